Background: an optimization exercise with open tools, aiming at small area and a short achievable clock period. Do not read the settings as production practice.
Where RTL was checked, it was by simulation tests only, not by an equivalence proof against the original.
Order is by start time. A run may have started before the one above it ended, and the first run may already hold edits.
Not every run is shown, and edits may drop behaviour that the tests do not exercise.
Only the layout flow was run in runs 3 to 7, 11 and 12; the RTL was not checked for function there.
Power figures rest on the tool's default switching activity, not on a simulated workload.

==> design/flow/design.v <==
module fmt_cvt (
    input  wire        clk,
    input  wire        rst,         
    input  wire        in_valid,
    input  wire        in_op,       
    input  wire [3:0]  in_src,
    input  wire [3:0]  in_dst,      
    input  wire [31:0] in_a,
    input  wire [7:0]  in_b,        
    output reg         out_valid,
    output reg  [31:0] out_data
);
    localparam [3:0] F_FP32 = 4'd0;
    localparam [3:0] F_BF16 = 4'd1;
    localparam [3:0] F_FP16 = 4'd2;
    localparam [3:0] F_E4M3 = 4'd3;
    localparam [3:0] F_E5M2 = 4'd4;
    localparam [3:0] F_I8   = 4'd5;
    localparam [3:0] F_G8   = 4'd7;
    localparam [3:0] F_O8S  = 4'd8;
    localparam [3:0] F_O8U  = 4'd9;
    localparam [3:0] F_S32  = 4'd10;
    localparam [3:0] F_U32  = 4'd11;
    reg        r_valid;
    reg        r_op;
    reg [3:0]  r_src, r_dst;
    reg [31:0] r_a;
    reg [7:0]  r_b;
    always @(posedge clk) begin
        if (rst) begin
            r_valid <= 1'b0;
        end else begin
            r_valid <= in_valid;
        end
        if (in_valid) begin
            r_op  <= in_op;
            r_src <= in_src;
            r_dst <= in_dst;
            r_a   <= in_a;
            r_b   <= in_b;
        end
    end
    reg               s_nan, s_inf, s_sign;
    reg        [31:0] s_sig;
    reg signed [10:0] s_exp;
    wire signed [10:0] xs = $signed({3'd0, r_b}) - 11'sd127;    
    always @(*) begin
        s_nan  = 1'b0;
        s_inf  = 1'b0;
        s_sign = 1'b0;
        s_sig  = 32'd0;
        s_exp  = 11'sd0;
        if (!r_op) begin
            case (r_src)
                F_FP32: begin
                    s_sign = r_a[31];
                    if (r_a[30:23] == 8'hff) begin
                        s_nan = (r_a[22:0] != 23'd0);
                        s_inf = (r_a[22:0] == 23'd0);
                    end else if (r_a[30:23] == 8'd0) begin
                        s_sig = {9'd0, r_a[22:0]};
                        s_exp = -11'sd149;
                    end else begin
                        s_sig = {8'd0, 1'b1, r_a[22:0]};
                        s_exp = $signed({3'd0, r_a[30:23]}) - 11'sd150;
                    end
                end
                F_BF16: begin
                    s_sign = r_a[15];
                    if (r_a[14:7] == 8'hff) begin
                        s_nan = (r_a[6:0] != 7'd0);
                        s_inf = (r_a[6:0] == 7'd0);
                    end else if (r_a[14:7] == 8'd0) begin
                        s_sig = {25'd0, r_a[6:0]};
                        s_exp = -11'sd133;
                    end else begin
                        s_sig = {24'd0, 1'b1, r_a[6:0]};
                        s_exp = $signed({3'd0, r_a[14:7]}) - 11'sd134;
                    end
                end
                F_FP16: begin
                    s_sign = r_a[15];
                    if (r_a[14:10] == 5'h1f) begin
                        s_nan = (r_a[9:0] != 10'd0);
                        s_inf = (r_a[9:0] == 10'd0);
                    end else if (r_a[14:10] == 5'd0) begin
                        s_sig = {22'd0, r_a[9:0]};
                        s_exp = -11'sd24;
                    end else begin
                        s_sig = {21'd0, 1'b1, r_a[9:0]};
                        s_exp = $signed({6'd0, r_a[14:10]}) - 11'sd25;
                    end
                end
                F_S32: begin
                    s_sign = r_a[31];
                    s_sig  = r_a[31] ? (32'd0 - r_a) : r_a;
                end
                default: begin  
                    s_sig  = r_a;
                end
            endcase
        end else if (r_b == 8'hff) begin
            s_nan = 1'b1;
        end else begin
            case (r_src)
                F_E4M3: begin
                    s_sign = r_a[7];
                    if (r_a[6:0] == 7'h7f) begin
                        s_nan = 1'b1;
                    end else if (r_a[6:3] == 4'd0) begin
                        s_sig = {29'd0, r_a[2:0]};
                        s_exp = xs - 11'sd9;
                    end else begin
                        s_sig = {28'd0, 1'b1, r_a[2:0]};
                        s_exp = xs + $signed({7'd0, r_a[6:3]}) - 11'sd10;
                    end
                end
                F_E5M2: begin
                    s_sign = r_a[7];
                    if (r_a[6:2] == 5'h1f) begin
                        s_nan = (r_a[1:0] != 2'd0);
                        s_inf = (r_a[1:0] == 2'd0);
                    end else if (r_a[6:2] == 5'd0) begin
                        s_sig = {30'd0, r_a[1:0]};
                        s_exp = xs - 11'sd16;
                    end else begin
                        s_sig = {29'd0, 1'b1, r_a[1:0]};
                        s_exp = xs + $signed({6'd0, r_a[6:2]}) - 11'sd17;
                    end
                end
                F_O8U: begin
                    s_sig = {24'd0, r_a[7:0]};
                    s_exp = xs - 11'sd7;
                end
                default: begin  
                    s_sign = r_a[7];
                    s_sig  = {24'd0, r_a[7] ? (8'd0 - r_a[7:0]) : r_a[7:0]};
                    s_exp  = xs - 11'sd6;
                end
            endcase
        end
    end
    wire       s_zero = (s_sig == 32'd0) && !s_nan && !s_inf;
    wire [3:0] dst    = r_op ? F_FP32 : r_dst;
    reg [5:0] lz;
    integer i;
    always @(*) begin
        lz = 6'd32;
        for (i = 0; i < 32; i = i + 1)
            if (s_sig[i]) lz = 6'd31 - i[5:0];
    end
    wire [31:0]        nsig = s_sig << lz[4:0];
    wire signed [11:0] lg   = $signed({s_exp[10], s_exp}) + 12'sd31 - $signed({6'd0, lz});
    reg [4:0]          mb;       
    reg signed [11:0]  bias;
    reg [4:0]          eb;       
    always @(*) begin
        case (dst)
            F_BF16:  begin mb = 5'd7;  bias = 12'sd127; eb = 5'd8; end
            F_FP16:  begin mb = 5'd10; bias = 12'sd15;  eb = 5'd5; end
            default: begin mb = 5'd23; bias = 12'sd127; eb = 5'd8; end
        endcase
    end
    wire signed [11:0] ebias = lg + bias;                        
    wire signed [11:0] ef    = (ebias > 12'sd1) ? ebias : 12'sd1;
    wire signed [11:0] fdrop = 12'sd31 - $signed({7'd0, mb}) + (ef - ebias);
    wire [5:0]         fd    = (fdrop > 12'sd33) ? 6'd33 : fdrop[5:0];
    wire [65:0] fsh     = {2'b00, nsig, 32'd0} >> fd;
    wire [33:0] f_trunc = fsh[65:32];
    wire        f_guard = fsh[31];
    wire        f_stk   = |fsh[30:0];
    wire [33:0] f_r     = f_trunc + {33'd0, f_guard && (f_stk || f_trunc[0])};
    wire [43:0] f_mag   = ({32'd0, ef} - 44'd1 << mb) + {10'd0, f_r};
    wire [43:0] f_inf   = ((44'd1 << eb) - 44'd1) << mb;
    wire        f_ovf   = !s_zero && (f_mag >= f_inf);
    reg [31:0] fres;
    always @(*) begin
        if (s_nan) begin
            case (dst)
                F_BF16:  fres = 32'h0000_7fc0;
                F_FP16:  fres = 32'h0000_7e00;
                default: fres = 32'h7fc0_0000;
            endcase
        end else begin
            case (dst)
                F_BF16:  fres = {16'd0, s_sign,
                                 (s_inf || f_ovf) ? 15'h7f80 : (s_zero ? 15'd0 : f_mag[14:0])};
                F_FP16:  fres = {16'd0, s_sign,
                                 (s_inf || f_ovf) ? 15'h7c00 : (s_zero ? 15'd0 : f_mag[14:0])};
                default: fres = {s_sign,
                                 (s_inf || f_ovf) ? 31'h7f80_0000 : (s_zero ? 31'd0 : f_mag[30:0])};
            endcase
        end
    end
    wire signed [11:0] nexp = -$signed({s_exp[10], s_exp});      
    wire               i_big = !s_zero && (lg > 12'sd32);        
    wire [5:0]         ish   = (nexp > 12'sd40) ? 6'd40 : (nexp < 12'sd0 ? 6'd0 : nexp[5:0]);
    wire [5:0]         ilsh  = (nexp < 12'sd0 && !i_big) ? (-nexp[5:0]) : 6'd0;
    wire [72:0] ishifted = {1'b0, s_sig, 40'd0} >> ish;
    wire [32:0] i_trunc  = ishifted[72:40];
    wire        i_guard  = ishifted[39];
    wire        i_stk    = |ishifted[38:0];
    wire [32:0] i_rnd    = i_trunc + {32'd0, i_guard && (i_stk || i_trunc[0])};
    wire [65:0] i_left   = {34'd0, s_sig} << ilsh;
    wire [65:0] i_mag    = (nexp < 12'sd0) ? i_left : {33'd0, i_rnd};
    wire        i_huge   = i_big || s_inf || (i_mag > 66'hffff_ffff);
    reg [31:0] ires;
    always @(*) begin
        if (s_nan || s_zero) begin
            ires = 32'd0;
        end else if (dst == F_S32) begin
            if (!s_sign)
                ires = (i_huge || i_mag > 66'h7fff_ffff) ? 32'h7fff_ffff : i_mag[31:0];
            else
                ires = (i_huge || i_mag > 66'h8000_0000) ? 32'h8000_0000 : (32'd0 - i_mag[31:0]);
        end else begin
            if (s_sign)
                ires = 32'd0;
            else
                ires = i_huge ? 32'hffff_ffff : i_mag[31:0];
        end
    end
    wire [31:0] result = (dst == F_S32 || dst == F_U32) ? ires : fres;
    always @(posedge clk) begin
        if (rst) begin
            out_valid <= 1'b0;
        end else begin
            out_valid <= r_valid;
        end
        if (r_valid)
            out_data <= result;
    end
endmodule
==> design/flow/run.sh <==
#!/bin/bash
# synth_recipe.tcl (not shown) runs the flow's synth.tcl, then flattens the netlist and writes it again
# the make line also repeats each setting of config.mk as NAME=value (left out here)
make -C /OpenROAD-flow-scripts/flow DESIGN_CONFIG=/design/flow/config.mk WORK_HOME=/design/flow/orfs CLKGATE_MAP_FILE= SYNTH_SCRIPT=/design/flow/synth_recipe.tcl finish
==> design/flow/config.mk <==
export PLATFORM = sky130hd
export DESIGN_NAME = fmt_cvt
export DESIGN_NICKNAME = fmt_cvt
export VERILOG_FILES = /design/flow/design.v
export SDC_FILE = /design/flow/constraint.sdc
export NUM_CORES = 4
export LEC_CHECK = 0
export CAP_MARGIN = 20
export CORE_MARGIN = 2
export CORE_UTILIZATION = 40
export SLEW_MARGIN = 20
==> design/flow/constraint.sdc <==
create_clock -name core_clock -period 18.0 [get_ports {clk}]
set_input_delay 3.6000 -clock core_clock [delete_from_list [all_inputs] [get_ports {clk}]]
set_output_delay 3.6000 -clock core_clock [all_outputs]
set_load 0.01 [all_outputs]
==> metrics.md, run 1 <==
| Metric | Value |
|---|---|
| Run status | no timing/DRC/antenna violations |
| Main synth FF type | edfxtp_1 |
| CTS root buf | clkbuf_16 |
| Post-route ant nets | 0 |
| Vias post-DR | 36900 |
| FFs w/ async S/R, synth | 0% |
| DR WL/cell | between 20 and 30 um |
| Hold Fails Final Rpt | 0 |
| Distinct cell type count after synthesis | 128 |
| Final setup violation count | 0 |
| Total grt overflow | 0 |
| Core area | 69800 um^2 |
| Die area | 72500 um^2 |
| DRC violations left | 0 |
| Clk_skew | ~0.015 ns |
| Number of synthesized flops with an enable pin | 81 |
| Num CTS Buffers | 9 |
| Pin count of the biggest net entering global routing | 62 |
| Relative slew slack | roughly 6% |
| Number of fill cells | 7274 |
| Hold_sp | r_valid |
| Port Buffer Count | 84 |
| Worst hold path class | reg2reg |
| Placed cell count | 5176 |
| Number of synthesized register bits | 83 |
| Sequential fraction of the synthesis area | just under 9% |
| CP Launch Type | register |
| DP HPWL | 114 mm |
| Crit path max fanout | 42 |
| Max Clk Rate | ~58 MHz |
| Arr. time, crit path | around 17 ns |
| Initial drt markers | 5954 |
| Non-Filler Instances | roughly 5200 |
| Die Wd | 269 um |
| Antenna violations before repair | 2 |
| Setup CP Type | reg2reg |
| # rows | 97 |
| Multi-input gate area | roughly 25000 um^2 |
| Slew Viols, Final | 0 |
| Ports | 85 |
| Initial core utilization | 40.3% |
| Post-Syn Area | 28100 um^2 |
| Total clock sinks | 83 |
| Post-Route WL | 146 mm |
| Worst setup margin | 0.671 ns |
| Latest clock arrival within the worst-skew pair | 0.39 ns |
| CTS tree | done |
| CTS Buffer Depth | 2 |
| Layout cell share with drive strength beyond 1 | 13.6% |
| FF+latch area | 2470 um^2 |
| Nets@finish | roughly 4500 |
| CP Data Required Time | 18.05 ns |
| Slowest stage delay, CP | 0.61 ns |
| Slowest-stage cell, CP | or4_1 |
| Pre-CTS setup slack | -0.383 ns |
| CTS clock-pin slew for the worst setup and hold paths | around 0.070 ns |
| Vias in the first global route | 33200 |
| Reg2reg start | r_a[5] |
| Tmin final | 17.33 ns |
| Vias/cell | 7.06 |
| CP startpoint | r_a[5] |
| Total GRT Usage | 38.0% |
| Synth-to-Final Area Change | 15.0% |
| Synth Warn # | 1 |
| Number of max-cap violations | 0 |
| H-tree Lvls | 3 |
| First-pass GRT wire length | 216 mm |
| CP endpoint kind | register |
| Slew of the pin with the lowest slew margin | approximately 1.4 ns |
| Fin crit share | about 96% |
| Number of hold buffers added after CTS | 0 |
| Die Y-Extent | around 270 um |
| Avg Synthesized Cell Area | 6.78 um^2 |
| Placer congestion estimate | between 1 and 1.5 |
| Syn Inst Count | 4151 |
| First-pass DRT Iterations | 8 |
==> sequential cells by signal, indices dropped and copies added, names as in the netlist <==
signal	count
out_valid	1
r_valid	1
r_a	32
r_b	8
out_data	32
r_op	1
r_dst	4
r_src	4
==> path summary, 6_finish.rpt <==
path,cells after the start,slack [ns],endpoint
max,68,0.67,out_data[24]
min reg2reg,1,0.78,out_data[9]
min,1,0.78,out_data[9]
max reg2reg,68,0.67,out_data[24]
==> metrics by stage <==
step           instance area (um^2)  hold slack (ns)  util [%]  TNS [ns]
6_report                      32400            0.775      46.4         0
5_1_grt                       32400            0.794      46.4     -4.63
4_1_cts                       31600            0.769      45.2         0
3_5_place_dp                  31200            0.763      44.7     -2.13
3_3_place_gp                  31200            0.763      44.7    -0.931
2_1_floorplan                 28200            0.755         -         0
==> cell type report <==
cell class,instances,area share (%)
multi-input cells,3669,76.4
clock buffers,11,0.719
diodes,1,0.00773
well taps,940,3.64
inverters,128,1.48
flip-flops and latches,83,7.64
clock inverters,5,0.197
repair buffers,393,9.93
==> synth_stat cells, types with 48 or more instances <==
library cell  number  share of area (%)
ha_1             157                7.0
nor3_1           178                3.2
inv_1            118                1.6
nand4_1           70                1.6
buf_2             69                1.2
mux2i_1           64                2.3
xor2_1            63                2.0
nor4_1            65                1.4
o21ai_0          277                4.9
nor2_1           403                5.4
and3_1            56                1.2
o211ai_1          81                2.2
a21oi_1          287                5.1
edfxtp_1          81                8.6
a31oi_1           73                1.6
xnor2_1          113                3.5
nand2_1          396                5.3
a211oi_1          95                2.5
nand3_1          153                2.7
o21a_1            52                1.4
a21o_1            48                1.3
o22ai_1           69                1.5
clkbuf_1         183                2.4
==> cells in the final DEF (no fill, tap or decap), drive strengths merged, types with 70 or more instances in the layout <==
cell type,Yosys,final
a211oi,99,99
nor4,74,74
a21oi,287,287
o22ai,70,70
clkdlybuf4s50,0,83
o211ai,81,81
edfxtp,81,81
buf,96,310
a31oi,74,74
ha,157,157
inv,125,125
o21ai,291,291
nor3,182,182
nand2,396,396
nand4,70,70
nand3,153,153
xnor2,114,114
nor2,405,405
==> worst max-delay path: cells and delay by family (launching register included) <==
| kind | cells | cell delay (ns) |
|---|---|---|
| buffers and inverters | 5 | 0.78 |
| muxes | 1 | 0.30 |
| DFF | 1 | 0.39 |
| adders and majority gates | 7 | 2.34 |
| xor gates and xnor gates | 2 | 0.38 |
| AOI/OAI and AO/OA | 26 | 5.69 |
| and+or+nand+nor | 27 | 7.03 |
==> routing by layer <==
| metal | vias up | GRT usage (%) | share of wire (%) |
|---|---|---|---|
| met3 | 513 | 7.72 | 12 |
| met4 | 2 | 18.1 | 5.7 |
| met1 | 17300 | 52.1 | 41 |
| li1 | 16400 | - | - |
| met2 | 2675 | 56.5 | 42 |
| met5 | - | 0 | 0.012 |
==> cells by family (layout without fill, tap and decap cells) <==
| group | after synthesis | count (layout) | synth area share [%] |
|---|---|---|---|
| buffers and inverters | 408 | 537 | 5.86 |
| AOI/OAI and AO/OA | 1537 | 1537 | 38.0 |
| other | 2 | 12 | 0.0267 |
| xor gates and xnor gates | 180 | 180 | 5.73 |
| DFF | 83 | 83 | 8.79 |
| and+or+nand+nor | 1685 | 1685 | 30.6 |
| muxes | 91 | 91 | 3.41 |
| adders and majority gates | 165 | 165 | 7.55 |
==> timing repair <==
item | 4_1_cts | 5_1_grt
setup buffers | 3 | 34
setup endpoints to repair | 27 | 31
gates resized for setup | 15 | 131
pin swaps | 1 | 36
Power of run 1 is left out: the tool's default activity adds up to more than one toggle a clock period on the data nets, which glitch-free logic cannot reach.
==> inputs of run 2 (changes only) <==
==> design/flow/design.v (replaced) <==
module fmt_cvt (
    input  wire        clk,
    input  wire        rst,         
    input  wire        in_valid,
    input  wire        in_op,       
    input  wire [3:0]  in_src,
    input  wire [3:0]  in_dst,      
    input  wire [31:0] in_a,
    input  wire [7:0]  in_b,        
    output reg         out_valid,
    output reg  [31:0] out_data
);
    reg        v0, op;
    reg [3:0]  src, dst;
    reg [31:0] a;
    reg [7:0]  xb;
    always @(posedge clk) begin
        if (rst) v0 <= 1'b0;
        else     v0 <= in_valid;
        op  <= in_op;
        src <= in_src;
        dst <= in_dst;
        a   <= in_a;
        xb  <= in_b;
    end
    wire f32  = !op && !src[3] && !src[1] && !src[0];
    wire bf16 = !op && !src[3] && src[0];
    wire fp16 = !op && !src[3] && src[1];
    wire s32  = !op && src[3] && !src[0];
    wire e4m3 = op && !src[3] && !src[2];
    wire e5m2 = op && !src[3] && src[2] && !src[0];
    wire i8s  = op && ((!src[3] && src[2] && src[0]) || (src[3] && !src[0]));
    wire o8u  = op && src[3] && src[0];
    wire d_int = !op && dst[3];
    wire d_u32 = d_int && dst[0];
    wire d_bf  = !op && !dst[3] && dst[0];
    wire d_h   = !op && !dst[3] && dst[1];
    reg  [7:0]  E;          
    reg  [31:0] mmask;      
    reg  [31:0] hid;        
    reg  signed [10:0] off;  
    reg         emax, mzero;
    always @(*) begin
        E = 8'd0; mmask = 32'hffff_ffff; hid = 32'd0; off = 11'sd0;
        emax = 1'b0; mzero = 1'b0;
        if (f32) begin
            E = a[30:23]; mmask = 32'h007f_ffff; hid = 32'h0080_0000; off = 11'sd150;
            emax = &a[30:23]; mzero = ~|a[22:0];
        end else if (bf16) begin
            E = a[14:7]; mmask = 32'h7f; hid = 32'h80; off = 11'sd134;
            emax = &a[14:7]; mzero = ~|a[6:0];
        end else if (fp16) begin
            E = {3'd0, a[14:10]}; mmask = 32'h3ff; hid = 32'h400; off = 11'sd25;
            emax = &a[14:10]; mzero = ~|a[9:0];
        end else if (e4m3) begin
            E = {4'd0, a[6:3]}; mmask = 32'h7; hid = 32'h8; off = 11'sd137;
        end else if (e5m2) begin
            E = {3'd0, a[6:2]}; mmask = 32'h3; hid = 32'h4; off = 11'sd144;
            emax = &a[6:2]; mzero = ~|a[1:0];
        end else if (i8s) begin
            mmask = 32'hff; off = 11'sd133;
        end else if (o8u) begin
            mmask = 32'hff; off = 11'sd134;
        end
    end
    wire isfl   = f32 || bf16 || fp16 || e4m3 || e5m2;
    wire ezero  = (E == 8'd0);
    wire xnan   = op && (xb == 8'hff);
    wire s_nan  = xnan || (emax && !mzero) || (e4m3 && (a[6:0] == 7'h7f));
    wire s_inf  = !xnan && emax && mzero;
    wire s_sign = (f32 || s32) ? a[31] : (bf16 || fp16) ? a[15] : (e4m3 || e5m2 || i8s) ? a[7] : 1'b0;
    wire        neg_in = (s32 && a[31]) || (i8s && a[7]);
    wire [31:0] hidb   = (isfl && !ezero) ? hid : 32'd0;
    wire [31:0] sig    = ((a ^ {32{neg_in}}) & mmask) | hidb;
    wire [31:0] tzin   = (a & mmask) | hidb;
    wire [32:0] lzin = {sig, neg_in};
    reg [5:0] p1;
    reg       lzv;
    reg [5:0] tz;
    integer i;
    always @(*) begin
        p1 = 6'd0;
        for (i = 0; i < 33; i = i + 1)
            if (lzin[i]) p1 = i[5:0];
        lzv = |sig;
        tz = 6'd32;
        for (i = 31; i >= 0; i = i - 1)
            if (tzin[i]) tz = i[5:0];
    end
    wire s_zero = !lzv && !neg_in;
    wire [7:0]  eeff = {E[7:1], E[0] | (isfl && ezero)};
    wire [8:0]  ep   = (op ? {1'b0, xb} : 9'd0) + {1'b0, eeff};
    wire signed [10:0] kt = (d_int ? 11'sd32 : d_h ? -11'sd14 : -11'sd126) + off;
    wire signed [10:0] T  = kt - $signed({2'b00, ep});
    wire [5:0]  c1 = d_bf ? 6'd24 : d_h ? 6'd21 : 6'd8;            
    wire signed [10:0] ku = kt + (d_int ? -11'sd1 : $signed({5'd0, c1}));
    wire signed [10:0] us = ku - $signed({2'b00, ep});
    wire [6:0]  usc = (us > 11'sd64) ? 7'd64 : us[6:0];
    wire        pgeT = (T < 11'sd0) || ((T < 11'sd32) && (p1 > T[5:0]));
    wire        normal = !s_zero && pgeT;
    wire [6:0]  un  = {1'b0, c1} - 7'd1 + {1'b0, p1};
    wire [6:0]  u   = (!d_int && normal) ? un : usc;
    wire signed [10:0] E1 = $signed({5'd0, p1}) - T;
    wire        fovf = normal && (E1 >= (d_h ? 11'sd31 : 11'sd255));
    wire        sp_nan = s_nan;
    wire        sp_inf = s_inf || (d_int ? (pgeT && !s_zero) : fovf);
    reg        v1, n1, sn1, si1, sg1, ng1, di1, du1, db1, dh1;
    reg [31:0] sig1;
    reg [6:0]  u1;
    reg [5:0]  tz1;
    reg [7:0]  e1;
    always @(posedge clk) begin
        if (rst) v1 <= 1'b0;
        else     v1 <= v0;
        sig1 <= sig;
        u1   <= u;
        tz1  <= tz;
        e1   <= E1[7:0];
        n1   <= normal;
        sn1  <= sp_nan;
        si1  <= sp_inf;
        sg1  <= s_sign;
        ng1  <= neg_in;
        di1  <= d_int;
        du1  <= d_u32;
        db1  <= d_bf;
        dh1  <= d_h;
    end
    wire [63:0] Z   = {sig1, {32{ng1}}} >> u1;
    wire [32:0] R   = Z[33:1];
    wire        g   = Z[0];
    wire [7:0]  kd  = {1'b0, u1} - {2'b00, tz1} - 8'd32;
    wire        inc = kd[7] ? ng1 : (kd == 8'd0) ? R[0] : g;
    reg [32:0] W;
    always @(*) begin
        W = R;
        if (!di1 && n1) begin
            if (db1)      W = {25'd0, e1, R[6:0]};
            else if (dh1) W = {18'd0, e1[4:0], R[9:0]};
            else          W = {2'd0, e1, R[22:0]};
        end
    end
    wire        negout = di1 && !du1 && sg1;
    wire [33:0] X = ({1'b0, W} ^ {34{negout}}) + {33'd0, inc ^ negout};
    reg [31:0] result;
    always @(*) begin
        if (di1) begin
            if (sn1)
                result = 32'd0;
            else if (du1)
                result = sg1 ? 32'd0 : (si1 || X[32]) ? 32'hffff_ffff : X[31:0];
            else if (!sg1)
                result = (si1 || X[32] || X[31]) ? 32'h7fff_ffff : X[31:0];
            else if (si1)
                result = 32'h8000_0000;
            else if (!X[33])
                result = 32'd0;
            else
                result = (X[32] && X[31]) ? X[31:0] : 32'h8000_0000;
        end else if (db1) begin
            result = sn1 ? 32'h0000_7fc0 : si1 ? {16'd0, sg1, 15'h7f80} : {16'd0, sg1, X[14:0]};
        end else if (dh1) begin
            result = sn1 ? 32'h0000_7e00 : si1 ? {16'd0, sg1, 15'h7c00} : {16'd0, sg1, X[14:0]};
        end else begin
            result = sn1 ? 32'h7fc0_0000 : si1 ? {sg1, 31'h7f80_0000} : {sg1, X[30:0]};
        end
    end
    always @(posedge clk) begin
        if (rst) out_valid <= 1'b0;
        else     out_valid <= v1;
        out_data <= result;
    end
endmodule
--- a/design/flow/config.mk
+++ b/design/flow/config.mk
@@ -6,4 +6,5 @@
 export NUM_CORES = 4
 export LEC_CHECK = 0
+export ABC_AREA = 1
 export CAP_MARGIN = 20
 export CORE_MARGIN = 2
==> metrics.md, run 2 <==
| Metric | Value |
|---|---|
| Number of synthesized register bits | 145 (+75%) |
| Syn Inst Count | 1959 (-53%) |
| Slew Viols, Final | 0 (unchanged) |
| Worst hold path class | reg2reg |
| Run status | no timing/DRC/antenna violations |
| Ranking of synthesized cells by area | dfxtp_1 24%, nand2_1 15%, inv_1 8.0% |
| Design Area, Final | 13900 um^2 (-57%) |
| Die area | 32100 um^2 (-56%) |
| Num CTS Buffers | 17 (+8) |
| Synth area leader | dfxtp_1 |
| Hold_sp | v1 |
| Post-route ant nets | 0 (unchanged) |
| Clk_skew | 0.0126 ns (-0.00205 ns) |
| Synth-to-Final Area Change | 13.4% |
| Reg2reg start | op |
| Most frequent cells in the layout | 502 x nand2_1, 262 x inv_1, 176 x nor2_1, 145 x dfxtp_1, 129 x nand3_1 |
| RSZ-0062 raised after global routing | no |
| DRC violations left | 0 (unchanged) |
| Most common cell after layout, fill and taps aside | nand2_1 |
| Multi-input gate area | 7990 um^2 (-68%) |
| Pin count of the biggest net entering global routing | 41 (-34%) |
| Setup CP Type | reg2reg |
| Ports | 85 (unchanged) |
| FF+latch area | 2900 um^2 (+17%) |
| FFs w/ async S/R, synth | 0% (unchanged) |
| Fin crit share | 41.2% (-55 points) |
| Sum Neg Setup Slack | 0 ns (unchanged) |
| Pre-CTS setup slack | 10.66 ns (+11.04 ns) |
| Nets@finish | 2131 (-53%) |
| Post-CTS setup buffers | 0 (-3) |
| Vias in the first global route | 11700 (-65%) |
| Commonest cells in the netlist | 502 x nand2_1, 262 x inv_1, 176 x nor2_1 |
| Antenna violations before repair | 0 (-2) |
| Diodes inserted | 0 (-1) |
| Total grt overflow | 0 (unchanged) |
| Relative slew slack | 38.4% (+32 points) |
| CP startpoint | op |
| Crit path max fanout | 22 (-48%) |
| First-pass GRT wire length | 58.6 mm (-73%) |
| H-tree Lvls | 4 (+1) |
| Avg Synthesized Cell Area | 6.26 um^2 (-7.7%) |
| Total GRT Usage | 23.4% (-15 points) |
| VDD IR-drop max | 0.0000944 V |
| PD cells | 149 nW/um^2 |
| DP HPWL | 29.0 mm (-75%) |
| Total clock sinks | 145 (+75%) |
| Vias post-DR | 12600 (-66%) |
| Hold Fails Final Rpt | 0 (unchanged) |
| Placer congestion estimate | 0.939 (-11%) |
| CP Buf/Inv Count | 5 (unchanged) |
| CP Data Required Time | 18.31 ns (+0.26 ns) |
| Slowest stage delay, CP | 0.76 ns (+0.15 ns) |
| Slew of the pin with the lowest slew margin | 0.923 ns (-0.487 ns) |
| Top Family by Delay on Critical Path | compound AO/OA/AOI/OAI gates |
| Area share of the largest cell type after synthesis | 23.7% (+15 points) |
| Die Wd | 179 um (-33%) |
| Number of fill cells | 3168 (-56%) |
| Gates resized, CTS repair | 0 (-15) |
| Most instantiated library cell after synthesis | nand2_1 |
| # rows | 64 (-34%) |
| CP Launch Type | register |
| CTS Buffer Depth | 2 (unchanged) |
| Slowest-stage cell, CP | dfxtp_1 |
| Port Buffer Count | 83 (-1.2%) |
| CTS root buf | clkbuf_16 |
| Number of hold buffers added after CTS | 0 (unchanged) |
| Top flop regs | a (32), out_data (32), sig1 (32) |
| Post-Syn Area | 12300 um^2 (-56%) |
| First-pass DRT Iterations | 7 (-1) |
| Synth Warn # | 1 (unchanged) |
| Main synth FF type | dfxtp_1 |
| Arr. time, crit path | 7.73 ns (-9.65 ns) |
| Initial core utilization | 40.4% (+0.063 points) |
| Latest clock arrival within the worst-skew pair | 0.44 ns (+0.05 ns) |
| Placed Area | 13300 um^2 (-57%) |
| Most common cell on crit path | a21oi_1 |
| Tmin final | 7.42 ns (-9.91 ns) |
| Sequential fraction of the synthesis area | 23.7% (+15 points) |
| Layout cell share with drive strength beyond 1 | 4.56% (-9.1 points) |
| Initial drt markers | 962 (-84%) |
| Leakage | 0.00674 uW |
| Max Clk Rate | 135 MHz (+130%) |
| DR WL/cell | 15.0 um (-46%) |
| Vias/cell | 5.21 (-26%) |
| Number of max-cap violations | 0 (unchanged) |
| CTS tree | done |
| CTS clock-pin slew for the worst setup and hold paths | 0.06 ns (about the same) |
| Worst setup margin | 10.58 ns (+9.91 ns) |
| Distinct cell type count after synthesis | 65 (-49%) |
| Die Y-Extent | 179 um (-33%) |
| Post-Route WL | 36.3 mm (-75%) |
| Core area | 30300 um^2 (-57%) |
| Number of synthesized flops with an enable pin | 0 (-100%) |
| Final setup violation count | 0 (unchanged) |
| CP endpoint kind | register |
run 2: cell count changes in the layout (fill, tap and decap cells not counted), sizes merged, moves of 96 or more:
cell   before  now
a21oi     287   85
buf       310   11
dfxtp       2  145
ha        157   61
inv       125  277
nand2     396  510
nor2      405  183
nor3      182   44
run 2: where the power goes:
part           total, uW  switching [uW]  internal [uW]
Clock                332             147            185
Combinational       1300             845            458
Sequential           434            44.0            390
Total               2070            1040           1030
run 2: layout make-up:
cell class | instances | share of cell area [%]
Clock inverter | 12 | 0.729
Tap cell | 396 | 3.57
Inverter | 277 | 7.50
Timing Repair Buffer | 94 | 6.57
Sequential cell | 145 | 20.9
Clock buffer | 19 | 3.26
Multi-Input combinational cell | 1471 | 57.5
run 2: kinds of logic after synthesis:
logic type               after synthesis  synth area share (%)
AND/OR/NAND/NOR                      915                  31.8
AO/OA/AOI/OAI                        372                  17.0
buffers and inverters                343                  11.2
flip-flops                           145                  23.7
XOR/XNOR                             104                  7.55
adder cells (fa/ha/maj)               73                  8.19
multiplexers                           7                 0.572
run 2: worst register-to-register path: cells and delay by family (launching register included):
kind                     cells  cell delay [ns]
flip-flops                   1             0.76
XOR/XNOR                     1             0.21
AND/OR/NAND/NOR             15             2.23
buffers and inverters        5             0.89
AO/OA/AOI/OAI               13             2.39
adder cells (fa/ha/maj)      2             0.81
run 2: worst paths after layout:
path	slack, ns	cells after the start	end
worst max-delay path	10.58	36	si1
worst min-delay path	0.41	2	out_valid
worst max register to register	10.58	36	si1
worst min register to register	0.41	2	out_valid
run 2: per-stage QoR:
stage          cells  total power (uW)  util, %  hold slack [ns]
2_1_floorplan   1959              1390        -            0.388
3_3_place_gp    2383              1720     44.0            0.395
6_report        2414              2070     45.8            0.412
4_1_cts         2414              2070     45.8            0.413
5_1_grt         2414              2270     45.8            0.425
3_5_place_dp    2383              1730     44.0            0.394
run 2: per-layer routing:
layer / GRT usage (%) / part of all wire [%] / vias up
li1: - / - / 6432
met5: 0 / 0 / -
met1: 30.5 / 46 / 5709
met2: 38.6 / 46 / 356
met3: 3.01 / 4.7 / 72
met4: 10.2 / 3.6 / 0
==> inputs of run 3 (changes only) <==
==> design/flow/design.v (replaced) <==
module fmt_cvt (
    input  wire        clk,
    input  wire        rst,         
    input  wire        in_valid,
    input  wire        in_op,       
    input  wire [3:0]  in_src,
    input  wire [3:0]  in_dst,      
    input  wire [31:0] in_a,
    input  wire [7:0]  in_b,        
    output reg         out_valid,
    output reg  [31:0] out_data
);
    reg        v0, op;
    reg [3:0]  src, dst;
    reg [31:0] a;
    reg [7:0]  xb;
    always @(posedge clk) begin
        if (rst) v0 <= 1'b0;
        else     v0 <= in_valid;
        op  <= in_op;
        src <= in_src;
        dst <= in_dst;
        a   <= in_a;
        xb  <= in_b;
    end
    wire f32  = !op && !src[3] && !src[1] && !src[0];
    wire bf16 = !op && !src[3] && src[0];
    wire fp16 = !op && !src[3] && src[1];
    wire s32  = !op && src[3] && !src[0];
    wire e4m3 = op && !src[3] && !src[2];
    wire e5m2 = op && !src[3] && src[2] && !src[0];
    wire i8s  = op && ((!src[3] && src[2] && src[0]) || (src[3] && !src[0]));
    wire o8u  = op && src[3] && src[0];
    wire isfl = f32 || bf16 || fp16 || e4m3 || e5m2;
    wire d_int = !op && dst[3];
    wire d_u32 = d_int && dst[0];
    wire d_bf  = !op && !dst[3] && dst[0];
    wire d_h   = !op && !dst[3] && dst[1];
    reg  [7:0]  E;
    reg  [31:0] mmask;
    reg  [31:0] hid;
    reg  [4:0]  w;
    reg  [7:0]  off;
    reg         emax, mzero;
    always @(*) begin
        E = 8'd0; mmask = 32'hffff_ffff; hid = 32'd0; w = 5'd0; off = 8'd0;
        emax = 1'b0; mzero = 1'b0;
        if (f32) begin
            E = a[30:23]; mmask = 32'h007f_ffff; hid = 32'h0080_0000; w = 5'd23; off = 8'd150;
            emax = &a[30:23]; mzero = ~|a[22:0];
        end else if (bf16) begin
            E = a[14:7]; mmask = 32'h7f; hid = 32'h80; w = 5'd7; off = 8'd134;
            emax = &a[14:7]; mzero = ~|a[6:0];
        end else if (fp16) begin
            E = {3'd0, a[14:10]}; mmask = 32'h3ff; hid = 32'h400; w = 5'd10; off = 8'd25;
            emax = &a[14:10]; mzero = ~|a[9:0];
        end else if (e4m3) begin
            E = {4'd0, a[6:3]}; mmask = 32'h7; hid = 32'h8; w = 5'd3; off = 8'd137;
        end else if (e5m2) begin
            E = {3'd0, a[6:2]}; mmask = 32'h3; hid = 32'h4; w = 5'd2; off = 8'd144;
            emax = &a[6:2]; mzero = ~|a[1:0];
        end else if (i8s) begin
            mmask = 32'hff; off = 8'd133;
        end else if (o8u) begin
            mmask = 32'hff; off = 8'd134;
        end
    end
    wire ezero  = (E == 8'd0);
    wire xnan   = op && (xb == 8'hff);
    wire s_nan  = xnan || (emax && !mzero) || (e4m3 && (a[6:0] == 7'h7f));
    wire s_inf  = !xnan && emax && mzero;
    wire s_sign = (f32 || s32) ? a[31] : (bf16 || fp16) ? a[15] : (e4m3 || e5m2 || i8s) ? a[7] : 1'b0;
    wire        inv_m = !d_int && ((s32 && a[31]) || (i8s && a[7]));
    wire        inv_s = d_int && !d_u32 && isfl && s_sign;
    wire        inv   = inv_m || inv_s;
    wire        ext   = inv_s || (d_int && s32 && a[31]);
    wire [31:0] hidb  = (isfl && !ezero) ? hid : 32'd0;
    wire [31:0] sig   = (((a ^ {32{inv}}) & mmask) | hidb) ^ ({32{inv_s}} & ~mmask);
    wire [31:0] tzin  = (a & mmask) | hidb;
    wire [32:0] lzin = {sig, inv_m};
    reg [5:0] p1;
    reg       lzv;
    reg [5:0] tz;
    integer i;
    always @(*) begin
        p1 = 6'd0;
        for (i = 0; i < 33; i = i + 1)
            if (lzin[i]) p1 = i[5:0];
        lzv = |sig;
        tz = 6'd32;
        for (i = 31; i >= 0; i = i - 1)
            if (tzin[i]) tz = i[5:0];
    end
    wire s_zero = !lzv && !inv;
    wire [7:0]  eeff = {E[7:1], E[0] | (isfl && ezero)};
    wire [7:0]  xa   = op ? xb : 8'd0;
    wire [9:0]  kt2  = (d_int ? {2'b00, off} + 10'd31 : {2'b00, off} - (d_h ? 10'd14 : 10'd126)) + 10'd2;
    wire [9:0]  o1   = {2'b11, ~xa};
    wire [9:0]  o2   = {2'b11, ~eeff};
    wire [9:0]  cs_s = o1 ^ o2 ^ kt2;
    wire [9:0]  cs_c = {(o1[8:0] & o2[8:0]) | (o1[8:0] & kt2[8:0]) | (o2[8:0] & kt2[8:0]), 1'b0};
    wire [9:0]  T    = cs_s + cs_c;
    wire        big  = d_int && (f32 || bf16) && (E >= 8'd159);
    wire        sp_inf = s_inf || big;
    reg        v1, z1, sn1, si1, sg1, iv1, ex1, di1, du1, db1, dh1;
    reg [31:0] sig1;
    reg [9:0]  t1;
    reg [5:0]  p11;
    reg [5:0]  tz1;
    always @(posedge clk) begin
        if (rst) v1 <= 1'b0;
        else     v1 <= v0;
        sig1 <= sig;
        t1   <= T;
        p11  <= p1;
        tz1  <= tz;
        z1   <= s_zero;
        sn1  <= s_nan;
        si1  <= sp_inf;
        sg1  <= s_sign;
        iv1  <= inv;
        ex1  <= ext;
        di1  <= d_int;
        du1  <= d_u32;
        db1  <= d_bf;
        dh1  <= d_h;
    end
    wire signed [9:0] ts = $signed(t1);
    wire [5:0]  c1 = db1 ? 6'd24 : dh1 ? 6'd21 : 6'd8;            
    wire        normal = !di1 && !z1 && ((ts < 10'sd0) || ((ts < 10'sd32) && (p11 > t1[5:0])));
    wire [5:0]  un  = c1 - 6'd1 + p11;
    wire signed [10:0] us = $signed({ts[9], ts}) + (di1 ? 11'sd0 : $signed({5'd0, c1}));
    wire [5:0]  usc = us[10] ? 6'd0 : (us > 11'sd63) ? 6'd63 : us[5:0];
    wire [5:0]  u   = normal ? un : usc;
    wire signed [10:0] E1 = $signed({5'd0, p11}) - $signed({ts[9], ts});
    wire        fovf = normal && (E1 >= (dh1 ? 11'sd31 : 11'sd255));
    wire [95:0] Y   = {{32{ex1}}, sig1, {32{iv1}}};
    wire [95:0] Zf  = Y >> u;
    wire [32:0] Z   = Zf[32:0];
    wire [31:0] R   = Z[32:1];
    wire        g   = Z[0];
    wire [6:0]  kd  = {1'b0, u} - {1'b0, tz1} - 7'd32;
    wire        inc = kd[6] ? iv1 : (kd == 7'd0) ? R[0] : g;
    reg        v2, n2, i2, sn2, si2, sg2, ex2, di2, du2, db2, dh2;
    reg [31:0] r2;
    reg [7:0]  e2;
    always @(posedge clk) begin
        if (rst) v2 <= 1'b0;
        else     v2 <= v1;
        r2   <= R;
        i2   <= inc;
        e2   <= E1[7:0];
        n2   <= normal;
        sn2  <= sn1;
        si2  <= si1 || fovf;
        sg2  <= sg1;
        ex2  <= ex1;
        di2  <= di1;
        du2  <= du1;
        db2  <= db1;
        dh2  <= dh1;
    end
    reg [32:0] W;
    always @(*) begin
        W = {ex2, r2};
        if (n2) begin
            if (db2)      W = {18'd0, e2, r2[6:0]};
            else if (dh2) W = {18'd0, e2[4:0], r2[9:0]};
            else          W = {2'd0, e2, r2[22:0]};
        end
    end
    wire [32:0] cy;
    wire [8:0]  gc;
    assign gc[0] = i2;
    genvar k;
    generate
        for (k = 0; k < 8; k = k + 1) begin : g_grp
            assign gc[k+1] = gc[k] & (&W[4*k+3:4*k]);
        end
        for (k = 0; k < 33; k = k + 1) begin : g_bit
            if (k % 4 == 0) begin : g_f
                assign cy[k] = gc[k/4];
            end else begin : g_r
                assign cy[k] = gc[k/4] & (&W[k-1:(k/4)*4]);
            end
        end
    endgenerate
    wire [32:0] X = W ^ cy;
    reg [31:0] result;
    always @(*) begin
        if (di2) begin
            if (sn2)
                result = 32'd0;
            else if (du2)
                result = sg2 ? 32'd0 : (si2 || X[32]) ? 32'hffff_ffff : X[31:0];
            else if (si2 || (X[32] != X[31]))
                result = sg2 ? 32'h8000_0000 : 32'h7fff_ffff;
            else
                result = X[31:0];
        end else if (db2) begin
            result = sn2 ? 32'h0000_7fc0 : si2 ? {16'd0, sg2, 15'h7f80} : {16'd0, sg2, X[14:0]};
        end else if (dh2) begin
            result = sn2 ? 32'h0000_7e00 : si2 ? {16'd0, sg2, 15'h7c00} : {16'd0, sg2, X[14:0]};
        end else begin
            result = sn2 ? 32'h7fc0_0000 : si2 ? {sg2, 31'h7f80_0000} : {sg2, X[30:0]};
        end
    end
    always @(posedge clk) begin
        if (rst) out_valid <= 1'b0;
        else     out_valid <= v2;
        out_data <= result;
    end
endmodule
--- a/design/flow/config.mk
+++ b/design/flow/config.mk
@@ -6,5 +6,4 @@
 export NUM_CORES = 4
 export LEC_CHECK = 0
-export ABC_AREA = 1
 export CAP_MARGIN = 20
 export CORE_MARGIN = 2
==> metrics.md, run 3 <==
| Metric | Value |
|---|---|
| Run status | no timing/DRC/antenna violations |
| Sum Neg Setup Slack | 0 ns (unchanged) |
| Top Family by Delay on Critical Path | simple AND/OR/NAND/NOR gates |
| Num CTS Buffers | 17 (unchanged) |
| Relative slew slack | 22.8% (-16 points) |
| Most frequent cells in the layout | 198 x dfxtp_1, 138 x nor2_1, 129 x nand2_1, 128 x a21oi_1, 113 x o21ai_0 |
| Hold EP | du2 |
| H-tree Lvls | 4 (unchanged) |
| Number of hold buffers added after CTS | 0 (unchanged) |
| Arr. time, crit path | 6.53 ns (-1.20 ns) |
| CTS clock-pin slew for the worst setup and hold paths | 0.08 ns (+0.02 ns) |
| Reg2reg start | p11[0] |
| Post-route ant nets | 0 (unchanged) |
| Slowest stage delay, CP | 0.65 ns (-0.11 ns) |
| Die area | 35400 um^2 (+11%) |
| Hold_sp | du1 |
| CP Data Required Time | 18.39 ns (+0.08 ns) |
| Gates resized, CTS repair | 0 (unchanged) |
| Total clock sinks | 198 (+37%) |
| Number of synthesized flops with an enable pin | 0 (unchanged) |
| CTS root buf | clkbuf_16 |
| Worst hold path class | reg2reg |
| FFs w/ async S/R, synth | 0% (unchanged) |
| Synth-to-Final Area Change | 11.5% |
| CP Buf/Inv Count | 5 (unchanged) |
| FF-to-FF End | i2 |
| Die Y-Extent | 188 um (+5.1%) |
| Setup slack, reg-to-reg | 11.86 ns (+1.28 ns) |
| Fin crit share | 34.1% (-7.1 points) |
| Leakage | 0.00613 uW (-9.1%) |
| Area share of the largest cell type after synthesis | 29.2% (+5.5 points) |
| Distinct cell type count after synthesis | 89 (+37%) |
| Post-Route WL | 40.0 mm (+10%) |
| Slowest-stage cell, CP | clkinv_1 |
| Port Buffer Count | 83 (unchanged) |
| Final setup violation count | 0 (unchanged) |
| Max Clk Rate | 163 MHz (+21%) |
| Pin count of the biggest net entering global routing | 43 (+4.9%) |
| Core area | 33400 um^2 (+10%) |
| Hold Fails Final Rpt | 0 (unchanged) |
| CTS tree | done |
| Crit path cell chain | inv_1, ha_1, inv_1, fa_1, a211oi_1, nor2_1, or4_1, nand2_1, inv_2, a22oi_1, buf_4, clkinv_1, ha_1, ha_1, xor2_1, nor3_1, a31oi_1, o22ai_1, nand3_1, and3_1, o31a_1, a211oi_2 |
| # rows | 67 (+4.7%) |
| Synth Warn # | 1 (unchanged) |
| DR WL/cell | 18.5 um (+23%) |
| VDD IR-drop max | 0.0000870 V (-7.8%) |
| Tmin final | 6.14 ns (-1.28 ns) |
| Nets@finish | 1817 (-15%) |
| Initial drt markers | 1208 (+26%) |
| Die Wd | 188 um (+5.1%) |
| Worst Reg-to-Reg Cells | 22 (-39%) |
| Total grt overflow | 0 (unchanged) |
| Ports | 85 (unchanged) |
| Number of synthesized register bits | 198 (+37%) |
| Ranking of synthesized cells by area | dfxtp_1 29%, mux2i_1 6.6%, ha_1 5.1% |
| Commonest cells in the netlist | 198 x dfxtp_1, 139 x nor2_1, 129 x nand2_1 |
| Antenna violations before repair | 0 (unchanged) |
| RSZ-0062 raised after global routing | no |
| Placer congestion estimate | 0.972 (+3.5%) |
| DP HPWL | 30.4 mm (+4.6%) |
| Sequential fraction of the synthesis area | 29.2% (+5.5 points) |
| Number of max-cap violations | 0 (unchanged) |
| Synth area leader | dfxtp_1 |
| Diodes inserted | 0 (unchanged) |
| First-pass DRT Iterations | 5 (-2) |
| Crit path max fanout | 26 (+18%) |
| PD cells | 183 nW/um^2 (+23%) |
| Slew Viols, Final | 0 (unchanged) |
| Post-CTS setup buffers | 0 (unchanged) |
| Initial core utilization | 40.6% (+0.20 points) |
| Slew of the pin with the lowest slew margin | 1.16 ns (+0.232 ns) |
| Latest clock arrival within the worst-skew pair | 0.47 ns (+0.03 ns) |
| First-pass GRT wire length | 63.5 mm (+8.4%) |
| CTS Buffer Depth | 2 (unchanged) |
| Avg Synthesized Cell Area | 8.00 um^2 (+28%) |
| Most instantiated library cell after synthesis | dfxtp_1 |
| Post-Syn Area | 13600 um^2 (+11%) |
| Hold path depth | 0 (-2) |
| Fin util | 45.3% (-0.53 points) |
| Setup CP Type | reg2reg |
| Vias/cell | 5.82 (+12%) |
| Layout cell share with drive strength beyond 1 | 6.02% (+1.5 points) |
| Syn Inst Count | 1698 (-13%) |
| Vias in the first global route | 11700 (+0.39%) |
| Most common cell on crit path | ha_1 |
| Vias post-DR | 12600 (-0.0080%) |
| Main synth FF type | dfxtp_1 |
| Number of fill cells | 3333 (+5.2%) |
| Most common cell after layout, fill and taps aside | dfxtp_1 |
| DRC violations left | 0 (unchanged) |
| CP Launch Type | register |
| CP endpoint kind | register |
| Clk_skew | 0.0162 ns (+0.00354 ns) |
| Total GRT Usage | 22.5% (-0.92 points) |
run 3: cell families (layout without fill, tap and decap cells):
logic type / Yosys count / in the layout / share of synthesized area, %
muxes: 113 / 113 / 8.54
buffers and inverters: 232 / 245 / 7.07
adders and majority gates: 68 / 68 / 6.91
and+or+nand+nor: 478 / 478 / 17.2
AOI/OAI and AO/OA: 536 / 536 / 26.4
DFF: 198 / 198 / 29.2
xor gates and xnor gates: 73 / 73 / 4.71
run 3: stage by stage:
stage	hold slack [ns]	cell area (um^2)	cells	setup WS (ns)	power, uW
after CTS	0.375	15100	2159	11.96	2770
after floorplan	0.310	13600	1698	13.35	1940
after global placement	0.364	14600	2127	12.06	2370
after global routing	0.382	15100	2159	11.41	2990
final	0.370	15100	2159	11.86	2770
after detailed placement	0.365	14600	2127	11.99	2380
run 3: worst max-delay path by stage:
stage / slack (ns) / from / cells after the start / endpoint
floorplan: 13.35 / p11[0] / 27 / i2
CTS: 11.96 / p11[0] / 22 / i2
detailed placement: 11.99 / p11[0] / 22 / i2
global placement: 12.06 / p11[0] / 22 / i2
finish: 11.86 / p11[0] / 22 / i2
global route: 11.41 / dh1 / 21 / i2
run 3: layout make-up:
class,instances,area (um^2),share of cell area [%]
Clock inverter,13,138,0.909
Multi-Input combinational cell,1268,8670,57.3
Timing Repair Buffer,98,943,6.23
Inverter,115,432,2.85
Sequential cell,198,3960,26.2
Clock buffer,19,433,2.86
Tap cell,448,561,3.70
run 3: layer usage:
layer	vias up	GRT usage [%]	wire [um]
met1	5900	28.8	17700
met5	-	0	0
li1	6132	-	-
met3	62	3.05	2010
met2	474	38.7	19200
met4	0	7.81	1020
run 3: power breakdown:
| part | switching [uW] | total, uW | leakage, uW | internal [uW] |
|---|---|---|---|---|
| combinational | 1030 | 1740 | 0.00419 | 710 |
| sequential | 95.5 | 659 | 0.00166 | 564 |
| clock | 181 | 376 | 0.000278 | 195 |
| total | 1310 | 2770 | 0.00613 | 1470 |
run 3: worst reg2reg max path, delay by kind of cell, from the launching register on:
kind            cells  cell delay (ns)
buf+inv             5             1.53
fa+ha+maj           4             1.39
xor+xnor            1             0.17
simple gates        6             1.65
compound gates      6             1.05
flops               1             0.30
==> inputs of run 4 (changes only) <==
--- a/design/flow/config.mk
+++ b/design/flow/config.mk
@@ -6,4 +6,5 @@
 export NUM_CORES = 4
 export LEC_CHECK = 0
+export ABC_AREA = 1
 export CAP_MARGIN = 20
 export CORE_MARGIN = 2
==> metrics.md, run 4 <==
| Metric | Value |
|---|---|
| Avg Synthesized Cell Area | 6.73 um^2 (-16%) |
| FFs w/ async S/R, synth | 0% (unchanged) |
| Total clock sinks | 198 (unchanged) |
| RSZ-0062 raised after global routing | no |
| Worst hold path class | reg2reg |
| Number of synthesized flops with an enable pin | 0 (unchanged) |
| Area share of the largest cell type after synthesis | 30.8% (+1.6 points) |
| Synth Warn # | 1 (unchanged) |
| Slowest stage delay, CP | 0.71 ns (+0.06 ns) |
| FF-to-FF End | i2 |
| Worst setup margin | 12.63 ns (+0.773 ns) |
| H-tree Lvls | 4 (unchanged) |
| Layout cell share with drive strength beyond 1 | 5.20% (-0.82 points) |
| Most common cell after layout, fill and taps aside | nand2_1 |
| Number of synthesized register bits | 198 (unchanged) |
| Sum Neg Setup Slack | 0 ns (unchanged) |
| Post-Syn Area | 12900 um^2 (-5.3%) |
| Latest clock arrival within the worst-skew pair | 0.45 ns (-0.02 ns) |
| Max Clk Rate | 186 MHz (+14%) |
| Number of fill cells | 3273 (-1.8%) |
| FF+latch area | 3960 um^2 (unchanged) |
| Setup CP Type | reg2reg |
| Synth area leader | dfxtp_1 |
| Vias post-DR | 12200 (-2.8%) |
| Total grt overflow | 0 (unchanged) |
| Setup slack, reg-to-reg | 12.63 ns (+0.77 ns) |
| Initial core utilization | 40.7% (+0.070 points) |
| Initial drt markers | 702 (-42%) |
| CTS Buffer Depth | 2 (unchanged) |
| Slew Viols, Final | 0 (unchanged) |
| Tmin final | 5.37 ns (-0.773 ns) |
| Clk_skew | 0.0114 ns (-0.00481 ns) |
| Fin crit share | 29.8% (-4.3 points) |
| Gates resized, CTS repair | 0 (unchanged) |
| Distinct cell type count after synthesis | 63 (-29%) |
| CP Launch Type | register |
| DR WL/cell | 15.1 um (-19%) |
| Port Buffer Count | 83 (unchanged) |
| CTS clock-pin slew for the worst setup and hold paths | 0.07 ns (about the same) |
| Total GRT Usage | 21.4% (-1.0 points) |
| Nets@finish | 2067 (+14%) |
| Reg2reg start | dh1 |
| Num CTS Buffers | 17 (unchanged) |
| Hold slack | 0.333 ns (-0.0369 ns) |
| Hold path depth | 0 (unchanged) |
| Main synth FF type | dfxtp_1 |
| Post-CTS setup buffers | 0 (unchanged) |
| Ports | 85 (unchanged) |
| Most common cell on crit path | nand2_1 |
| Relative slew slack | 33.1% (+10 points) |
| Crit path max fanout | 39 (+50%) |
| Slew of the pin with the lowest slew margin | 1.00 ns (-0.155 ns) |
| Vias/cell | 5.17 (-11%) |
| Hold_sp | du1 |
| First-pass GRT wire length | 57.5 mm (-9.4%) |
| Core area | 31600 um^2 (-5.4%) |
| Die Wd | 183 um (-2.6%) |
| Sequential fraction of the synthesis area | 30.8% (+1.6 points) |
| CP Data Required Time | 18.32 ns (-0.07 ns) |
| Placer congestion estimate | 0.940 (-3.3%) |
| Diodes inserted | 0 (unchanged) |
| Hold Fails Final Rpt | 0 (unchanged) |
| Post-route ant nets | 0 (unchanged) |
| Worst Reg-to-Reg Cells | 25 (+14%) |
| Arr. time, crit path | 5.68 ns (-0.85 ns) |
| Multi-input gate area | 7540 um^2 (-13%) |
| Synth-to-Final Area Change | 12.9% |
| Die area | 33600 um^2 (-5.1%) |
| Ranking of synthesized cells by area | dfxtp_1 31%, nand2_1 14%, inv_1 7.7% |
| Antenna violations before repair | 0 (unchanged) |
| Hold EP | du2 |
| Run status | no timing/DRC/antenna violations |
| Pin count of the biggest net entering global routing | 57 (+33%) |
| CTS root buf | clkbuf_16 |
| # rows | 65 (-3.0%) |
| Syn Inst Count | 1912 (+13%) |
| DRC violations left | 0 (unchanged) |
| Number of max-cap violations | 0 (unchanged) |
| Commonest cells in the netlist | 492 x nand2_1, 265 x inv_1, 198 x dfxtp_1 |
| Post-Route WL | 35.6 mm (-11%) |
| Vias in the first global route | 11200 (-4.0%) |
| CP endpoint kind | register |
| Final setup violation count | 0 (unchanged) |
| Slowest-stage cell, CP | inv_1 |
| DP HPWL | 28.5 mm (-6.2%) |
| Die Y-Extent | 183 um (-2.6%) |
| Number of hold buffers added after CTS | 0 (unchanged) |
| CTS tree | done |
| First-pass DRT Iterations | 7 (+2) |
| Most instantiated library cell after synthesis | nand2_1 |
| Most frequent cells in the layout | 492 x nand2_1, 265 x inv_1, 198 x dfxtp_1, 181 x o21ai_0, 143 x nor2_1 |
| Pre-CTS setup slack | 12.61 ns (+0.620 ns) |
[run 4: cell count changes after synthesis, sizes merged, moves of 17 or more]
| cell | change |
|---|---|
| a21oi | -51 |
| a2bb2oi | -23 |
| and2 | -18 |
| clkbuf | -30 |
| inv | +165 |
| mux2 | -23 |
| mux2i | -67 |
| nand2 | +369 |
| nand3 | +34 |
| nor3 | -24 |
| o2111ai | -17 |
| o21ai | +96 |
| xnor2 | -30 |
[run 4: kinds of logic (layout without fill, tap and decap cells)]
kind of cell / Yosys count / in the layout / synth area share [%]
AO/OA/AOI/OAI: 431 / 431 / 19.9
XOR/XNOR: 54 / 54 / 3.68
adder cells (fa/ha/maj): 67 / 67 / 7.22
buffers and inverters: 351 / 400 / 10.6
flip-flops: 198 / 198 / 30.8
multiplexers: 23 / 23 / 1.79
AND/OR/NAND/NOR: 788 / 788 / 26.1
[run 4: layer usage]
layer / vias to the layer above / routed length, um / global-route usage (%) / part of all wire, %
met5: - / 0 / 0 / 0
met4: 0 / 1180 / 8.45 / 3.3
met3: 71 / 1300 / 3.02 / 3.7
met2: 338 / 17100 / 37.5 / 48
met1: 5494 / 16100 / 26.6 / 45
li1: 6315 / - / - / -
[run 4: worst max-delay path, delay by kind of cell (launching register included)]
kind / cells / cell delay, ns
AOI/OAI and AO/OA: 10 / 2.36
buffers and inverters: 4 / 1.11
and+or+nand+nor: 10 / 0.96
DFF: 1 / 0.51
adders and majority gates: 1 / 0.28
[run 4: how the worst max path moves through the flow]
stage / startpoint / end / slack (ns) / depth (start not counted)
floorplan: dh1 / i2 / 13.33 / 27
global placement: dh1 / i2 / 12.65 / 25
detailed placement: dh1 / i2 / 12.61 / 25
CTS: dh1 / i2 / 12.59 / 25
global route: dh1 / i2 / 11.97 / 25
finish: dh1 / i2 / 12.63 / 25
[run 4: layout make-up]
cell class	count	share of cell area [%]
clock buffer	19	2.98
clock inverter	13	0.957
inverter	276	7.15
multi-input combinational	1363	52.0
sequential	198	27.3
tap	402	3.46
timing repair buffer	92	6.19
[run 4: through the flow]
step                util, %  instance area [um^2]  instances
floorplan                 -                 12900       1912
global placement       44.1                 13900       2331
detailed placement     44.1                 13900       2331
CTS                    45.9                 14500       2363
global route           45.9                 14500       2363
finish                 45.9                 14500       2363
Power of run 4 is not shown: the default activity estimate is doubtful for this run.
==> inputs of run 5 (changes only) <==
--- a/design/flow/design.v
+++ b/design/flow/design.v
@@ -11,30 +11,27 @@
     output reg  [31:0] out_data
 );
-    reg        v0, op;
-    reg [3:0]  src, dst;
+    reg        v0, f32, bf16, fp16, s32, e4m3, e5m2, i8s, o8u, isfl;
+    reg        d_int, d_u32, d_bf, d_h;
     reg [31:0] a;
-    reg [7:0]  xb;
+    reg [7:0]  xa;          
     always @(posedge clk) begin
         if (rst) v0 <= 1'b0;
         else     v0 <= in_valid;
-        op  <= in_op;
-        src <= in_src;
-        dst <= in_dst;
-        a   <= in_a;
-        xb  <= in_b;
-    end
-    wire f32  = !op && !src[3] && !src[1] && !src[0];
-    wire bf16 = !op && !src[3] && src[0];
-    wire fp16 = !op && !src[3] && src[1];
-    wire s32  = !op && src[3] && !src[0];
-    wire e4m3 = op && !src[3] && !src[2];
-    wire e5m2 = op && !src[3] && src[2] && !src[0];
-    wire i8s  = op && ((!src[3] && src[2] && src[0]) || (src[3] && !src[0]));
-    wire o8u  = op && src[3] && src[0];
-    wire isfl = f32 || bf16 || fp16 || e4m3 || e5m2;
-    wire d_int = !op && dst[3];
-    wire d_u32 = d_int && dst[0];
-    wire d_bf  = !op && !dst[3] && dst[0];
-    wire d_h   = !op && !dst[3] && dst[1];
+        f32   <= !in_op && !in_src[3] && !in_src[1] && !in_src[0];
+        bf16  <= !in_op && !in_src[3] && in_src[0];
+        fp16  <= !in_op && !in_src[3] && in_src[1];
+        s32   <= !in_op && in_src[3] && !in_src[0];
+        e4m3  <= in_op && !in_src[3] && !in_src[2];
+        e5m2  <= in_op && !in_src[3] && in_src[2] && !in_src[0];
+        i8s   <= in_op && ((!in_src[3] && in_src[2] && in_src[0]) || (in_src[3] && !in_src[0]));
+        o8u   <= in_op && in_src[3] && in_src[0];
+        isfl  <= in_op ? (!in_src[3] && !(in_src[2] && in_src[0])) : !in_src[3];
+        d_int <= !in_op && in_dst[3];
+        d_u32 <= !in_op && in_dst[3] && in_dst[0];
+        d_bf  <= !in_op && !in_dst[3] && in_dst[0];
+        d_h   <= !in_op && !in_dst[3] && in_dst[1];
+        a     <= in_a;
+        xa    <= in_op ? in_b : 8'd0;
+    end
     reg  [7:0]  E;
     reg  [31:0] mmask;
@@ -67,5 +64,5 @@
     end
     wire ezero  = (E == 8'd0);
-    wire xnan   = op && (xb == 8'hff);
+    wire xnan   = (xa == 8'hff);
     wire s_nan  = xnan || (emax && !mzero) || (e4m3 && (a[6:0] == 7'h7f));
     wire s_inf  = !xnan && emax && mzero;
@@ -78,33 +75,68 @@
     wire [31:0] sig   = (((a ^ {32{inv}}) & mmask) | hidb) ^ ({32{inv_s}} & ~mmask);
     wire [31:0] tzin  = (a & mmask) | hidb;
-    wire [32:0] lzin = {sig, inv_m};
-    reg [5:0] p1;
-    reg       lzv;
-    reg [5:0] tz;
-    integer i;
-    always @(*) begin
-        p1 = 6'd0;
-        for (i = 0; i < 33; i = i + 1)
-            if (lzin[i]) p1 = i[5:0];
-        lzv = |sig;
-        tz = 6'd32;
-        for (i = 31; i >= 0; i = i - 1)
-            if (tzin[i]) tz = i[5:0];
-    end
+    wire [31:0] lv0 = sig;
+    wire [15:0] lv1; wire [7:0] lv2; wire [3:0] lv3; wire [1:0] lv4;
+    wire [15:0] lp1; wire [15:0] lp2; wire [11:0] lp3; wire [7:0] lp4; wire [4:0] lp5;
+    wire [15:0] tv1; wire [7:0] tv2; wire [3:0] tv3; wire [1:0] tv4;
+    wire [15:0] tp1; wire [15:0] tp2; wire [11:0] tp3; wire [7:0] tp4; wire [4:0] tp5;
+    genvar q;
+    generate
+        for (q = 0; q < 16; q = q + 1) begin : g_l1
+            assign lv1[q] = sig[2*q+1] | sig[2*q];
+            assign lp1[q] = sig[2*q+1];
+            assign tv1[q] = tzin[2*q+1] | tzin[2*q];
+            assign tp1[q] = !tzin[2*q];
+        end
+        for (q = 0; q < 8; q = q + 1) begin : g_l2
+            assign lv2[q] = lv1[2*q+1] | lv1[2*q];
+            assign lp2[2*q+1:2*q] = lv1[2*q+1] ? {1'b1, lp1[2*q+1]} : {1'b0, lp1[2*q]};
+            assign tv2[q] = tv1[2*q+1] | tv1[2*q];
+            assign tp2[2*q+1:2*q] = tv1[2*q] ? {1'b0, tp1[2*q]} : {1'b1, tp1[2*q+1]};
+        end
+        for (q = 0; q < 4; q = q + 1) begin : g_l3
+            assign lv3[q] = lv2[2*q+1] | lv2[2*q];
+            assign lp3[3*q+2:3*q] = lv2[2*q+1] ? {1'b1, lp2[4*q+3:4*q+2]} : {1'b0, lp2[4*q+1:4*q]};
+            assign tv3[q] = tv2[2*q+1] | tv2[2*q];
+            assign tp3[3*q+2:3*q] = tv2[2*q] ? {1'b0, tp2[4*q+1:4*q]} : {1'b1, tp2[4*q+3:4*q+2]};
+        end
+        for (q = 0; q < 2; q = q + 1) begin : g_l4
+            assign lv4[q] = lv3[2*q+1] | lv3[2*q];
+            assign lp4[4*q+3:4*q] = lv3[2*q+1] ? {1'b1, lp3[6*q+5:6*q+3]} : {1'b0, lp3[6*q+2:6*q]};
+            assign tv4[q] = tv3[2*q+1] | tv3[2*q];
+            assign tp4[4*q+3:4*q] = tv3[2*q] ? {1'b0, tp3[6*q+2:6*q]} : {1'b1, tp3[6*q+5:6*q+3]};
+        end
+    endgenerate
+    assign lp5 = lv4[1] ? {1'b1, lp4[7:4]} : {1'b0, lp4[3:0]};
+    assign tp5 = tv4[0] ? {1'b0, tp4[3:0]} : {1'b1, tp4[7:4]};
+    wire       lzv = lv4[1] | lv4[0];
+    wire [5:0] tz  = (tv4[1] | tv4[0]) ? {1'b0, tp5} : 6'd32;
     wire s_zero = !lzv && !inv;
     wire [7:0]  eeff = {E[7:1], E[0] | (isfl && ezero)};
-    wire [7:0]  xa   = op ? xb : 8'd0;
-    wire [9:0]  kt2  = (d_int ? {2'b00, off} + 10'd31 : {2'b00, off} - (d_h ? 10'd14 : 10'd126)) + 10'd2;
+    wire [5:0]  c1   = d_bf ? 6'd24 : d_h ? 6'd21 : 6'd8;            
+    reg [9:0] ku;
+    always @(*) begin
+        ku = d_int ? 10'd33 : d_bf ? 10'd924 : d_h ? 10'd9 : 10'd908;    
+        if (f32) ku = d_int ? 10'd183 : d_bf ? 10'd50 : d_h ? 10'd159 : 10'd34;
+        if (bf16) ku = d_int ? 10'd167 : d_bf ? 10'd34 : d_h ? 10'd143 : 10'd18;
+        if (fp16) ku = d_int ? 10'd58 : d_bf ? 10'd949 : d_h ? 10'd34 : 10'd933;
+        if (e4m3) ku = d_int ? 10'd170 : d_bf ? 10'd37 : d_h ? 10'd146 : 10'd21;
+        if (e5m2) ku = d_int ? 10'd177 : d_bf ? 10'd44 : d_h ? 10'd153 : 10'd28;
+        if (i8s) ku = d_int ? 10'd166 : d_bf ? 10'd33 : d_h ? 10'd142 : 10'd17;
+        if (o8u) ku = d_int ? 10'd167 : d_bf ? 10'd34 : d_h ? 10'd143 : 10'd18;
+    end
     wire [9:0]  o1   = {2'b11, ~xa};
     wire [9:0]  o2   = {2'b11, ~eeff};
-    wire [9:0]  cs_s = o1 ^ o2 ^ kt2;
-    wire [9:0]  cs_c = {(o1[8:0] & o2[8:0]) | (o1[8:0] & kt2[8:0]) | (o2[8:0] & kt2[8:0]), 1'b0};
-    wire [9:0]  T    = cs_s + cs_c;
+    wire [9:0]  us_s = o1 ^ o2 ^ ku;
+    wire [9:0]  us_c = {(o1[8:0] & o2[8:0]) | (o1[8:0] & ku[8:0]) | (o2[8:0] & ku[8:0]), 1'b0};
+    wire [9:0]  us   = us_s + us_c;
+    wire [5:0]  un   = lzv ? c1 + {1'b0, lp5} : c1 - 6'd1;
+    wire signed [9:0] uss = $signed(us);
+    wire        normal = !d_int && !s_zero && ((uss < 10'sd0) || ((uss < 10'sd64) && (un >= us[5:0])));
     wire        big  = d_int && (f32 || bf16) && (E >= 8'd159);
     wire        sp_inf = s_inf || big;
-    reg        v1, z1, sn1, si1, sg1, iv1, ex1, di1, du1, db1, dh1;
+    reg        v1, n1, sn1, si1, sg1, iv1, ex1, di1, du1, db1, dh1;
     reg [31:0] sig1;
-    reg [9:0]  t1;
-    reg [5:0]  p11;
+    reg [9:0]  us1;
+    reg [5:0]  un1;
     reg [5:0]  tz1;
     always @(posedge clk) begin
@@ -112,8 +144,8 @@
         else     v1 <= v0;
         sig1 <= sig;
-        t1   <= T;
-        p11  <= p1;
+        us1  <= us;
+        un1  <= un;
         tz1  <= tz;
-        z1   <= s_zero;
+        n1   <= normal;
         sn1  <= s_nan;
         si1  <= sp_inf;
@@ -126,13 +158,8 @@
         dh1  <= d_h;
     end
-    wire signed [9:0] ts = $signed(t1);
-    wire [5:0]  c1 = db1 ? 6'd24 : dh1 ? 6'd21 : 6'd8;            
-    wire        normal = !di1 && !z1 && ((ts < 10'sd0) || ((ts < 10'sd32) && (p11 > t1[5:0])));
-    wire [5:0]  un  = c1 - 6'd1 + p11;
-    wire signed [10:0] us = $signed({ts[9], ts}) + (di1 ? 11'sd0 : $signed({5'd0, c1}));
-    wire [5:0]  usc = us[10] ? 6'd0 : (us > 11'sd63) ? 6'd63 : us[5:0];
-    wire [5:0]  u   = normal ? un : usc;
-    wire signed [10:0] E1 = $signed({5'd0, p11}) - $signed({ts[9], ts});
-    wire        fovf = normal && (E1 >= (dh1 ? 11'sd31 : 11'sd255));
+    wire [5:0]  usc = us1[9] ? 6'd0 : (|us1[8:6]) ? 6'd63 : us1[5:0];
+    wire [5:0]  u   = n1 ? un1 : usc;
+    wire [9:0]  E1  = {4'd0, un1} - us1 + 10'd1;
+    wire        fovf = n1 && (E1 >= (dh1 ? 10'd31 : 10'd255));
     wire [95:0] Y   = {{32{ex1}}, sig1, {32{iv1}}};
     wire [95:0] Zf  = Y >> u;
@@ -140,6 +167,9 @@
     wire [31:0] R   = Z[32:1];
     wire        g   = Z[0];
-    wire [6:0]  kd  = {1'b0, u} - {1'b0, tz1} - 7'd32;
-    wire        inc = kd[6] ? iv1 : (kd == 7'd0) ? R[0] : g;
+    wire [6:0]  kdn = {1'b0, un1} - {1'b0, tz1} - 7'd32;
+    wire [6:0]  kds = {1'b0, usc} - {1'b0, tz1} - 7'd32;
+    wire        kneg = n1 ? kdn[6] : kds[6];
+    wire        kzer = n1 ? (kdn == 7'd0) : (kds == 7'd0);
+    wire        inc = kneg ? iv1 : kzer ? R[0] : g;
     reg        v2, n2, i2, sn2, si2, sg2, ex2, di2, du2, db2, dh2;
     reg [31:0] r2;
@@ -151,5 +181,5 @@
         i2   <= inc;
         e2   <= E1[7:0];
-        n2   <= normal;
+        n2   <= n1;
         sn2  <= sn1;
         si2  <= si1 || fovf;
==> metrics.md, run 5 <==
| Metric | Value |
|---|---|
| Multi-input gate area | 7940 um^2 (+5.3%) |
| Post-Route WL | 38.2 mm (+7.2%) |
| Ports | 85 (unchanged) |
| Sum Neg Setup Slack | 0 ns (unchanged) |
| Placer congestion estimate | 0.989 (+5.3%) |
| Pre-CTS setup slack | 12.24 ns (-0.368 ns) |
| FFs w/ async S/R, synth | 0% (unchanged) |
| Post-CTS setup buffers | 0 (unchanged) |
| PD cells | 179 nW/um^2 |
| CTS clock-pin slew for the worst setup and hold paths | 0.06 ns (about the same) |
| Net Switching | 1330 uW |
| Fin util | 46.2% (+0.29 points) |
| Gates resized, CTS repair | 0 (unchanged) |
| Die Wd | 188 um (+2.5%) |
| Area share of the largest cell type after synthesis | 30.0% (-0.77 points) |
| Slowest-stage cell, CP | dfxtp_1 |
| RSZ-0062 raised after global routing | no |
| Worst hold path class | reg2reg |
| First-pass DRT Iterations | 5 (-2) |
| Hold Fails Final Rpt | 0 (unchanged) |
| Most common cell after layout, fill and taps aside | nand2_1 |
| H-tree Lvls | 1 (-3) |
| Total clock sinks | 203 (+2.5%) |
| Die Y-Extent | 188 um (+2.5%) |
| Post-route ant nets | 0 (unchanged) |
| Post-Syn Area | 13500 um^2 (+5.1%) |
| Clk_skew | 0.0274 ns (+0.0160 ns) |
| Number of hold buffers added after CTS | 0 (unchanged) |
| Number of max-cap violations | 0 (unchanged) |
| Fin crit share | 32.2% (+2.4 points) |
| DRC violations left | 0 (unchanged) |
| Reg power frac | 23.4% |
| Clk network pwr share | 17.7% |
| Initial core utilization | 40.4% (-0.22 points) |
| CTS Buffer Depth | 3 (+1) |
| Slowest stage delay, CP | 0.80 ns (+0.09 ns) |
| Avg Synthesized Cell Area | 6.50 um^2 (-3.4%) |
| Distinct cell type count after synthesis | 59 (-6.3%) |
| CTS tree | done |
| Nets@finish | 2251 (+8.9%) |
| Port Buffer Count | 83 (unchanged) |
| Non-Filler Instances | 2584 (+9.4%) |
| Synth Warn # | 1 (unchanged) |
| Run status | no timing/DRC/antenna violations |
| Num CTS Buffers | 24 (+7) |
| Worst setup margin | 12.21 ns (-0.424 ns) |
| Initial drt markers | 865 (+23%) |
| Number of fill cells | 3503 (+7.0%) |
| Placed cell count | 2541 (+9.0%) |
| Slew of the pin with the lowest slew margin | 1.13 ns (+0.128 ns) |
| Comb pwr share | between 50% and 60% |
| Vias post-DR | 13000 (+6.7%) |
| Vias in the first global route | 12100 (+7.3%) |
| CP Launch Type | register |
| Relative slew slack | 24.6% (-8.6 points) |
| Synth area leader | dfxtp_1 |
| Antenna violations before repair | 0 (unchanged) |
| Int Power | 1440 uW |
| Switching part of the total | 48.1% |
| Pin count of the biggest net entering global routing | 67 (+18%) |
| Max Clk Rate | 173 MHz (-7.3%) |
| # rows | 67 (+3.1%) |
| Layout cell share with drive strength beyond 1 | 6.04% (+0.84 points) |
| Number of synthesized register bits | 203 (+2.5%) |
| Most frequent cells in the layout | 603 x nand2_1, 293 x inv_1, 204 x o21ai_0, 203 x dfxtp_1, 124 x nor2_1 |
| Sequential fraction of the synthesis area | 30.0% (-0.77 points) |
| Total grt overflow | 0 (unchanged) |
| VDD IR-drop max | 0.0000801 V |
| CP endpoint kind | register |
| Total GRT Usage | 21.5% (about the same) |
| CTS root buf | clkbuf_16 |
| Latest clock arrival within the worst-skew pair | 0.55 ns (+0.10 ns) |
| Synth-to-Final Area Change | 14.2% |
| Final setup violation count | 0 (unchanged) |
| Core area | 33400 um^2 (+5.7%) |
| Setup CP Type | reg2reg |
| Tmin final | 5.79 ns (+0.424 ns) |
| DR WL/cell | 14.8 um (-2.0%) |
| Diodes inserted | 0 (unchanged) |
| Most common cell on crit path | nand2_1 |
| Slew Viols, Final | 0 (unchanged) |
| Syn Inst Count | 2082 (+8.9%) |
| Vias/cell | 5.05 (-2.4%) |
| Main synth FF type | dfxtp_1 |
| Arr. time, crit path | 6.28 ns (+0.60 ns) |
| Commonest cells in the netlist | 603 x nand2_1, 293 x inv_1, 207 x o21ai_0 |
| First-pass GRT wire length | 61.7 mm (+7.3%) |
| Ranking of synthesized cells by area | dfxtp_1 30%, nand2_1 17%, inv_1 8.1% |
| FF+latch area | 4060 um^2 (+2.5%) |
| Die area | 35300 um^2 (+5.0%) |
| Top Family by Delay on Critical Path | simple AND/OR/NAND/NOR gates |
| Crit path max fanout | 28 (-28%) |
| DP HPWL | 30.2 mm (+6.1%) |
| CP Buf/Inv Count | 3 (-1) |
| Most instantiated library cell after synthesis | nand2_1 |
| CP Data Required Time | 18.49 ns (+0.17 ns) |
| Leakage | 0.00769 uW |
| Number of synthesized flops with an enable pin | 0 (unchanged) |
[run 5: changes by cell type after synthesis, sizes merged, moves of 8 or more]
cell and delta:
inv +31, o311ai -25, nand3 +50, nor4 -8
o21a -16, ha +13, a21oi +13, buf +19
nand2 +120, mux2i -9, nor2 -8, nand4 +9
xor2 -11, clkbuf -13
[run 5: worst reg2reg max path, delay by kind of cell (launching register included)]
kind / cells / cell delay, ns
buffers and inverters: 3 / 0.34
flip-flops: 1 / 0.80
adder cells (fa/ha/maj): 2 / 0.73
AND/OR/NAND/NOR: 16 / 3.03
AO/OA/AOI/OAI: 5 / 0.86
[run 5: worst paths after layout]
check | start | to | slack, ns | cells after the start
worst max-delay path | f32 | n1 | 12.21 | 26
worst min-delay path | du1 | du2 | 0.33 | 0
worst max register to register | f32 | n1 | 12.21 | 26
worst min register to register | du1 | du2 | 0.33 | 0
[run 5: routing by layer]
layer,up-vias,wire [um],global-route usage [%]
li1,6790,-,-
met1,5788,16300,26.2
met2,372,18300,37.9
met3,90,1630,2.25
met4,0,1940,10.1
met5,-,0,0
[run 5: layout make-up]
| type | count | area share (%) |
|---|---|---|
| multi-input cells | 1492 | 51.4 |
| flip-flops and latches | 203 | 26.3 |
| inverters | 306 | 7.47 |
| repair buffers | 93 | 5.91 |
| clock buffers | 28 | 4.18 |
| well taps | 448 | 3.63 |
| clock inverters | 14 | 1.09 |
[run 5: power groups by stage]
stage,combinational (uW),clock [uW],sequential [uW]
final,1630,490,649
after global routing,1850,520,661
after CTS,1620,503,650
after detailed placement,1610,0,660
after global placement,1580,0,658
after floorplan,1180,0,645
[run 5: kinds of logic (layout without fill, tap and decap cells)]
| logic type | Yosys count | in the layout | synth area share (%) |
|---|---|---|---|
| muxes | 14 | 14 | 1.04 |
| DFF | 203 | 203 | 30.0 |
| xor gates and xnor gates | 39 | 39 | 2.53 |
| adders and majority gates | 79 | 79 | 7.92 |
| and+or+nand+nor | 954 | 954 | 30.4 |
| AOI/OAI and AO/OA | 406 | 406 | 16.7 |
| buffers and inverters | 387 | 441 | 11.4 |
[run 5: stage by stage]
stage	hold slack, ns	cell area, um^2	total power (uW)
final	0.329	15400	2770
after global routing	0.332	15400	3030
after CTS	0.329	15400	2770
after detailed placement	0.316	14600	2270
after global placement	0.313	14600	2240
after floorplan	0.310	13500	1820
==> inputs of run 6 (changes only) <==
==> design/flow/design.v: back to that of run 3 <==
--- a/design/flow/config.mk
+++ b/design/flow/config.mk
@@ -9,4 +9,4 @@
 export CAP_MARGIN = 20
 export CORE_MARGIN = 2
-export CORE_UTILIZATION = 40
+export CORE_UTILIZATION = 65
 export SLEW_MARGIN = 20
==> metrics.md, run 6 <==
| Metric | Value |
|---|---|
| DP HPWL | 27.1 mm (-10%) |
| Reg2reg start | dh1 |
| Distinct cell type count after synthesis | 63 (+6.8%) |
| Slew Viols, Final | 0 (unchanged) |
| GRT busiest layer | met2 |
| Layout cell share with drive strength beyond 1 | 5.26% (-0.78 points) |
| Fin util | 74.0% (+28 points) |
| Worst Reg-to-Reg Cells | 26 (unchanged) |
| Synth-to-Final Area Change | 12.0% |
| Final setup violation count | 0 (unchanged) |
| Setup CP Type | reg2reg |
| Hold path depth | 0 (unchanged) |
| Post-Route WL | 35.5 mm (-6.9%) |
| First-pass DRT Iterations | 7 (+2) |
| Synth Warn # | 1 (unchanged) |
| Post-CTS setup buffers | 0 (unchanged) |
| Number of max-cap violations | 0 (unchanged) |
| FF-to-FF End | i2 |
| Synth area leader | dfxtp_1 |
| Antenna violations before repair | 0 (unchanged) |
| Vias/cell | 5.77 (+14%) |
| Number of synthesized register bits | 198 (-2.5%) |
| Placer congestion estimate | 1.00 (+1.4%) |
| CP Data Required Time | 18.30 ns (-0.19 ns) |
| Number of synthesized flops with an enable pin | 0 (unchanged) |
| Hold_sp | sg1 |
| Commonest cells in the netlist | 492 x nand2_1, 265 x inv_1, 198 x dfxtp_1 |
| Diodes inserted | 0 (unchanged) |
| CTS Buffer Depth | 2 (-1) |
| Design Area, Final | 14400 um^2 (-6.7%) |
| Number of hold buffers added after CTS | 0 (unchanged) |
| Run status | no timing/DRC/antenna violations |
| Tmin final | 5.75 ns (-0.0456 ns) |
| Arr. time, crit path | 6.04 ns (-0.24 ns) |
| Port Buffer Count | 83 (unchanged) |
| Number of fill cells | 1599 (-54%) |
| Die area | 20900 um^2 (-41%) |
| FFs w/ async S/R, synth | 0% (unchanged) |
| Post-route ant nets | 0 (unchanged) |
| Latest clock arrival within the worst-skew pair | 0.45 ns (-0.10 ns) |
| DRC violations left | 0 (unchanged) |
| Gates resized, CTS repair | 0 (unchanged) |
| Clk_skew | 0.0176 ns (-0.00986 ns) |
| Hold EP | sg2 |
| Ports | 85 (unchanged) |
| Nets@finish | 2066 (-8.2%) |
| Main synth FF type | dfxtp_1 |
| Relative slew slack | 35.3% (+11 points) |
| Vias in the first global route | 11700 (-2.9%) |
| Fin crit share | 31.9% (-0.25 points) |
| Most instantiated library cell after synthesis | nand2_1 |
| Worst hold path class | reg2reg |
| CP Launch Type | register |
| Pin count of the biggest net entering global routing | 57 (-15%) |
| Initial core utilization | 66.1% (+26 points) |
| Max Clk Rate | 174 MHz (+0.80%) |
| H-tree Lvls | 4 (+3) |
| Area share of the largest cell type after synthesis | 30.8% (+0.77 points) |
| Sum Neg Setup Slack | 0 ns (unchanged) |
| CTS tree | done |
| Met2 Usage GRT | 58.3% (+20 points) |
| Initial drt markers | 1248 (+44%) |
| Placed Area | 13800 um^2 (-5.9%) |
| Total grt overflow | 0 (unchanged) |
| Syn Inst Count | 1912 (-8.2%) |
| CP endpoint kind | register |
| Ranking of synthesized cells by area | dfxtp_1 31%, nand2_1 14%, inv_1 7.7% |
| Setup slack, reg-to-reg | 12.25 ns (+0.05 ns) |
| M1 GR Usage | 41.5% (+15 points) |
| Slew of the pin with the lowest slew margin | 0.970 ns (-0.159 ns) |
| Hold Fails Final Rpt | 0 (unchanged) |
| Die Wd | 145 um (-23%) |
| Total GRT Usage | 34.0% (+13 points) |
| Worst setup margin | 12.25 ns (+0.0456 ns) |
| Sequential fraction of the synthesis area | 30.8% (+0.77 points) |
| Met3 Use GR | 5.00% (+2.8 points) |
| Most common cell after layout, fill and taps aside | nand2_1 |
| Core area | 19500 um^2 (-42%) |
| Avg Synthesized Cell Area | 6.73 um^2 (+3.6%) |
| Most frequent cells in the layout | 492 x nand2_1, 265 x inv_1, 198 x dfxtp_1, 181 x o21ai_0, 143 x nor2_1 |
| First-pass GRT wire length | 56.6 mm (-8.3%) |
| Post-Syn Area | 12900 um^2 (-4.9%) |
| Num CTS Buffers | 17 (-29%) |
| Crit path max fanout | 24 (-14%) |
| DR WL/cell | 16.0 um (+8.2%) |
| CTS root buf | clkbuf_16 |
| Slowest-stage cell, CP | nand2_1 |
| Total clock sinks | 198 (-2.5%) |
| Vias post-DR | 12800 (-1.5%) |
| CTS clock-pin slew for the worst setup and hold paths | 0.08 ns (+0.02 ns) |
| Die Y-Extent | 145 um (-23%) |
| Pre-CTS setup slack | 12.38 ns (+0.137 ns) |
| RSZ-0062 raised after global routing | no |
| # rows | 51 (-24%) |
| Slowest stage delay, CP | 0.70 ns (-0.10 ns) |
run 6: area by class of cell:
type	instances	area, um^2	area share [%]
Inverter	276	1040	7.21
Tap cell	265	332	2.30
Timing Repair Buffer	91	898	6.23
Multi-Input combinational cell	1363	7540	52.3
Clock buffer	19	453	3.14
Clock inverter	13	183	1.27
Sequential cell	198	3960	27.5
run 6: worst max-delay path by stage:
| stage | from | endpoint | depth (start not counted) |
|---|---|---|---|
| floorplan | dh1 | i2 | 27 |
| global placement | n2 | out_data[15] | 20 |
| detailed placement | n2 | out_data[15] | 20 |
| CTS | n2 | out_data[15] | 20 |
| global route | dh1 | i2 | 26 |
| finish | dh1 | i2 | 26 |
run 6: cell families (layout without fill, tap and decap cells):
family                     after synthesis  after routing  share of synthesized area [%]
and+or+nand+nor                        788            788                           26.1
AOI/OAI and AO/OA                      431            431                           19.9
buffers and inverters                  351            399                           10.6
DFF                                    198            198                           30.8
adders and majority gates               67             67                           7.22
xor gates and xnor gates                54             54                           3.68
muxes                                   23             23                           1.79
run 6: metrics by stage:
stage / cells / hold slack [ns]
6_report: 2225 / 0.333
5_1_grt: 2225 / 0.350
4_1_cts: 2224 / 0.335
3_5_place_dp: 2192 / 0.317
3_3_place_gp: 2192 / 0.312
2_1_floorplan: 1912 / 0.310
run 6: layer usage:
| layer | up-vias | part of all wire (%) |
|---|---|---|
| li1 | 6309 | - |
| met1 | 5766 | 41 |
| met2 | 636 | 47 |
| met3 | 138 | 6.8 |
| met4 | 0 | 5.2 |
| met5 | - | 0 |
run 6: worst max-delay path, delay by kind of cell, from the launching register on:
family          cells  cell delay (ns)
simple gates       11             1.95
compound gates      6             1.08
buf+inv             6             1.05
fa+ha+maj           3             1.02
flops               1             0.48
Power of run 6 is not shown: the default activity estimate is doubtful for this run.
==> inputs of run 7 (changes only) <==
--- a/design/flow/design.v
+++ b/design/flow/design.v
@@ -11,30 +11,27 @@
     output reg  [31:0] out_data
 );
-    reg        v0, op;
-    reg [3:0]  src, dst;
+    reg        v0, f32, bf16, fp16, s32, e4m3, e5m2, i8s, o8u, isfl;
+    reg        d_int, d_u32, d_bf, d_h;
     reg [31:0] a;
-    reg [7:0]  xb;
+    reg [7:0]  xa;          
     always @(posedge clk) begin
         if (rst) v0 <= 1'b0;
         else     v0 <= in_valid;
-        op  <= in_op;
-        src <= in_src;
-        dst <= in_dst;
-        a   <= in_a;
-        xb  <= in_b;
-    end
-    wire f32  = !op && !src[3] && !src[1] && !src[0];
-    wire bf16 = !op && !src[3] && src[0];
-    wire fp16 = !op && !src[3] && src[1];
-    wire s32  = !op && src[3] && !src[0];
-    wire e4m3 = op && !src[3] && !src[2];
-    wire e5m2 = op && !src[3] && src[2] && !src[0];
-    wire i8s  = op && ((!src[3] && src[2] && src[0]) || (src[3] && !src[0]));
-    wire o8u  = op && src[3] && src[0];
-    wire isfl = f32 || bf16 || fp16 || e4m3 || e5m2;
-    wire d_int = !op && dst[3];
-    wire d_u32 = d_int && dst[0];
-    wire d_bf  = !op && !dst[3] && dst[0];
-    wire d_h   = !op && !dst[3] && dst[1];
+        f32   <= !in_op && !in_src[3] && !in_src[1] && !in_src[0];
+        bf16  <= !in_op && !in_src[3] && in_src[0];
+        fp16  <= !in_op && !in_src[3] && in_src[1];
+        s32   <= !in_op && in_src[3] && !in_src[0];
+        e4m3  <= in_op && !in_src[3] && !in_src[2];
+        e5m2  <= in_op && !in_src[3] && in_src[2] && !in_src[0];
+        i8s   <= in_op && ((!in_src[3] && in_src[2] && in_src[0]) || (in_src[3] && !in_src[0]));
+        o8u   <= in_op && in_src[3] && in_src[0];
+        isfl  <= in_op ? (!in_src[3] && !(in_src[2] && in_src[0])) : !in_src[3];
+        d_int <= !in_op && in_dst[3];
+        d_u32 <= !in_op && in_dst[3] && in_dst[0];
+        d_bf  <= !in_op && !in_dst[3] && in_dst[0];
+        d_h   <= !in_op && !in_dst[3] && in_dst[1];
+        a     <= in_a;
+        xa    <= in_op ? in_b : 8'd0;
+    end
     reg  [7:0]  E;
     reg  [31:0] mmask;
@@ -67,5 +64,5 @@
     end
     wire ezero  = (E == 8'd0);
-    wire xnan   = op && (xb == 8'hff);
+    wire xnan   = (xa == 8'hff);
     wire s_nan  = xnan || (emax && !mzero) || (e4m3 && (a[6:0] == 7'h7f));
     wire s_inf  = !xnan && emax && mzero;
@@ -78,33 +75,66 @@
     wire [31:0] sig   = (((a ^ {32{inv}}) & mmask) | hidb) ^ ({32{inv_s}} & ~mmask);
     wire [31:0] tzin  = (a & mmask) | hidb;
-    wire [32:0] lzin = {sig, inv_m};
-    reg [5:0] p1;
-    reg       lzv;
-    reg [5:0] tz;
-    integer i;
-    always @(*) begin
-        p1 = 6'd0;
-        for (i = 0; i < 33; i = i + 1)
-            if (lzin[i]) p1 = i[5:0];
-        lzv = |sig;
-        tz = 6'd32;
-        for (i = 31; i >= 0; i = i - 1)
-            if (tzin[i]) tz = i[5:0];
-    end
+    wire [31:0] lv0 = sig;
+    wire [15:0] lv1; wire [7:0] lv2; wire [3:0] lv3; wire [1:0] lv4;
+    wire [15:0] lp1; wire [15:0] lp2; wire [11:0] lp3; wire [7:0] lp4; wire [4:0] lp5;
+    wire [15:0] tv1; wire [7:0] tv2; wire [3:0] tv3; wire [1:0] tv4;
+    wire [15:0] tp1; wire [15:0] tp2; wire [11:0] tp3; wire [7:0] tp4; wire [4:0] tp5;
+    genvar q;
+    generate
+        for (q = 0; q < 16; q = q + 1) begin : g_l1
+            assign lv1[q] = sig[2*q+1] | sig[2*q];
+            assign lp1[q] = sig[2*q+1];
+            assign tv1[q] = tzin[2*q+1] | tzin[2*q];
+            assign tp1[q] = !tzin[2*q];
+        end
+        for (q = 0; q < 8; q = q + 1) begin : g_l2
+            assign lv2[q] = lv1[2*q+1] | lv1[2*q];
+            assign lp2[2*q+1:2*q] = lv1[2*q+1] ? {1'b1, lp1[2*q+1]} : {1'b0, lp1[2*q]};
+            assign tv2[q] = tv1[2*q+1] | tv1[2*q];
+            assign tp2[2*q+1:2*q] = tv1[2*q] ? {1'b0, tp1[2*q]} : {1'b1, tp1[2*q+1]};
+        end
+        for (q = 0; q < 4; q = q + 1) begin : g_l3
+            assign lv3[q] = lv2[2*q+1] | lv2[2*q];
+            assign lp3[3*q+2:3*q] = lv2[2*q+1] ? {1'b1, lp2[4*q+3:4*q+2]} : {1'b0, lp2[4*q+1:4*q]};
+            assign tv3[q] = tv2[2*q+1] | tv2[2*q];
+            assign tp3[3*q+2:3*q] = tv2[2*q] ? {1'b0, tp2[4*q+1:4*q]} : {1'b1, tp2[4*q+3:4*q+2]};
+        end
+        for (q = 0; q < 2; q = q + 1) begin : g_l4
+            assign lv4[q] = lv3[2*q+1] | lv3[2*q];
+            assign lp4[4*q+3:4*q] = lv3[2*q+1] ? {1'b1, lp3[6*q+5:6*q+3]} : {1'b0, lp3[6*q+2:6*q]};
+            assign tv4[q] = tv3[2*q+1] | tv3[2*q];
+            assign tp4[4*q+3:4*q] = tv3[2*q] ? {1'b0, tp3[6*q+2:6*q]} : {1'b1, tp3[6*q+5:6*q+3]};
+        end
+    endgenerate
+    assign lp5 = lv4[1] ? {1'b1, lp4[7:4]} : {1'b0, lp4[3:0]};
+    assign tp5 = tv4[0] ? {1'b0, tp4[3:0]} : {1'b1, tp4[7:4]};
+    wire       lzv = lv4[1] | lv4[0];
+    wire [5:0] tz  = (tv4[1] | tv4[0]) ? {1'b0, tp5} : 6'd32;
     wire s_zero = !lzv && !inv;
     wire [7:0]  eeff = {E[7:1], E[0] | (isfl && ezero)};
-    wire [7:0]  xa   = op ? xb : 8'd0;
-    wire [9:0]  kt2  = (d_int ? {2'b00, off} + 10'd31 : {2'b00, off} - (d_h ? 10'd14 : 10'd126)) + 10'd2;
+    wire [5:0]  c1   = d_bf ? 6'd24 : d_h ? 6'd21 : 6'd8;            
+    reg [9:0] ku;
+    always @(*) begin
+        ku = d_int ? 10'd33 : d_bf ? 10'd924 : d_h ? 10'd9 : 10'd908;    
+        if (f32) ku = d_int ? 10'd183 : d_bf ? 10'd50 : d_h ? 10'd159 : 10'd34;
+        if (bf16) ku = d_int ? 10'd167 : d_bf ? 10'd34 : d_h ? 10'd143 : 10'd18;
+        if (fp16) ku = d_int ? 10'd58 : d_bf ? 10'd949 : d_h ? 10'd34 : 10'd933;
+        if (e4m3) ku = d_int ? 10'd170 : d_bf ? 10'd37 : d_h ? 10'd146 : 10'd21;
+        if (e5m2) ku = d_int ? 10'd177 : d_bf ? 10'd44 : d_h ? 10'd153 : 10'd28;
+        if (i8s) ku = d_int ? 10'd166 : d_bf ? 10'd33 : d_h ? 10'd142 : 10'd17;
+        if (o8u) ku = d_int ? 10'd167 : d_bf ? 10'd34 : d_h ? 10'd143 : 10'd18;
+    end
     wire [9:0]  o1   = {2'b11, ~xa};
     wire [9:0]  o2   = {2'b11, ~eeff};
-    wire [9:0]  cs_s = o1 ^ o2 ^ kt2;
-    wire [9:0]  cs_c = {(o1[8:0] & o2[8:0]) | (o1[8:0] & kt2[8:0]) | (o2[8:0] & kt2[8:0]), 1'b0};
-    wire [9:0]  T    = cs_s + cs_c;
+    wire [9:0]  us_s = o1 ^ o2 ^ ku;
+    wire [9:0]  us_c = {(o1[8:0] & o2[8:0]) | (o1[8:0] & ku[8:0]) | (o2[8:0] & ku[8:0]), 1'b0};
+    wire [9:0]  us   = us_s + us_c;
+    wire [5:0]  un   = lzv ? c1 + {1'b0, lp5} : c1 - 6'd1;
     wire        big  = d_int && (f32 || bf16) && (E >= 8'd159);
     wire        sp_inf = s_inf || big;
     reg        v1, z1, sn1, si1, sg1, iv1, ex1, di1, du1, db1, dh1;
     reg [31:0] sig1;
-    reg [9:0]  t1;
-    reg [5:0]  p11;
+    reg [9:0]  us1;
+    reg [5:0]  un1;
     reg [5:0]  tz1;
     always @(posedge clk) begin
@@ -112,8 +142,8 @@
         else     v1 <= v0;
         sig1 <= sig;
-        t1   <= T;
-        p11  <= p1;
+        us1  <= us;
+        un1  <= un;
         tz1  <= tz;
-        z1   <= s_zero;
+        z1   <= s_zero || d_int;
         sn1  <= s_nan;
         si1  <= sp_inf;
@@ -126,13 +156,9 @@
         dh1  <= d_h;
     end
-    wire signed [9:0] ts = $signed(t1);
-    wire [5:0]  c1 = db1 ? 6'd24 : dh1 ? 6'd21 : 6'd8;            
-    wire        normal = !di1 && !z1 && ((ts < 10'sd0) || ((ts < 10'sd32) && (p11 > t1[5:0])));
-    wire [5:0]  un  = c1 - 6'd1 + p11;
-    wire signed [10:0] us = $signed({ts[9], ts}) + (di1 ? 11'sd0 : $signed({5'd0, c1}));
-    wire [5:0]  usc = us[10] ? 6'd0 : (us > 11'sd63) ? 6'd63 : us[5:0];
-    wire [5:0]  u   = normal ? un : usc;
-    wire signed [10:0] E1 = $signed({5'd0, p11}) - $signed({ts[9], ts});
-    wire        fovf = normal && (E1 >= (dh1 ? 11'sd31 : 11'sd255));
+    wire        n1  = !z1 && (us1[9] || (!(|us1[8:6]) && (un1 >= us1[5:0])));
+    wire [5:0]  usc = us1[9] ? 6'd0 : (|us1[8:6]) ? 6'd63 : us1[5:0];
+    wire [5:0]  u   = n1 ? un1 : usc;
+    wire [9:0]  E1  = {4'd0, un1} - us1 + 10'd1;
+    wire        fovf = n1 && (E1 >= (dh1 ? 10'd31 : 10'd255));
     wire [95:0] Y   = {{32{ex1}}, sig1, {32{iv1}}};
     wire [95:0] Zf  = Y >> u;
@@ -140,6 +166,9 @@
     wire [31:0] R   = Z[32:1];
     wire        g   = Z[0];
-    wire [6:0]  kd  = {1'b0, u} - {1'b0, tz1} - 7'd32;
-    wire        inc = kd[6] ? iv1 : (kd == 7'd0) ? R[0] : g;
+    wire [6:0]  kdn = {1'b0, un1} - {1'b0, tz1} - 7'd32;
+    wire [6:0]  kds = {1'b0, usc} - {1'b0, tz1} - 7'd32;
+    wire        kneg = n1 ? kdn[6] : kds[6];
+    wire        kzer = n1 ? (kdn == 7'd0) : (kds == 7'd0);
+    wire        inc = kneg ? iv1 : kzer ? R[0] : g;
     reg        v2, n2, i2, sn2, si2, sg2, ex2, di2, du2, db2, dh2;
     reg [31:0] r2;
@@ -151,5 +180,5 @@
         i2   <= inc;
         e2   <= E1[7:0];
-        n2   <= normal;
+        n2   <= n1;
         sn2  <= sn1;
         si2  <= si1 || fovf;
--- a/design/flow/config.mk
+++ b/design/flow/config.mk
@@ -9,4 +9,4 @@
 export CAP_MARGIN = 20
 export CORE_MARGIN = 2
-export CORE_UTILIZATION = 65
+export CORE_UTILIZATION = 40
 export SLEW_MARGIN = 20
==> metrics.md, run 7 <==
| Metric | Value |
|---|---|
| Run status | no timing/DRC/antenna violations |
| Fin crit share | 29.4% (-2.5 points) |
| Syn Inst Count | 2131 (+11%) |
| M1 GR Usage | 26.4% (-15 points) |
| Latest clock arrival within the worst-skew pair | 0.54 ns (+0.09 ns) |
| Initial core utilization | 40.6% (-25 points) |
| Vias post-DR | 13200 (+2.4%) |
| # rows | 67 (+31%) |
| Initial drt markers | 871 (-30%) |
| Crit path max fanout | 27 (+13%) |
| Tmin final | 5.29 ns (-0.451 ns) |
| First-pass GRT wire length | 62.0 mm (+9.6%) |
| CP endpoint kind | register |
| Core area | 33400 um^2 (+72%) |
| DRC violations left | 0 (unchanged) |
| Met3 Use GR | 2.27% (-2.7 points) |
| Leakage | 0.00778 uW |
| Distinct cell type count after synthesis | 55 (-13%) |
| FF-to-FF End | un1[5] |
| Area share of the largest cell type after synthesis | 29.9% (-0.90 points) |
| First-pass DRT Iterations | 5 (-2) |
| Most frequent cells in the layout | 638 x nand2_1, 282 x inv_1, 203 x dfxtp_1, 189 x o21ai_0, 161 x nor2_1 |
| CTS clock-pin slew for the worst setup and hold paths | 0.06 ns (-0.02 ns) |
| CTS root buf | clkbuf_16 |
| CP Data Required Time | 18.44 ns (+0.14 ns) |
| Hold_sp | di1 |
| Die Wd | 188 um (+30%) |
| Final setup violation count | 0 (unchanged) |
| Number of fill cells | 3444 (+120%) |
| Met2 Usage GRT | 38.2% (-20 points) |
| Total GRT Usage | 21.5% (-13 points) |
| Total clock sinks | 203 (+2.5%) |
| Diodes inserted | 0 (unchanged) |
| Worst Reg-to-Reg Cells | 21 (-19%) |
| Worst hold path class | reg2reg |
| Arr. time, crit path | 5.73 ns (-0.31 ns) |
| Slew of the pin with the lowest slew margin | 0.994 ns (+0.0238 ns) |
| Num CTS Buffers | 24 (+7) |
| Die Y-Extent | 188 um (+30%) |
| Number of max-cap violations | 0 (unchanged) |
| Synth-to-Final Area Change | 14.1% |
| Hold path depth | 0 (unchanged) |
| Number of hold buffers added after CTS | 0 (unchanged) |
| Post-CTS setup buffers | 0 (unchanged) |
| Number of synthesized register bits | 203 (+2.5%) |
| DR WL/cell | 14.8 um (-7.6%) |
| Most instantiated library cell after synthesis | nand2_1 |
| Hold slack | 0.399 ns (+0.0658 ns) |
| Port Buffer Count | 83 (unchanged) |
| Die area | 35500 um^2 (+69%) |
| Nets@finish | 2295 (+11%) |
| Pin count of the biggest net entering global routing | 66 (+16%) |
| RSZ-0062 raised after global routing | no |
| FF+latch area | 4060 um^2 (+2.5%) |
| Layout cell share with drive strength beyond 1 | 4.94% (-0.32 points) |
| Vias/cell | 4.99 (-14%) |
| VDD IR-drop max | 0.0000887 V |
| PD cells | 180 nW/um^2 |
| Most common cell after layout, fill and taps aside | nand2_1 |
| GRT busiest layer | met2 |
| H-tree Lvls | 1 (-3) |
| Synth area leader | dfxtp_1 |
| DP HPWL | 31.0 mm (+15%) |
| Post-route ant nets | 0 (unchanged) |
| CP Launch Type | register |
| Post-Route WL | 38.9 mm (+9.4%) |
| Sum Neg Setup Slack | 0 ns (unchanged) |
| Number of synthesized flops with an enable pin | 0 (unchanged) |
| Synth Warn # | 1 (unchanged) |
| Total grt overflow | 0 (unchanged) |
| Fin util | 46.4% (-28 points) |
| Antenna violations before repair | 1 (+1) |
| Main synth FF type | dfxtp_1 |
| Avg Synthesized Cell Area | 6.38 um^2 (-5.2%) |
| Sequential fraction of the synthesis area | 29.9% (-0.90 points) |
| Setup CP Type | reg2reg |
| Vias in the first global route | 12100 (+3.7%) |
| Multi-input gate area | 8030 um^2 (+6.5%) |
| CTS tree | done |
| Post-Syn Area | 13600 um^2 (+5.6%) |
| Clk_skew | 0.0280 ns (+0.0104 ns) |
| Setup slack, reg-to-reg | 12.71 ns (+0.45 ns) |
| Hold EP | di2 |
| FFs w/ async S/R, synth | 0% (unchanged) |
| Gates resized, CTS repair | 0 (unchanged) |
| Placer congestion estimate | 0.984 (-1.9%) |
| Ports | 85 (unchanged) |
| Ranking of synthesized cells by area | dfxtp_1 30%, nand2_1 18%, inv_1 7.8% |
| CTS Buffer Depth | 3 (+1) |
| Hold Fails Final Rpt | 0 (unchanged) |
| Reg2reg start | f32 |
| Max Clk Rate | 189 MHz (+8.5%) |
| Commonest cells in the netlist | 638 x nand2_1, 282 x inv_1, 203 x dfxtp_1 |
| Slew Viols, Final | 0 (unchanged) |
| Relative slew slack | 33.1% (-2.2 points) |
-- run 7: cell count changes after synthesis, sizes merged, moves of 9 or more --
cell    previous run  this run
o21a              23         7
nand2            498       653
nand3             74       144
buf               27        36
a22oi             11         2
nor2             152       177
nand3b             1        16
nand4             14        24
inv              275       296
a31oi             17         4
mux2i             23         8
o311ai            28         3
-- run 7: through the flow --
step / cells / total power, uW / instance area, um^2 / setup WS, ns
finish: 2635 / 2790 / 15500 / 12.71
global route: 2635 / 3050 / 15500 / 12.35
CTS: 2634 / 2800 / 15500 / 12.70
detailed placement: 2590 / 2310 / 14700 / 12.71
global placement: 2590 / 2290 / 14700 / 12.81
floorplan: 2131 / 1840 / 13600 / 13.71
-- run 7: layout make-up --
class	instances	share of cell area, %
multi-input cells	1551	51.8
flip-flops and latches	203	26.2
inverters	296	7.17
repair buffers	93	5.89
clock buffers	29	4.19
well taps	448	3.62
clock inverters	15	1.11
-- run 7: worst max path at each step --
stage | from | to | slack (ns) | cells after the start
after floorplan | in_op | s32 | 13.71 | 3
after global placement | f32 | un1[4] | 12.81 | 20
after detailed placement | f32 | un1[4] | 12.71 | 20
after CTS | f32 | un1[4] | 12.70 | 20
after global routing | f32 | un1[5] | 12.35 | 21
final | f32 | un1[5] | 12.71 | 21
-- run 7: report_power, final --
| part | leakage [uW] | switching, uW | internal, uW |
|---|---|---|---|
| registers | 0.00170 | 65.7 | 575 |
| logic | 0.00567 | 1090 | 574 |
| clock network | 0.000409 | 182 | 301 |
-- run 7: per-layer routing --
layer | part of all wire [%] | routed length (um)
met2 | 48 | 18700
met4 | 4.6 | 1780
met1 | 44 | 16900
met3 | 3.9 | 1500
met5 | 0 | 0
-- run 7: critical path: stages (launching register included) --
cell,delay (ns)
dfxtp_1,0.97
inv_2,0.29
nand2_1,0.16
a21oi_1,0.06
nand2_1,0.09
nand3_2,0.42
nand2_2,0.65
inv_1,0.25
o21ai_0,0.29
nand2_1,0.11
nor2_1,0.18
nand3_2,0.11
nor2_4,0.20
nand3_2,0.20
nand4_1,0.22
ha_1,0.30
nand2_1,0.08
inv_1,0.05
a221oi_1,0.34
nand2_1,0.09
nand2_1,0.06
nand2_1,0.05
-- run 7: logic make-up (layout without fill, tap and decap cells) --
family,Yosys count,in the layout,share of synthesized area (%)
DFF,203,203,29.9
adders and majority gates,74,74,7.53
and+or+nand+nor,1046,1046,32.7
xor gates and xnor gates,47,47,3.03
muxes,8,8,0.589
AOI/OAI and AO/OA,376,376,15.2
buffers and inverters,377,433,11.0
==> inputs of run 8 (changes only) <==
--- a/design/flow/design.v
+++ b/design/flow/design.v
@@ -13,6 +13,6 @@
     reg        v0, f32, bf16, fp16, s32, e4m3, e5m2, i8s, o8u, isfl;
     reg        d_int, d_u32, d_bf, d_h;
-    reg [31:0] a;
-    reg [7:0]  xa;          
+    reg        isq;
+    reg [31:0] a;           
     always @(posedge clk) begin
         if (rst) v0 <= 1'b0;
@@ -31,7 +31,8 @@
         d_bf  <= !in_op && !in_dst[3] && in_dst[0];
         d_h   <= !in_op && !in_dst[3] && in_dst[1];
-        a     <= in_a;
-        xa    <= in_op ? in_b : 8'd0;
-    end
+        isq   <= in_op;
+        a     <= {in_op ? in_b : in_a[31:24], in_a[23:0]};
+    end
+    wire [7:0] xa = isq ? a[31:24] : 8'd0;    
     reg  [7:0]  E;
     reg  [31:0] mmask;
==> design/flow/flow/run.sh (new file) <==
#!/bin/bash
set -o pipefail
bash standard.sh SETUP_SLACK_MARGIN=13 finish > standard.log 2>&1
==> design/flow/standard.sh (new file) <==
#!/bin/bash
# synth_recipe.tcl (not shown) runs the flow's synth.tcl, then flattens the netlist and writes it again
# the make line also repeats each setting of config.mk as NAME=value (left out here)
make -C /OpenROAD-flow-scripts/flow DESIGN_CONFIG=/design/flow/config.mk WORK_HOME=/design/flow/orfs CLKGATE_MAP_FILE= SYNTH_SCRIPT=/design/flow/synth_recipe.tcl "${@:-finish}"
removed: design/flow/run.sh
==> metrics.md, run 8 <==
| Metric | Value |
|---|---|
| Run status | no timing/DRC/antenna violations |
| Fin crit share | 27.2% (-2.2 points) |
| Post-Route WL | 38.9 mm (about the same) |
| CTS root buf | clkbuf_16 |
| Setup crit end | out_valid |
| Core area | 33500 um^2 (+0.25%) |
| Die area | 35600 um^2 (+0.39%) |
| Slew of the pin with the lowest slew margin | 0.957 ns (-0.0363 ns) |
| Most frequent cells in the layout | 645 x nand2_1, 263 x inv_1, 195 x dfxtp_1, 170 x nand3_1, 168 x o21ai_0 |
| Area share of and/or/nand/nor cells after synthesis | 34.9% (+2.2 points) |
| Most common cell after layout, fill and taps aside | nand2_1 |
| Crit path cell chain | clkdlybuf4s50_1 |
| Arr. time, crit path | 1.30 ns (-4.43 ns) |
| # rows | 67 (unchanged) |
| DR WL/cell | 14.8 um (+0.45%) |
| Compound-Gate Fraction of Synth Area | 14.8% (-0.36 points) |
| First-pass GRT wire length | 63.2 mm (+1.9%) |
| Clk_skew | 0.0153 ns (-0.0127 ns) |
| Slew Viols, Final | 0 (unchanged) |
| Max Clk Rate | 204 MHz (+8.1%) |
| Vias/cell | 5.09 (+2.0%) |
| Hold_sp | du1 |
| Tmin final | 4.90 ns (-0.398 ns) |
| Synth Warn # | 1 (unchanged) |
| Switching part of the total | 50.5% (+2.5 points) |
| Vias in the first global route | 12300 (+0.97%) |
| Initial core utilization | 40.7% (+0.059 points) |
| Hold Fails Final Rpt | 0 (unchanged) |
| Synth area leader | dfxtp_1 |
| Comb pwr share | 63.6% (+3.9 points) |
| DP HPWL | 30.8 mm (-0.88%) |
| CTS Buffer Depth | 2 (-1) |
| Reg2reg start | d_int |
| Relative slew slack | 36.2% (+3.1 points) |
| Number of synthesized register bits | 196 (-3.4%) |
| Crit path max fanout | 1 (-96%) |
| Post-Syn Area | 13600 um^2 (+0.40%) |
| Adder-cell share of the synthesized area | 7.50% (-0.030 points) |
| CP Launch Type | register |
| FF-to-FF End | un1[4] |
| Port Buffer Count | 83 (unchanged) |
| Setup slack, reg-to-reg | 13.38 ns (+0.67 ns) |
| Ports | 85 (unchanged) |
| Layout cell share with drive strength beyond 1 | 5.51% (+0.57 points) |
| Worst hold path class | reg2reg |
| Sum Neg Setup Slack | 0 ns (unchanged) |
| Cell depth of the worst setup path | 1 (-95%) |
| Pin count of the biggest net entering global routing | 54 (-18%) |
| Worst Reg-to-Reg Cells | 21 (unchanged) |
| CTS clock-pin slew for the worst setup and hold paths | 0.08 ns (+0.02 ns) |
| Commonest cells in the netlist | 646 x nand2_1, 264 x inv_1, 196 x dfxtp_1 |
| CP Data Required Time | 14.40 ns (-4.04 ns) |
| Post-synthesis mux area share | 0.440% (-0.15 points) |
| Latest clock arrival within the worst-skew pair | 0.46 ns (-0.08 ns) |
| VDD IR-drop max | 0.0000950 V (+7.2%) |
| RSZ-0062 raised after global routing | no |
| Setup CP Type | reg2out |
| CP Buf/Inv Count | 1 (-2) |
| Post-CTS setup buffers | 0 (unchanged) |
| Antenna violations before repair | 0 (-1) |
| PD cells | 185 nW/um^2 (+2.8%) |
| Number of synthesized flops with an enable pin | 0 (unchanged) |
| DRC violations left | 0 (unchanged) |
| Combinational family with the most area after synthesis | simple AND/OR/NAND/NOR gates |
| Die Y-Extent | 189 um (+0.19%) |
| Final setup violation count | 0 (unchanged) |
| Top Family by Delay on Critical Path | buffers and inverters |
| Int Power | 1400 uW (-3.4%) |
| Distinct cell type count after synthesis | 60 (+9.1%) |
| Net Switching | 1430 uW (+6.6%) |
| Diodes inserted | 0 (unchanged) |
| Total GRT Usage | 22.1% (+0.56 points) |
| Clk network pwr share | 14.0% (-3.3 points) |
| Leakage | 0.00767 uW (-1.4%) |
| Num CTS Buffers | 17 (-29%) |
| Xor/xnor share of the synthesized area | 2.63% (-0.40 points) |
| CTS tree | done |
| Total grt overflow | 0 (unchanged) |
| Hold slack | 0.330 ns (-0.0689 ns) |
| CP startpoint | out_valid |
| Slowest-stage cell, CP | clkdlybuf4s50_1 |
| Ranking of synthesized cells by area | dfxtp_1 29%, nand2_1 18%, inv_1 7.3% |
| Slowest stage delay, CP | 0.53 ns (-0.44 ns) |
| Area share of the largest cell type after synthesis | 28.8% (-1.1 points) |
| Number of max-cap violations | 0 (unchanged) |
| CP endpoint kind | output pin |
| Reg power frac | 22.5% (-0.5 points) |
| Post-route ant nets | 0 (unchanged) |
| Total clock sinks | 196 (-3.4%) |
| Nets@finish | 2290 (-0.22%) |
| Initial drt markers | 803 (-7.8%) |
| Vias post-DR | 13400 (+1.6%) |
| Avg Synthesized Cell Area | 6.39 um^2 (+0.16%) |
| Placed cell count | 2593 (+0.12%) |
| H-tree Lvls | 4 (+3) |
| Number of hold buffers added after CTS | 0 (unchanged) |
| Non-Filler Instances | 2625 (-0.38%) |
| Most instantiated library cell after synthesis | nand2_1 |
| FFs w/ async S/R, synth | 0% (unchanged) |
| Main synth FF type | dfxtp_1 |
| First-pass DRT Iterations | 6 (+1) |
| Placer congestion estimate | 0.939 (-4.6%) |
| Sequential fraction of the synthesis area | 28.8% (-1.1 points) |
| Die Wd | 189 um (+0.19%) |
| Synth-to-Final Area Change | 12.1% |
| Syn Inst Count | 2136 (+0.23%) |
==> run 8: changes by cell type in the layout (fill, tap and decap cells not counted), sizes merged, moves of 5 or more <==
cell    change
clkbuf     -12
a31oi       +5
nand2       +8
inv        -14
nor2       +10
dfxtp       -7
o21ai      -14
nand4       -7
a21oi       -8
nand3      +35
==> run 8: layer usage <==
metal | track usage [%] | part of all wire [%]
met3 | 2.83 | 4.5
met5 | 0 | 0
met4 | 9.83 | 4.3
met1 | 27.4 | 44
met2 | 38.1 | 47
==> run 8: worst min-delay path by stage <==
stage               endpoint  slack [ns]  depth (start not counted)
floorplan                db2        0.31                          0
global placement         du2        0.31                          0
detailed placement       du2        0.31                          0
CTS                      du2        0.33                          0
global route             du2        0.34                          0
finish                   du2        0.33                          0
==> run 8: cells by family after synthesis <==
group / count (synthesis)
AO/OA/AOI/OAI: 362
XOR/XNOR: 41
AND/OR/NAND/NOR: 1095
buffers and inverters: 362
flip-flops: 196
multiplexers: 6
adder cells (fa/ha/maj): 74
==> run 8: final cells by class <==
| class | instances | area [um^2] |
|---|---|---|
| clock buffer | 17 | 425 |
| clock inverter | 15 | 188 |
| fill | 3535 | 18200 |
| inverter | 280 | 1060 |
| multi-input combinational | 1578 | 8240 |
| sequential | 196 | 3930 |
| tap | 448 | 561 |
| timing repair buffer | 91 | 891 |
==> run 8: through the flow <==
step                      instance area [um^2]  setup WS (ns)  power [uW]  util, %
final                                    15300          13.10        2830     45.6
after floorplan                          13600          13.67        1940        -
after global routing                     15300          13.02        3110     45.6
after CTS                                15300          13.08        2820     45.6
after global placement                   14700          12.86        2400     43.8
after detailed placement                 14700          12.82        2420     43.8
==> run 8: power groups by stage <==
stage	clock network, uW	registers [uW]	logic [uW]
2_1_floorplan	0	634	1310
3_3_place_gp	0	646	1760
3_5_place_dp	0	647	1780
4_1_cts	402	637	1780
5_1_grt	422	648	2040
6_report	394	636	1800
==> run 8: repair_timing <==
| item | CTS | global route |
|---|---|---|
| hold endpoints to repair | 0 | 0 |
| setup endpoints to repair | 0 | 8 |
| gates resized for setup | 0 | 2 |
==> inputs of run 9 (changes only) <==
==> design/flow/flow/run.sh (replaced) <==
#!/bin/bash
set -o pipefail
bash standard.sh SETUP_SLACK_MARGIN=13.5 finish > standard.log 2>&1
==> metrics.md, run 9 <==
| Metric | Value |
|---|---|
| Number of synthesized flops with an enable pin | 0 (unchanged) |
| Reg2reg start | f32 |
| Port Buffer Count | 83 (unchanged) |
| Clk network pwr share | 14.1% (about the same) |
| Total grt overflow | 0 (unchanged) |
| Ranking of synthesized cells by area | dfxtp_1 29%, nand2_1 18%, inv_1 7.3% |
| Fin crit share | 24.9% (-2.3 points) |
| Vias post-DR | 13400 (+0.0075%) |
| Switching part of the total | 51.1% (+0.61 points) |
| Syn Inst Count | 2136 (unchanged) |
| Core area | 33500 um^2 (unchanged) |
| Fin util | 45.3% (-0.33 points) |
| DR WL/cell | 14.8 um (+0.19%) |
| FFs w/ async S/R, synth | 0% (unchanged) |
| Area share of the largest cell type after synthesis | 28.8% (unchanged) |
| Relative slew slack | 41.6% (+5.5 points) |
| Initial drt markers | 840 (+4.6%) |
| CP Data Required Time | 14.40 ns (about the same) |
| CP endpoint kind | output pin |
| Number of synthesized register bits | 196 (unchanged) |
| Latest clock arrival within the worst-skew pair | 0.46 ns (about the same) |
| CTS root buf | clkbuf_16 |
| Main synth FF type | dfxtp_1 |
| Hold_sp | du1 |
| Leakage | 0.00771 uW (+0.47%) |
| Number of fill cells | 3549 (+0.40%) |
| Reg power frac | 22.7% (+0.2 points) |
| Net Switching | 1430 uW (+0.36%) |
| Run status | no timing/DRC/antenna violations |
| First-pass DRT Iterations | 6 (unchanged) |
| CP Launch Type | register |
| Initial core utilization | 40.7% (unchanged) |
| Post-Syn Area | 13600 um^2 (unchanged) |
| Antenna violations before repair | 1 (+1) |
| Comb pwr share | 63.3% (-0.3 points) |
| Final setup violation count | 0 (unchanged) |
| Die Y-Extent | 189 um (unchanged) |
| Setup CP Type | reg2out |
| FF-to-FF End | un1[4] |
| DP HPWL | 30.8 mm (unchanged) |
| Num CTS Buffers | 17 (unchanged) |
| Pin count of the biggest net entering global routing | 54 (unchanged) |
| H-tree Lvls | 4 (unchanged) |
| Slew Viols, Final | 0 (unchanged) |
| Setup slack, reg-to-reg | 13.77 ns (+0.39 ns) |
| Synth-to-Final Area Change | 11.3% |
| DRC violations left | 0 (unchanged) |
| Worst Reg-to-Reg Cells | 22 (+4.8%) |
| Synth area leader | dfxtp_1 |
| Post-route ant nets | 0 (unchanged) |
| Ports | 85 (unchanged) |
| Sequential fraction of the synthesis area | 28.8% (unchanged) |
| Most instantiated library cell after synthesis | nand2_1 |
| Die Wd | 189 um (unchanged) |
| Placer congestion estimate | 0.939 (unchanged) |
| Hold Fails Final Rpt | 0 (unchanged) |
| Diodes inserted | 0 (unchanged) |
| Max Clk Rate | 223 MHz (+9.2%) |
| Tmin final | 4.48 ns (-0.412 ns) |
| Number of max-cap violations | 0 (unchanged) |
| Hold path depth | 0 (unchanged) |
| VDD IR-drop max | 0.0000948 V (-0.23%) |
| Crit path cell chain | buf_2 |
| Slew of the pin with the lowest slew margin | 0.874 ns (-0.0830 ns) |
| Vias in the first global route | 12200 (-0.15%) |
| Post-Route WL | 39.0 mm (+0.22%) |
| Top Family by Delay on Critical Path | flip-flops |
| Nets@finish | 2291 (+0.044%) |
| Distinct cell type count after synthesis | 60 (unchanged) |
| Avg Synthesized Cell Area | 6.39 um^2 (unchanged) |
| Int Power | 1370 uW (-2.1%) |
| CTS tree | done |
| Slowest-stage cell, CP | dfxtp_1 |
| Vias/cell | 5.09 (about the same) |
| Synth Warn # | 1 (unchanged) |
| Layout cell share with drive strength beyond 1 | 7.53% (+2.0 points) |
| Die area | 35600 um^2 (unchanged) |
| Total GRT Usage | 22.0% (-0.028 points) |
| Total clock sinks | 196 (unchanged) |
| Most common cell after layout, fill and taps aside | nand2_1 |
| Worst hold path class | reg2reg |
| CP Buf/Inv Count | 1 (unchanged) |
| Crit path max fanout | 1 (unchanged) |
| Most frequent cells in the layout | 644 x nand2_1, 262 x inv_1, 189 x dfxtp_1, 170 x nand3_1, 168 x o21ai_0 |
| First-pass GRT wire length | 63.1 mm (-0.22%) |
| RSZ-0062 raised after global routing | yes |
| # rows | 67 (unchanged) |
| CTS Buffer Depth | 2 (unchanged) |
| PD cells | 185 nW/um^2 (-0.13%) |
| Hold EP | du2 |
| Sum Neg Setup Slack | 0 ns (unchanged) |
| Arr. time, crit path | 0.88 ns (-0.42 ns) |
| Number of hold buffers added after CTS | 0 (unchanged) |
| Commonest cells in the netlist | 646 x nand2_1, 264 x inv_1, 196 x dfxtp_1 |
| Slowest stage delay, CP | 0.31 ns (-0.22 ns) |
| Clk_skew | 0.0148 ns (-0.000465 ns) |
| CTS clock-pin slew for the worst setup and hold paths | 0.08 ns (about the same) |
## run 9: cell counts after synthesis
No cell type changed its count.
## run 9: what timing repair did
item                                    in CTS  in global routing
endpoints found under the setup margin      54                 68
gates cloned                                 0                  1
gates resized for setup                    134                 19
setup buffers                                0                  0
endpoints found under the hold margin        0                  0
## run 9: per-layer routing
metal / global-route usage [%] / routed length (um)
met5: 0 / 0
met4: 9.77 / 1570
met3: 2.87 / 1760
met2: 38.0 / 18500
met1: 27.4 / 17200
## run 9: power groups by stage
stage               clock network (uW)  logic (uW)  registers, uW
detailed placement                   0        1780            647
global placement                     0        1760            646
global route                       422        2010            648
CTS                                402        1750            635
floorplan                            0        1310            634
finish                             394        1770            636
## run 9: cell families (layout without fill, tap and decap cells)
kind of cell / after synthesis / after routing / synth area share [%]
buffers and inverters: 362 / 404 / 10.9
AO/OA/AOI/OAI: 362 / 362 / 14.8
flip-flops: 196 / 196 / 28.8
XOR/XNOR: 41 / 41 / 2.63
multiplexers: 6 / 6 / 0.440
adder cells (fa/ha/maj): 74 / 74 / 7.50
AND/OR/NAND/NOR: 1095 / 1095 / 34.9
## run 9: through the flow
| stage | setup slack (ns) | std cells | area, um^2 | total power (uW) | hold WS [ns] |
|---|---|---|---|---|---|
| finish | 13.52 | 2626 | 15200 | 2800 | 0.331 |
| global placement | 12.86 | 2593 | 14700 | 2400 | 0.314 |
| floorplan | 13.67 | 2136 | 13600 | 1940 | 0.310 |
| CTS | 13.35 | 2625 | 15100 | 2790 | 0.331 |
| detailed placement | 12.82 | 2593 | 14700 | 2420 | 0.314 |
| global route | 13.48 | 2626 | 15200 | 3080 | 0.342 |
## run 9: how the worst max path moves through the flow
stage            startpoint      endpoint  cells after the start  slack [ns]
3_5_place_dp          in_op           f32                      4       12.82
3_3_place_gp          in_op           f32                      4       12.86
4_1_cts         out_data[0]   out_data[0]                      1       13.35
6_report        out_data[0]   out_data[0]                      1       13.52
2_1_floorplan         in_op          isfl                      3       13.67
5_1_grt        out_data[31]  out_data[31]                      1       13.48
## run 9: area by class of cell
type	instances	area, um^2	share of cell area, %
Sequential cell	196	3930	25.9
Clock buffer	17	425	2.80
Multi-Input combinational cell	1578	8270	54.5
Inverter	280	1060	7.00
Tap cell	448	561	3.69
Timing Repair Buffer	91	739	4.87
Timing Repair inverter	1	5.00	0.0330
Clock inverter	15	188	1.24
==> inputs of run 10 (changes only) <==
==> design/flow/flow/run.sh (replaced) <==
#!/bin/bash
# The standard layout (standard.sh: ORFS synthesis to finish) with two
# changes:
# - synthesis maps the logic with flow/area_map.abc (ABC's area mapper
#   without the delay-driven mapping of ORFS's script); everything else in
#   synthesis, registers included, is ORFS's and the standard flow's script unchanged;
set -euo pipefail
here=$PWD
sed "s#log_cmd abc {\*}\$abc_args#lset abc_args 1 $here/flow/area_map.abc\n  log_cmd abc {*}\$abc_args#" \
    "$FLOW_HOME/scripts/synth.tcl" > "$here/synth_area_map.tcl"
grep -q "area_map.abc" "$here/synth_area_map.tcl"
sed "s#\$::env(SCRIPTS_DIR)/synth.tcl#$here/synth_area_map.tcl#" synth_recipe.tcl > "$here/synth_recipe_area_map.tcl"
grep -q "synth_area_map.tcl" "$here/synth_recipe_area_map.tcl"
bash standard.sh SYNTH_SCRIPT="$here/synth_recipe_area_map.tcl" SETUP_SLACK_MARGIN=13.5 finish > standard.log 2>&1
==> design/flow/flow/area_map.abc (new file) <==
strash
dch
map -a
topo
stime -c
buffer -c
upsize -c
dnsize -c
==> metrics.md, run 10 <==
| Metric | Value |
|---|---|
| Worst hold path class | reg2reg |
| Crit path cell chain | buf_6 |
| Commonest cells in the netlist | 407 x nand2_1, 240 x inv_1, 196 x dfxtp_1 |
| Antenna violations before repair | 0 (-1) |
| Vias post-DR | 12200 (-8.4%) |
| Slowest stage delay, CP | 0.33 ns (+0.02 ns) |
| Most common cell after layout, fill and taps aside | nand2_1 |
| Pre-CTS setup slack | 12.84 ns (+0.0207 ns) |
| Die Wd | 181 um (-4.2%) |
| Die Y-Extent | 181 um (-4.2%) |
| Initial core utilization | 40.7% (about the same) |
| Clk_skew | 0.0149 ns (+0.0000459 ns) |
| Most instantiated library cell after synthesis | nand2_1 |
| CTS clock-pin slew for the worst setup and hold paths | 0.08 ns (about the same) |
| Fin crit share | 25.0% (+0.034 points) |
| CP Launch Type | register |
| Syn Inst Count | 1839 (-14%) |
| Slew Viols, Final | 0 (unchanged) |
| Ranking of synthesized cells by area | dfxtp_1 31%, nand2_1 12%, inv_1 7.2% |
| Run status | no timing/DRC/antenna violations |
| Sequential fraction of the synthesis area | 31.4% (+2.7 points) |
| CTS tree | done |
| Number of max-cap violations | 0 (unchanged) |
| Final setup violation count | 0 (unchanged) |
| Nets@finish | 2041 (-11%) |
| Most frequent cells in the layout | 404 x nand2_1, 233 x inv_1, 176 x dfxtp_1, 174 x o21ai_0, 173 x nor2_1 |
| Distinct cell type count after synthesis | 61 (+1.7%) |
| Main synth FF type | dfxtp_1 |
| CTS root buf | clkbuf_16 |
| Total GRT Usage | 21.7% (-0.33 points) |
| Total grt overflow | 0 (unchanged) |
| Post-Route WL | 37.3 mm (-4.3%) |
| Number of fill cells | 3167 (-11%) |
| DR WL/cell | 16.1 um (+8.1%) |
| Hold slack | 0.333 ns (+0.00278 ns) |
| Vias/cell | 5.27 (+3.6%) |
| Placer congestion estimate | 0.917 (-2.3%) |
| Crit path max fanout | 1 (unchanged) |
| Top Family by Delay on Critical Path | flip-flops |
| Number of synthesized register bits | 196 (unchanged) |
| Tmin final | 4.49 ns (+0.00620 ns) |
| Avg Synthesized Cell Area | 6.79 um^2 (+6.3%) |
| Placed cell count | 2259 (-13%) |
| Hold Fails Final Rpt | 0 (unchanged) |
| Slowest-stage cell, CP | dfxtp_2 |
| Post-Syn Area | 12500 um^2 (-8.5%) |
| Core area | 30700 um^2 (-8.5%) |
| Area share of the largest cell type after synthesis | 31.4% (+2.7 points) |
| CP endpoint kind | output pin |
| Die area | 32600 um^2 (-8.3%) |
| CP Data Required Time | 14.40 ns (about the same) |
| VDD IR-drop max | 0.0000806 V (-15%) |
| Number of hold buffers added after CTS | 0 (unchanged) |
| CP Buf/Inv Count | 1 (unchanged) |
| CTS Buffer Depth | 2 (unchanged) |
| DP HPWL | 28.4 mm (-7.8%) |
| Design Area, Final | 14800 um^2 (-2.8%) |
| Sum Neg Setup Slack | 0 ns (unchanged) |
| Post-route ant nets | 0 (unchanged) |
| Synth-to-Final Area Change | 18.2% |
| Slew of the pin with the lowest slew margin | 0.895 ns (+0.0205 ns) |
| Multi-input gate area | 7590 um^2 (-8.2%) |
| H-tree Lvls | 4 (unchanged) |
| Number of synthesized flops with an enable pin | 0 (unchanged) |
| Layout cell share with drive strength beyond 1 | 12.2% (+4.7 points) |
| Vias in the first global route | 11100 (-8.9%) |
| Setup CP Type | reg2out |
| First-pass DRT Iterations | 6 (unchanged) |
| Latest clock arrival within the worst-skew pair | 0.46 ns (about the same) |
| Pin count of the biggest net entering global routing | 58 (+7.4%) |
| # rows | 64 (-4.5%) |
| Synth Warn # | 1 (unchanged) |
| Total clock sinks | 196 (unchanged) |
| Initial drt markers | 930 (+11%) |
| Worst setup margin | 13.51 ns (-0.00620 ns) |
| FF+latch area | 3960 um^2 (+0.60%) |
| Max Clk Rate | 223 MHz (-0.14%) |
| Leakage | 0.00674 uW (-13%) |
| Placed Area | 13600 um^2 (-7.2%) |
| Synth area leader | dfxtp_1 |
| PD cells | 184 nW/um^2 (-0.27%) |
| Port Buffer Count | 83 (unchanged) |
| Diodes inserted | 0 (unchanged) |
| Non-Filler Instances | 2324 (-12%) |
| First-pass GRT wire length | 57.3 mm (-9.1%) |
| RSZ-0062 raised after global routing | yes |
| Arr. time, crit path | 0.89 ns (about the same) |
| Relative slew slack | 39.7% (-1.9 points) |
| FFs w/ async S/R, synth | 0% (unchanged) |
| Ports | 85 (unchanged) |
| DRC violations left | 0 (unchanged) |
| Num CTS Buffers | 17 (unchanged) |
==> run 10: cell types whose count changed after synthesis, sizes merged, moves of 23 or more <==
| cell | before | now |
|---|---|---|
| o21ai | 212 | 186 |
| a22oi | 2 | 25 |
| o22ai | 5 | 35 |
| nand3 | 179 | 35 |
| nand2 | 661 | 409 |
| a21oi | 77 | 135 |
==> run 10: cells by family after synthesis <==
logic type      Yosys count  synth area share (%)
mux                      15                  1.21
compound gates          462                  21.5
buf+inv                 334                  10.4
flops                   196                  31.4
fa+ha+maj                74                  8.20
simple gates            706                  23.7
xor+xnor                 52                  3.65
==> run 10: report_power, final <==
part           total, uW  internal, uW  switching, uW
Combinational       1690           593           1100
Clock                388           204            185
Sequential           637           567           69.8
==> run 10: timing repair <==
action,4_1_cts,5_1_grt
setup buffers,3,21
gates cloned,1,8
pin swaps,0,11
gates resized for setup,158,96
setup endpoints to repair,86,109
==> run 10: final timing paths <==
kind	slack [ns]	depth (start not counted)	endpoint	startpoint
setup / recovery	13.51	1	out_data[21]	out_data[21]
hold / removal	0.33	0	db2	db1
setup reg to reg	13.63	33	out_data[22]	i2
hold reg to reg	0.33	0	db2	db1
==> run 10: area by class of cell <==
| type | count | share of cell area, % |
|---|---|---|
| repair inverters | 6 | 0.280 |
| inverters | 262 | 6.98 |
| flip-flops and latches | 196 | 26.8 |
| clock inverters | 14 | 1.21 |
| clock buffers | 18 | 2.98 |
| multi-input cells | 1312 | 51.5 |
| repair buffers | 120 | 6.92 |
| well taps | 396 | 3.36 |
==> run 10: stage by stage <==
stage | utilization (%) | total power, uW
3_5_place_dp | 44.4 | 2240
2_1_floorplan | - | 1800
6_report | 48.1 | 2720
4_1_cts | 46.2 | 2620
3_3_place_gp | 44.4 | 2210
5_1_grt | 48.1 | 2970
==> run 10: metal layers <==
metal | GRT usage, % | vias up | part of all wire (%)
met5 | 0 | - | 0
met4 | 8.42 | 0 | 3.6
met3 | 3.21 | 76 | 4.9
met2 | 37.4 | 442 | 48
met1 | 27.2 | 5509 | 43
li1 | - | 6217 | -
==> inputs of run 11 (changes only) <==
--- a/design/flow/design.v
+++ b/design/flow/design.v
@@ -167,8 +167,6 @@
     wire [31:0] R   = Z[32:1];
     wire        g   = Z[0];
-    wire [6:0]  kdn = {1'b0, un1} - {1'b0, tz1} - 7'd32;
-    wire [6:0]  kds = {1'b0, usc} - {1'b0, tz1} - 7'd32;
-    wire        kneg = n1 ? kdn[6] : kds[6];
-    wire        kzer = n1 ? (kdn == 7'd0) : (kds == 7'd0);
+    wire        kneg = !u[5] || (tz1 > {1'b0, u[4:0]});
+    wire        kzer = u[5] && (tz1 == {1'b0, u[4:0]});
     wire        inc = kneg ? iv1 : kzer ? R[0] : g;
     reg        v2, n2, i2, sn2, si2, sg2, ex2, di2, du2, db2, dh2;
--- a/design/flow/config.mk
+++ b/design/flow/config.mk
@@ -10,3 +10,5 @@
 export CORE_MARGIN = 2
 export CORE_UTILIZATION = 40
+export CTS_CLUSTER_DIAMETER = 300
+export CTS_CLUSTER_SIZE = 50
 export SLEW_MARGIN = 20
==> metrics.md, run 11 <==
| Metric | Value |
|---|---|
| CP Buf/Inv Count | 1 (unchanged) |
| Die Y-Extent | 178 um (-1.3%) |
| Post-route ant nets | 0 (unchanged) |
| Post-Route WL | 36.0 mm (-3.5%) |
| Syn Inst Count | 1798 (-2.2%) |
| Layout cell share with drive strength beyond 1 | 11.2% (-0.97 points) |
| Num CTS Buffers | 17 (unchanged) |
| Slowest-stage cell, CP | dfxtp_2 |
| Post-Syn Area | 12200 um^2 (-2.6%) |
| DRC violations left | 0 (unchanged) |
| Total grt overflow | 0 (unchanged) |
| Relative slew slack | 43.3% (+3.6 points) |
| Core area | 29800 um^2 (-2.8%) |
| H-tree Lvls | 4 (unchanged) |
| Max Clk Rate | 222 MHz (-0.13%) |
| # rows | 63 (-1.6%) |
| Vias in the first global route | 10900 (-1.9%) |
| Pre-CTS setup slack | 12.38 ns (-0.464 ns) |
| Initial core utilization | 40.8% (+0.11 points) |
| Most common cell after layout, fill and taps aside | nand2_1 |
| Die Wd | 178 um (-1.3%) |
| Port Buffer Count | 83 (unchanged) |
| Synth area leader | dfxtp_1 |
| Slowest stage delay, CP | 0.33 ns (about the same) |
| Tmin final | 4.50 ns (+0.00600 ns) |
| PD cells | 183 nW/um^2 (-0.88%) |
| Slew of the pin with the lowest slew margin | 0.846 ns (-0.0492 ns) |
| CTS clock-pin slew for the worst setup and hold paths | 0.09 ns (about the same) |
| Nets@finish | 1984 (-2.8%) |
| Initial drt markers | 898 (-3.4%) |
| Run status | no timing/DRC/antenna violations |
| Vias/cell | 5.22 (-1.0%) |
| CP Data Required Time | 14.40 ns (about the same) |
| Most frequent cells in the layout | 319 x nand2_1, 231 x inv_1, 225 x nor2_1, 191 x o21ai_0, 186 x dfxtp_1 |
| Area share of and/or/nand/nor cells after synthesis | 23.5% (-0.13 points) |
| Area share of the largest cell type after synthesis | 32.3% (+0.84 points) |
| Final setup violation count | 0 (unchanged) |
| Leakage | 0.00643 uW (-4.5%) |
| Crit path cell chain | buf_6 |
| Worst hold path class | reg2reg |
| Ports | 85 (unchanged) |
| Adder-cell share of the synthesized area | 6.34% (-1.9 points) |
| Number of synthesized flops with an enable pin | 0 (unchanged) |
| Latest clock arrival within the worst-skew pair | 0.46 ns (about the same) |
| Commonest cells in the netlist | 321 x nand2_1, 234 x inv_1, 233 x nor2_1 |
| Multi-input gate area | 7110 um^2 (-6.3%) |
| Combinational family with the most area after synthesis | compound AO/OA/AOI/OAI gates |
| Diodes inserted | 0 (unchanged) |
| Total GRT Usage | 22.7% (+1.0 points) |
| Number of max-cap violations | 0 (unchanged) |
| FF+latch area | 3950 um^2 (-0.19%) |
| Crit path max fanout | 1 (unchanged) |
| CP endpoint kind | output pin |
| Most instantiated library cell after synthesis | nand2_1 |
| Number of fill cells | 2988 (-5.7%) |
| Total clock sinks | 196 (unchanged) |
| Clk_skew | 0.0153 ns (+0.000396 ns) |
| Xor/xnor share of the synthesized area | 3.17% (-0.48 points) |
| CTS tree | done |
| Distinct cell type count after synthesis | 68 (+11%) |
| Placer congestion estimate | 0.972 (+6.0%) |
| Compound-Gate Fraction of Synth Area | 23.6% (+2.1 points) |
| CP Launch Type | register |
| RSZ-0062 raised after global routing | yes |
| Main synth FF type | dfxtp_1 |
| CTS Buffer Depth | 2 (unchanged) |
| First-pass DRT Iterations | 5 (-1) |
| Synth-to-Final Area Change | 17.3% |
| Number of hold buffers added after CTS | 0 (unchanged) |
| Arr. time, crit path | 0.90 ns (about the same) |
| FFs w/ async S/R, synth | 0% (unchanged) |
| Hold Fails Final Rpt | 0 (unchanged) |
| DP HPWL | 27.9 mm (-1.6%) |
| Antenna violations before repair | 0 (unchanged) |
| CTS root buf | clkbuf_16 |
| Vias post-DR | 11900 (-2.9%) |
| Synth Warn # | 1 (unchanged) |
| Slew Viols, Final | 0 (unchanged) |
| Avg Synthesized Cell Area | 6.76 um^2 (-0.37%) |
| Fin crit share | 25.0% (+0.033 points) |
| Pin count of the biggest net entering global routing | 68 (+17%) |
| Post-synthesis mux area share | 0.576% (-0.64 points) |
| Ranking of synthesized cells by area | dfxtp_1 32%, nand2_1 9.9%, o21ai_0 8.0% |
| DR WL/cell | 15.8 um (-1.7%) |
| VDD IR-drop max | 0.000110 V (+37%) |
| Die area | 31800 um^2 (-2.5%) |
| Number of synthesized register bits | 196 (unchanged) |
| First-pass GRT wire length | 56.7 mm (-1.0%) |
| Sequential fraction of the synthesis area | 32.3% (+0.84 points) |
| Setup CP Type | reg2out |
| Sum Neg Setup Slack | 0 ns (unchanged) |
| Top Family by Delay on Critical Path | flip-flops |
| Worst setup margin | 13.50 ns (-0.00600 ns) |
## run 11: worst paths after layout
path | startpoint | end | slack [ns] | depth (start not counted)
min reg2reg | sg1 | sg2 | 0.33 | 0
min | sg1 | sg2 | 0.33 | 0
max | out_data[16] | out_data[16] | 13.50 | 1
max reg2reg | e5m2 | un1[5] | 13.50 | 22
## run 11: what timing repair did
action,4_1_cts,5_1_grt
setup buffers,14,20
setup endpoints to repair,91,81
resized for setup,162,40
cloned,1,0
pin swaps,8,16
## run 11: power by group
part / switching [uW] / total (uW) / leakage (uW) / internal [uW]
sequential: 59.6 / 624 / 0.00164 / 565
clock: 199 / 402 / 0.000302 / 203
combinational: 1040 / 1580 / 0.00449 / 540
total: 1300 / 2600 / 0.00643 / 1310
## run 11: routing by layer
metal / GRT usage [%] / wire [um]
met5: 0 / 0
met4: 11.0 / 1630
met3: 3.03 / 1650
met2: 39.4 / 17300
met1: 27.7 / 15400
## run 11: cells by family after synthesis
family / count (synthesis)
simple gates: 666
compound gates: 498
buf+inv: 332
flops: 196
fa+ha+maj: 55
xor+xnor: 44
mux: 7
## run 11: final cells by class
type / instances / share of cell area [%]
Inverter: 260 / 7.05
Clock inverter: 15 / 1.41
Sequential cell: 196 / 27.7
Tap cell: 390 / 3.42
Timing Repair Buffer: 131 / 7.59
Multi-Input combinational cell: 1271 / 49.9
Clock buffer: 17 / 2.98
## run 11: stage by stage
step	hold WS (ns)	power [uW]	util, %	instance area, um^2	instances
detailed placement	0.312	2180	44.7	13300	2213
CTS	0.328	2570	46.9	14000	2260
global route	0.345	2850	47.9	14300	2280
finish	0.328	2600	47.9	14300	2280
floorplan	0.310	1750	-	12200	1798
global placement	0.312	2160	44.7	13300	2213
==> inputs of run 12 (changes only) <==
--- a/design/flow/config.mk
+++ b/design/flow/config.mk
@@ -10,5 +10,3 @@
 export CORE_MARGIN = 2
 export CORE_UTILIZATION = 40
-export CTS_CLUSTER_DIAMETER = 300
-export CTS_CLUSTER_SIZE = 50
 export SLEW_MARGIN = 20
==> metrics.md, run 12 <==
| Metric | Value |
|---|---|
| First-pass DRT Iterations | 5 (unchanged) |
| PD cells | 183 nW/um^2 (unchanged) |
| Vias/cell | 5.22 (unchanged) |
| Area share of the largest cell type after synthesis | 32.3% (unchanged) |
| Initial core utilization | 40.8% (unchanged) |
| Slew Viols, Final | 0 (unchanged) |
| Number of max-cap violations | 0 (unchanged) |
| Pin count of the biggest net entering global routing | 68 (unchanged) |
| Distinct cell type count after synthesis | 68 (unchanged) |
| Setup CP Type | reg2out |
| DP HPWL | 27.9 mm (unchanged) |
| Total grt overflow | 0 (unchanged) |
| Die Y-Extent | 178 um (unchanged) |
| Ranking of synthesized cells by area | dfxtp_1 32%, nand2_1 9.9%, o21ai_0 8.0% |
| First-pass GRT wire length | 56.7 mm (unchanged) |
| Placed cell count | 2213 (unchanged) |
| Sequential fraction of the synthesis area | 32.3% (unchanged) |
| Tmin final | 4.50 ns (unchanged) |
| Most frequent cells in the layout | 319 x nand2_1, 231 x inv_1, 225 x nor2_1, 191 x o21ai_0, 186 x dfxtp_1 |
| Total power | 2600 uW (unchanged) |
| Relative slew slack | 43.3% (unchanged) |
| Most common cell after layout, fill and taps aside | nand2_1 |
| Run status | no timing/DRC/antenna violations |
| Worst hold path class | reg2reg |
| Hold slack | 0.328 ns (unchanged) |
| DRC violations left | 0 (unchanged) |
| Post-route ant nets | 0 (unchanged) |
| Placer congestion estimate | 0.972 (unchanged) |
| Diodes inserted | 0 (unchanged) |
| Main synth FF type | dfxtp_1 |
| Num CTS Buffers | 17 (unchanged) |
| Initial drt markers | 898 (unchanged) |
| Slowest stage delay, CP | 0.33 ns (about the same) |
| Nets@finish | 1984 (unchanged) |
| Post-Syn Area | 12200 um^2 (unchanged) |
| Core area | 29800 um^2 (unchanged) |
| Synth area leader | dfxtp_1 |
| Number of synthesized register bits | 196 (unchanged) |
| CTS root buf | clkbuf_16 |
| Slowest-stage cell, CP | dfxtp_2 |
| Synth-to-Final Area Change | 17.3% (unchanged) |
| CP Data Required Time | 14.40 ns (about the same) |
| Non-Filler Instances | 2280 (unchanged) |
| Fin crit share | 25.0% (unchanged) |
| H-tree Lvls | 4 (unchanged) |
| Number of hold buffers added after CTS | 0 (unchanged) |
| Layout cell share with drive strength beyond 1 | 11.2% (unchanged) |
| Slew of the pin with the lowest slew margin | 0.846 ns (unchanged) |
| CTS Buffer Depth | 2 (unchanged) |
| RSZ-0062 raised after global routing | yes |
| Max Clk Rate | 222 MHz (unchanged) |
| Antenna violations before repair | 0 (unchanged) |
| Die area | 31800 um^2 (unchanged) |
| Syn Inst Count | 1798 (unchanged) |
| Post-Route WL | 36.0 mm (unchanged) |
| Crit path cell chain | buf_6 |
| Most instantiated library cell after synthesis | nand2_1 |
| Sum Neg Setup Slack | 0 ns (unchanged) |
| Top Family by Delay on Critical Path | flip-flops |
| Clk_skew | 0.0153 ns (unchanged) |
| CTS clock-pin slew for the worst setup and hold paths | 0.09 ns (about the same) |
| CP Buf/Inv Count | 1 (unchanged) |
| FFs w/ async S/R, synth | 0% (unchanged) |
| CP Launch Type | register |
| Vias in the first global route | 10900 (unchanged) |
| Commonest cells in the netlist | 321 x nand2_1, 234 x inv_1, 233 x nor2_1 |
| Total clock sinks | 196 (unchanged) |
| VDD IR-drop max | 0.000110 V (unchanged) |
| Ports | 85 (unchanged) |
| Avg Synthesized Cell Area | 6.76 um^2 (unchanged) |
| CP endpoint kind | output pin |
| Final setup violation count | 0 (unchanged) |
| Arr. time, crit path | 0.90 ns (about the same) |
| # rows | 63 (unchanged) |
| DR WL/cell | 15.8 um (unchanged) |
| Synth Warn # | 1 (unchanged) |
| Leakage | 0.00643 uW (unchanged) |
| Latest clock arrival within the worst-skew pair | 0.46 ns (about the same) |
| Port Buffer Count | 83 (unchanged) |
| Total GRT Usage | 22.7% (unchanged) |
| Hold Fails Final Rpt | 0 (unchanged) |
| Vias post-DR | 11900 (unchanged) |
| Fin util | 47.9% (unchanged) |
| CTS tree | done |
| Crit path max fanout | 1 (unchanged) |
| Number of synthesized flops with an enable pin | 0 (unchanged) |
| Die Wd | 178 um (unchanged) |
## run 12: cell counts in the layout (fill, tap and decap cells not counted)
No cell type changed its count.
## run 12: worst paths after layout
check                    start            to  slack (ns)  cells after the start
setup reg to reg          e5m2        un1[5]       13.50                     22
hold / removal             sg1           sg2        0.33                      0
setup / recovery  out_data[16]  out_data[16]       13.50                      1
hold reg to reg            sg1           sg2        0.33                      0
## run 12: power by group
part	internal, uW	switching (uW)
Sequential	565	59.6
Combinational	540	1040
Clock	203	199
Total	1310	1300
## run 12: cell families (layout without fill, tap and decap cells)
| kind of cell | Yosys count | in the layout | synth area share, % |
|---|---|---|---|
| simple gates | 666 | 667 | 23.5 |
| compound gates | 498 | 498 | 23.6 |
| buf+inv | 332 | 423 | 10.5 |
| flops | 196 | 196 | 32.3 |
| fa+ha+maj | 55 | 55 | 6.34 |
| xor+xnor | 44 | 44 | 3.17 |
| mux | 7 | 7 | 0.576 |
## run 12: final cells by class
type | instances | area, um^2
clock inverters | 15 | 201
flip-flops and latches | 196 | 3950
repair buffers | 131 | 1080
fillers | 2988 | 15500
multi-input cells | 1271 | 7110
well taps | 390 | 488
inverters | 260 | 1010
clock buffers | 17 | 425
## run 12: per-stage QoR
step | setup slack, ns | cell area (um^2)
2_1_floorplan | 13.69 | 12200
3_3_place_gp | 12.35 | 13300
3_5_place_dp | 12.38 | 13300
4_1_cts | 13.37 | 14000
5_1_grt | 13.26 | 14300
6_report | 13.50 | 14300
## run 12: what timing repair did
item | 4_1_cts | 5_1_grt
pin swaps | 8 | 16
resized for setup | 162 | 40
setup endpoints to repair | 91 | 81
cloned | 1 | 0
setup buffers | 14 | 20
## run 12: layer usage
layer	routed length (um)	GRT usage, %	vias up	part of all wire (%)
met3	1650	3.03	91	4.6
met5	0	0	-	0
met1	15400	27.7	5336	43
met2	17300	39.4	357	48
met4	1630	11.0	0	4.5
li1	-	-	6108	-
==> inputs of run 13 (changes only) <==
--- a/design/flow/design.v
+++ b/design/flow/design.v
@@ -12,20 +12,34 @@
 );
     reg        v0, f32, bf16, fp16, s32, e4m3, e5m2, i8s, o8u, isfl;
+    reg        s_sign, inv_m, inv_s, ext, hidv;
     reg        d_int, d_u32, d_bf, d_h;
     reg        isq;
     reg [31:0] a;           
+    wire i_f32  = !in_op && !in_src[3] && !in_src[1] && !in_src[0];
+    wire i_bf16 = !in_op && !in_src[3] && in_src[0];
+    wire i_fp16 = !in_op && !in_src[3] && in_src[1];
+    wire i_s32  = !in_op && in_src[3] && !in_src[0];
+    wire i_e4m3 = in_op && !in_src[3] && !in_src[2];
+    wire i_e5m2 = in_op && !in_src[3] && in_src[2] && !in_src[0];
+    wire i_i8s  = in_op && ((!in_src[3] && in_src[2] && in_src[0]) || (in_src[3] && !in_src[0]));
+    wire i_isfl = in_op ? (!in_src[3] && !(in_src[2] && in_src[0])) : !in_src[3];
+    wire i_dint = !in_op && in_dst[3];
+    wire i_sign = (i_f32 || i_s32) ? in_a[31] : (i_bf16 || i_fp16) ? in_a[15]
+                : (i_e4m3 || i_e5m2 || i_i8s) ? in_a[7] : 1'b0;
+    wire i_enz  = i_f32 ? |in_a[30:23] : i_bf16 ? |in_a[14:7] : i_fp16 ? |in_a[14:10]
+                : i_e4m3 ? |in_a[6:3] : |in_a[6:2];
     always @(posedge clk) begin
         if (rst) v0 <= 1'b0;
         else     v0 <= in_valid;
-        f32   <= !in_op && !in_src[3] && !in_src[1] && !in_src[0];
-        bf16  <= !in_op && !in_src[3] && in_src[0];
-        fp16  <= !in_op && !in_src[3] && in_src[1];
-        s32   <= !in_op && in_src[3] && !in_src[0];
-        e4m3  <= in_op && !in_src[3] && !in_src[2];
-        e5m2  <= in_op && !in_src[3] && in_src[2] && !in_src[0];
-        i8s   <= in_op && ((!in_src[3] && in_src[2] && in_src[0]) || (in_src[3] && !in_src[0]));
+        f32   <= i_f32;
+        bf16  <= i_bf16;
+        fp16  <= i_fp16;
+        s32   <= i_s32;
+        e4m3  <= i_e4m3;
+        e5m2  <= i_e5m2;
+        i8s   <= i_i8s;
         o8u   <= in_op && in_src[3] && in_src[0];
-        isfl  <= in_op ? (!in_src[3] && !(in_src[2] && in_src[0])) : !in_src[3];
-        d_int <= !in_op && in_dst[3];
+        isfl  <= i_isfl;
+        d_int <= i_dint;
         d_u32 <= !in_op && in_dst[3] && in_dst[0];
         d_bf  <= !in_op && !in_dst[3] && in_dst[0];
@@ -33,4 +47,9 @@
         isq   <= in_op;
         a     <= {in_op ? in_b : in_a[31:24], in_a[23:0]};
+        s_sign <= i_sign;
+        inv_m  <= !i_dint && ((i_s32 && in_a[31]) || (i_i8s && in_a[7]));
+        inv_s  <= i_dint && !in_dst[0] && i_isfl && i_sign;
+        ext    <= i_dint && ((!in_dst[0] && i_isfl && i_sign) || (i_s32 && in_a[31]));
+        hidv   <= i_isfl && i_enz;
     end
     wire [7:0] xa = isq ? a[31:24] : 8'd0;    
@@ -64,14 +83,9 @@
         end
     end
-    wire ezero  = (E == 8'd0);
     wire xnan   = (xa == 8'hff);
     wire s_nan  = xnan || (emax && !mzero) || (e4m3 && (a[6:0] == 7'h7f));
     wire s_inf  = !xnan && emax && mzero;
-    wire s_sign = (f32 || s32) ? a[31] : (bf16 || fp16) ? a[15] : (e4m3 || e5m2 || i8s) ? a[7] : 1'b0;
-    wire        inv_m = !d_int && ((s32 && a[31]) || (i8s && a[7]));
-    wire        inv_s = d_int && !d_u32 && isfl && s_sign;
     wire        inv   = inv_m || inv_s;
-    wire        ext   = inv_s || (d_int && s32 && a[31]);
-    wire [31:0] hidb  = (isfl && !ezero) ? hid : 32'd0;
+    wire [31:0] hidb  = hidv ? hid : 32'd0;
     wire [31:0] sig   = (((a ^ {32{inv}}) & mmask) | hidb) ^ ({32{inv_s}} & ~mmask);
     wire [31:0] tzin  = (a & mmask) | hidb;
@@ -113,5 +127,5 @@
     wire [5:0] tz  = (tv4[1] | tv4[0]) ? {1'b0, tp5} : 6'd32;
     wire s_zero = !lzv && !inv;
-    wire [7:0]  eeff = {E[7:1], E[0] | (isfl && ezero)};
+    wire [7:0]  eeff = {E[7:1], E[0] | (isfl && !hidv)};
     wire [5:0]  c1   = d_bf ? 6'd24 : d_h ? 6'd21 : 6'd8;            
     reg [9:0] ku;
@@ -170,31 +184,35 @@
     wire        kzer = u[5] && (tz1 == {1'b0, u[4:0]});
     wire        inc = kneg ? iv1 : kzer ? R[0] : g;
-    reg        v2, n2, i2, sn2, si2, sg2, ex2, di2, du2, db2, dh2;
-    reg [31:0] r2;
-    reg [7:0]  e2;
+    wire        d16 = db1 || dh1;
+    wire        spc = sn1 || si1 || fovf || (du1 && sg1);
+    reg  [32:0] W;
+    always @(*) begin
+        if (di1) begin
+            if (sn1 || (du1 && sg1))  W = 33'd0;
+            else if (si1)             W = du1 ? 33'h0_ffff_ffff : sg1 ? 33'h1_8000_0000 : 33'h0_7fff_ffff;
+            else                      W = {ex1, R};
+        end else if (sn1) begin
+            W = db1 ? 33'h7fc0 : dh1 ? 33'h7e00 : 33'h7fc0_0000;
+        end else if (si1 || fovf) begin
+            W = db1 ? 33'h7f80 : dh1 ? 33'h7c00 : 33'h7f80_0000;
+        end else if (n1) begin
+            if (db1)      W = {18'd0, E1[7:0], R[6:0]};
+            else if (dh1) W = {18'd0, E1[4:0], R[9:0]};
+            else          W = {2'd0, E1[7:0], R[22:0]};
+        end else begin
+            W = {1'b0, R};
+        end
+    end
+    reg        v2, i2, sg2, di2, du2, d162;
+    reg [32:0] w2;
     always @(posedge clk) begin
         if (rst) v2 <= 1'b0;
         else     v2 <= v1;
-        r2   <= R;
-        i2   <= inc;
-        e2   <= E1[7:0];
-        n2   <= n1;
-        sn2  <= sn1;
-        si2  <= si1 || fovf;
-        sg2  <= sg1;
-        ex2  <= ex1;
+        w2   <= W;
+        i2   <= inc && !spc;
+        sg2  <= sg1 && !sn1;
         di2  <= di1;
         du2  <= du1;
-        db2  <= db1;
-        dh2  <= dh1;
-    end
-    reg [32:0] W;
-    always @(*) begin
-        W = {ex2, r2};
-        if (n2) begin
-            if (db2)      W = {18'd0, e2, r2[6:0]};
-            else if (dh2) W = {18'd0, e2[4:0], r2[9:0]};
-            else          W = {2'd0, e2, r2[22:0]};
-        end
+        d162 <= d16;
     end
     wire [32:0] cy;
@@ -204,5 +222,5 @@
     generate
         for (k = 0; k < 8; k = k + 1) begin : g_grp
-            assign gc[k+1] = gc[k] & (&W[4*k+3:4*k]);
+            assign gc[k+1] = gc[k] & (&w2[4*k+3:4*k]);
         end
         for (k = 0; k < 33; k = k + 1) begin : g_bit
@@ -210,27 +228,18 @@
                 assign cy[k] = gc[k/4];
             end else begin : g_r
-                assign cy[k] = gc[k/4] & (&W[k-1:(k/4)*4]);
+                assign cy[k] = gc[k/4] & (&w2[k-1:(k/4)*4]);
             end
         end
     endgenerate
-    wire [32:0] X = W ^ cy;
-    reg [31:0] result;
-    always @(*) begin
-        if (di2) begin
-            if (sn2)
-                result = 32'd0;
-            else if (du2)
-                result = sg2 ? 32'd0 : (si2 || X[32]) ? 32'hffff_ffff : X[31:0];
-            else if (si2 || (X[32] != X[31]))
-                result = sg2 ? 32'h8000_0000 : 32'h7fff_ffff;
-            else
-                result = X[31:0];
-        end else if (db2) begin
-            result = sn2 ? 32'h0000_7fc0 : si2 ? {16'd0, sg2, 15'h7f80} : {16'd0, sg2, X[14:0]};
-        end else if (dh2) begin
-            result = sn2 ? 32'h0000_7e00 : si2 ? {16'd0, sg2, 15'h7c00} : {16'd0, sg2, X[14:0]};
-        end else begin
-            result = sn2 ? 32'h7fc0_0000 : si2 ? {sg2, 31'h7f80_0000} : {sg2, X[30:0]};
-        end
+    wire [32:0] X = w2 ^ cy;
+    wire        iovf = du2 ? X[32] : (X[32] != X[31]);
+    reg  [31:0] result;
+    always @(*) begin
+        if (di2)
+            result = !iovf ? X[31:0] : du2 ? 32'hffff_ffff : sg2 ? 32'h8000_0000 : 32'h7fff_ffff;
+        else if (d162)
+            result = {16'd0, sg2, X[14:0]};
+        else
+            result = {sg2, X[30:0]};
     end
     always @(posedge clk) begin
==> metrics.md, run 13 <==
| Metric | Value |
|---|---|
| CTS Buffer Depth | 2 (unchanged) |
| Top Family by Delay on Critical Path | flip-flops |
| Sequential fraction of the synthesis area | 32.1% (-0.19 points) |
| Final setup violation count | 0 (unchanged) |
| Worst hold path class | reg2reg |
| Core area | 28800 um^2 (-3.4%) |
| Clk_skew | 0.0130 ns (-0.00230 ns) |
| Initial drt markers | 794 (-12%) |
| Slew of the pin with the lowest slew margin | 0.922 ns (+0.0767 ns) |
| Setup CP Type | reg2out |
| Most common cell after layout, fill and taps aside | nand2_1 |
| Max Clk Rate | 224 MHz (+0.71%) |
| Die Wd | 175 um (-1.7%) |
| Number of synthesized flops with an enable pin | 0 (unchanged) |
| Num CTS Buffers | 17 (unchanged) |
| Ranking of synthesized cells by area | dfxtp_1 32%, nand2_1 11%, o21ai_0 8.1% |
| Sum Neg Setup Slack | 0 ns (unchanged) |
| # rows | 62 (-1.6%) |
| Slew Viols, Final | 0 (unchanged) |
| DP HPWL | 27.6 mm (-0.90%) |
| CP Launch Type | register |
| Antenna violations before repair | 0 (unchanged) |
| Pin count of the biggest net entering global routing | 69 (+1.5%) |
| Most frequent cells in the layout | 345 x nand2_1, 202 x nor2_1, 196 x inv_1, 183 x dfxtp_1, 179 x o21ai_0 |
| DR WL/cell | 16.4 um (+4.2%) |
| Total grt overflow | 0 (unchanged) |
| Synth Warn # | 1 (unchanged) |
| Post-Syn Area | 11700 um^2 (-3.5%) |
| Avg Synthesized Cell Area | 6.85 um^2 (+1.2%) |
| Slowest stage delay, CP | 0.31 ns (-0.02 ns) |
| Synth-to-Final Area Change | 16.8% |
| Hold Fails Final Rpt | 0 (unchanged) |
| Vias post-DR | 11500 (-3.4%) |
| Distinct cell type count after synthesis | 66 (-2.9%) |
| Diodes inserted | 0 (unchanged) |
| CTS root buf | clkbuf_16 |
| CP Data Required Time | 14.40 ns (about the same) |
| Nets@finish | 1881 (-5.2%) |
| FFs w/ async S/R, synth | 0% (unchanged) |
| Die Y-Extent | 175 um (-1.7%) |
| Commonest cells in the netlist | 348 x nand2_1, 213 x nor2_1, 200 x inv_1 |
| H-tree Lvls | 4 (unchanged) |
| Total clock sinks | 188 (-4.1%) |
| Syn Inst Count | 1714 (-4.7%) |
| CTS clock-pin slew for the worst setup and hold paths | 0.07 ns (-0.02 ns) |
| Run status | no timing/DRC/antenna violations |
| CP endpoint kind | output pin |
| Crit path max fanout | 1 (unchanged) |
| Max reg flops | 33 |
| Die area | 30700 um^2 (-3.4%) |
| First-pass DRT Iterations | 6 (+1) |
| Reg with most FFs | w2 |
| Most instantiated library cell after synthesis | nand2_1 |
| Slowest-stage cell, CP | dfxtp_2 |
| Layout cell share with drive strength beyond 1 | 11.4% (+0.21 points) |
| Area share of the largest cell type after synthesis | 32.1% (-0.19 points) |
| Port Buffer Count | 83 (unchanged) |
| Crit path cell chain | buf_2 |
| Main synth FF type | dfxtp_1 |
| Fin crit share | 24.8% (-0.18 points) |
| First-pass GRT wire length | 55.7 mm (-1.7%) |
| DRC violations left | 0 (unchanged) |
| Tmin final | 4.47 ns (-0.0317 ns) |
| RSZ-0062 raised after global routing | yes |
| Initial core utilization | 40.8% (-0.042 points) |
| Number of synthesized register bits | 188 (-4.1%) |
| Post-Route WL | 35.7 mm (-0.90%) |
| Relative slew slack | 38.3% (-5.0 points) |
| Number of hold buffers added after CTS | 0 (unchanged) |
| Post-route ant nets | 0 (unchanged) |
| Placer congestion estimate | 0.935 (-3.7%) |
| Synth area leader | dfxtp_1 |
| Arr. time, crit path | 0.87 ns (-0.03 ns) |
| Vias in the first global route | 10800 (-1.5%) |
| Number of max-cap violations | 0 (unchanged) |
| Vias/cell | 5.30 (+1.6%) |
| Ports | 85 (unchanged) |
| CP Buf/Inv Count | 1 (unchanged) |
| CTS tree | done |
| Total GRT Usage | 22.8% (+0.045 points) |
| Latest clock arrival within the worst-skew pair | 0.43 ns (-0.03 ns) |
[run 13: cell count changes after synthesis, moves of 9 or more]
cell     change
a22oi_1      -9
a31o_2       +9
inv_1       -34
inv_2       -15
nand2_1     +27
nor2_1      -20
o21ai_2     +21
o22ai_1     -36
o31ai_1     +11
[run 13: logic make-up (layout without fill, tap and decap cells)]
kind of cell / Yosys count / in the layout / share of synthesized area [%]
muxes: 11 / 11 / 0.949
buffers and inverters: 277 / 348 / 9.25
and+or+nand+nor: 649 / 649 / 22.8
DFF: 188 / 188 / 32.1
adders and majority gates: 57 / 57 / 6.78
AOI/OAI and AO/OA: 483 / 483 / 24.4
xor gates and xnor gates: 49 / 49 / 3.72
[run 13: repair_timing]
item,in CTS,in global routing
resized for setup,188,52
hold endpoints to repair,0,0
setup buffers,5,7
pin swaps,9,8
cloned,0,3
endpoints found under the setup margin,84,44
[run 13: final timing paths]
check	from	endpoint	slack (ns)	cells after the start
worst max-delay path	out_data[5]	out_data[5]	13.53	1
worst min register to register	ext	ex1	0.33	0
worst max register to register	us1[0]	i2	13.71	24
worst min-delay path	ext	ex1	0.33	0
[run 13: final cells by class]
type | count | area [um^2]
Inverter | 208 | 805
Multi-Input combinational cell | 1249 | 7150
Timing Repair Buffer | 108 | 956
Sequential cell | 188 | 3770
Clock buffer | 20 | 437
Fill cell | 2958 | 15100
Tap cell | 384 | 480
Clock inverter | 12 | 114
[run 13: layer usage]
layer	wire [um]	global-route usage (%)	vias up	part of all wire (%)
li1	-	-	5811	-
met1	15300	27.7	5272	43
met2	17500	40.5	328	49
met3	1560	2.75	79	4.4
met4	1390	9.69	0	3.9
met5	0	0	-	0
[run 13: per-stage QoR]
| stage | hold slack (ns) | instance area (um^2) | setup slack [ns] | util [%] | cells |
|---|---|---|---|---|---|
| floorplan | 0.310 | 11700 | 13.50 | - | 1714 |
| global placement | 0.313 | 12800 | 11.87 | 44.6 | 2122 |
| detailed placement | 0.315 | 12800 | 11.95 | 44.6 | 2122 |
| CTS | 0.330 | 13400 | 13.43 | 46.6 | 2159 |
| global route | 0.334 | 13700 | 13.44 | 47.6 | 2169 |
| finish | 0.329 | 13700 | 13.53 | 47.6 | 2169 |
Power of run 13 is not shown: the default activity estimate is doubtful for this run.
==> inputs of run 14 (changes only) <==
--- a/design/flow/design.v
+++ b/design/flow/design.v
@@ -12,34 +12,20 @@
 );
     reg        v0, f32, bf16, fp16, s32, e4m3, e5m2, i8s, o8u, isfl;
-    reg        s_sign, inv_m, inv_s, ext, hidv;
     reg        d_int, d_u32, d_bf, d_h;
     reg        isq;
     reg [31:0] a;           
-    wire i_f32  = !in_op && !in_src[3] && !in_src[1] && !in_src[0];
-    wire i_bf16 = !in_op && !in_src[3] && in_src[0];
-    wire i_fp16 = !in_op && !in_src[3] && in_src[1];
-    wire i_s32  = !in_op && in_src[3] && !in_src[0];
-    wire i_e4m3 = in_op && !in_src[3] && !in_src[2];
-    wire i_e5m2 = in_op && !in_src[3] && in_src[2] && !in_src[0];
-    wire i_i8s  = in_op && ((!in_src[3] && in_src[2] && in_src[0]) || (in_src[3] && !in_src[0]));
-    wire i_isfl = in_op ? (!in_src[3] && !(in_src[2] && in_src[0])) : !in_src[3];
-    wire i_dint = !in_op && in_dst[3];
-    wire i_sign = (i_f32 || i_s32) ? in_a[31] : (i_bf16 || i_fp16) ? in_a[15]
-                : (i_e4m3 || i_e5m2 || i_i8s) ? in_a[7] : 1'b0;
-    wire i_enz  = i_f32 ? |in_a[30:23] : i_bf16 ? |in_a[14:7] : i_fp16 ? |in_a[14:10]
-                : i_e4m3 ? |in_a[6:3] : |in_a[6:2];
     always @(posedge clk) begin
         if (rst) v0 <= 1'b0;
         else     v0 <= in_valid;
-        f32   <= i_f32;
-        bf16  <= i_bf16;
-        fp16  <= i_fp16;
-        s32   <= i_s32;
-        e4m3  <= i_e4m3;
-        e5m2  <= i_e5m2;
-        i8s   <= i_i8s;
+        f32   <= !in_op && !in_src[3] && !in_src[1] && !in_src[0];
+        bf16  <= !in_op && !in_src[3] && in_src[0];
+        fp16  <= !in_op && !in_src[3] && in_src[1];
+        s32   <= !in_op && in_src[3] && !in_src[0];
+        e4m3  <= in_op && !in_src[3] && !in_src[2];
+        e5m2  <= in_op && !in_src[3] && in_src[2] && !in_src[0];
+        i8s   <= in_op && ((!in_src[3] && in_src[2] && in_src[0]) || (in_src[3] && !in_src[0]));
         o8u   <= in_op && in_src[3] && in_src[0];
-        isfl  <= i_isfl;
-        d_int <= i_dint;
+        isfl  <= in_op ? (!in_src[3] && !(in_src[2] && in_src[0])) : !in_src[3];
+        d_int <= !in_op && in_dst[3];
         d_u32 <= !in_op && in_dst[3] && in_dst[0];
         d_bf  <= !in_op && !in_dst[3] && in_dst[0];
@@ -47,9 +33,4 @@
         isq   <= in_op;
         a     <= {in_op ? in_b : in_a[31:24], in_a[23:0]};
-        s_sign <= i_sign;
-        inv_m  <= !i_dint && ((i_s32 && in_a[31]) || (i_i8s && in_a[7]));
-        inv_s  <= i_dint && !in_dst[0] && i_isfl && i_sign;
-        ext    <= i_dint && ((!in_dst[0] && i_isfl && i_sign) || (i_s32 && in_a[31]));
-        hidv   <= i_isfl && i_enz;
     end
     wire [7:0] xa = isq ? a[31:24] : 8'd0;    
@@ -83,9 +64,14 @@
         end
     end
+    wire ezero  = (E == 8'd0);
     wire xnan   = (xa == 8'hff);
     wire s_nan  = xnan || (emax && !mzero) || (e4m3 && (a[6:0] == 7'h7f));
     wire s_inf  = !xnan && emax && mzero;
+    wire s_sign = (f32 || s32) ? a[31] : (bf16 || fp16) ? a[15] : (e4m3 || e5m2 || i8s) ? a[7] : 1'b0;
+    wire        inv_m = !d_int && ((s32 && a[31]) || (i8s && a[7]));
+    wire        inv_s = d_int && !d_u32 && isfl && s_sign;
     wire        inv   = inv_m || inv_s;
-    wire [31:0] hidb  = hidv ? hid : 32'd0;
+    wire        ext   = inv_s || (d_int && s32 && a[31]);
+    wire [31:0] hidb  = (isfl && !ezero) ? hid : 32'd0;
     wire [31:0] sig   = (((a ^ {32{inv}}) & mmask) | hidb) ^ ({32{inv_s}} & ~mmask);
     wire [31:0] tzin  = (a & mmask) | hidb;
@@ -127,5 +113,5 @@
     wire [5:0] tz  = (tv4[1] | tv4[0]) ? {1'b0, tp5} : 6'd32;
     wire s_zero = !lzv && !inv;
-    wire [7:0]  eeff = {E[7:1], E[0] | (isfl && !hidv)};
+    wire [7:0]  eeff = {E[7:1], E[0] | (isfl && ezero)};
     wire [5:0]  c1   = d_bf ? 6'd24 : d_h ? 6'd21 : 6'd8;            
     reg [9:0] ku;
==> metrics.md, run 14 <==
| Metric | Value |
|---|---|
| Ranking of synthesized cells by area | dfxtp_1 31%, nand2_1 11%, o21ai_0 8.7% |
| Sum Neg Setup Slack | 0 ns (unchanged) |
| PD cells | 190 nW/um^2 |
| Area share of the largest cell type after synthesis | 31.0% (-1.1 points) |
| RSZ-0062 raised after global routing | yes |
| Crit path max fanout | 1 (unchanged) |
| Leakage | 0.00606 uW |
| Setup slack, reg-to-reg | 13.76 ns (+0.05 ns) |
| Worst setup margin | 13.54 ns (+0.00140 ns) |
| Synth area leader | dfxtp_1 |
| FFs w/ async S/R, synth | 0% (unchanged) |
| Number of fill cells | 3052 (+3.2%) |
| CTS Buffer Depth | 2 (unchanged) |
| Main synth FF type | dfxtp_1 |
| Setup CP Type | reg2out |
| Tmin final | 4.46 ns (-0.00140 ns) |
| Hold Fails Final Rpt | 0 (unchanged) |
| Vias in the first global route | 10500 (-2.3%) |
| Post-Syn Area | 11900 um^2 (+1.4%) |
| Distinct cell type count after synthesis | 81 (+23%) |
| Most common cell after layout, fill and taps aside | nand2_1 |
| Total power | roughly 2600 uW |
| Run status | no timing/DRC/antenna violations |
| Vias post-DR | 11500 (-0.23%) |
| Placed Area | 12900 um^2 (+0.87%) |
| Commonest cells in the netlist | 349 x nand2_1, 206 x o21ai_0, 204 x inv_1 |
| Number of hold buffers added after CTS | 0 (unchanged) |
| Max reg flops | 33 (unchanged) |
| Initial core utilization | 40.4% (-0.42 points) |
| Final setup violation count | 0 (unchanged) |
| Total grt overflow | 0 (unchanged) |
| First-pass DRT Iterations | 5 (-1) |
| Syn Inst Count | 1732 (+1.1%) |
| Total GRT Usage | 22.8% (+0.051 points) |
| Synth Warn # | 1 (unchanged) |
| Synth-to-Final Area Change | 15.0% |
| Cell depth of the worst setup path | 1 (unchanged) |
| Max Clk Rate | 224 MHz (about the same) |
| Crit path cell chain | buf_6 |
| Number of synthesized register bits | 184 (-2.1%) |
| Worst Reg-to-Reg Cells | 24 (unchanged) |
| Sequential fraction of the synthesis area | 31.0% (-1.1 points) |
| CP endpoint kind | output pin |
| Clk_skew | 0.0124 ns (-0.000540 ns) |
| Number of synthesized flops with an enable pin | 0 (unchanged) |
| Slowest stage delay, CP | 0.32 ns (about the same) |
| Hold slack | 0.409 ns (+0.0804 ns) |
| Layout cell share with drive strength beyond 1 | 11.9% (+0.52 points) |
| Avg Synthesized Cell Area | 6.87 um^2 (+0.33%) |
| CP startpoint | out_data[15] |
| Antenna violations before repair | 0 (unchanged) |
| Slew of the pin with the lowest slew margin | 0.681 ns (-0.241 ns) |
| Slowest-stage cell, CP | dfxtp_2 |
| DRC violations left | 0 (unchanged) |
| Slew Viols, Final | 0 (unchanged) |
| Core area | 29500 um^2 (+2.4%) |
| DP HPWL | 27.9 mm (+0.97%) |
| Number of max-cap violations | 0 (unchanged) |
| First-pass GRT wire length | 55.3 mm (-0.81%) |
| # rows | 63 (+1.6%) |
| Vias/cell | 5.23 (-1.2%) |
| Pin count of the biggest net entering global routing | 69 (unchanged) |
| Diodes inserted | 0 (unchanged) |
| CP Launch Type | register |
| DR WL/cell | 16.3 um (-0.73%) |
| Total clock sinks | 184 (-2.1%) |
| Post-route ant nets | 0 (unchanged) |
| Placer congestion estimate | 0.956 (+2.2%) |
| Reg with most FFs | w2 |
| Worst hold path class | reg2reg |
| FF-to-FF End | un1[5] |
| Top Family by Delay on Critical Path | flip-flops |
| Design Area, Final | 13700 um^2 (-0.26%) |
| CTS tree | done |
| Reg2reg start | f32 |
| CP Buf/Inv Count | 1 (unchanged) |
| CP Data Required Time | 14.40 ns (about the same) |
| Setup crit end | out_data[15] |
| H-tree Lvls | 4 (unchanged) |
| Die area | 31100 um^2 (+1.4%) |
| VDD IR-drop max | 0.000123 V |
| Most frequent cells in the layout | 348 x nand2_1, 200 x inv_1, 198 x o21ai_0, 177 x dfxtp_1, 171 x nor2_1 |
| Fin crit share | 24.8% (about the same) |
| Most instantiated library cell after synthesis | nand2_1 |
| Die Y-Extent | 176 um (+0.68%) |
| CTS clock-pin slew for the worst setup and hold paths | 0.07 ns (about the same) |
| Nets@finish | 1898 (+0.90%) |
| Port Buffer Count | 83 (unchanged) |
| Die Wd | 176 um (+0.68%) |
| Pre-CTS setup slack | 12.83 ns (+0.880 ns) |
| CTS root buf | clkbuf_16 |
| Latest clock arrival within the worst-skew pair | 0.44 ns (about the same) |
| Relative slew slack | 54.4% (+16 points) |
| Ports | 85 (unchanged) |
| Arr. time, crit path | 0.86 ns (about the same) |
| Num CTS Buffers | 17 (unchanged) |
| Initial drt markers | 794 (unchanged) |
| Post-Route WL | 35.7 mm (+0.23%) |
run 14: layout make-up:
cell class              instances  area, um^2  area share [%]
repair inverters                5        32.5           0.238
inverters                     231         896            6.55
multi-input cells            1249        7110            52.0
repair buffers                101         830            6.07
flip-flops and latches        184        3700            27.0
clock buffers                  18         429            3.14
well taps                     390         488            3.57
clock inverters                12         191            1.40
run 14: timing repair:
item	CTS	global route
pin swaps	1	2
cloned	2	4
endpoints found under the setup margin	81	46
resized for setup	147	44
setup buffers	2	6
run 14: cell families (layout without fill, tap and decap cells):
family,Yosys count,in the layout,share of synthesized area (%)
compound gates,482,482,23.9
xor+xnor,43,43,3.29
fa+ha+maj,57,57,6.69
buf+inv,300,367,10.3
flops,184,184,31.0
mux,5,5,0.421
simple gates,661,662,24.4
run 14: how the worst min path moves through the flow:
stage,startpoint,endpoint,slack [ns],depth (start not counted)
6_report,v2,out_valid,0.41,2
3_3_place_gp,v2,out_valid,0.39,2
4_1_cts,v2,out_valid,0.41,2
2_1_floorplan,d_int,di1,0.33,0
3_5_place_dp,d_u32,du1,0.40,0
5_1_grt,d_u32,du1,0.43,0
run 14: through the flow:
step | instances | utilization [%]
2_1_floorplan | 1732 | -
3_3_place_gp | 2145 | 43.9
3_5_place_dp | 2145 | 43.9
4_1_cts | 2179 | 45.7
5_1_grt | 2190 | 46.4
6_report | 2190 | 46.4
run 14: metal layers:
metal	vias up	global-route usage [%]	routed length [um]
met4	0	10.3	1430
met5	-	0	0
met1	5126	27.5	15300
met2	386	40.5	17500
met3	77	2.97	1540
li1	5874	-	-
run 14: power breakdown:
| group | internal, uW | leakage (uW) | switching, uW |
|---|---|---|---|
| clock network | 234 | 0.000293 | 163 |
| logic | 544 | 0.00423 | 1080 |
| registers | 514 | 0.00154 | 62.1 |
==> inputs of run 15 (changes only) <==
==> design/flow/design.v: back to that of run 13 <==
--- a/design/flow/config.mk
+++ b/design/flow/config.mk
@@ -10,3 +10,4 @@
 export CORE_MARGIN = 2
 export CORE_UTILIZATION = 40
+export CTS_BUF_LIST = sky130_fd_sc_hd__clkbuf_8
 export SLEW_MARGIN = 20
==> metrics.md, run 15 <==
| Metric | Value |
|---|---|
| Run status | no timing/DRC/antenna violations |
| CP Launch Type | register |
| Core area | 28800 um^2 (-2.4%) |
| Vias in the first global route | 10700 (+2.1%) |
| Diodes inserted | 0 (unchanged) |
| Relative slew slack | 36.7% (-18 points) |
| First-pass DRT Iterations | 6 (+1) |
| Pre-CTS setup slack | 11.95 ns (-0.880 ns) |
| Crit path max fanout | 1 (unchanged) |
| Num CTS Buffers | 17 (unchanged) |
| Slowest-stage cell, CP | dfxtp_2 |
| Met3 WL post-DR | 1.51 mm (-2.1%) |
| Fin crit share | 25.0% (+0.24 points) |
| Initial core utilization | 40.8% (+0.42 points) |
| RSZ-0062 raised after global routing | yes |
| Syn Inst Count | 1714 (-1.0%) |
| Max Clk Rate | 222 MHz (-0.97%) |
| Most instantiated library cell after synthesis | nand2_1 |
| Number of hold buffers added after CTS | 0 (unchanged) |
| CP endpoint kind | output pin |
| Number of max-cap violations | 0 (unchanged) |
| Slew of the pin with the lowest slew margin | 0.947 ns (+0.266 ns) |
| Most frequent cells in the layout | 345 x nand2_1, 202 x nor2_1, 198 x inv_1, 179 x dfxtp_1, 178 x o21ai_0 |
| CP startpoint | out_data[5] |
| Design Area, Final | 13600 um^2 (-0.74%) |
| Hold Fails Final Rpt | 0 (unchanged) |
| Setup CP Type | reg2out |
| Uppermost layer routed | met4 |
| Final setup violation count | 0 (unchanged) |
| Sequential fraction of the synthesis area | 32.1% (+1.1 points) |
| H-tree Lvls | 4 (unchanged) |
| Max reg flops | 33 (unchanged) |
| Clk_skew | 0.0205 ns (+0.00806 ns) |
| Ranking of synthesized cells by area | dfxtp_1 32%, nand2_1 11%, o21ai_0 8.1% |
| Crit path cell chain | buf_6 |
| Worst setup margin | 13.49 ns (-0.0437 ns) |
| Die Wd | 175 um (-0.67%) |
| Post-Route WL | 35.5 mm (-0.66%) |
| Avg Synthesized Cell Area | 6.85 um^2 (-0.33%) |
| Reg with most FFs | w2 |
| Reg2reg start | us1[0] |
| Total clock sinks | 188 (+2.2%) |
| Slowest stage delay, CP | 0.33 ns (about the same) |
| FFs w/ async S/R, synth | 0% (unchanged) |
| Commonest cells in the netlist | 348 x nand2_1, 213 x nor2_1, 200 x inv_1 |
| First-pass GRT wire length | 55.5 mm (+0.37%) |
| CTS root buf | clkbuf_8 |
| Post-route ant nets | 0 (unchanged) |
| Distinct cell type count after synthesis | 66 (-19%) |
| CTS clock-pin slew for the worst setup and hold paths | 0.10 ns (+0.03 ns) |
| Die area | 30700 um^2 (-1.3%) |
| Synth area leader | dfxtp_1 |
| Port Buffer Count | 83 (unchanged) |
| CP Buf/Inv Count | 1 (unchanged) |
| Hold_sp | ext |
| Tmin final | 4.51 ns (+0.0437 ns) |
| Vias post-DR | 11400 (-0.34%) |
| Post-Syn Area | 11700 um^2 (-1.4%) |
| Worst hold path class | reg2reg |
| Arr. time, crit path | 0.91 ns (+0.05 ns) |
| Synth-to-Final Area Change | 15.7% |
| Vias/cell | 5.27 (+0.62%) |
| Pin count of the biggest net entering global routing | 69 (unchanged) |
| Die Y-Extent | 175 um (-0.67%) |
| Initial drt markers | 797 (+0.38%) |
| Main synth FF type | dfxtp_1 |
| DRC violations left | 0 (unchanged) |
| Antenna violations before repair | 0 (unchanged) |
| CTS Buffer Depth | 2 (unchanged) |
| Total GRT Usage | 22.7% (-0.10 points) |
| Latest clock arrival within the worst-skew pair | 0.47 ns (+0.03 ns) |
| # rows | 62 (-1.6%) |
| Top Family by Delay on Critical Path | flip-flops |
| Number of synthesized flops with an enable pin | 0 (unchanged) |
| Total grt overflow | 0 (unchanged) |
| M1 WL | 15.4 mm (+0.44%) |
| Nets@finish | 1881 (-0.90%) |
| CP Data Required Time | 14.40 ns (about the same) |
| Area share of the largest cell type after synthesis | 32.1% (+1.1 points) |
| WL met2 | 17.5 mm (-0.14%) |
| Number of synthesized register bits | 188 (+2.2%) |
| Slew Viols, Final | 0 (unchanged) |
| Synth Warn # | 1 (unchanged) |
| Placer congestion estimate | 0.935 (-2.1%) |
| Layout cell share with drive strength beyond 1 | 11.6% (-0.35 points) |
| Placed Area | 12800 um^2 (-0.86%) |
| CTS tree | done |
| Ports | 85 (unchanged) |
| Sum Neg Setup Slack | 0 ns (unchanged) |
| Most common cell after layout, fill and taps aside | nand2_1 |
| DR WL/cell | 16.4 um (+0.30%) |
| DP HPWL | 27.6 mm (-0.96%) |
==> run 15: cell type report <==
cell class	instances	area, um^2
Tap cell	384	480
Sequential cell	188	3770
Clock inverter	15	125
Timing Repair Buffer	108	1010
Fill cell	2972	15200
Multi-Input combinational cell	1249	7150
Clock buffer	17	234
Inverter	208	805
==> run 15: routing by layer <==
| metal | global-route usage, % | vias to the layer above |
|---|---|---|
| li1 | - | 5806 |
| met1 | 27.6 | 5203 |
| met2 | 40.4 | 350 |
| met3 | 2.92 | 65 |
| met4 | 9.44 | 0 |
| met5 | 0 | - |
==> run 15: logic make-up after synthesis <==
family,synth area share [%]
AND/OR/NAND/NOR,22.8
XOR/XNOR,3.72
flip-flops,32.1
adder cells (fa/ha/maj),6.78
buffers and inverters,9.25
multiplexers,0.949
AO/OA/AOI/OAI,24.4
==> run 15: final timing paths <==
| kind | to | slack, ns | cells after the start |
|---|---|---|---|
| max reg2reg | i2 | 13.69 | 24 |
| min reg2reg | ex1 | 0.33 | 0 |
| max | out_data[5] | 13.49 | 1 |
| min | ex1 | 0.33 | 0 |
==> run 15: through the flow <==
stage	hold slack (ns)	cells	utilization (%)
2_1_floorplan	0.310	1714	-
3_3_place_gp	0.313	2122	44.6
3_5_place_dp	0.315	2122	44.6
4_1_cts	0.336	2159	46.0
5_1_grt	0.340	2169	47.2
6_report	0.334	2169	47.2
==> run 15: what timing repair did <==
action	4_1_cts	5_1_grt
setup buffers	5	7
cloned	0	3
endpoints found under the setup margin	78	70
resized for setup	193	53
pin swaps	9	6
Power of run 15 is not shown: the default activity estimate is doubtful for this run.
==> inputs of run 16 (changes only) <==
==> design/flow/flow/area_map.abc (replaced) <==
strash
dch
map -a
topo
dnsize -c
--- a/design/flow/config.mk
+++ b/design/flow/config.mk
@@ -10,4 +10,3 @@
 export CORE_MARGIN = 2
 export CORE_UTILIZATION = 40
-export CTS_BUF_LIST = sky130_fd_sc_hd__clkbuf_8
 export SLEW_MARGIN = 20
==> metrics.md, run 16 <==
| Metric | Value |
|---|---|
| Nets@finish | 1881 (unchanged) |
| Synth area leader | dfxtp_1 |
| Arr. time, crit path | 4.82 ns (+3.91 ns) |
| Initial core utilization | 40.5% (-0.32 points) |
| Clk_skew | 0.0167 ns (-0.00378 ns) |
| Met2 Usage GRT | 42.4% (+1.9 points) |
| Run status | no timing/DRC/antenna violations |
| Relative slew slack | 34.8% (-1.9 points) |
| Slew of the pin with the lowest slew margin | 0.974 ns (+0.0277 ns) |
| Core area | 27700 um^2 (-3.7%) |
| Placed cell count | 2115 (-0.33%) |
| Final setup violation count | 0 (unchanged) |
| Total clock sinks | 188 (unchanged) |
| Reg with most FFs | w2 |
| Die area | 29400 um^2 (-4.4%) |
| Post-route ant nets | 0 (unchanged) |
| Crit path cell chain | clkdlybuf4s50_1, a21oi_2, clkinv_1, nand2_1, nand3_1, a21oi_2 |
| Total grt overflow | 0 (unchanged) |
| Num CTS Buffers | 17 (unchanged) |
| Area share of the largest cell type after synthesis | 33.6% (+1.5 points) |
| Initial drt markers | 673 (-16%) |
| Number of synthesized register bits | 188 (unchanged) |
| Avg Synthesized Cell Area | 6.81 um^2 (-0.49%) |
| Number of hold buffers added after CTS | 0 (unchanged) |
| Vias/cell | 5.30 (+0.71%) |
| Number of max-cap violations | 0 (unchanged) |
| Main synth FF type | dfxtp_1 |
| Slew Viols, Final | 0 (unchanged) |
| Top Family by Delay on Critical Path | buffers and inverters |
| RSZ-0062 raised after global routing | yes |
| Max reg flops | 33 (unchanged) |
| # rows | 61 (-1.6%) |
| Multi-input gate area | 7070 um^2 (-1.0%) |
| CP Buf/Inv Count | 2 (+1) |
| Total GRT Usage | 23.9% (+1.2 points) |
| DP HPWL | 26.9 mm (-2.8%) |
| FFs w/ async S/R, synth | 0% (unchanged) |
| Met3 Use GR | 3.22% (+0.30 points) |
| Most instantiated library cell after synthesis | nand2_1 |
| Vias in the first global route | 10700 (-0.30%) |
| Fin crit share | 24.9% (-0.17 points) |
| Worst setup margin | 13.52 ns (+0.0299 ns) |
| Latest clock arrival within the worst-skew pair | 0.44 ns (-0.03 ns) |
| First-pass DRT Iterations | 5 (-1) |
| CTS Buffer Depth | 2 (unchanged) |
| Tmin final | 4.48 ns (-0.0299 ns) |
| Max Clk Rate | 223 MHz (+0.67%) |
| CP endpoint kind | register |
| Pin count of the biggest net entering global routing | 69 (unchanged) |
| Slowest stage delay, CP | 0.48 ns (+0.15 ns) |
| Vias post-DR | 11500 (+0.43%) |
| GRT busiest layer | met2 |
| First-pass GRT wire length | 55.0 mm (-0.93%) |
| H-tree Lvls | 4 (unchanged) |
| Synth-to-Final Area Change | 22.3% |
| Antenna violations before repair | 0 (unchanged) |
| Ranking of synthesized cells by area | dfxtp_1 34%, nand2_1 12%, o21ai_0 9.6% |
| CP Data Required Time | 18.34 ns (+3.94 ns) |
| Diodes inserted | 0 (unchanged) |
| DR WL/cell | 16.1 um (-1.7%) |
| Synth Warn # | 1 (unchanged) |
| Sum Neg Setup Slack | 0 ns (unchanged) |
| Die Y-Extent | 171 um (-2.2%) |
| Sequential fraction of the synthesis area | 33.6% (+1.5 points) |
| FF+latch area | 3770 um^2 (about the same) |
| Most frequent cells in the layout | 349 x nand2_1, 198 x nor2_1, 190 x o21ai_0, 188 x clkinv_1, 182 x dfxtp_1 |
| Most common cell on crit path | a21oi_2 |
| Most common cell after layout, fill and taps aside | nand2_1 |
| Slowest-stage cell, CP | clkdlybuf4s50_1 |
| M1 GR Usage | 28.1% (+0.49 points) |
| CP Launch Type | primary input |
| CTS clock-pin slew for the worst setup and hold paths | 0.07 ns (-0.03 ns) |
| Ports | 85 (unchanged) |
| Distinct cell type count after synthesis | 44 (-33%) |
| Fin util | 49.5% (+2.3 points) |
| Crit path max fanout | 3 (+2) |
| CTS root buf | clkbuf_16 |
| Commonest cells in the netlist | 352 x nand2_1, 222 x nor2_1, 216 x o21ai_0 |
| Post-Route WL | 34.8 mm (-1.9%) |
| Layout cell share with drive strength beyond 1 | 10.8% (-0.84 points) |
| Worst hold path class | reg2reg |
| Number of fill cells | 2815 (-5.3%) |
| Port Buffer Count | 83 (unchanged) |
| Hold Fails Final Rpt | 0 (unchanged) |
| DRC violations left | 0 (unchanged) |
| Placer congestion estimate | 0.941 (+0.59%) |
| Pre-CTS setup slack | 11.90 ns (-0.0507 ns) |
| Non-Filler Instances | 2163 (-0.28%) |
| Syn Inst Count | 1645 (-4.0%) |
| Setup CP Type | in2reg |
| Post-Syn Area | 11200 um^2 (-4.5%) |
| Die Wd | 171 um (-2.2%) |
| Number of synthesized flops with an enable pin | 0 (unchanged) |
| CTS tree | done |
-- run 16: cell count changes after synthesis, sizes merged --
cell	delta
buf	-21
clkinv	+203
clkbuf	-48
inv	-203
-- run 16: cells by family (layout without fill, tap and decap cells) --
| family | after synthesis | count (layout) | share of synthesized area, % |
|---|---|---|---|
| compound gates | 483 | 484 | 24.7 |
| mux | 11 | 11 | 0.994 |
| flops | 188 | 188 | 33.6 |
| fa+ha+maj | 57 | 57 | 7.10 |
| buf+inv | 208 | 347 | 6.97 |
| simple gates | 649 | 649 | 22.8 |
| xor+xnor | 49 | 49 | 3.83 |
-- run 16: repair_timing --
item,in CTS,in global routing
pin swaps,8,12
gates resized for setup,206,86
setup buffers,7,6
setup endpoints to repair,123,96
cloned,1,2
-- run 16: area by class of cell --
type,instances,area share (%)
Clock buffer,18,3.13
Clock inverter,14,1.08
Inverter,208,6.12
Multi-Input combinational cell,1250,51.6
Sequential cell,188,27.5
Tap cell,378,3.45
Timing Repair Buffer,107,7.07
-- run 16: worst reg2reg max path: stages, from the launching register on --
cell,delay [ns]
dfxtp_1,0.37
clkinv_1,0.14
ha_4,0.28
inv_2,0.09
a21oi_2,0.06
o211a_1,0.21
o211ai_1,0.15
nand2_1,0.09
a21oi_2,0.17
nor2_4,0.08
buf_4,0.17
buf_4,0.20
a211oi_1,0.24
a21oi_2,0.08
buf_12,0.18
ha_1,0.32
nand3_1,0.12
clkinv_1,0.07
a2111oi_1,0.43
mux2_2,0.40
a21oi_2,0.21
a2111oi_4,0.08
-- run 16: layer usage --
layer	up-vias	routed length [um]
met4	0	1710
met1	5171	14600
met2	376	16900
met5	-	0
li1	5841	-
met3	85	1630
-- run 16: final timing paths --
check | startpoint | end | slack (ns) | cells after the start
worst max-delay path | in_src[2] | ext | 13.52 | 6
worst min-delay path | ext | ex1 | 0.33 | 0
worst max register to register | us1[0] | i2 | 13.73 | 21
worst min register to register | ext | ex1 | 0.33 | 0
-- run 16: per-stage QoR --
step / instance area (um^2) / hold slack (ns)
finish: 13700 / 0.335
global route: 13700 / 0.346
CTS: 13300 / 0.335
detailed placement: 12600 / 0.316
global placement: 12600 / 0.311
floorplan: 11300 / 0.310
Power of run 16 is not shown: the default activity estimate is doubtful for this run.
==> inputs of run 17 (changes only) <==
==> design/flow/flow/area_map.abc (replaced) <==
strash
dch
map -a
topo
stime -c
buffer -c
upsize -c
dnsize -c
--- a/design/flow/config.mk
+++ b/design/flow/config.mk
@@ -9,4 +9,4 @@
 export CAP_MARGIN = 20
 export CORE_MARGIN = 2
-export CORE_UTILIZATION = 40
+export CORE_UTILIZATION = 55
 export SLEW_MARGIN = 20
==> metrics.md, run 17 <==
| Metric | Value |
|---|---|
| Slowest stage delay, CP | 0.33 ns (-0.15 ns) |
| Post-synthesis mux area share | 0.949% (-0.045 points) |
| Avg Synthesized Cell Area | 6.85 um^2 (+0.50%) |
| Hold Fails Final Rpt | 0 (unchanged) |
| Most frequent cells in the layout | 344 x nand2_1, 203 x nor2_1, 195 x inv_1, 180 x dfxtp_1, 179 x o21ai_0 |
| Slew Viols, Final | 0 (unchanged) |
| Nets@finish | 1878 (-0.16%) |
| Number of max-cap violations | 0 (unchanged) |
| First-pass GRT wire length | 55.7 mm (+1.3%) |
| Switching part of the total | 50.4% |
| Hold EP | ex1 |
| Distinct cell type count after synthesis | 66 (+50%) |
| Worst Reg-to-Reg Cells | 19 (-9.5%) |
| Net Switching | between 1000 and 1500 uW |
| DR WL/cell | 17.7 um (+10%) |
| Total grt overflow | 0 (unchanged) |
| Hold_sp | ext |
| CTS tree | done |
| Post-Route WL | 36.4 mm (+4.6%) |
| # rows | 53 (-13%) |
| Sequential fraction of the synthesis area | 32.1% (-1.5 points) |
| CP Launch Type | register |
| Port Buffer Count | 83 (unchanged) |
| Num CTS Buffers | 17 (unchanged) |
| Hold path depth | 0 (unchanged) |
| Die Wd | 150 um (-12%) |
| Vias/cell | 5.74 (+8.2%) |
| Clk_skew | 0.0195 ns (+0.00277 ns) |
| Area share of the largest cell type after synthesis | 32.1% (-1.5 points) |
| Die area | 22500 um^2 (-23%) |
| DRC violations left | 0 (unchanged) |
| Main synth FF type | dfxtp_1 |
| Crit path max fanout | 1 (-2) |
| Die Y-Extent | 150 um (-12%) |
| Post-Syn Area | 11700 um^2 (+4.7%) |
| Commonest cells in the netlist | 348 x nand2_1, 213 x nor2_1, 200 x inv_1 |
| Setup CP Type | reg2out |
| CTS Buffer Depth | 2 (unchanged) |
| Synth Warn # | 1 (unchanged) |
| Placed cell count | 2014 (-4.8%) |
| RSZ-0062 raised after global routing | yes |
| PD cells | 198 nW/um^2 |
| Xor/xnor share of the synthesized area | 3.72% (-0.11 points) |
| Latest clock arrival within the worst-skew pair | 0.44 ns (about the same) |
| Number of synthesized register bits | 188 (unchanged) |
| Design Area, Final | 13600 um^2 (-1.1%) |
| Placed Area | 12700 um^2 (+0.52%) |
| Comb pwr share | 64.0% |
| Synth area leader | dfxtp_1 |
| CP Buf/Inv Count | 1 (-1) |
| Placer congestion estimate | 1.00 (+6.5%) |
| Number of synthesized flops with an enable pin | 0 (unchanged) |
| CP Data Required Time | 14.40 ns (-3.94 ns) |
| Antenna violations before repair | 0 (unchanged) |
| Setup slack, reg-to-reg | 13.73 ns (about the same) |
| Reg with most FFs | w2 |
| Core area | 21000 um^2 (-24%) |
| Vias in the first global route | 10500 (-1.6%) |
| Cell depth of the worst setup path | 1 (-5) |
| CP endpoint kind | output pin |
| Pin count of the biggest net entering global routing | 69 (unchanged) |
| CTS clock-pin slew for the worst setup and hold paths | 0.08 ns (about the same) |
| Post-route ant nets | 0 (unchanged) |
| Initial drt markers | 954 (+42%) |
| Final setup violation count | 0 (unchanged) |
| Sum Neg Setup Slack | 0 ns (unchanged) |
| Tmin final | 4.48 ns (+0.00710 ns) |
| DP HPWL | 27.8 mm (+3.5%) |
| Syn Inst Count | 1714 (+4.2%) |
| Slew of the pin with the lowest slew margin | 0.684 ns (-0.290 ns) |
| Ranking of synthesized cells by area | dfxtp_1 32%, nand2_1 11%, o21ai_0 8.1% |
| FF-to-FF End | w2[11] |
| Initial core utilization | 56.0% (+16 points) |
| Max reg flops | 33 (unchanged) |
| Number of hold buffers added after CTS | 0 (unchanged) |
| Layout cell share with drive strength beyond 1 | 11.3% (+0.58 points) |
| Arr. time, crit path | 0.88 ns (-3.94 ns) |
| Max Clk Rate | 223 MHz (-0.16%) |
| Worst hold path class | reg2reg |
| Vias post-DR | 11800 (+2.9%) |
| Crit path cell chain | buf_6 |
| Adder-cell share of the synthesized area | 6.78% (-0.32 points) |
| Total GRT Usage | 31.9% (+7.9 points) |
| VDD IR-drop max | 0.000101 V |
| Reg power frac | 22.0% |
| Relative slew slack | 54.0% (+19 points) |
| Fin crit share | 24.9% (+0.039 points) |
| Area share of and/or/nand/nor cells after synthesis | 22.8% (+0.040 points) |
| Total clock sinks | 188 (unchanged) |
| Most common cell after layout, fill and taps aside | nand2_1 |
| First-pass DRT Iterations | 6 (+1) |
| Top Family by Delay on Critical Path | flip-flops |
| Clk network pwr share | 14.0% |
| Slowest-stage cell, CP | dfxtp_2 |
| Reg2reg start | us1[0] |
| Non-Filler Instances | 2057 (-4.9%) |
| FFs w/ async S/R, synth | 0% (unchanged) |
| Leakage | 0.00618 uW |
| Run status | no timing/DRC/antenna violations |
| Compound-Gate Fraction of Synth Area | 24.4% (-0.34 points) |
| Synth-to-Final Area Change | 15.5% |
| Combinational family with the most area after synthesis | compound AO/OA/AOI/OAI gates |
| Int Power | 1330 uW |
| Most instantiated library cell after synthesis | nand2_1 |
| H-tree Lvls | 4 (unchanged) |
| Fin util | 64.7% (+15 points) |
| Hold slack | 0.329 ns (-0.00617 ns) |
| Diodes inserted | 0 (unchanged) |
| CTS root buf | clkbuf_16 |
| Ports | 85 (unchanged) |
run 17: changes by cell type in the layout (fill, tap and decap cells not counted), sizes merged, moves of 3 or more:
cell | previous run | this run
clkinv | 202 | 6
inv | 18 | 207
clkinvlp | 2 | 8
buf | 57 | 53
clkbuf | 20 | 23
run 17: final cells by class:
cell class / instances / area [um^2]
sequential: 188 / 3770
tap: 275 / 344
clock buffer: 18 / 439
multi-input combinational: 1249 / 7070
fill: 1962 / 7400
clock inverter: 14 / 154
timing repair buffer: 105 / 960
inverter: 208 / 811
run 17: cell families after synthesis:
kind of cell,after synthesis
mux,11
flops,188
buf+inv,277
simple gates,649
compound gates,483
xor+xnor,49
fa+ha+maj,57
run 17: power by group through the flow:
stage | logic (uW) | clock network (uW) | registers (uW)
after floorplan | 1150 | 0 | 590
after global placement | 1570 | 0 | 595
after detailed placement | 1600 | 0 | 598
after CTS | 1590 | 382 | 588
after global routing | 1910 | 400 | 601
final | 1720 | 376 | 592
run 17: timing repair:
action | 4_1_cts | 5_1_grt
endpoints found under the hold margin | 0 | 0
pin swaps | 4 | 6
resized for setup | 169 | 67
endpoints found under the setup margin | 85 | 54
setup buffers | 3 | 5
gates cloned | 0 | 3
run 17: how the worst max path moves through the flow:
| stage | startpoint | end | slack [ns] |
|---|---|---|---|
| finish | out_data[5] | out_data[5] | 13.52 |
| global route | us1[0] | i2 | 13.43 |
| global placement | in_op | hidv | 12.14 |
| floorplan | in_op | ext | 13.50 |
| detailed placement | in_op | hidv | 12.15 |
| CTS | us1[0] | i2 | 13.41 |
run 17: layer usage:
layer	vias to the layer above	part of all wire, %	wire length [um]	track usage, %
met5	-	0	0	0
met4	0	6.4	2350	19.2
met3	117	6.0	2190	4.57
met2	516	46	16800	51.6
met1	5360	42	15100	40.2
li1	5811	-	-	-
run 17: per-stage QoR:
stage / setup slack [ns] / power [uW]
6_report: 13.52 / 2690
2_1_floorplan: 13.50 / 1740
3_3_place_gp: 12.14 / 2170
4_1_cts: 13.41 / 2560
3_5_place_dp: 12.15 / 2190
5_1_grt: 13.43 / 2910
==> inputs of run 18 (changes only) <==
==> design/flow/flow/run.sh (replaced) <==
#!/bin/bash
# The standard layout (standard.sh: ORFS synthesis to finish) with three
# changes:
# - synthesis maps the logic with flow/area_map.abc (ABC's area mapper
#   without the delay-driven mapping of ORFS's script); everything else in
#   synthesis, registers included, is ORFS's and the standard flow's script unchanged;
# - repair_timing is asked for setup slack of at least 13.5 ns, so that it
#   sizes and buffers the critical paths;
set -euo pipefail
here=$PWD
sed "s#log_cmd abc {\*}\$abc_args#lset abc_args 1 $here/flow/area_map.abc\n  log_cmd abc {*}\$abc_args#" \
    "$FLOW_HOME/scripts/synth.tcl" > "$here/synth_area_map.tcl"
grep -q "area_map.abc" "$here/synth_area_map.tcl"
sed "s#\$::env(SCRIPTS_DIR)/synth.tcl#$here/synth_area_map.tcl#" synth_recipe.tcl > "$here/synth_recipe_area_map.tcl"
grep -q "synth_area_map.tcl" "$here/synth_recipe_area_map.tcl"
bash standard.sh SYNTH_SCRIPT="$here/synth_recipe_area_map.tcl" SETUP_SLACK_MARGIN=13.5 \
    BUFFER_PORTS_ARGS="-buffer_cell sky130_fd_sc_hd__buf_1" finish > standard.log 2>&1
--- a/design/flow/config.mk
+++ b/design/flow/config.mk
@@ -9,4 +9,4 @@
 export CAP_MARGIN = 20
 export CORE_MARGIN = 2
-export CORE_UTILIZATION = 55
+export CORE_UTILIZATION = 40
 export SLEW_MARGIN = 20
==> metrics.md, run 18 <==
| Metric | Value |
|---|---|
| CTS clock-pin slew for the worst setup and hold paths | 0.07 ns (about the same) |
| Worst Reg-to-Reg Cells | 26 (+7) |
| Synth area leader | dfxtp_1 |
| Run status | no timing/DRC/antenna violations |
| Syn Inst Count | 1714 (unchanged) |
| Vias post-DR | 11500 (-2.3%) |
| Diodes inserted | 0 (unchanged) |
| Crit path cell chain | buf_6 |
| Most common cell after layout, fill and taps aside | nand2_1 |
| Num CTS Buffers | 17 (unchanged) |
| DR WL/cell | 16.2 um (-8.4%) |
| Slew Viols, Final | 0 (unchanged) |
| Vias in the first global route | 10700 (+1.5%) |
| # rows | 62 (+17%) |
| Vias/cell | 5.31 (-7.5%) |
| Ports | 85 (unchanged) |
| First-pass GRT wire length | 54.9 mm (-1.4%) |
| DP HPWL | 26.7 mm (-4.1%) |
| CP Launch Type | register |
| Fin crit share | 24.9% (-0.040 points) |
| Total grt overflow | 0 (unchanged) |
| Worst hold path class | reg2reg |
| Most frequent cells in the layout | 345 x nand2_1, 202 x nor2_1, 193 x inv_1, 180 x dfxtp_1, 170 x o21ai_0 |
| Placed Area | 12300 um^2 (-3.1%) |
| Most instantiated library cell after synthesis | nand2_1 |
| CTS Buffer Depth | 2 (unchanged) |
| CP endpoint kind | output pin |
| Latest clock arrival within the worst-skew pair | 0.45 ns (about the same) |
| Top Family by Delay on Critical Path | flip-flops |
| FFs w/ async S/R, synth | 0% (unchanged) |
| Commonest cells in the netlist | 348 x nand2_1, 213 x nor2_1, 200 x inv_1 |
| Number of synthesized flops with an enable pin | 0 (unchanged) |
| Pin count of the biggest net entering global routing | 69 (unchanged) |
| Max reg flops | 33 (unchanged) |
| Worst setup margin | 13.52 ns (+0.00720 ns) |
| CP Buf/Inv Count | 1 (unchanged) |
| CTS root buf | clkbuf_16 |
| Port Buffer Count | 83 (unchanged) |
| Tmin final | 4.48 ns (-0.00720 ns) |
| Max Clk Rate | 223 MHz (+0.16%) |
| Crit path max fanout | 1 (unchanged) |
| Die Y-Extent | 175 um (+17%) |
| Hold slack | 0.324 ns (-0.00467 ns) |
| Hold path depth | 0 (unchanged) |
| Total GRT Usage | 22.5% (-9.4 points) |
| Post-Route WL | 35.2 mm (-3.4%) |
| Relative slew slack | 33.0% (-21 points) |
| Total clock sinks | 188 (unchanged) |
| Reg with most FFs | w2 |
| CP Data Required Time | 14.40 ns (about the same) |
| Synth Warn # | 1 (unchanged) |
| Slowest-stage cell, CP | dfxtp_2 |
| Distinct cell type count after synthesis | 66 (unchanged) |
| Ranking of synthesized cells by area | dfxtp_1 32%, nand2_1 11%, o21ai_0 8.1% |
| Die area | 30700 um^2 (+36%) |
| Initial core utilization | 40.8% (-15 points) |
| H-tree Lvls | 4 (unchanged) |
| Setup slack, reg-to-reg | 13.68 ns (-0.05 ns) |
| Clk_skew | 0.0163 ns (-0.00320 ns) |
| Sequential fraction of the synthesis area | 32.1% (unchanged) |
| Layout cell share with drive strength beyond 1 | 12.2% (+0.86 points) |
| Number of synthesized register bits | 188 (unchanged) |
| First-pass DRT Iterations | 8 (+2) |
| Area share of the largest cell type after synthesis | 32.1% (unchanged) |
| Final setup violation count | 0 (unchanged) |
| Cell depth of the worst setup path | 1 (unchanged) |
| Die Wd | 175 um (+17%) |
| Pre-CTS setup slack | 11.91 ns (-0.242 ns) |
| Placer congestion estimate | 0.937 (-6.5%) |
| Number of max-cap violations | 0 (unchanged) |
| RSZ-0062 raised after global routing | yes |
| Main synth FF type | dfxtp_1 |
| Initial drt markers | 970 (+1.7%) |
| Arr. time, crit path | 0.88 ns (about the same) |
| CTS tree | done |
| DRC violations left | 0 (unchanged) |
| Core area | 28800 um^2 (+37%) |
| Design Area, Final | 13600 um^2 (+0.13%) |
| Hold Fails Final Rpt | 0 (unchanged) |
| Avg Synthesized Cell Area | 6.85 um^2 (unchanged) |
| Antenna violations before repair | 0 (unchanged) |
| Nets@finish | 1883 (+0.27%) |
| Setup CP Type | reg2out |
| Synth-to-Final Area Change | 15.7% |
| Sum Neg Setup Slack | 0 ns (unchanged) |
| Post-route ant nets | 0 (unchanged) |
| Slowest stage delay, CP | 0.33 ns (about the same) |
| Post-Syn Area | 11700 um^2 (unchanged) |
| Slew of the pin with the lowest slew margin | 1.00 ns (+0.317 ns) |
| Number of hold buffers added after CTS | 0 (unchanged) |
[run 18: per-stage QoR]
stage	cells	util (%)
2_1_floorplan	1714	-
3_3_place_gp	2121	42.8
3_5_place_dp	2121	42.8
4_1_cts	2156	45.7
5_1_grt	2171	47.2
6_report	2171	47.2
[run 18: kinds of logic (layout without fill, tap and decap cells)]
group / count (synthesis) / count (layout) / synth area share (%)
and+or+nand+nor: 649 / 649 / 22.8
AOI/OAI and AO/OA: 483 / 483 / 24.4
buffers and inverters: 277 / 350 / 9.25
DFF: 188 / 188 / 32.1
adders and majority gates: 57 / 57 / 6.78
xor gates and xnor gates: 49 / 49 / 3.72
muxes: 11 / 11 / 0.949
[run 18: per-layer routing]
layer | GRT usage, % | wire length (um) | vias up
li1 | - | - | 5816
met1 | 27.7 | 15300 | 5255
met5 | 0 | 0 | -
met4 | 10.1 | 1290 | 0
met2 | 39.2 | 17000 | 381
met3 | 2.71 | 1600 | 75
[run 18: final timing paths]
path	startpoint	to
setup / recovery	out_data[30]	out_data[30]
hold reg to reg	s_sign	sg1
hold / removal	s_sign	sg1
setup reg to reg	us1[0]	w2[12]
[run 18: cell type report]
cell class,instances,area (um^2)
repair inverters,3,20.0
fillers,2954,15200
multi-input cells,1249,7170
clock buffers,17,425
clock inverters,15,178
well taps,384,480
repair buffers,107,714
flip-flops and latches,188,3770
inverters,208,811
[run 18: what timing repair did]
item / CTS / global route
gates resized for setup: 84 / 74
pin swaps: 4 / 10
setup buffers: 2 / 10
gates cloned: 1 / 5
endpoints found under the setup margin: 71 / 62
Power of run 18 is not shown: the default activity estimate is doubtful for this run.
==> inputs of run 19 (changes only) <==
--- a/design/flow/config.mk
+++ b/design/flow/config.mk
@@ -10,3 +10,4 @@
 export CORE_MARGIN = 2
 export CORE_UTILIZATION = 40
+export CTS_BUF_LIST = sky130_fd_sc_hd__clkbuf_8
 export SLEW_MARGIN = 20
==> metrics.md, run 19 <==
| Metric | Value |
|---|---|
| Core area | 28800 um^2 (unchanged) |
| Antenna violations before repair | 0 (unchanged) |
| Vias post-DR | 11500 (-0.27%) |
| Worst Reg-to-Reg Cells | 25 (-3.8%) |
| Slowest-stage cell, CP | dfxtp_1 |
| Number of synthesized register bits | 188 (unchanged) |
| First-pass DRT Iterations | 5 (-3) |
| Worst setup margin | 13.46 ns (-0.0600 ns) |
| Combinational family with the most area after synthesis | compound AO/OA/AOI/OAI gates |
| Most instantiated library cell after synthesis | nand2_1 |
| Layout cell share with drive strength beyond 1 | 11.8% (-0.39 points) |
| Slowest stage delay, CP | 0.33 ns (about the same) |
| Total GRT Usage | 22.4% (-0.070 points) |
| Vias/cell | 5.30 (-0.27%) |
| CTS tree | done |
| Area share of and/or/nand/nor cells after synthesis | 22.8% (unchanged) |
| Reg with most FFs | w2 |
| Reg2reg start | us1[0] |
| Avg Synthesized Cell Area | 6.85 um^2 (unchanged) |
| Commonest cells in the netlist | 348 x nand2_1, 213 x nor2_1, 200 x inv_1 |
| Nets@finish | 1883 (unchanged) |
| Die Y-Extent | 175 um (unchanged) |
| Ports | 85 (unchanged) |
| Slew Viols, Final | 0 (unchanged) |
| Hold path depth | 0 (unchanged) |
| Adder-cell share of the synthesized area | 6.78% (unchanged) |
| Met3 Use GR | 2.75% (+0.043 points) |
| Most frequent cells in the layout | 345 x nand2_1, 204 x nor2_1, 194 x inv_1, 180 x dfxtp_1, 169 x o21ai_0 |
| Final setup violation count | 0 (unchanged) |
| Placer congestion estimate | 0.937 (unchanged) |
| FF-to-FF End | w2[8] |
| Diodes inserted | 0 (unchanged) |
| Top Family by Delay on Critical Path | flip-flops |
| DP HPWL | 26.7 mm (unchanged) |
| Setup slack, reg-to-reg | 13.70 ns (+0.02 ns) |
| RSZ-0062 raised after global routing | yes |
| CP Data Required Time | 14.40 ns (about the same) |
| Synth Warn # | 1 (unchanged) |
| Max reg flops | 33 (unchanged) |
| Run status | no timing/DRC/antenna violations |
| Distinct cell type count after synthesis | 66 (unchanged) |
| Number of max-cap violations | 0 (unchanged) |
| Synth area leader | dfxtp_1 |
| H-tree Lvls | 4 (unchanged) |
| CP Buf/Inv Count | 1 (unchanged) |
| Worst hold path class | reg2reg |
| Xor/xnor share of the synthesized area | 3.72% (unchanged) |
| Number of synthesized flops with an enable pin | 0 (unchanged) |
| Latest clock arrival within the worst-skew pair | 0.50 ns (+0.05 ns) |
| Vias in the first global route | 10700 (+0.056%) |
| Compound-Gate Fraction of Synth Area | 24.4% (unchanged) |
| M1 GR Usage | 27.4% (-0.31 points) |
| Sum Neg Setup Slack | 0 ns (unchanged) |
| GRT busiest layer | met2 |
| CTS clock-pin slew for the worst setup and hold paths | 0.11 ns (+0.04 ns) |
| Design Area, Final | 13400 um^2 (-1.5%) |
| Setup CP Type | reg2out |
| # rows | 62 (unchanged) |
| Most common cell after layout, fill and taps aside | nand2_1 |
| Post-route ant nets | 0 (unchanged) |
| Initial core utilization | 40.8% (unchanged) |
| Total grt overflow | 0 (unchanged) |
| Crit path cell chain | buf_2 |
| DR WL/cell | 16.1 um (-0.49%) |
| Met2 Usage GRT | 39.0% (-0.23 points) |
| Relative slew slack | 39.0% (+6.0 points) |
| Die Wd | 175 um (unchanged) |
| Fin crit share | 25.2% (+0.33 points) |
| Initial drt markers | 927 (-4.4%) |
| Die area | 30700 um^2 (unchanged) |
| Hold EP | sg1 |
| Crit path max fanout | 1 (unchanged) |
| Synth-to-Final Area Change | 13.9% |
| Syn Inst Count | 1714 (unchanged) |
| CTS root buf | clkbuf_8 |
| Post-Route WL | 35.0 mm (-0.49%) |
| Sequential fraction of the synthesis area | 32.1% (unchanged) |
| CTS Buffer Depth | 2 (unchanged) |
| Num CTS Buffers | 17 (unchanged) |
| Hold_sp | s_sign |
| Max Clk Rate | 220 MHz (-1.3%) |
| Pre-CTS setup slack | 11.91 ns (unchanged) |
| Post-synthesis mux area share | 0.949% (unchanged) |
| Slew of the pin with the lowest slew margin | 0.912 ns (-0.0897 ns) |
| CP endpoint kind | output pin |
| Fin util | 46.4% (-0.73 points) |
| Total clock sinks | 188 (unchanged) |
| CP Launch Type | register |
| Ranking of synthesized cells by area | dfxtp_1 32%, nand2_1 11%, o21ai_0 8.1% |
| Clk_skew | 0.0179 ns (+0.00161 ns) |
| Main synth FF type | dfxtp_1 |
| Post-Syn Area | 11700 um^2 (unchanged) |
| First-pass GRT wire length | 54.7 mm (-0.39%) |
| Arr. time, crit path | 0.94 ns (+0.06 ns) |
| Pin count of the biggest net entering global routing | 69 (unchanged) |
| Area share of the largest cell type after synthesis | 32.1% (unchanged) |
| Placed Area | 12300 um^2 (unchanged) |
| DRC violations left | 0 (unchanged) |
| Port Buffer Count | 83 (unchanged) |
| Hold Fails Final Rpt | 0 (unchanged) |
| Tmin final | 4.54 ns (+0.0600 ns) |
| FFs w/ async S/R, synth | 0% (unchanged) |
## run 19: cell type report
type                    count  area (um^2)
clock buffers              17          234
clock inverters            15          178
fillers                  2994        15400
inverters                 208          811
multi-input cells        1249         7160
flip-flops and latches    188         3770
well taps                 384          480
repair buffers            107          708
repair inverters            3         20.0
## run 19: metal layers
metal / routed length (um) / vias to the layer above
li1: - / 5807
met1: 14900 / 5193
met2: 16800 / 407
met3: 1850 / 89
met4: 1440 / 0
met5: 0 / -
## run 19: repair_timing
action / in CTS / in global routing
setup buffers: 1 / 11
resized for setup: 83 / 69
hold buffers: 0 / 0
setup endpoints to repair: 71 / 72
cloned: 1 / 5
pin swaps: 3 / 7
## run 19: how the worst max path moves through the flow
stage	start	end	slack [ns]	depth (start not counted)
after floorplan	in_op	ext	13.50	7
after global placement	us1[0]	i2	11.97	19
final	out_data[16]	out_data[16]	13.46	1
after global routing	out_data[0]	out_data[0]	13.42	1
after detailed placement	us1[0]	i2	11.91	19
after CTS	out_data[16]	out_data[16]	13.44	1
## run 19: cells by family (layout without fill, tap and decap cells)
logic type / after synthesis / in the layout
AOI/OAI and AO/OA: 483 / 483
muxes: 11 / 11
DFF: 188 / 188
buffers and inverters: 277 / 350
and+or+nand+nor: 649 / 649
adders and majority gates: 57 / 57
xor gates and xnor gates: 49 / 49
## run 19: per-stage QoR
step / std cells / hold slack [ns]
detailed placement: 2121 / 0.312
floorplan: 1714 / 0.310
finish: 2171 / 0.326
global route: 2171 / 0.339
CTS: 2155 / 0.328
global placement: 2121 / 0.313
Power of run 19 is not shown: the default activity estimate is doubtful for this run.
==> inputs of run 20 (changes only) <==
==> design/flow/flow/area_map.abc (replaced) <==
strash
dc2
dch -f
map -a
topo
stime -c
buffer -c
upsize -c
dnsize -c
==> metrics.md, run 20 <==
| Metric | Value |
|---|---|
| Run status | no timing/DRC/antenna violations |
| Max Clk Rate | 221 MHz (+0.17%) |
| Core area | 28600 um^2 (-0.54%) |
| DP HPWL | 27.8 mm (+4.2%) |
| Setup slack, reg-to-reg | 13.81 ns (+0.11 ns) |
| Slew of the pin with the lowest slew margin | 1.10 ns (+0.185 ns) |
| Ranking of synthesized cells by area | dfxtp_1 32%, nand2_1 11%, o21ai_0 9.2% |
| RSZ-0062 raised after global routing | yes |
| Total clock sinks | 188 (unchanged) |
| FF-to-FF End | w2[22] |
| Arr. time, crit path | 0.93 ns (about the same) |
| Crit path cell chain | buf_2 |
| Clk_skew | 0.0247 ns (+0.00684 ns) |
| Nets@finish | 1929 (+2.4%) |
| Num CTS Buffers | 17 (unchanged) |
| Post-route ant nets | 0 (unchanged) |
| Post-Route WL | 36.0 mm (+2.7%) |
| Vias in the first global route | 10600 (-0.56%) |
| Max reg flops | 33 (unchanged) |
| DRC violations left | 0 (unchanged) |
| First-pass DRT Iterations | 5 (unchanged) |
| Synth Warn # | 1 (unchanged) |
| Port Buffer Count | 83 (unchanged) |
| Slew Viols, Final | 0 (unchanged) |
| Synth area leader | dfxtp_1 |
| Initial drt markers | 725 (-22%) |
| Slowest stage delay, CP | 0.32 ns (about the same) |
| Hold_sp | ext |
| First-pass GRT wire length | 56.3 mm (+3.0%) |
| Number of synthesized flops with an enable pin | 0 (unchanged) |
| Commonest cells in the netlist | 328 x nand2_1, 231 x nor2_1, 212 x o21ai_0 |
| Setup CP Type | reg2out |
| Area share of the largest cell type after synthesis | 32.5% (+0.40 points) |
| Hold EP | ex1 |
| CTS clock-pin slew for the worst setup and hold paths | 0.12 ns (about the same) |
| CTS root buf | clkbuf_8 |
| Die Wd | 174 um (-0.60%) |
| Antenna violations before repair | 1 (+1) |
| Hold path depth | 0 (unchanged) |
| Top Family by Delay on Critical Path | flip-flops |
| CTS tree | done |
| Synth-to-Final Area Change | 15.6% |
| Diodes inserted | 0 (unchanged) |
| Sum Neg Setup Slack | 0 ns (unchanged) |
| Ports | 85 (unchanged) |
| Latest clock arrival within the worst-skew pair | 0.49 ns (about the same) |
| Slowest-stage cell, CP | dfxtp_1 |
| Syn Inst Count | 1723 (+0.53%) |
| Die area | 30400 um^2 (-1.2%) |
| Tmin final | 4.53 ns (-0.00780 ns) |
| CP Launch Type | register |
| Number of max-cap violations | 0 (unchanged) |
| Reg with most FFs | w2 |
| Post-Syn Area | 11600 um^2 (-1.2%) |
| Avg Synthesized Cell Area | 6.73 um^2 (-1.7%) |
| Vias/cell | 5.20 (-1.7%) |
| Crit path max fanout | 1 (unchanged) |
| Vias post-DR | 11500 (+0.37%) |
| Most common cell after layout, fill and taps aside | nand2_1 |
| Number of synthesized register bits | 188 (unchanged) |
| Reg2reg start | us1[1] |
| Pin count of the biggest net entering global routing | 68 (-1.4%) |
| Die Y-Extent | 174 um (-0.60%) |
| Initial core utilization | 40.5% (-0.28 points) |
| FFs w/ async S/R, synth | 0% (unchanged) |
| Most frequent cells in the layout | 326 x nand2_1, 216 x nor2_1, 200 x inv_1, 192 x o21ai_0, 182 x dfxtp_1 |
| Worst Reg-to-Reg Cells | 24 (-4.0%) |
| Cell depth of the worst setup path | 1 (unchanged) |
| H-tree Lvls | 4 (unchanged) |
| Sequential fraction of the synthesis area | 32.5% (+0.40 points) |
| # rows | 62 (unchanged) |
| CP Buf/Inv Count | 1 (unchanged) |
| Relative slew slack | 25.9% (-13 points) |
| CP endpoint kind | output pin |
| Distinct cell type count after synthesis | 59 (-11%) |
| Final setup violation count | 0 (unchanged) |
| Worst hold path class | reg2reg |
| Fin crit share | 25.2% (-0.043 points) |
| Total GRT Usage | 23.2% (+0.85 points) |
| CTS Buffer Depth | 2 (unchanged) |
| DR WL/cell | 16.2 um (+0.61%) |
| Main synth FF type | dfxtp_1 |
| Total grt overflow | 0 (unchanged) |
| Hold Fails Final Rpt | 0 (unchanged) |
| CP Data Required Time | 14.40 ns (about the same) |
| Placer congestion estimate | 0.948 (+1.2%) |
| Layout cell share with drive strength beyond 1 | 12.9% (+1.1 points) |
| Most instantiated library cell after synthesis | nand2_1 |
==> run 20: worst max-delay path by stage <==
stage	startpoint	end	slack [ns]
after floorplan	in_op	ext	13.59
final	out_data[0]	out_data[0]	13.47
after global placement	us1[0]	w2[30]	11.75
after detailed placement	us1[0]	w2[30]	11.74
after global routing	out_data[3]	out_data[3]	13.41
after CTS	out_data[0]	out_data[0]	13.44
==> run 20: area by class of cell <==
type                            count  area [um^2]
Fill cell                        3012        15200
Multi-Input combinational cell   1247         6980
Sequential cell                   188         3770
Inverter                          232          916
Timing Repair Buffer              133          863
Tap cell                          384          480
Clock buffer                       17          234
Clock inverter                     15          153
Timing Repair inverter              1         5.00
==> run 20: cells by family (layout without fill, tap and decap cells) <==
| family | Yosys count | after routing | share of synthesized area [%] |
|---|---|---|---|
| muxes | 6 | 6 | 0.518 |
| buffers and inverters | 289 | 398 | 9.75 |
| DFF | 188 | 188 | 32.5 |
| and+or+nand+nor | 659 | 660 | 23.4 |
| xor gates and xnor gates | 43 | 43 | 3.31 |
| AOI/OAI and AO/OA | 481 | 481 | 23.7 |
| adders and majority gates | 57 | 57 | 6.87 |
==> run 20: per-stage QoR <==
stage / instances / hold slack [ns] / cell area [um^2] / util [%] / setup WS [ns]
6_report: 2217 / 0.335 / 13400 / 46.8 / 13.47
5_1_grt: 2217 / 0.341 / 13400 / 46.8 / 13.41
4_1_cts: 2186 / 0.338 / 12800 / 44.8 / 13.44
3_5_place_dp: 2143 / 0.314 / 12200 / 42.7 / 11.74
3_3_place_gp: 2143 / 0.313 / 12200 / 42.7 / 11.75
2_1_floorplan: 1723 / 0.310 / 11600 / - / 13.59
==> run 20: routing by layer <==
| metal | track usage (%) | up-vias | wire (um) |
|---|---|---|---|
| li1 | - | 5889 | - |
| met1 | 28.5 | 5216 | 15400 |
| met2 | 41.6 | 344 | 17500 |
| met3 | 2.97 | 89 | 1610 |
| met4 | 8.44 | 0 | 1420 |
| met5 | 0 | - | 0 |
==> run 20: repair_timing <==
item,in CTS,in global routing
endpoints found under the setup margin,74,97
hold buffers,0,0
pin swaps,3,15
gates resized for setup,62,96
setup buffers,10,27
cloned,1,4
Power of run 20 is not shown: the default activity estimate is doubtful for this run.
==> inputs of run 21 (changes only) <==
--- a/design/flow/design.v
+++ b/design/flow/design.v
@@ -234,13 +234,7 @@
     wire [32:0] X = w2 ^ cy;
     wire        iovf = du2 ? X[32] : (X[32] != X[31]);
-    reg  [31:0] result;
-    always @(*) begin
-        if (di2)
-            result = !iovf ? X[31:0] : du2 ? 32'hffff_ffff : sg2 ? 32'h8000_0000 : 32'h7fff_ffff;
-        else if (d162)
-            result = {16'd0, sg2, X[14:0]};
-        else
-            result = {sg2, X[30:0]};
-    end
+    wire        isat = di2 && iovf;
+    wire [31:0] result = isat ? (du2 ? 32'hffff_ffff : sg2 ? 32'h8000_0000 : 32'h7fff_ffff)
+                              : (X[31:0] | {sg2 && !di2 && !d162, 15'd0, sg2 && d162, 15'd0});
     always @(posedge clk) begin
         if (rst) out_valid <= 1'b0;
==> design/flow/flow/area_map.abc (replaced) <==
strash
dch
map -a
topo
stime -c
buffer -c
upsize -c
dnsize -c
--- a/design/flow/config.mk
+++ b/design/flow/config.mk
@@ -10,4 +10,3 @@
 export CORE_MARGIN = 2
 export CORE_UTILIZATION = 40
-export CTS_BUF_LIST = sky130_fd_sc_hd__clkbuf_8
 export SLEW_MARGIN = 20
==> metrics.md, run 21 <==
| Metric | Value |
|---|---|
| Number of synthesized flops with an enable pin | 0 (unchanged) |
| Combinational family with the most area after synthesis | compound AO/OA/AOI/OAI gates |
| Total grt overflow | 0 (unchanged) |
| Diodes inserted | 0 (unchanged) |
| Area share of the largest cell type after synthesis | 32.7% (+0.19 points) |
| Distinct cell type count after synthesis | 58 (-1.7%) |
| H-tree Lvls | 4 (unchanged) |
| Synth area leader | dfxtp_1 |
| Sum Neg Setup Slack | 0 ns (unchanged) |
| Post-Syn Area | 11500 um^2 (-0.59%) |
| Die Wd | 174 um (-0.29%) |
| Arr. time, crit path | 0.89 ns (-0.04 ns) |
| First-pass DRT Iterations | 6 (+1) |
| Layout cell share with drive strength beyond 1 | 12.1% (-0.78 points) |
| Final setup violation count | 0 (unchanged) |
| Vias in the first global route | 11000 (+3.0%) |
| Ports | 85 (unchanged) |
| Antenna violations before repair | 0 (-1) |
| DR WL/cell | 16.7 um (+2.6%) |
| Most common cell after layout, fill and taps aside | nand2_1 |
| DRC violations left | 0 (unchanged) |
| Placed cell count | 2097 (-2.1%) |
| Compound-Gate Fraction of Synth Area | 25.5% (+1.8 points) |
| Clk_skew | 0.0125 ns (-0.0122 ns) |
| Post-synthesis mux area share | 0.261% (-0.26 points) |
| Avg Synthesized Cell Area | 6.83 um^2 (+1.5%) |
| Fin crit share | 25.0% (-0.21 points) |
| Top Family by Delay on Critical Path | flip-flops |
| Post-Route WL | 36.0 mm (about the same) |
| Relative slew slack | 51.7% (+26 points) |
| Number of synthesized register bits | 188 (unchanged) |
| Pin count of the biggest net entering global routing | 69 (+1.5%) |
| Setup CP Type | reg2out |
| Latest clock arrival within the worst-skew pair | 0.45 ns (-0.04 ns) |
| Number of max-cap violations | 0 (unchanged) |
| Placed Area | 12100 um^2 (-0.81%) |
| Number of hold buffers added after CTS | 0 (unchanged) |
| CTS root buf | clkbuf_16 |
| Adder-cell share of the synthesized area | 6.91% (+0.041 points) |
| Die Y-Extent | 174 um (-0.29%) |
| Design Area, Final | 13500 um^2 (+0.63%) |
| Initial core utilization | 40.4% (-0.13 points) |
| Synth-to-Final Area Change | 17.1% |
| CP endpoint kind | output pin |
| Reg with most FFs | w2 |
| Placer congestion estimate | 0.911 (-3.9%) |
| Ranking of synthesized cells by area | dfxtp_1 33%, nand2_1 10%, o21ai_0 8.5% |
| CTS tree | done |
| Max reg flops | 33 (unchanged) |
| Most frequent cells in the layout | 309 x nand2_1, 209 x inv_1, 176 x dfxtp_1, 167 x nor2_1, 167 x o21ai_0 |
| Num CTS Buffers | 17 (unchanged) |
| Xor/xnor share of the synthesized area | 3.34% (+0.031 points) |
| Core area | 28500 um^2 (-0.27%) |
| CTS clock-pin slew for the worst setup and hold paths | 0.08 ns (-0.04 ns) |
| Crit path max fanout | 1 (unchanged) |
| Most instantiated library cell after synthesis | nand2_1 |
| CP Data Required Time | 14.40 ns (about the same) |
| Fin util | 47.2% (+0.42 points) |
| Main synth FF type | dfxtp_1 |
| Total GRT Usage | 23.3% (about the same) |
| Crit path cell chain | buf_6 |
| Tmin final | 4.49 ns (-0.0376 ns) |
| Die area | 30200 um^2 (-0.58%) |
| # rows | 62 (unchanged) |
| RSZ-0062 raised after global routing | yes |
| Slew of the pin with the lowest slew margin | 0.716 ns (-0.381 ns) |
| DP HPWL | 27.0 mm (-2.8%) |
| Commonest cells in the netlist | 311 x nand2_1, 217 x inv_1, 196 x o21ai_0 |
| Initial drt markers | 824 (+14%) |
| CP Launch Type | register |
| Sequential fraction of the synthesis area | 32.7% (+0.19 points) |
| Slowest stage delay, CP | 0.33 ns (about the same) |
| Synth Warn # | 1 (unchanged) |
| FFs w/ async S/R, synth | 0% (unchanged) |
| Area share of and/or/nand/nor cells after synthesis | 21.6% (-1.8 points) |
| First-pass GRT wire length | 55.8 mm (-0.86%) |
| Worst hold path class | reg2reg |
| Hold Fails Final Rpt | 0 (unchanged) |
| Post-route ant nets | 0 (unchanged) |
| Port Buffer Count | 83 (unchanged) |
| Total clock sinks | 188 (unchanged) |
| Run status | no timing/DRC/antenna violations |
| CTS Buffer Depth | 2 (unchanged) |
| Syn Inst Count | 1688 (-2.0%) |
| Vias/cell | 5.40 (+3.8%) |
| Slew Viols, Final | 0 (unchanged) |
| Max Clk Rate | 223 MHz (+0.84%) |
| Nets@finish | 1874 (-2.9%) |
| Non-Filler Instances | 2162 (-2.5%) |
| Vias post-DR | 11700 (+1.2%) |
| Slowest-stage cell, CP | dfxtp_2 |
| CP Buf/Inv Count | 1 (unchanged) |
==> run 21: repair_timing <==
action / 4_1_cts / 5_1_grt
gates resized for setup: 74 / 94
gates cloned: 3 / 5
setup endpoints to repair: 71 / 90
pin swaps: 1 / 6
setup buffers: 5 / 20
==> run 21: logic make-up after synthesis <==
kind of cell	after synthesis
adder cells (fa/ha/maj)	57
buffers and inverters	290
AND/OR/NAND/NOR	597
XOR/XNOR	44
flip-flops	188
multiplexers	3
AO/OA/AOI/OAI	509
==> run 21: final cells by class <==
cell class                 instances  area [um^2]
clock buffer                      17          425
clock inverter                    15          190
fill                            3030        15100
inverter                         222          870
multi-input combinational       1211         6900
sequential                       188         3780
tap                              384          480
timing repair buffer             120          813
timing repair inverter             5         27.5
==> run 21: worst paths after layout <==
check                             startpoint           end  slack, ns  cells past startpoint
worst max register to register        us1[0]            i2      13.73                     26
worst max-delay path            out_data[17]  out_data[17]      13.51                      1
worst min register to register           ext           ex1       0.33                      0
worst min-delay path                     ext           ex1       0.33                      0
==> run 21: metal layers <==
layer	vias to the layer above	global-route usage, %	part of all wire (%)
met5	-	0	0
li1	5822	-	-
met4	0	11.9	4.7
met3	107	3.25	4.0
met1	5364	28.1	44
met2	389	40.3	48
==> run 21: through the flow <==
stage                     hold WS [ns]  setup slack (ns)
after CTS                        0.333             13.46
after global routing             0.339             13.45
final                            0.332             13.51
after floorplan                  0.310             13.50
after detailed placement         0.313             11.64
after global placement           0.314             11.69
==> run 21: worst reg2reg max path, stage by stage (launching register included) <==
cell and delay [ns]:
dfxtp_1 0.36, inv_1 0.08, ha_1 0.35, inv_2 0.11, a21oi_1 0.07, o211a_1 0.21
o211ai_1 0.15, nand2_1 0.09, a21oi_2 0.17, nor2_4 0.07, clkinvlp_4 0.13, buf_4 0.20
o21ai_0 0.12, o21ai_2 0.14, buf_12 0.19, clkinv_8 0.15, nand2_1 0.08, o21ai_0 0.10
o21ai_0 0.29, o21ai_2 0.13, nand2_1 0.07, o21ai_0 0.10, inv_1 0.14, nand2_1 0.06
o311ai_0 0.22, nand2_1 0.20, a21oi_2 0.22
Power of run 21 is not shown: the default activity estimate is doubtful for this run.
==> inputs of run 22 (changes only) <==
--- a/design/flow/config.mk
+++ b/design/flow/config.mk
@@ -10,3 +10,4 @@
 export CORE_MARGIN = 2
 export CORE_UTILIZATION = 40
+export CTS_BUF_LIST = sky130_fd_sc_hd__clkbuf_8 sky130_fd_sc_hd__clkbuf_16
 export SLEW_MARGIN = 20
==> metrics.md, run 22 <==
| Metric | Value |
|---|---|
| Worst hold path class | reg2reg |
| CTS Buffer Depth | 2 (unchanged) |
| Distinct cell type count after synthesis | 58 (unchanged) |
| Final setup violation count | 0 (unchanged) |
| Most frequent cells in the layout | 309 x nand2_1, 209 x inv_1, 176 x dfxtp_1, 167 x nor2_1, 167 x o21ai_0 |
| First-pass DRT Iterations | 6 (unchanged) |
| Commonest cells in the netlist | 311 x nand2_1, 217 x inv_1, 196 x o21ai_0 |
| Total grt overflow | 0 (unchanged) |
| Vias in the first global route | 11000 (unchanged) |
| Ports | 85 (unchanged) |
| DR WL/cell | 16.7 um (unchanged) |
| Crit path max fanout | 1 (unchanged) |
| Number of max-cap violations | 0 (unchanged) |
| Fin crit share | 25.0% (unchanged) |
| Nets@finish | 1874 (unchanged) |
| Post-route ant nets | 0 (unchanged) |
| CP Launch Type | register |
| Layout cell share with drive strength beyond 1 | 12.1% (unchanged) |
| Antenna violations before repair | 0 (unchanged) |
| Reg with most FFs | w2 |
| Number of fill cells | 3030 (unchanged) |
| Placer congestion estimate | 0.911 (unchanged) |
| Port Buffer Count | 83 (unchanged) |
| Hold Fails Final Rpt | 0 (unchanged) |
| Die Wd | 174 um (unchanged) |
| Non-Filler Instances | 2162 (unchanged) |
| Slowest-stage cell, CP | dfxtp_2 |
| Hold_sp | ext |
| RSZ-0062 raised after global routing | yes |
| Setup CP Type | reg2out |
| Worst Reg-to-Reg Cells | 26 (unchanged) |
| Run status | no timing/DRC/antenna violations |
| Sum Neg Setup Slack | 0 ns (unchanged) |
| Most common cell after layout, fill and taps aside | nand2_1 |
| Latest clock arrival within the worst-skew pair | 0.45 ns (about the same) |
| Slowest stage delay, CP | 0.33 ns (about the same) |
| Syn Inst Count | 1688 (unchanged) |
| Post-Syn Area | 11500 um^2 (unchanged) |
| Sequential fraction of the synthesis area | 32.7% (unchanged) |
| Hold EP | ex1 |
| Max reg flops | 33 (unchanged) |
| Core area | 28500 um^2 (unchanged) |
| CP endpoint kind | output pin |
| Relative slew slack | 51.7% (unchanged) |
| Synth area leader | dfxtp_1 |
| Number of synthesized flops with an enable pin | 0 (unchanged) |
| Initial drt markers | 824 (unchanged) |
| Number of hold buffers added after CTS | 0 (unchanged) |
| Number of synthesized register bits | 188 (unchanged) |
| # rows | 62 (unchanged) |
| First-pass GRT wire length | 55.8 mm (unchanged) |
| Clk_skew | 0.0125 ns (unchanged) |
| CTS root buf | clkbuf_16 |
| Avg Synthesized Cell Area | 6.83 um^2 (unchanged) |
| Vias/cell | 5.40 (unchanged) |
| Placed cell count | 2097 (unchanged) |
| Most instantiated library cell after synthesis | nand2_1 |
| Initial core utilization | 40.4% (unchanged) |
| Tmin final | 4.49 ns (unchanged) |
| Area share of the largest cell type after synthesis | 32.7% (unchanged) |
| Top Family by Delay on Critical Path | flip-flops |
| H-tree Lvls | 4 (unchanged) |
| CTS tree | done |
| DRC violations left | 0 (unchanged) |
| Pin count of the biggest net entering global routing | 69 (unchanged) |
| Setup slack, reg-to-reg | 13.73 ns (about the same) |
| Reg2reg start | us1[0] |
| CP Buf/Inv Count | 1 (unchanged) |
| Slew of the pin with the lowest slew margin | 0.716 ns (unchanged) |
| Slew Viols, Final | 0 (unchanged) |
| Vias post-DR | 11700 (unchanged) |
| Main synth FF type | dfxtp_1 |
| Crit path cell chain | buf_6 |
| Diodes inserted | 0 (unchanged) |
| Die Y-Extent | 174 um (unchanged) |
| CTS clock-pin slew for the worst setup and hold paths | 0.08 ns (about the same) |
| Synth-to-Final Area Change | 17.1% (unchanged) |
| Synth Warn # | 1 (unchanged) |
| Max Clk Rate | 223 MHz (unchanged) |
| Die area | 30200 um^2 (unchanged) |
| FF+latch area | 3780 um^2 (unchanged) |
| Total GRT Usage | 23.3% (unchanged) |
| DP HPWL | 27.0 mm (unchanged) |
| Pre-CTS setup slack | 11.64 ns (unchanged) |
| FF-to-FF End | i2 |
| Post-Route WL | 36.0 mm (unchanged) |
| Multi-input gate area | 6900 um^2 (unchanged) |
| CP Data Required Time | 14.40 ns (about the same) |
| FFs w/ async S/R, synth | 0% (unchanged) |
| Worst setup margin | 13.51 ns (unchanged) |
| Total clock sinks | 188 (unchanged) |
| Arr. time, crit path | 0.89 ns (about the same) |
| Hold path depth | 0 (unchanged) |
| Num CTS Buffers | 17 (unchanged) |
| Ranking of synthesized cells by area | dfxtp_1 33%, nand2_1 10%, o21ai_0 8.5% |
## run 22: timing repair
item                       CTS  global route
setup endpoints to repair   71            90
resized for setup           74            94
setup buffers                5            20
gates cloned                 3             5
pin swaps                    1             6
## run 22: final cells by class
class                           instances  area share (%)
Clock buffer                           17            3.15
Clock inverter                         15            1.41
Inverter                              222            6.45
Multi-Input combinational cell       1211            51.2
Sequential cell                       188            28.0
Tap cell                              384            3.56
Timing Repair Buffer                  120            6.03
Timing Repair inverter                  5           0.204
## run 22: how the worst max path moves through the flow
stage	cells after the start	endpoint	startpoint
after global routing	6	hidv	in_op
after floorplan	7	ext	in_op
after CTS	6	hidv	in_op
after global placement	19	w2[26]	us1[0]
after detailed placement	23	i2	us1[0]
final	1	out_data[17]	out_data[17]
## run 22: worst register-to-register path: stages (launching register included)
cell and delay (ns):
dfxtp_1 0.36, inv_1 0.08, ha_1 0.35, inv_2 0.11, a21oi_1 0.07, o211a_1 0.21
o211ai_1 0.15, nand2_1 0.09, a21oi_2 0.17, nor2_4 0.07, clkinvlp_4 0.13, buf_4 0.20
o21ai_0 0.12, o21ai_2 0.14, buf_12 0.19, clkinv_8 0.15, nand2_1 0.08, o21ai_0 0.10
o21ai_0 0.29, o21ai_2 0.13, nand2_1 0.07, o21ai_0 0.10, inv_1 0.14, nand2_1 0.06
o311ai_0 0.22, nand2_1 0.20, a21oi_2 0.22
## run 22: stage by stage
| step | hold slack, ns | cell area, um^2 | utilization [%] |
|---|---|---|---|
| floorplan | 0.310 | 11500 | - |
| global placement | 0.314 | 12100 | 42.5 |
| detailed placement | 0.313 | 12100 | 42.5 |
| CTS | 0.333 | 13000 | 45.5 |
| global route | 0.339 | 13500 | 47.2 |
| finish | 0.332 | 13500 | 47.2 |
## run 22: kinds of logic (layout without fill, tap and decap cells)
kind of cell	Yosys count	in the layout	synth area share [%]
adders and majority gates	57	57	6.91
muxes	3	3	0.261
and+or+nand+nor	597	597	21.6
DFF	188	188	32.7
buffers and inverters	290	379	9.72
AOI/OAI and AO/OA	509	510	25.5
xor gates and xnor gates	44	44	3.34
## run 22: layer usage
metal / vias up / wire, um / part of all wire, % / GRT usage (%)
met3: 107 / 1430 / 4.0 / 3.25
met5: - / 0 / 0 / 0
met4: 0 / 1700 / 4.7 / 11.9
met2: 389 / 17100 / 48 / 40.3
li1: 5822 / - / - / -
met1: 5364 / 15700 / 44 / 28.1
Power of run 22 is not shown: the default activity estimate is doubtful for this run.
==> inputs of run 23 (changes only) <==
==> design/flow/config.mk (replaced) <==
export PLATFORM = sky130hd
export DESIGN_NAME = fmt_cvt
export DESIGN_NICKNAME = fmt_cvt
export VERILOG_FILES = /design/flow/design.v
export SDC_FILE = /design/flow/constraint.sdc
export NUM_CORES = 4
export LEC_CHECK = 0
export ABC_AREA = 1
export CAP_MARGIN = 5
export CORE_MARGIN = 2
export CORE_UTILIZATION = 40
export SLEW_MARGIN = 5
==> metrics.md, run 23 <==
| Metric | Value |
|---|---|
| Run status | no timing/DRC/antenna violations |
| Synth Warn # | 1 (unchanged) |
| Number of hold buffers added after CTS | 0 (unchanged) |
| Diodes inserted | 0 (unchanged) |
| Initial drt markers | 824 (unchanged) |
| Layout cell share with drive strength beyond 1 | 12.1% (unchanged) |
| # rows | 62 (unchanged) |
| RSZ-0062 raised after global routing | yes |
| CP Buf/Inv Count | 1 (unchanged) |
| Ports | 85 (unchanged) |
| Latest clock arrival within the worst-skew pair | 0.45 ns (about the same) |
| DP HPWL | 27.0 mm (unchanged) |
| Initial core utilization | 40.4% (unchanged) |
| Placer congestion estimate | 0.911 (unchanged) |
| Vias post-DR | 11700 (unchanged) |
| Die Y-Extent | 174 um (unchanged) |
| Post-Syn Area | 11500 um^2 (unchanged) |
| Nets@finish | 1874 (unchanged) |
| Number of fill cells | 3030 (unchanged) |
| First-pass GRT wire length | 55.8 mm (unchanged) |
| Relative slew slack | 51.7% (unchanged) |
| Post-route ant nets | 0 (unchanged) |
| Core area | 28500 um^2 (unchanged) |
| Vias/cell | 5.40 (unchanged) |
| CP endpoint kind | output pin |
| Slowest-stage cell, CP | dfxtp_2 |
| Synth-to-Final Area Change | 17.1% (unchanged) |
| Commonest cells in the netlist | 311 x nand2_1, 217 x inv_1, 196 x o21ai_0 |
| Setup CP Type | reg2out |
| CTS Buffer Depth | 2 (unchanged) |
| Slew Viols, Final | 0 (unchanged) |
| Die Wd | 174 um (unchanged) |
| CTS clock-pin slew for the worst setup and hold paths | 0.08 ns (about the same) |
| Non-Filler Instances | 2162 (unchanged) |
| Number of max-cap violations | 0 (unchanged) |
| Fin crit share | 25.0% (unchanged) |
| Total grt overflow | 0 (unchanged) |
| Hold Fails Final Rpt | 0 (unchanged) |
| Num CTS Buffers | 17 (unchanged) |
| Most frequent cells in the layout | 309 x nand2_1, 209 x inv_1, 176 x dfxtp_1, 167 x nor2_1, 167 x o21ai_0 |
| Port Buffer Count | 83 (unchanged) |
| Sequential fraction of the synthesis area | 32.7% (unchanged) |
| Main synth FF type | dfxtp_1 |
| Multi-input gate area | 6900 um^2 (unchanged) |
| WL met2 | 17.1 mm (unchanged) |
| Number of synthesized flops with an enable pin | 0 (unchanged) |
| FFs w/ async S/R, synth | 0% (unchanged) |
| Syn Inst Count | 1688 (unchanged) |
| Arr. time, crit path | 0.89 ns (about the same) |
| Post-Route WL | 36.0 mm (unchanged) |
| Pin count of the biggest net entering global routing | 69 (unchanged) |
| Antenna violations before repair | 0 (unchanged) |
| Synth area leader | dfxtp_1 |
| FF+latch area | 3780 um^2 (unchanged) |
| Uppermost layer routed | met4 |
| Area share of the largest cell type after synthesis | 32.7% (unchanged) |
| First-pass DRT Iterations | 6 (unchanged) |
| Max reg flops | 33 (unchanged) |
| Crit path cell chain | buf_6 |
| H-tree Lvls | 4 (unchanged) |
| Slowest stage delay, CP | 0.33 ns (about the same) |
| Max Clk Rate | 223 MHz (unchanged) |
| CP Data Required Time | 14.40 ns (about the same) |
| Sum Neg Setup Slack | 0 ns (unchanged) |
| CP Launch Type | register |
| DRC violations left | 0 (unchanged) |
| M1 WL | 15.7 mm (unchanged) |
| Hold slack | 0.332 ns (unchanged) |
| Placed cell count | 2097 (unchanged) |
| Total GRT Usage | 23.3% (unchanged) |
| Final setup violation count | 0 (unchanged) |
| Worst hold path class | reg2reg |
| Top Family by Delay on Critical Path | flip-flops |
| CTS root buf | clkbuf_16 |
| Number of synthesized register bits | 188 (unchanged) |
| Met3 WL post-DR | 1.43 mm (unchanged) |
| Most common cell after layout, fill and taps aside | nand2_1 |
| Ranking of synthesized cells by area | dfxtp_1 33%, nand2_1 10%, o21ai_0 8.5% |
| Total clock sinks | 188 (unchanged) |
| Distinct cell type count after synthesis | 58 (unchanged) |
| DR WL/cell | 16.7 um (unchanged) |
| Vias in the first global route | 11000 (unchanged) |
| Slew of the pin with the lowest slew margin | 0.716 ns (unchanged) |
| Tmin final | 4.49 ns (unchanged) |
| Reg with most FFs | w2 |
| Die area | 30200 um^2 (unchanged) |
| CTS tree | done |
| Avg Synthesized Cell Area | 6.83 um^2 (unchanged) |
| Clk_skew | 0.0125 ns (unchanged) |
| Crit path max fanout | 1 (unchanged) |
| Most instantiated library cell after synthesis | nand2_1 |
[run 23: what timing repair did]
item                       in CTS  in global routing
pin swaps                       1                  6
setup buffers                   5                 20
gates cloned                    3                  5
setup endpoints to repair      71                 97
gates resized for setup        74                 95
[run 23: stage by stage]
stage | area, um^2 | setup WS, ns | util [%]
detailed placement | 12100 | 11.64 | 42.5
floorplan | 11500 | 13.50 | -
finish | 13500 | 13.51 | 47.2
CTS | 13000 | 13.46 | 45.5
global route | 13500 | 13.45 | 47.2
global placement | 12100 | 11.69 | 42.5
[run 23: cells by family after synthesis]
kind of cell / count (synthesis) / synth area share [%]
xor gates and xnor gates: 44 / 3.34
and+or+nand+nor: 597 / 21.6
muxes: 3 / 0.261
buffers and inverters: 290 / 9.72
DFF: 188 / 32.7
AOI/OAI and AO/OA: 509 / 25.5
adders and majority gates: 57 / 6.91
[run 23: area by class of cell]
cell class,instances,area share [%]
Timing Repair Buffer,120,6.03
Sequential cell,188,28.0
Inverter,222,6.45
Timing Repair inverter,5,0.204
Clock buffer,17,3.15
Multi-Input combinational cell,1211,51.2
Clock inverter,15,1.41
Tap cell,384,3.56
[run 23: path summary, 6_finish.rpt]
kind | start | to | slack (ns) | depth (start not counted)
max | out_data[17] | out_data[17] | 13.51 | 1
min | ext | ex1 | 0.33 | 0
max reg2reg | us1[0] | i2 | 13.73 | 26
min reg2reg | ext | ex1 | 0.33 | 0
[run 23: layer usage]
| metal | GRT usage (%) | vias to the layer above |
|---|---|---|
| li1 | - | 5822 |
| met1 | 28.1 | 5364 |
| met2 | 40.3 | 389 |
| met3 | 3.25 | 107 |
| met4 | 11.9 | 0 |
| met5 | 0 | - |
Power of run 23 is not shown: the default activity estimate is doubtful for this run.
==> inputs of run 24 (changes only) <==
--- a/design/flow/config.mk
+++ b/design/flow/config.mk
@@ -7,6 +7,7 @@
 export LEC_CHECK = 0
 export ABC_AREA = 1
-export CAP_MARGIN = 5
+export CAP_MARGIN = 20
 export CORE_MARGIN = 2
 export CORE_UTILIZATION = 40
-export SLEW_MARGIN = 5
+export CTS_BUF_LIST = sky130_fd_sc_hd__clkbuf_8
+export SLEW_MARGIN = 20
==> metrics.md, run 24 <==
| Metric | Value |
|---|---|
| Run status | no timing/DRC/antenna violations |
| Distinct cell type count after synthesis | 58 (unchanged) |
| Max Clk Rate | 220 MHz (-1.3%) |
| # rows | 62 (unchanged) |
| Number of synthesized flops with an enable pin | 0 (unchanged) |
| Commonest cells in the netlist | 311 x nand2_1, 217 x inv_1, 196 x o21ai_0 |
| Slowest stage delay, CP | 0.34 ns (about the same) |
| Number of synthesized register bits | 188 (unchanged) |
| Top Family by Delay on Critical Path | flip-flops |
| Vias post-DR | 11600 (-0.61%) |
| First-pass DRT Iterations | 5 (-1) |
| Antenna violations before repair | 0 (unchanged) |
| FFs w/ async S/R, synth | 0% (unchanged) |
| Synth area leader | dfxtp_1 |
| Post-Syn Area | 11500 um^2 (unchanged) |
| Number of hold buffers added after CTS | 0 (unchanged) |
| Crit path cell chain | buf_6 |
| Layout cell share with drive strength beyond 1 | 11.4% (-0.64 points) |
| Most frequent cells in the layout | 309 x nand2_1, 211 x inv_1, 175 x dfxtp_1, 169 x o21ai_0, 167 x nor2_1 |
| Total clock sinks | 188 (unchanged) |
| RSZ-0062 raised after global routing | yes |
| Number of max-cap violations | 0 (unchanged) |
| Vias/cell | 5.38 (-0.38%) |
| Vias in the first global route | 10900 (-0.71%) |
| Ranking of synthesized cells by area | dfxtp_1 33%, nand2_1 10%, o21ai_0 8.5% |
| Slew of the pin with the lowest slew margin | 0.705 ns (-0.0109 ns) |
| Synth Warn # | 1 (unchanged) |
| Number of fill cells | 3075 (+1.5%) |
| Crit path max fanout | 1 (unchanged) |
| Avg Synthesized Cell Area | 6.83 um^2 (unchanged) |
| Worst hold path class | reg2reg |
| CP Launch Type | register |
| Setup CP Type | reg2out |
| Placer congestion estimate | 0.911 (unchanged) |
| Initial core utilization | 40.4% (unchanged) |
| Die Wd | 174 um (unchanged) |
| Sequential fraction of the synthesis area | 32.7% (unchanged) |
| Initial drt markers | 844 (+2.4%) |
| DP HPWL | 27.0 mm (unchanged) |
| CTS tree | done |
| Post-Route WL | 36.0 mm (about the same) |
| Most common cell after layout, fill and taps aside | nand2_1 |
| Port Buffer Count | 83 (unchanged) |
| CTS root buf | clkbuf_8 |
| Clk_skew | 0.0232 ns (+0.0107 ns) |
| Post-route ant nets | 0 (unchanged) |
| Diodes inserted | 0 (unchanged) |
| Synth-to-Final Area Change | 14.8% |
| Nets@finish | 1869 (-0.27%) |
| Syn Inst Count | 1688 (unchanged) |
| CP Buf/Inv Count | 1 (unchanged) |
| First-pass GRT wire length | 55.6 mm (-0.41%) |
| Main synth FF type | dfxtp_1 |
| Hold Fails Final Rpt | 0 (unchanged) |
| Arr. time, crit path | 0.95 ns (+0.06 ns) |
| DR WL/cell | 16.7 um (+0.22%) |
| Tmin final | 4.55 ns (+0.0579 ns) |
| Num CTS Buffers | 17 (unchanged) |
| Latest clock arrival within the worst-skew pair | 0.50 ns (+0.05 ns) |
| Ports | 85 (unchanged) |
| CTS clock-pin slew for the worst setup and hold paths | 0.12 ns (+0.04 ns) |
| Die area | 30200 um^2 (unchanged) |
| CTS Buffer Depth | 2 (unchanged) |
| Reg with most FFs | w2 |
| Sum Neg Setup Slack | 0 ns (unchanged) |
| Total grt overflow | 0 (unchanged) |
| Max reg flops | 33 (unchanged) |
| Most instantiated library cell after synthesis | nand2_1 |
| Area share of the largest cell type after synthesis | 32.7% (unchanged) |
| CP Data Required Time | 14.40 ns (about the same) |
| Fin crit share | 25.3% (+0.32 points) |
| H-tree Lvls | 4 (unchanged) |
| Pin count of the biggest net entering global routing | 69 (unchanged) |
| Die Y-Extent | 174 um (unchanged) |
| Slowest-stage cell, CP | dfxtp_2 |
| CP endpoint kind | output pin |
| Hold slack | 0.342 ns (+0.0102 ns) |
| Final setup violation count | 0 (unchanged) |
| Total GRT Usage | 23.2% (-0.083 points) |
| Relative slew slack | 52.9% (+1.2 points) |
| Slew Viols, Final | 0 (unchanged) |
| DRC violations left | 0 (unchanged) |
| Core area | 28500 um^2 (unchanged) |
## run 24: final timing paths
path | from | cells past startpoint | end | slack (ns)
worst max-delay path | out_data[17] | 1 | out_data[17] | 13.45
worst min-delay path | d_u32 | 0 | du1 | 0.34
worst max register to register | us1[0] | 25 | w2[14] | 13.77
worst min register to register | d_u32 | 0 | du1 | 0.34
## run 24: through the flow
stage / setup slack (ns) / instances / utilization [%] / area [um^2]
after floorplan: 13.50 / 1688 / - / 11500
after global placement: 11.69 / 2097 / 42.5 / 12100
after detailed placement: 11.64 / 2097 / 42.5 / 12100
after CTS: 13.41 / 2138 / 44.8 / 12800
after global routing: 13.40 / 2157 / 46.3 / 13200
final: 13.45 / 2157 / 46.3 / 13200
## run 24: cell type report
cell class                 instances  area (um^2)  area share (%)
timing repair inverter             5         27.5           0.208
sequential                       188         3780            28.6
multi-input combinational       1211         6870            52.0
tap                              384          480            3.63
timing repair buffer             115          773            5.85
clock buffer                      17          234            1.77
clock inverter                    15          190            1.44
inverter                         222          866            6.55
## run 24: layer usage
metal,GRT usage (%),vias up,part of all wire [%],wire length [um]
li1,-,5809,-,-
met1,28.2,5345,43,15600
met2,40.2,371,48,17400
met3,3.11,86,4.3,1530
met4,11.4,0,4.1,1490
met5,0,-,0,0
## run 24: repair_timing
action	4_1_cts	5_1_grt
setup buffers	6	13
cloned	3	6
resized for setup	72	85
setup endpoints to repair	71	101
pin swaps	1	7
## run 24: cells by family (layout without fill, tap and decap cells)
logic type,Yosys count,in the layout,share of synthesized area (%)
fa+ha+maj,57,57,6.91
mux,3,3,0.261
compound gates,509,510,25.5
flops,188,188,32.7
simple gates,597,597,21.6
buf+inv,290,374,9.72
xor+xnor,44,44,3.34
## run 24: worst reg2reg max path: cells and delay by family (launching register included)
family	cells	cell delay, ns
buf+inv	5	0.59
simple gates	5	0.40
fa+ha+maj	1	0.34
compound gates	14	2.39
flops	1	0.35
Power of run 24 is not shown: the default activity estimate is doubtful for this run.

separate check: timing with driven ports:
How much do the figures lean on ideal ports? The routed layouts below were timed once more, with nothing changed but the port constraints. Step 1 sets driving cells, clkbuf_16 on the clock port and buf_2 on the other inputs (assumed; they add their load-dependent delay and slew). Step 2, shift: input delay + t, output delay - t, t = (earliest + latest rising clock arrival at the registers) / 2. This alone moves slack from input paths to output paths. Slacks: no drivers / after step 1 / after step 2; pairs: no drivers / after step 1.
| run | t (ns) | slack for setup (ns) | worst setup path after step 2 | worst slew at a driven data input, ns | pins driven straight from the clock port |
|---|---|---|---|---|---|
| run 1 | 0.444 | 0.671 / 0.671 / 0.671 | register to register | 0.05 | 1 |
| run 2 | 0.486 | 10.580 / 10.580 / 10.580 | register to register | 0.03 | 1 |
| run 3 | 0.506 | 11.860 / 11.860 / 11.860 | register to register | 0.03 | 1 |
| run 4 | 0.500 | 12.633 / 12.633 / 12.633 | register to register | 0.04 | 1 |
| run 5 | 0.591 | 12.209 / 12.209 / 12.209 | register to register | 0.03 | 1 |
| run 6 | 0.490 | 12.255 / 12.255 / 12.255 | register to register | 0.03 | 1 |
| run 7 | 0.577 | 12.706 / 12.706 / 12.706 | register to register | 0.03 | 1 |
| run 8 | 0.500 | 13.103 / 13.054 / 12.837 | input to register | 0.03 | 1 |
| run 9 | 0.498 | 13.515 / 13.466 / 13.471 | input to register | 0.03 | 1 |
| run 10 | 0.502 | 13.509 / 13.459 / 13.408 | input to register | 0.03 | 1 |
| run 11 | 0.499 | 13.503 / 13.455 / 13.269 | input to register | 0.03 | 1 |
| run 12 | 0.499 | 13.503 / 13.455 / 13.269 | input to register | 0.03 | 1 |
| run 13 | 0.470 | 13.535 / 13.487 / 13.126 | input to register | 0.04 | 1 |
| run 14 | 0.484 | 13.536 / 13.485 / 13.445 | input to register | 0.04 | 1 |
| run 15 | 0.497 | 13.492 / 13.452 / 13.067 | input to register | 0.04 | 1 |
| run 16 | 0.482 | 13.522 / 13.483 / 13.068 | input to register | 0.03 | 1 |
| run 17 | 0.479 | 13.515 / 13.466 / 13.087 | input to register | 0.05 | 1 |
| run 18 | 0.492 | 13.522 / 13.475 / 13.153 | input to register | 0.03 | 1 |
| run 19 | 0.530 | 13.462 / 13.419 / 13.071 | input to register | 0.03 | 1 |
| run 20 | 0.520 | 13.470 / 13.425 / 13.039 | input to register | 0.03 | 1 |
| run 21 | 0.493 | 13.508 / 13.459 / 13.156 | input to register | 0.03 | 1 |
| run 22 | 0.493 | 13.508 / 13.459 / 13.156 | input to register | 0.03 | 1 |
| run 23 | 0.493 | 13.508 / 13.459 / 13.156 | input to register | 0.03 | 1 |
| run 24 | 0.533 | 13.450 / 13.406 / 13.069 | input to register | 0.03 | 1 |
After both steps every run listed still meets setup and hold. The setup slack of run 16, which loses most, moves by -0.039 ns with the drivers and by -0.454 ns with both steps.
